This is an optimization exercise on Yosys and OpenROAD, whose aim is small area, a short achievable clock period and few clock cycles per item, not a production implementation.
At most, simulation tests tie the RTL to the original design; equivalence was not proved.
Runs are listed by start time; runs that overlapped did not see each other's results, and the first one shown may already differ from the original design.
Some runs may be left out. An edit can pass the tests and still lose a function that they never use.
Function not checked in runs 2 to 7, 15 to 17 and 24: the RTL went through the layout flow alone.
Power is estimated from default activity; no workload was simulated.

[flow/run.sh]
#!/bin/bash
# synth_recipe.tcl (not shown) runs the flow's synth.tcl, then flattens the netlist and writes it again
# the make line also repeats each setting of config.mk as NAME=value (left out here)
make -C /OpenROAD-flow-scripts/flow DESIGN_CONFIG=/design/flow/config.mk WORK_HOME=/design/flow/orfs CLKGATE_MAP_FILE= SYNTH_SCRIPT=/design/flow/synth_recipe.tcl finish
[flow/config.mk]
export PLATFORM = sky130hd
export DESIGN_NAME = kg9_divider
export DESIGN_NICKNAME = kg9_divider
export VERILOG_FILES = /design/flow/design.v
export SDC_FILE = /design/flow/constraint.sdc
export NUM_CORES = 4
export LEC_CHECK = 0
export CAP_MARGIN = 20
export CORE_MARGIN = 2
export CORE_UTILIZATION = 40
export SLEW_MARGIN = 20
[flow/constraint.sdc]
create_clock -name core_clock -period 8.0 [get_ports {clk}]
set_input_delay 1.6000 -clock core_clock [delete_from_list [all_inputs] [get_ports {clk}]]
set_output_delay 1.6000 -clock core_clock [all_outputs]
set_load 0.01 [all_outputs]
[flow/design.v]
module kg9_divider (
    input  wire        clk,
    input  wire        rst,
    input  wire        start,
    input  wire        sgn,
    input  wire [63:0] a,
    input  wire [63:0] b,
    output wire        ready,
    output reg         done,
    output reg  [63:0] q,
    output reg  [63:0] r,
    output reg         exc
);
    localparam S_IDLE = 2'd0, S_SETUP = 2'd1, S_RUN = 2'd2, S_FIN = 2'd3;
    reg  [1:0]  state;
    reg         sgn_r;
    reg  [63:0] a_r, b_r;
    reg  [63:0] quo;        
    reg  [63:0] part;       
    reg  [63:0] dvs;        
    reg  [6:0]  cnt;
    reg         neg_q, neg_r;
    wire a_neg = sgn_r && a_r[63];
    wire b_neg = sgn_r && b_r[63];
    wire [63:0] a_mag = a_neg ? (~a_r + 64'd1) : a_r;
    wire [63:0] b_mag = b_neg ? (~b_r + 64'd1) : b_r;
    wire [64:0] shifted = {part[63:0], quo[63]};
    wire [64:0] diff    = shifted - {1'b0, dvs};
    wire        fits    = !diff[64];
    assign ready = (state == S_IDLE);
    always @(posedge clk) begin
        if (rst) begin
            state <= S_IDLE;
            done  <= 1'b0;
        end else begin
            done <= 1'b0;
            case (state)
                S_IDLE: begin
                    if (start) begin
                        sgn_r <= sgn;
                        a_r   <= a;
                        b_r   <= b;
                        state <= S_SETUP;
                    end
                end
                S_SETUP: begin
                    if (b_r == 64'd0 ||
                        (sgn_r && a_r == 64'h8000_0000_0000_0000 && b_r == 64'hFFFF_FFFF_FFFF_FFFF)) begin
                        exc   <= 1'b1;
                        done  <= 1'b1;
                        state <= S_IDLE;
                    end else begin
                        quo   <= a_mag;
                        dvs   <= b_mag;
                        part  <= 64'd0;
                        neg_q <= a_neg ^ b_neg;
                        neg_r <= a_neg;
                        cnt   <= 7'd0;
                        state <= S_RUN;
                    end
                end
                S_RUN: begin
                    part <= fits ? diff[63:0] : shifted[63:0];
                    quo  <= {quo[62:0], fits};
                    cnt  <= cnt + 7'd1;
                    if (cnt == 7'd63)
                        state <= S_FIN;
                end
                S_FIN: begin
                    q     <= neg_q ? (~quo + 64'd1) : quo;
                    r     <= neg_r ? (~part + 64'd1) : part;
                    exc   <= 1'b0;
                    done  <= 1'b1;
                    state <= S_IDLE;
                end
            endcase
        end
    end
endmodule
==> impl_metrics.toml, run 1 <==
[outcome]
status = "timing/DRC/antenna clean"

[place]
hpwl_um = 52300
place.gp.congestion = 0.914
numPortBuffers = 262

[logic_synthesis]
synthDistinctLibCells = 69
yosysSeqAreaShare_pct = 54.4
ys_ff_latch = 462
syn-num-nets = 2553
yosys-top-cells-count = "edfxtp_1, nand2_1, xnor2_1"
yosys-top-cells-area = "edfxtp_1, xnor2_1, nand2_1"
syn_area_um2 = 25400
netlist_instances = 2346
synth_warnings = 1
ys_async_sr_fraction_pct = 0
synth_edf_count = 459
synth_area_per_cell_um2 = 10.8
yosys.area.top_type_share_pct = 54.2
synth_top_flop_cell = "edfxtp_1"
yosys.area.top_type = "edfxtp_1"
post-synth-top-count-cell = "edfxtp_1"

[timing]
setup_tns_ns = 0
hold_viol = 0
finalCriticalPeriod_ns = 5.04
rsz0062_at_grt = "no"
drv_slew = 0
max_clock_freq_ghz = 0.198
period_share_pct = 63.1
slew-limit-headroom_pct = 30.9
worstMarginPinSlew_ns = 1.03
fin_skew_ns = 0.0467
setup_violations = 0

[power_and_ir_drop]
p_leak_uw = 0.0103
combPwrFrac_pct = 16.9
peakVddDrop_mv = 0.168
total_power_uw = 6530
p_sw_uw = 1830
intPower_uw = 4700
powerDensity_nw_per_um2 = 213
clockPowerShare_pct = 36.8
p_seq_share_pct = 46.3
sw_frac_of_total_pct = 28.0

[flow_run]
maxCapViolCount = 0

[clock_network]
tritoncts = "done"
cts.repair.resized = 0
clk_latency_ns = 0.63
clockBufferDepth = 3
cts.sinks = 462
cts_setup_buffers = 0
cts.htree.levels = 2
cts-root-buf = "clkbuf_16"
ctsHoldBuffers = 0
cts_buffers = 52
clkTransAtPathRegs_ns = 0.06

[worst_setup_path]
worst_r2r_path_depth = 10
rrSetupSlack_ns = 2.96
crit_path_end_kind = "flop"
critPathKind = "reg -> reg"
worstPathMaxFanout = 87
r2r_end = "part[41]"
reg2reg_from = "a_r[2]"
cp-start-kind = "flop"
crit_arrival_ns = 5.26
cp.required_ns = 8.22

[global_routing]
grt_pass1_vias = 18300
antenna_found_initial = 3
grt_overflow = 0
grt_pass1_wl_um = 108000
grt_usage_pct = 21.1
grt_max_degree = 109

[cells_and_area]
fill_cells = 5680
drive_gt1_share_pct = 4.91
area_delta_synth_final_pct = 20.8
nets = 2791

[worst_hold_path]
min_path_cells = 2
min-delay-start = "state[0]"
hold_path.class = "reg -> reg"

[floorplanning]
pin_count = 263
initial_core_util_pct = 40.4
die_width_um = 256
core_um2 = 63000
row_count = 92
die_area_um2 = 65600
die_h_um = 256

[drt]
first_pass_iters = 5
post_drt_wl_per_cell_um = 20.3
drtIter0Drc = 1530
post-route-drc-count = 0
routed_wl_um = 70400
vias = 19000
vias_per_cell = 5.46
ant_nets = 0
## how the worst max path moves through the flow
stage | start | end | slack [ns] | cells after the start
final | a_r[2] | part[41] | 2.96 | 10
after global routing | a_r[2] | part[41] | 2.65 | 10
after CTS | a_r[3] | part[41] | 3.03 | 10
after detailed placement | a_r[3] | quo[20] | 3.11 | 10
after global placement | a_r[2] | part[41] | 3.18 | 10
after floorplan | rst | q[0] | 0.28 | 2
## flip-flops by register name, summed over array words and instances (netlist names), named ones only
name / flops
done: 1
dvs: 64
b_r: 64
part: 64
sgn_r: 1
cnt: 7
q: 64
neg_r: 1
state: 1
quo: 64
a_r: 64
neg_q: 1
exc: 1
r: 64
## power by group through the flow
stage	clock network (uW)	logic (uW)	registers [uW]
2_1_floorplan	0	760	3040
3_3_place_gp	0	1080	3070
3_5_place_dp	0	1100	3070
4_1_cts	2460	1100	3020
5_1_grt	2560	1220	3040
6_report	2400	1100	3030
## worst max-delay path, stage by stage (launching register included)
cell and delay (ns):
edfxtp_1 0.45, or4_1 0.62, nor4b_1 0.60, or4b_2 0.69, nor3_1 0.55, nand4_1 0.44
nor2_1 0.37, a21oi_1 0.17, nand2_1 0.21, a21oi_4 0.09, buf_6 0.36
## cell usage in the layout, fill, tap and decap left out, drive strengths merged, types with 15 or more instances in the layout
| master | synthesis | layout |
|---|---|---|
| edfxtp | 459 | 459 |
| nand2 | 277 | 277 |
| clkdlybuf4s50 | 0 | 262 |
| xnor2 | 220 | 220 |
| o21ai | 207 | 207 |
| a21oi | 132 | 132 |
| nor2 | 111 | 111 |
| inv | 104 | 104 |
| xor2 | 83 | 83 |
| ha | 74 | 74 |
| clkbuf | 89 | 65 |
| o31ai | 61 | 61 |
| nand4 | 54 | 54 |
| nor3 | 54 | 54 |
| nand3 | 40 | 40 |
| a21boi | 36 | 36 |
| or3 | 36 | 36 |
| and2 | 31 | 31 |
| o41ai | 28 | 28 |
| or4 | 27 | 27 |
| nor4 | 25 | 25 |
| a21o | 24 | 24 |
| clkinv | 0 | 23 |
| nand2b | 18 | 18 |
| o21bai | 18 | 18 |
| o21a | 16 | 16 |
| buf | 5 | 15 |
## final cells by class
cell class	count	area, um^2	area share (%)
antenna	1	2.50	0.00815
clock buffer	64	1370	4.45
clock inverter	33	369	1.20
inverter	104	390	1.27
multi-input combinational	1686	10900	35.5
sequential	462	13800	45.1
tap	846	1060	3.45
timing repair buffer	278	2780	9.04
## layer usage
layer / vias to the layer above / global-route usage (%) / wire length (um)
li1: 9125 / - / -
met1: 9176 / 30.3 / 32600
met2: 566 / 33.4 / 32100
met3: 83 / 3.56 / 4290
met4: 4 / 4.94 / 1400
met5: - / 0 / 30
## kinds of logic (layout without fill, tap and decap cells)
| kind of cell | after synthesis | after routing | synth area share (%) |
|---|---|---|---|
| compound gates | 576 | 576 | 14.1 |
| fa+ha+maj | 75 | 75 | 3.72 |
| flops | 462 | 462 | 54.4 |
| buf+inv | 198 | 479 | 2.93 |
| simple gates | 728 | 728 | 14.2 |
| other cells | 0 | 1 | 0 |
| mux | 4 | 4 | 0.162 |
| xor+xnor | 303 | 303 | 10.4 |
## per-stage QoR
| step | worst slack [ns] | hold WS (ns) | instances | instance area, um^2 | util, % |
|---|---|---|---|---|---|
| floorplan | 0.283 | 0.469 | 2346 | 25400 | - |
| finish | 2.96 | 0.557 | 3474 | 30700 | 48.8 |
| detailed placement | 3.11 | 0.532 | 3374 | 28900 | 45.9 |
| CTS | 3.03 | 0.546 | 3471 | 30700 | 48.7 |
| global placement | 3.18 | 0.505 | 3374 | 28900 | 45.9 |
| global route | 2.65 | 0.568 | 3473 | 30700 | 48.8 |
Testbench counts, summed over its fixed seeds: cycles 214,400, ops 3,200.
==> inputs of run 2 (changes only) <==
==> flow/design.v (replaced) <==
module kg9_divider (
    input  wire        clk,
    input  wire        rst,
    input  wire        start,
    input  wire        sgn,
    input  wire [63:0] a,
    input  wire [63:0] b,
    output wire        ready,
    output reg         done,
    output wire [63:0] q,
    output wire [63:0] r,
    output reg         exc
);
    reg st_idle, st_s1, st_s2, st_it, st_f1;
    reg [63:0] R;       
    reg [63:0] E;       
    reg [63:0] Q;       
    reg [5:0]  cnt;     
    reg        a_neg, b_neg;
    reg        evp;     
    reg        ex;      
    assign ready = st_idle;
    assign q = Q;
    assign r = R;
    wire neg_q = a_neg ^ b_neg;
    wire x     = ~neg_q;        
    wire fill  = ~a_neg;        
    function [6:0] bitlen(input [63:0] v);
        integer i;
        begin
            bitlen = 7'd0;
            for (i = 0; i < 64; i = i + 1)
                if (v[i]) bitlen = i + 1;
        end
    endfunction
    wire [6:0] na = bitlen(R ^ {64{a_neg}});
    wire [6:0] nb = bitlen(E ^ {64{b_neg}});
    wire [7:0] dn = {1'b0, na} - {1'b0, nb};
    wire       b_zero = (nb == 7'd0) && !b_neg;
    wire       q_zero = a_neg ? ({1'b0, na} + 8'd1 < {1'b0, nb}) : (na < nb);
    wire [64:0] sum  = {1'b0, R} + {1'b0, E} + {64'd0, x};
    wire        fits = sum[64] ^ a_neg;
    wire        sum_zero = (sum[63:0] == 64'd0);
    wire s1_small = a_neg ? (!sum[63] && !sum_zero) : sum[63];
    wire newbit = ((ex | evp) ? 1'b0 : fits) ^ neg_q;
    always @(posedge clk) begin
        if (rst) begin
            st_idle <= 1'b1;
            st_s1 <= 1'b0; st_s2 <= 1'b0; st_it <= 1'b0; st_f1 <= 1'b0;
            done <= 1'b0;
        end else begin
            done <= 1'b0;
            if (st_idle && start) begin
                R <= a;
                E <= b;
                a_neg <= sgn & a[63];
                b_neg <= sgn & b[63];
                st_idle <= 1'b0;
                st_s1 <= 1'b1;
            end
            if (st_s1) begin
                st_s1 <= 1'b0;
                cnt <= dn[7] ? 6'd0 : dn[5:0];
                evp <= 1'b0;
                ex  <= 1'b0;
                if (b_zero || q_zero || (neg_q && s1_small)) begin
                    Q <= 64'd0;
                    exc <= b_zero;
                    done <= 1'b1;
                    st_idle <= 1'b1;
                end else if (a_neg && !b_neg && sum_zero) begin
                    Q <= {64{1'b1}};
                    R <= sum[63:0];
                    exc <= 1'b0;
                    done <= 1'b1;
                    st_idle <= 1'b1;
                end else begin
                    Q <= {64{neg_q}};
                    if (neg_q) R <= sum[63:0];
                    st_s2 <= 1'b1;
                end
            end
            if (st_s2) begin
                E <= (E << cnt) ^ {64{x}};
                st_s2 <= 1'b0;
                st_it <= 1'b1;
            end
            if (st_it) begin
                if (fits) R <= sum[63:0];
                Q <= {Q[62:1], Q[0] ^ evp, newbit};
                evp <= a_neg & sum_zero & !ex;
                if (evp) ex <= 1'b1;
                if (cnt != 6'd0) begin
                    E <= {fill, E[63:1]};
                    cnt <= cnt - 6'd1;
                end else begin
                    st_it <= 1'b0;
                    if (a_neg && (ex || evp || sum_zero)) begin
                        st_f1 <= 1'b1;
                    end else begin
                        exc <= 1'b0;
                        done <= 1'b1;
                        st_idle <= 1'b1;
                    end
                end
            end
            if (st_f1) begin
                R <= sum[63:0];
                Q <= {Q[63:1], Q[0] ^ evp};
                exc <= b_neg & Q[63];
                done <= 1'b1;
                st_f1 <= 1'b0;
                st_idle <= 1'b1;
            end
        end
    end
endmodule
==> impl_metrics.toml, run 2 <==
[global_routing]
met1_usage_pct = 40.1
grt_usage_pct = 28.8
grt_max_degree = 93
grt_overflow = 0
grtUsageMet3_pct = 2.88
grtUsageMet2_pct = 45.4
grt_pass1_vias = 22500
antenna_found_initial = 1
gr-max-usage-layer = "met2"
grt_pass1_wl_um = 135000

[floorplanning]
die_h_um = 246
initial_core_util_pct = 40.6
core_um2 = 57900
pin_count = 263
die_width_um = 246
row_count = 88
die_area_um2 = 60700

[worst_setup_path]
reg2reg_from = "a_neg"
cp.required_ns = 8.34
worst_r2r_path_depth = 25
crit_buf_inv = 2
r2r_end = "R[1]"
crit_arrival_ns = 7.60
rrSetupSlack_ns = 0.73
cp-start-kind = "flop"
slowest_delay_ns = 0.66
crit_slowest_cell = "buf_4"
critPathTopFamily = "compound AO/OA/AOI/OAI gates"
crit_path_end_kind = "flop"
worstPathMaxFanout = 92
critPathKind = "reg -> reg"

[timing]
max_clock_freq_ghz = 0.138
drv_slew = 0
setup_violations = 0
finalCriticalPeriod_ns = 7.27
slew-limit-headroom_pct = 20.0
setup_tns_ns = 0
period_share_pct = 90.8
fin_skew_ns = 0.0337
rsz0062_at_grt = "no"
whs_ns = 0.554
hold_viol = 0
worstMarginPinSlew_ns = 1.20

[worst_hold_path]
hold_path.class = "reg -> reg"
min-delay-start = "Q[9]"
min_path_cells = 1
holdPathEnd = "Q[10]"

[logic_synthesis]
synth_top_flop_cell = "edfxtp_1"
yosys-top-cells-count = "nand2_1, a21oi_1, nor2_1"
yosys-top-cells-area = "edfxtp_1, nand2_1, mux2i_1"
synthDistinctLibCells = 107
netlist_instances = 2948
post-synth-top-count-cell = "nand2_1"
ys_async_sr_fraction_pct = 0
syn-num-nets = 3163
synth_edf_count = 203
yosys.area.top_type = "edfxtp_1"
yosysSeqAreaShare_pct = 26.4
synth_warnings = 1
synth_area_per_cell_um2 = 7.98
syn_area_um2 = 23500
ys_ff_latch = 209
yosys.area.top_type_share_pct = 25.9

[cells_and_area]
final_cell_mix = "nand2_1, a21oi_1, clkdlybuf4s50_1, nor2_1, edfxtp_1"
area_delta_synth_final_pct = 16.8
fill_cells = 5695
regArea_um2 = 6220
mostFrequentLayoutCell = "nand2_1"
fin_util_pct = 47.4
num_antenna_cells = 0
reg.largest.list = "E x64, Q x64, R x64"
multiInputGateArea_um2 = 16000
drive_gt1_share_pct = 7.82
nets = 3251

[power_and_ir_drop]
powerDensity_nw_per_um2 = 223
peakVddDrop_mv = 0.173
p_leak_uw = 0.0106

[clock_network]
clockBufferDepth = 3
cts.sinks = 209
cts.htree.levels = 1
cts_buffers = 28
cts-root-buf = "clkbuf_16"
ctsHoldBuffers = 0
cts.repair.resized = 0
clkTransAtPathRegs_ns = 0.06
clk_latency_ns = 0.61
cts_setup_buffers = 0
tritoncts = "done"

[drt]
vias_per_cell = 6.23
drtIter0Drc = 2478
first_pass_iters = 6
routed_wl_um = 90400
ant_nets = 0
post_drt_wl_per_cell_um = 23.6
vias = 23800
post-route-drc-count = 0

[place]
place.gp.congestion = 1.01
numPortBuffers = 262
hpwl_um = 67900

[flow_run]
maxCapViolCount = 0

[outcome]
status = "timing/DRC/antenna clean"
## run 2: power breakdown
part	switching (uW)	internal, uW
Clock	561	838
Combinational	1820	1230
Sequential	288	1380
Total	2670	3450
## run 2: through the flow
| stage | std cells | total power (uW) | cell area, um^2 | setup WS (ns) |
|---|---|---|---|---|
| floorplan | 2948 | 3670 | 23500 | 1.31 |
| global placement | 3770 | 4630 | 26400 | 0.832 |
| detailed placement | 3771 | 4660 | 26500 | 0.791 |
| CTS | 3823 | 6080 | 27500 | 0.744 |
| global route | 3823 | 6440 | 27500 | 0.364 |
| finish | 3823 | 6120 | 27500 | 0.733 |
## run 2: kinds of logic (layout without fill, tap and decap cells)
family	count (synthesis)	count (layout)	share of synthesized area [%]
AND/OR/NAND/NOR	1077	1077	21.3
buffers and inverters	317	427	5.51
flip-flops	209	209	26.4
adder cells (fa/ha/maj)	83	83	4.51
XOR/XNOR	127	127	4.76
multiplexers	242	242	13.3
AO/OA/AOI/OAI	893	893	24.2
## run 2: cell type report
cell class / instances / area share [%]
clock inverters: 22 / 1.07
flip-flops and latches: 209 / 22.6
well taps: 765 / 3.48
repair buffers: 308 / 10.9
inverters: 67 / 0.924
multi-input cells: 2422 / 58.4
clock buffers: 30 / 2.58
## run 2: layer usage
| layer | up-vias | routed length, um |
|---|---|---|
| met5 | - | 0 |
| met4 | 0 | 3990 |
| met3 | 158 | 6670 |
| met2 | 1078 | 40800 |
| met1 | 11500 | 38900 |
| li1 | 11100 | - |
## run 2: worst max-delay path by stage
| stage | start | depth (start not counted) | endpoint |
|---|---|---|---|
| 6_report | a_neg | 25 | R[1] |
| 5_1_grt | a_neg | 25 | R[4] |
| 4_1_cts | a_neg | 25 | R[1] |
| 3_5_place_dp | a_neg | 25 | R[1] |
| 3_3_place_gp | a_neg | 25 | R[1] |
| 2_1_floorplan | rst | 2 | Q[10] |
==> inputs of run 3 (changes only) <==
--- a/flow/design.v
+++ b/flow/design.v
@@ -20,4 +20,5 @@
     reg        evp;     
     reg        ex;      
+    reg        f_exit, f_bz, f_m1;   
     assign ready = st_idle;
     assign q = Q;
@@ -61,13 +62,20 @@
             if (st_s1) begin
                 st_s1 <= 1'b0;
+                st_s2 <= 1'b1;
                 cnt <= dn[7] ? 6'd0 : dn[5:0];
+                f_exit <= b_zero || q_zero || (neg_q && s1_small);
+                f_bz <= b_zero;
+                f_m1 <= a_neg && !b_neg && sum_zero;
                 evp <= 1'b0;
                 ex  <= 1'b0;
-                if (b_zero || q_zero || (neg_q && s1_small)) begin
+            end
+            if (st_s2) begin
+                st_s2 <= 1'b0;
+                if (f_exit) begin
                     Q <= 64'd0;
-                    exc <= b_zero;
+                    exc <= f_bz;
                     done <= 1'b1;
                     st_idle <= 1'b1;
-                end else if (a_neg && !b_neg && sum_zero) begin
+                end else if (f_m1) begin
                     Q <= {64{1'b1}};
                     R <= sum[63:0];
@@ -78,11 +86,7 @@
                     Q <= {64{neg_q}};
                     if (neg_q) R <= sum[63:0];
-                    st_s2 <= 1'b1;
+                    E <= (E << cnt) ^ {64{x}};
+                    st_it <= 1'b1;
                 end
-            end
-            if (st_s2) begin
-                E <= (E << cnt) ^ {64{x}};
-                st_s2 <= 1'b0;
-                st_it <= 1'b1;
             end
             if (st_it) begin
--- a/flow/config.mk
+++ b/flow/config.mk
@@ -9,3 +9,4 @@
 export CORE_MARGIN = 2
 export CORE_UTILIZATION = 40
+export SETUP_SLACK_MARGIN = 4.5
 export SLEW_MARGIN = 20
==> impl_metrics.toml, run 3 <==
[logic_synthesis]
synth_area_per_cell_um2 = 7.37
yosys-top-cells-count = "nand2_1, a21oi_1, nor2_1"
yosys.area.top_type_share_pct = 27.0
yosys-top-cells-area = "edfxtp_1, nand2_1, a21oi_1"
yosysSeqAreaShare_pct = 27.5
synth_warnings = 1
ys_async_sr_fraction_pct = 0
syn_area_um2 = 22900
synth_top_flop_cell = "edfxtp_1"
yosys.area.top_type = "edfxtp_1"
synth_comb_area_leader = "simple AND/OR/NAND/NOR gates"
synthDistinctLibCells = 89
synthAdderAreaFrac_pct = 4.63
synth.area.mux_share_pct = 8.09
ys_ff_latch = 212
post-synth-top-count-cell = "nand2_1"
netlist_instances = 3111
synth_edf_count = 206
synthXorXnorAreaFrac_pct = 5.12
syn-num-nets = 3326
synth_compound_area_share_pct = 23.4
synth-simple-area-share_pct = 26.0

[worst_setup_path]
crit_arrival_ns = 6.15
slowest_delay_ns = 0.57
crit_path_end_kind = "flop"
critPathTopFamily = "compound AO/OA/AOI/OAI gates"
critPathKind = "reg -> reg"
cp.required_ns = 8.45
crit_buf_inv = 7
path_common_cell = "buf_4"
cp-start-kind = "flop"
worstPathMaxFanout = 5
crit_slowest_cell = "or4_1"

[cells_and_area]
stdcell_count = 4087
nets = 3523
area_delta_synth_final_pct = 29.1
design_area_um2 = 29600
num_antenna_cells = 0
fill_cells = 5382
final_cell_mix = "nand2_1, a21oi_1, clkdlybuf4s50_1, nor2_1, edfxtp_1"
drive_gt1_share_pct = 13.9
reg.largest.list = "E x64, Q x64, R x64"
mostFrequentLayoutCell = "nand2_1"

[place]
place_inst = 3900
numPortBuffers = 262
dpl_cell_area_um2 = 25900
place.gp.congestion = 0.973
hpwl_um = 66500

[timing]
period_share_pct = 71.2
setup_tns_ns = 0
drv_slew = 0
max_clock_freq_ghz = 0.175
fin_skew_ns = 0.0149
whs_ns = 0.544
slew-limit-headroom_pct = 29.3
setup_violations = 0
hold_viol = 0
rsz0062_at_grt = "yes"
worstMarginPinSlew_ns = 1.03
finalCriticalPeriod_ns = 5.70

[clock_network]
cts.htree.levels = 1
cts_buffers = 29
clk_latency_ns = 0.61
cts-root-buf = "clkbuf_16"
clkTransAtPathRegs_ns = 0.07
cts.sinks = 212
clockBufferDepth = 3
tritoncts = "done"

[global_routing]
grt_max_degree = 138
grt_pass1_vias = 23400
grt_usage_pct = 31.6
grt_overflow = 0
grt_pass1_wl_um = 145000
antenna_found_initial = 4

[outcome]
status = "timing/DRC/antenna clean"

[floorplanning]
die_width_um = 243
die_area_um2 = 59300
pin_count = 263
row_count = 87
initial_core_util_pct = 40.6
core_um2 = 56500
die_h_um = 243

[power_and_ir_drop]
intPower_uw = 3260
clockPowerShare_pct = 25.9
peakVddDrop_mv = 0.175
p_seq_share_pct = 28.5
p_leak_uw = 0.0113
p_sw_uw = 2260
sw_frac_of_total_pct = 40.9
combPwrFrac_pct = 45.6
powerDensity_nw_per_um2 = 186

[drt]
vias_per_cell = 6.20
post-route-drc-count = 0
vias = 25300
ant_nets = 0
post_drt_wl_per_cell_um = 24.9
drtIter0Drc = 2722
first_pass_iters = 6
routed_wl_um = 102000

[worst_hold_path]
hold_path.class = "reg -> reg"

[flow_run]
maxCapViolCount = 0
run 3: cell families after synthesis:
kind of cell | Yosys count
AO/OA/AOI/OAI | 881
XOR/XNOR | 134
adder cells (fa/ha/maj) | 83
buffers and inverters | 314
flip-flops | 212
multiplexers | 122
AND/OR/NAND/NOR | 1365
run 3: path summary, 6_finish.rpt:
| path | start | endpoint | slack [ns] | cells after the start |
|---|---|---|---|---|
| worst min register to register | Q[48] | Q[49] | 0.54 | 2 |
| worst min-delay path | Q[48] | Q[49] | 0.54 | 2 |
| worst max register to register | b_neg | st_idle | 2.30 | 25 |
| worst max-delay path | b_neg | st_idle | 2.30 | 25 |
run 3: final cells by class:
type / count / area, um^2 / share of cell area [%]
clock buffer: 39 / 793 / 2.68
multi-input combinational: 2589 / 16500 / 55.7
clock inverter: 15 / 221 / 0.748
timing repair buffer: 428 / 4650 / 15.7
inverter: 48 / 200 / 0.676
sequential: 212 / 6310 / 21.3
tap: 756 / 946 / 3.19
run 3: worst reg2reg max path: cells and delay by family, from the launching register on:
| kind | cells | cell delay (ns) |
|---|---|---|
| AO/OA/AOI/OAI | 9 | 1.64 |
| AND/OR/NAND/NOR | 5 | 1.61 |
| buffers and inverters | 7 | 0.91 |
| adder cells (fa/ha/maj) | 3 | 0.77 |
| flip-flops | 1 | 0.44 |
| XOR/XNOR | 1 | 0.18 |
run 3: through the flow:
step	setup slack [ns]	utilization (%)	total power (uW)
floorplan	2.25	-	2990
global placement	1.90	45.9	3700
detailed placement	1.78	45.9	3700
CTS	2.43	50.0	5320
global route	2.11	52.4	5770
finish	2.30	52.4	5520
run 3: repair_timing:
action                                  in CTS  in global routing
gates cloned                                13                 13
endpoints found under the setup margin     145                134
endpoints found under the hold margin        0                  0
pin swaps                                   45                 58
setup buffers                               71                 36
hold buffers                                 0                  0
resized for setup                           87                177
run 3: per-layer routing:
layer	routed length (um)	track usage (%)
met4	5080	12.2
met2	46200	50.6
met5	16	0
met1	42200	43.3
met3	8200	4.02
run 3: power by group through the flow:
stage	Combinational (uW)	Clock, uW	Sequential, uW
after CTS	2300	1460	1560
after floorplan	1550	0	1440
after global routing	2700	1490	1580
after detailed placement	2110	0	1600
final	2520	1430	1570
after global placement	2100	0	1590
==> inputs of run 4 (changes only) <==
==> flow/design.v (replaced) <==
module kg9_divider (
    input  wire        clk,
    input  wire        rst,
    input  wire        start,
    input  wire        sgn,
    input  wire [63:0] a,
    input  wire [63:0] b,
    output wire        ready,
    output reg         done,
    output wire [63:0] q,
    output wire [63:0] r,
    output reg         exc
);
    reg st_idle, st_s1, st_it, st_f1;
    reg [63:0] R;       
    reg [63:0] E;       
    reg [63:0] Q;       
    reg [6:0]  na, nb;  
    reg [5:0]  cnt;     
    reg        a_neg, b_neg;
    reg        inv;     
    reg        m1;      
    reg        evp;     
    reg        ex;      
    assign ready = st_idle;
    assign q = Q;
    assign r = R;
    wire neg_q = a_neg ^ b_neg;
    wire x     = ~neg_q;        
    wire fill  = ~a_neg;        
    function [6:0] bitlen(input [63:0] v);
        integer i;
        begin
            bitlen = 7'd0;
            for (i = 0; i < 64; i = i + 1)
                if (v[i]) bitlen = i + 1;
        end
    endfunction
    wire in_a_neg = sgn & a[63];
    wire in_b_neg = sgn & b[63];
    wire [7:0] dn = {1'b0, na} - {1'b0, nb};
    wire [5:0] sh = dn[7] ? 6'd0 : dn[5:0];
    wire       b_zero = (nb == 7'd0) && !b_neg;
    wire       q_zero = a_neg ? ({1'b0, na} + 8'd1 < {1'b0, nb}) : (na < nb);
    wire [64:0] sum  = {1'b0, R} + {1'b0, E} + {64'd0, x};
    wire        fits = sum[64] ^ a_neg;
    wire        sum_zero = (sum[63:0] == 64'd0);
    wire use_c = neg_q & (sum[63] ^ ~a_neg);
    wire newbit = ((ex | evp) ? 1'b0 : fits) ^ inv;
    always @(posedge clk) begin
        if (rst) begin
            st_idle <= 1'b1;
            st_s1 <= 1'b0; st_it <= 1'b0; st_f1 <= 1'b0;
            done <= 1'b0;
        end else begin
            done <= 1'b0;
            if (st_idle && start) begin
                R <= a;
                E <= b;
                a_neg <= in_a_neg;
                b_neg <= in_b_neg;
                na <= bitlen(a ^ {64{in_a_neg}});
                nb <= bitlen(b ^ {64{in_b_neg}});
                st_idle <= 1'b0;
                st_s1 <= 1'b1;
            end
            if (st_s1) begin
                st_s1 <= 1'b0;
                cnt <= sh;
                evp <= 1'b0;
                ex  <= 1'b0;
                m1  <= a_neg & ~b_neg & sum_zero;
                if (b_zero || q_zero) begin
                    Q <= 64'd0;
                    exc <= b_zero;
                    done <= 1'b1;
                    st_idle <= 1'b1;
                end else begin
                    inv <= use_c;
                    Q <= {64{use_c}};
                    if (use_c) R <= sum[63:0];
                    E <= (E << sh) ^ {64{x}};
                    st_it <= 1'b1;
                end
            end
            if (st_it) begin
                if (m1) begin
                    R <= sum[63:0];
                    Q <= {64{1'b1}};
                    exc <= 1'b0;
                    done <= 1'b1;
                    st_it <= 1'b0;
                    st_idle <= 1'b1;
                end else begin
                    if (fits) R <= sum[63:0];
                    Q <= {Q[62:1], Q[0] ^ evp, newbit};
                    evp <= a_neg & sum_zero & !ex;
                    if (evp) ex <= 1'b1;
                    if (cnt != 6'd0) begin
                        E <= {fill, E[63:1]};
                        cnt <= cnt - 6'd1;
                    end else begin
                        st_it <= 1'b0;
                        if (a_neg && (ex || evp || sum_zero)) begin
                            st_f1 <= 1'b1;
                        end else begin
                            exc <= 1'b0;
                            done <= 1'b1;
                            st_idle <= 1'b1;
                        end
                    end
                end
            end
            if (st_f1) begin
                R <= sum[63:0];
                Q <= {Q[63:1], Q[0] ^ evp};
                exc <= b_neg & Q[63];
                done <= 1'b1;
                st_f1 <= 1'b0;
                st_idle <= 1'b1;
            end
        end
    end
endmodule
--- a/flow/config.mk
+++ b/flow/config.mk
@@ -6,7 +6,8 @@
 export NUM_CORES = 4
 export LEC_CHECK = 0
+export ABC_AREA = 1
 export CAP_MARGIN = 20
 export CORE_MARGIN = 2
 export CORE_UTILIZATION = 40
-export SETUP_SLACK_MARGIN = 4.5
+export SETUP_SLACK_MARGIN = 5
 export SLEW_MARGIN = 20
==> impl_metrics.toml, run 4 <==
[drt]
routed_wl_um = 104000
drtIter0Drc = 2404
vias_per_cell = 5.72
vias = 25900
post-route-drc-count = 0
post_drt_wl_per_cell_um = 23.0
first_pass_iters = 6
ant_nets = 0

[floorplanning]
initial_core_util_pct = 40.5
die_h_um = 241
die_area_um2 = 58000
die_width_um = 241
core_um2 = 55300
pin_count = 263
row_count = 86

[power_and_ir_drop]
intPower_uw = 3920
peakVddDrop_mv = 0.193
p_seq_share_pct = 23.0
powerDensity_nw_per_um2 = 200
sw_frac_of_total_pct = 44.3
p_sw_uw = 3110
clockPowerShare_pct = 20.0
combPwrFrac_pct = 56.9
p_leak_uw = 0.0150

[outcome]
status = "timing/DRC/antenna clean"

[worst_setup_path]
slowest_delay_ns = 0.43
crit_slowest_cell = "edfxtp_1"
rrSetupSlack_ns = 2.23
critPathKind = "reg -> reg"
cp-start-kind = "flop"
worstPathMaxFanout = 6
crit_path_end_kind = "flop"
crit_arrival_ns = 6.23
worst_r2r_path_depth = 43
cp.required_ns = 8.46
path_common_cell = "nand2_2"

[timing]
hold_viol = 0
rsz0062_at_grt = "yes"
fin_skew_ns = 0.0144
max_clock_freq_ghz = 0.173
setup_violations = 0
drv_slew = 0
period_share_pct = 72.1
finalCriticalPeriod_ns = 5.77
setup_tns_ns = 0
slew-limit-headroom_pct = 26.3
worstMarginPinSlew_ns = 1.10

[clock_network]
clkTransAtPathRegs_ns = 0.07
cts.htree.levels = 1
cts-root-buf = "clkbuf_16"
cts.sinks = 224
clk_latency_ns = 0.62
cts_buffers = 29
clockBufferDepth = 3
tritoncts = "done"

[logic_synthesis]
post-synth-top-count-cell = "nand2_1"
syn-num-nets = 3451
synth_edf_count = 219
ys_ff_latch = 224
synth_area_per_cell_um2 = 6.93
yosys.area.top_type_share_pct = 29.3
yosys.area.top_type = "edfxtp_1"
synth_top_flop_cell = "edfxtp_1"
syn_area_um2 = 22400
synthDistinctLibCells = 63
yosys-top-cells-count = "nand2_1, nor2_1, o21ai_0"
yosysSeqAreaShare_pct = 29.8
synth_warnings = 1
yosys-top-cells-area = "edfxtp_1, nand2_1, o21ai_0"
netlist_instances = 3236
ys_async_sr_fraction_pct = 0

[global_routing]
grt_pass1_wl_um = 147000
grt_overflow = 0
grt_pass1_vias = 24300
antenna_found_initial = 2
grt_usage_pct = 33.2
grt_max_degree = 129

[cells_and_area]
mostFrequentLayoutCell = "nand2_1"
fill_cells = 4762
design_area_um2 = 35100
area_delta_synth_final_pct = 56.4
reg.largest.list = "E x64, Q x64, R x64"
drive_gt1_share_pct = 35.0
nets = 3974
final_cell_mix = "nand2_1, nor2_1, inv_1, edfxtp_1, buf_4"
num_antenna_cells = 0

[worst_hold_path]
min_path_cells = 2
hold_path.class = "reg -> reg"

[place]
dpl_cell_area_um2 = 25800
numPortBuffers = 262
place.gp.congestion = 0.959
hpwl_um = 65500

[flow_run]
maxCapViolCount = 0
-- run 4: path summary, 6_finish.rpt --
path,start,end
max reg2reg,a_neg,R[19]
max,a_neg,R[19]
min reg2reg,Q[16],Q[17]
min,Q[16],Q[17]
-- run 4: layout make-up --
class	instances	area [um^2]	area share, %
Clock buffer	32	737	2.10
Clock inverter	21	244	0.696
Inverter	315	1370	3.89
Multi-Input combinational cell	2521	17500	50.0
Sequential cell	224	6680	19.0
Tap cell	748	936	2.67
Timing Repair Buffer	650	7290	20.8
Timing Repair inverter	18	302	0.860
-- run 4: cells by family after synthesis --
| kind of cell | Yosys count | synth area share (%) |
|---|---|---|
| muxes | 30 | 1.45 |
| and+or+nand+nor | 1368 | 24.3 |
| xor gates and xnor gates | 232 | 9.06 |
| buffers and inverters | 496 | 8.94 |
| AOI/OAI and AO/OA | 803 | 21.7 |
| adders and majority gates | 83 | 4.73 |
| DFF | 224 | 29.8 |
-- run 4: power groups by stage --
stage | clock [uW] | sequential, uW | combinational, uW
after global placement | 0 | 1650 | 2590
after floorplan | 0 | 1600 | 1840
after CTS | 1410 | 1620 | 3450
after detailed placement | 0 | 1650 | 2600
after global routing | 1460 | 1620 | 4280
final | 1410 | 1620 | 4000
-- run 4: timing repair --
item                       4_1_cts  5_1_grt
setup buffers                  223       96
hold buffers                     0        0
setup endpoints to repair      559      287
pin swaps                      220      236
gates cloned                    47       19
resized for setup             1058      510
-- run 4: worst max-delay path: cells and delay by family (launching register included) --
family / cells / cell delay [ns]
XOR/XNOR: 1 / 0.08
AO/OA/AOI/OAI: 14 / 1.83
buffers and inverters: 5 / 0.72
AND/OR/NAND/NOR: 20 / 1.64
flip-flops: 1 / 0.43
adder cells (fa/ha/maj): 3 / 0.91
-- run 4: metrics by stage --
step                      instances  hold WS [ns]  util, %  worst slack, ns  power [uW]
after CTS                      4413         0.582     58.2             2.17        6470
after global placement         4090         0.561     46.6             1.21        4250
after floorplan                3236         0.519        -             2.56        3440
final                          4529         0.581     63.4             2.23        7030
after detailed placement       4090         0.573     46.6             1.23        4260
after global routing           4529         0.620     63.4             1.95        7360
-- run 4: layer usage --
| layer | part of all wire, % | track usage, % | vias to the layer above |
|---|---|---|---|
| li1 | - | - | 12000 |
| met1 | 40 | 43.1 | 12400 |
| met2 | 46 | 55.2 | 1241 |
| met3 | 8.3 | 5.08 | 269 |
| met4 | 5.5 | 14.1 | 2 |
| met5 | 0.0087 | 0 | - |
==> inputs of run 5 (changes only) <==
==> flow/design.v (replaced) <==
module kg9_divider (
    input  wire        clk,
    input  wire        rst,
    input  wire        start,
    input  wire        sgn,
    input  wire [63:0] a,
    input  wire [63:0] b,
    output wire        ready,
    output reg         done,
    output wire [63:0] q,
    output wire [63:0] r,
    output reg         exc
);
    reg st_idle, st_s1, st_it, st_f1;
    reg [63:0] R;       
    reg [63:0] E;       
    reg [63:0] Q;       
    reg [6:0]  na, nb;  
    reg [5:0]  cnt;     
    reg        a_neg, b_neg;
    reg        x;       
    reg        inv;     
    reg        m1;      
    reg        evp;     
    reg        ex;      
    assign ready = st_idle;
    assign q = Q;
    assign r = R;
    wire neg_q = ~x;
    wire fill  = ~a_neg;        
    function [6:0] bitlen(input [63:0] v);
        integer i;
        begin
            bitlen = 7'd0;
            for (i = 0; i < 64; i = i + 1)
                if (v[i]) bitlen = i + 1;
        end
    endfunction
    wire in_a_neg = sgn & a[63];
    wire in_b_neg = sgn & b[63];
    wire [7:0] dn = {1'b0, na} - {1'b0, nb};
    wire [5:0] sh = dn[7] ? 6'd0 : dn[5:0];
    wire       b_zero = (nb == 7'd0) && !b_neg;
    wire       q_zero = a_neg ? ({1'b0, na} + 8'd1 < {1'b0, nb}) : (na < nb);
    wire       s1_exit = b_zero | q_zero;
    wire [65:0] sum1 = {1'b0, R, 1'b1} + {1'b0, E, x};
    wire [64:0] sum  = sum1[65:1];       
    wire        fits = sum[64] ^ a_neg;
    wire        sum_zero = (sum[63:0] == 64'd0);
    wire use_c = neg_q & (sum[63] ^ ~a_neg);
    wire newbit = ((ex | evp) ? 1'b0 : fits) ^ inv;
    wire last   = (cnt == 6'd0);
    always @(posedge clk) begin
        if (rst) begin
            st_idle <= 1'b1;
            st_s1 <= 1'b0; st_it <= 1'b0; st_f1 <= 1'b0;
            done <= 1'b0;
        end else begin
            done <= 1'b0;
            if (st_idle && start) begin
                st_idle <= 1'b0;
                st_s1 <= 1'b1;
            end
            if (st_s1) begin
                st_s1 <= 1'b0;
                if (s1_exit) begin
                    done <= 1'b1;
                    st_idle <= 1'b1;
                end else begin
                    st_it <= 1'b1;
                end
            end
            if (st_it) begin
                if (m1 || (last && !a_neg)) begin
                    done <= 1'b1;
                    st_it <= 1'b0;
                    st_idle <= 1'b1;
                end else if (last) begin
                    st_it <= 1'b0;
                    st_f1 <= 1'b1;
                end
            end
            if (st_f1) begin
                done <= 1'b1;
                st_f1 <= 1'b0;
                st_idle <= 1'b1;
            end
        end
    end
    always @(posedge clk) begin
        if (st_idle) begin
            R <= a;
            E <= b;
            a_neg <= in_a_neg;
            b_neg <= in_b_neg;
            x <= ~(in_a_neg ^ in_b_neg);
            na <= bitlen(a ^ {64{in_a_neg}});
            nb <= bitlen(b ^ {64{in_b_neg}});
        end
        if (st_s1) begin
            cnt <= sh;
            evp <= 1'b0;
            ex  <= 1'b0;
            m1  <= a_neg & ~b_neg & sum_zero;
            inv <= use_c;
            exc <= b_zero;
            if (s1_exit) begin
                Q <= 64'd0;
            end else begin
                Q <= {64{use_c}};
                if (use_c) R <= sum[63:0];
                E <= (E << sh) ^ {64{x}};
            end
        end
        if (st_it) begin
            if (m1) begin
                R <= sum[63:0];
                Q <= {64{1'b1}};
            end else begin
                if (fits) R <= sum[63:0];
                Q <= {Q[62:1], Q[0] ^ evp, newbit};
                evp <= a_neg & sum_zero & !ex;
                if (evp) ex <= 1'b1;
                if (!last) begin
                    E <= {fill, E[63:1]};
                    cnt <= cnt - 6'd1;
                end
            end
        end
        if (st_f1) begin
            if (ex | evp) R <= sum[63:0];
            Q <= {Q[63:1], Q[0] ^ evp};
            exc <= b_neg & Q[63];
        end
    end
endmodule
--- a/flow/config.mk
+++ b/flow/config.mk
@@ -6,8 +6,7 @@
 export NUM_CORES = 4
 export LEC_CHECK = 0
-export ABC_AREA = 1
 export CAP_MARGIN = 20
 export CORE_MARGIN = 2
 export CORE_UTILIZATION = 40
-export SETUP_SLACK_MARGIN = 5
+export SETUP_SLACK_MARGIN = 4.5
 export SLEW_MARGIN = 20
==> impl_metrics.toml, run 5 <==
[global_routing]
grt_pass1_vias = 26300
grt_max_degree = 72
antenna_found_initial = 3
grtUsageMet2_pct = 58.7
grt_usage_pct = 37.1
met1_usage_pct = 47.4
grtUsageMet3_pct = 7.12
grt_pass1_wl_um = 170000
grt_overflow = 0
gr-max-usage-layer = "met2"

[cells_and_area]
mostFrequentLayoutCell = "nand2_1"
multiInputGateArea_um2 = 20300
fill_cells = 4769
nets = 3617
area_delta_synth_final_pct = 51.2
final_cell_mix = "nand2_1, mux2i_1, nor2_1, clkdlybuf4s50_1, buf_4"
drive_gt1_share_pct = 29.1
design_area_um2 = 35200
regArea_um2 = 5490
reg.largest.list = "E x64, Q x64, R x64"

[timing]
period_share_pct = 50.1
worstMarginPinSlew_ns = 1.13
slew-limit-headroom_pct = 24.8
rsz0062_at_grt = "yes"
setup_violations = 0
drv_slew = 0
fin_skew_ns = 0.0172
setup_tns_ns = 0
finalCriticalPeriod_ns = 4.01
max_clock_freq_ghz = 0.249
hold_viol = 0

[worst_setup_path]
cp-start-kind = "flop"
slowest_delay_ns = 0.45
rrSetupSlack_ns = 3.99
reg2reg_from = "E[31]"
critPathKind = "reg -> reg"
worstPathMaxFanout = 7
cp.required_ns = 8.46
crit_arrival_ns = 4.47
crit_path_end_kind = "flop"
worst_r2r_path_depth = 14
crit_slowest_cell = "dfxtp_2"
crit_buf_inv = 2
worstPathCellList = "ha_2, nand4_1, buf_4, o21ai_0, o22ai_2, o21ai_4, or3_4, a222oi_1, nand4_1, nor4_2, nand4_1, nor4_4, buf_4, and3b_1"
path_common_cell = "nand4_1"
r2r_end = "m1"
critPathTopFamily = "simple AND/OR/NAND/NOR gates"

[drt]
vias_per_cell = 6.82
routed_wl_um = 120000
ant_nets = 0
post_drt_wl_per_cell_um = 28.7
drtIter0Drc = 3724
first_pass_iters = 8
vias = 28600
post-route-drc-count = 0

[floorplanning]
core_um2 = 57600
die_h_um = 245
pin_count = 263
row_count = 88
die_width_um = 245
die_area_um2 = 60200
initial_core_util_pct = 40.4

[logic_synthesis]
yosys-top-cells-area = "dfxtp_1, mux2i_1, edfxtp_1"
synth-simple-area-share_pct = 20.4
ys_ff_latch = 225
yosys.area.top_type_share_pct = 12.1
synth_comb_area_leader = "compound AO/OA/AOI/OAI gates"
netlist_instances = 3000
synthAdderAreaFrac_pct = 4.47
yosys.area.top_type = "dfxtp_1"
syn-num-nets = 3214
synthDistinctLibCells = 94
synth_area_per_cell_um2 = 7.76
synthXorXnorAreaFrac_pct = 2.74
yosys-top-cells-count = "nand2_1, mux2i_1, nor2_1"
synth_warnings = 1
ys_async_sr_fraction_pct = 0
post-synth-top-count-cell = "nand2_1"
synth.area.mux_share_pct = 13.9
syn_area_um2 = 23300
synth_top_flop_cell = "dfxtp_1"
synth_compound_area_share_pct = 30.1
yosysSeqAreaShare_pct = 23.0
synth_edf_count = 84

[power_and_ir_drop]
peakVddDrop_mv = 0.168
powerDensity_nw_per_um2 = 337
total_power_uw = 11900
p_leak_uw = 0.0141

[worst_hold_path]
min_path_cells = 2
holdPathEnd = "ex"
hold_path.class = "reg -> reg"
min-delay-start = "ex"

[clock_network]
cts-root-buf = "clkbuf_16"
clk_latency_ns = 0.59
cts.htree.levels = 1
cts_buffers = 27
clkTransAtPathRegs_ns = 0.06
clockBufferDepth = 3
cts.sinks = 225
tritoncts = "done"

[flow_run]
maxCapViolCount = 0

[place]
hpwl_um = 77800
place.gp.congestion = 0.964
dpl_cell_area_um2 = 26400
numPortBuffers = 262

[outcome]
status = "timing/DRC/antenna clean"
## run 5: cell count changes in the layout (fill, tap and decap cells not counted), moves of 70 or more
cell and delta:
buf_6 -78, clkdlybuf4s50_1 +117, dfxtp_1 +73, edfxtp_1 -135, inv_1 -183, mux2i_1 +225, nand2_1 -384, nand2_2 -101
nor2_1 -70, o21a_1 +77, o21ai_2 -125, xor2_1 -130
## run 5: cell families (layout without fill, tap and decap cells)
family,count (synthesis),after routing
fa+ha+maj,82,82
other cells,0,2
flops,225,225
compound gates,1021,1021
xor+xnor,72,72
mux,313,313
simple gates,982,982
buf+inv,305,728
## run 5: metrics by stage
step	utilization [%]	instances	worst slack, ns	hold WS [ns]
5_1_grt	61.1	4190	3.92	0.518
3_5_place_dp	45.9	3843	2.43	0.480
4_1_cts	58.0	4125	4.13	0.489
2_1_floorplan	-	3000	4.36	0.450
6_report	61.1	4190	3.99	0.498
3_3_place_gp	45.9	3843	2.41	0.466
## run 5: layout make-up
class | count | share of cell area (%)
timing repair inverter | 3 | 0.139
tap | 765 | 2.72
inverter | 76 | 0.921
antenna | 2 | 0.0142
sequential | 225 | 15.6
clock buffer | 38 | 2.24
clock inverter | 11 | 0.462
multi-input combinational | 2470 | 57.6
timing repair buffer | 600 | 20.3
## run 5: how the worst max path moves through the flow
stage          start  endpoint  slack, ns  depth (start not counted)
2_1_floorplan  a[63]     na[0]       4.36                         13
3_3_place_gp   a[63]     na[1]       2.41                         14
3_5_place_dp   a[63]     na[1]       2.43                         14
4_1_cts        R[12]        m1       4.13                         13
5_1_grt        na[2]     E[30]       3.92                         16
6_report       E[31]        m1       3.99                         14
## run 5: power breakdown
| group | switching [uW] | internal [uW] | total, uW | leakage, uW |
|---|---|---|---|---|
| logic | 4780 | 3770 | 8550 | 0.0116 |
| clock network | 543 | 790 | 1330 | 0.000451 |
| registers | 482 | 1480 | 1960 | 0.00200 |
| total | 5810 | 6040 | 11900 | 0.0141 |
## run 5: worst register-to-register path, delay by kind of cell, from the launching register on
kind                     cells  cell delay, ns
flip-flops                   1            0.45
AO/OA/AOI/OAI                4            0.89
adder cells (fa/ha/maj)      1            0.36
buffers and inverters        2            0.34
AND/OR/NAND/NOR              7            1.84
## run 5: routing by layer
layer	share of wire [%]	vias to the layer above
li1	-	12400
met1	39	13800
met2	44	1868
met3	9.8	543
met4	7.7	2
met5	0.012	-
## run 5: what timing repair did
| action | 4_1_cts | 5_1_grt |
|---|---|---|
| endpoints found under the setup margin | 209 | 202 |
| gates cloned | 42 | 12 |
| hold buffers | 0 | 0 |
| setup buffers | 191 | 51 |
| gates resized for setup | 784 | 283 |
| pin swaps | 226 | 137 |
==> inputs of run 6 (changes only) <==
--- a/flow/design.v
+++ b/flow/design.v
@@ -21,6 +21,6 @@
     reg        x;       
     reg        inv;     
-    reg        m1;      
-    reg        evp;     
+    reg [7:0]  zg;      
+    reg        first;   
     reg        ex;      
     assign ready = st_idle;
@@ -40,13 +40,43 @@
     wire in_b_neg = sgn & b[63];
     wire [7:0] dn = {1'b0, na} - {1'b0, nb};
-    wire [5:0] sh = dn[7] ? 6'd0 : dn[5:0];
-    wire       b_zero = (nb == 7'd0) && !b_neg;
-    wire       q_zero = a_neg ? ({1'b0, na} + 8'd1 < {1'b0, nb}) : (na < nb);
+    wire [5:0] sh = dn[5:0];            
+    wire       b_zero = (nb == 7'd0);
+    wire       q_zero = dn[7];
     wire       s1_exit = b_zero | q_zero;
-    wire [65:0] sum1 = {1'b0, R, 1'b1} + {1'b0, E, x};
-    wire [64:0] sum  = sum1[65:1];       
+    reg  [64:0] kg, kp, kgn, kpn;
+    integer kl, kk;
+    always @* begin
+        kg = {R & E, x};
+        kp = {R ^ E, 1'b0};
+        for (kl = 0; kl < 7; kl = kl + 1) begin
+            kgn = kg; kpn = kp;
+            for (kk = 0; kk < 65; kk = kk + 1)
+                if (kk >= (1 << kl)) begin
+                    kgn[kk] = kg[kk] | (kp[kk] & kg[kk - (1 << kl)]);
+                    kpn[kk] = kp[kk] & kp[kk - (1 << kl)];
+                end
+            kg = kgn; kp = kpn;
+        end
+    end
+    wire [64:0] sum = {kg[64], (R ^ E) ^ kg[63:0]};
     wire        fits = sum[64] ^ a_neg;
-    wire        sum_zero = (sum[63:0] == 64'd0);
+    wire [7:0]  sum_nz;
+    genvar gi;
+    generate
+        for (gi = 0; gi < 8; gi = gi + 1) begin : g_nz
+            assign sum_nz[gi] = |sum[8*gi+7:8*gi];
+        end
+    endgenerate
+    wire        last_zero = (zg == 8'd0);
+    reg         m1;
+    wire        evp = ~first & last_zero & a_neg & ~ex;
     wire use_c = neg_q & (sum[63] ^ ~a_neg);
+    reg [63:0] eal;
+    integer si;
+    always @* begin
+        eal = E ^ {64{x}};
+        for (si = 0; si < 6; si = si + 1)
+            if (sh[si]) eal = (eal << (1 << si)) | ({64{x}} & ((64'd1 << (1 << si)) - 64'd1));
+    end
     wire newbit = ((ex | evp) ? 1'b0 : fits) ^ inv;
     wire last   = (cnt == 6'd0);
@@ -72,5 +102,5 @@
             end
             if (st_it) begin
-                if (m1 || (last && !a_neg)) begin
+                if (last && !a_neg) begin
                     done <= 1'b1;
                     st_it <= 1'b0;
@@ -95,12 +125,12 @@
             b_neg <= in_b_neg;
             x <= ~(in_a_neg ^ in_b_neg);
-            na <= bitlen(a ^ {64{in_a_neg}});
-            nb <= bitlen(b ^ {64{in_b_neg}});
+            na <= bitlen(in_a_neg ? {~a[62:0], 1'b1} : a);
+            nb <= bitlen(in_b_neg ? (~b | 64'd1) : b);
         end
         if (st_s1) begin
             cnt <= sh;
-            evp <= 1'b0;
             ex  <= 1'b0;
-            m1  <= a_neg & ~b_neg & sum_zero;
+            zg  <= sum_nz;
+            first <= 1'b1;
             inv <= use_c;
             exc <= b_zero;
@@ -110,15 +140,14 @@
                 Q <= {64{use_c}};
                 if (use_c) R <= sum[63:0];
-                E <= (E << sh) ^ {64{x}};
+                E <= eal;
             end
         end
         if (st_it) begin
-            if (m1) begin
-                R <= sum[63:0];
-                Q <= {64{1'b1}};
-            end else begin
+            begin
+                if (first) m1 <= last_zero & a_neg & ~b_neg;
                 if (fits) R <= sum[63:0];
                 Q <= {Q[62:1], Q[0] ^ evp, newbit};
-                evp <= a_neg & sum_zero & !ex;
+                zg <= sum_nz;
+                first <= 1'b0;
                 if (evp) ex <= 1'b1;
                 if (!last) begin
@@ -130,5 +159,5 @@
         if (st_f1) begin
             if (ex | evp) R <= sum[63:0];
-            Q <= {Q[63:1], Q[0] ^ evp};
+            Q <= m1 ? {64{1'b1}} : {Q[63:1], Q[0] ^ evp};
             exc <= b_neg & Q[63];
         end
--- a/flow/config.mk
+++ b/flow/config.mk
@@ -9,4 +9,3 @@
 export CORE_MARGIN = 2
 export CORE_UTILIZATION = 40
-export SETUP_SLACK_MARGIN = 4.5
 export SLEW_MARGIN = 20
==> impl_metrics.toml, run 6 <==
[logic_synthesis]
synth_edf_count = 92
yosys.area.top_type = "dfxtp_1"
synth_area_per_cell_um2 = 8.18
synth_warnings = 1
yosys.area.top_type_share_pct = 13.1
syn-num-nets = 2849
ys_async_sr_fraction_pct = 0
yosys-top-cells-count = "nand2_1, mux2i_1, a21oi_1"
netlist_instances = 2643
syn_area_um2 = 21600
synth_top_flop_cell = "dfxtp_1"
synthDistinctLibCells = 92
yosys-top-cells-area = "dfxtp_1, edfxtp_1, mux2i_1"
yosysSeqAreaShare_pct = 25.8
ys_ff_latch = 233
post-synth-top-count-cell = "nand2_1"

[cells_and_area]
reg.largest.list = "E x64, Q x64, R x64"
final_cell_mix = "nand2_1, clkdlybuf4s50_1, mux2i_1, a21oi_1, nor2_1"
mostFrequentLayoutCell = "nand2_1"
nets = 2989
drive_gt1_share_pct = 6.95
fill_cells = 5235
area_delta_synth_final_pct = 18.5
multiInputGateArea_um2 = 15100
regArea_um2 = 5590
design_area_um2 = 25600
num_antenna_cells = 0
stdcell_count = 3501

[drt]
vias_per_cell = 6.12
ant_nets = 0
vias = 21400
routed_wl_um = 76600
post_drt_wl_per_cell_um = 21.9
drtIter0Drc = 1909
post-route-drc-count = 0
first_pass_iters = 7

[floorplanning]
die_h_um = 236
die_area_um2 = 55900
initial_core_util_pct = 40.3
pin_count = 263
row_count = 85
die_width_um = 236
core_um2 = 53600

[clock_network]
cts.sinks = 233
clockBufferDepth = 3
clkTransAtPathRegs_ns = 0.06
cts_setup_buffers = 0
cts.htree.levels = 1
ctsHoldBuffers = 0
clk_latency_ns = 0.59
cts-root-buf = "clkbuf_16"
cts.repair.resized = 0
cts_buffers = 29
tritoncts = "done"

[worst_setup_path]
cp.required_ns = 8.47
crit_start = "x"
crit_arrival_ns = 6.04
critPathKind = "reg -> reg"
worst_r2r_path_depth = 16
cp-start-kind = "flop"
reg2reg_from = "x"
path_common_cell = "buf_4"
slowest_delay_ns = 0.69
r2r_end = "R[16]"
crit_path_end_kind = "flop"
worstPathCellList = "buf_4, inv_1, buf_4, fa_1, nor2b_1, o31a_2, o2111a_2, o2111ai_2, a2111oi_2, o311a_1, a31oi_2, xnor3_2, nor3_2, a221o_4, buf_4, mux2_1"
rrSetupSlack_ns = 2.43
crit_slowest_cell = "a2111oi_2"
worstPathMaxFanout = 47

[power_and_ir_drop]
clockPowerShare_pct = 17.5
combPwrFrac_pct = 58.7
sw_frac_of_total_pct = 46.1
p_leak_uw = 0.0101
total_power_uw = 7760
intPower_uw = 4190
p_seq_share_pct = 23.8
powerDensity_nw_per_um2 = 303
p_sw_uw = 3570
peakVddDrop_mv = 0.154

[global_routing]
grt_usage_pct = 26.4
grt_max_degree = 88
antenna_found_initial = 0
grt_pass1_vias = 20000
grt_overflow = 0
grt_pass1_wl_um = 117000

[worst_hold_path]
holdPathEnd = "cnt[0]"
min-delay-start = "cnt[0]"
hold_path.class = "reg -> reg"
min_path_cells = 1

[flow_run]
maxCapViolCount = 0

[place]
place.gp.congestion = 0.950
place_inst = 3448
numPortBuffers = 262
dpl_cell_area_um2 = 24600
hpwl_um = 58300
place_ws_ns = 2.31

[timing]
hold_viol = 0
worstMarginPinSlew_ns = 1.02
period_share_pct = 69.6
setup_tns_ns = 0
drv_slew = 0
max_clock_freq_ghz = 0.180
setup_slack_ns = 2.43
finalCriticalPeriod_ns = 5.57
rsz0062_at_grt = "no"
fin_skew_ns = 0.0172
setup_violations = 0
slew-limit-headroom_pct = 32.0

[outcome]
status = "timing/DRC/antenna clean"
run 6: cell type report:
class	count	area share [%]
clock inverters	15	0.582
well taps	696	3.40
repair buffers	290	11.1
flip-flops and latches	233	21.8
inverters	58	0.850
clock buffers	38	3.21
multi-input cells	2171	59.1
run 6: per-layer routing:
metal | vias to the layer above | part of all wire, % | track usage, %
li1 | 10100 | - | -
met1 | 10300 | 45 | 37.8
met2 | 905 | 45 | 41.7
met3 | 110 | 7.9 | 3.37
met4 | 0 | 2.4 | 6.90
met5 | - | 0 | 0
run 6: critical path, delay by kind of cell, from the launching register on:
kind                       cells  cell delay [ns]
AOI/OAI and AO/OA              7             2.46
buffers and inverters          4             1.16
adders and majority gates      1             0.43
muxes                          1             0.35
DFF                            1             0.32
and+or+nand+nor                2             0.31
xor gates and xnor gates       1             0.28
run 6: kinds of logic (layout without fill, tap and decap cells):
kind of cell / Yosys count / count (layout) / share of synthesized area (%)
DFF: 233 / 233 / 25.8
and+or+nand+nor: 935 / 935 / 19.8
AOI/OAI and AO/OA: 700 / 700 / 21.2
muxes: 320 / 320 / 18.2
adders and majority gates: 74 / 74 / 4.35
buffers and inverters: 239 / 401 / 4.79
xor gates and xnor gates: 142 / 142 / 5.82
run 6: how the worst max path moves through the flow:
stage,to,slack (ns),cells past startpoint
global placement,na[0],2.32,13
floorplan,Q[10],3.61,17
CTS,R[16],2.42,16
detailed placement,nb[0],2.31,15
global route,R[16],2.14,16
finish,R[16],2.43,16
run 6: through the flow:
stage | utilization (%) | hold slack [ns]
3_3_place_gp | 46.0 | 0.440
6_report | 47.8 | 0.476
3_5_place_dp | 46.0 | 0.438
4_1_cts | 47.8 | 0.476
2_1_floorplan | - | 0.420
5_1_grt | 47.8 | 0.518
run 6: power groups by stage:
stage          logic [uW]  clock network, uW  registers [uW]
3_3_place_gp         4430                  0            1850
2_1_floorplan        3200                  0            1720
4_1_cts              4480               1390            1830
5_1_grt              4920               1430            1870
6_report             4560               1360            1850
3_5_place_dp         4450                  0            1860
==> inputs of run 7 (changes only) <==
--- a/flow/design.v
+++ b/flow/design.v
@@ -27,4 +27,5 @@
     assign q = Q;
     assign r = R;
+    reg  xc;                    
     wire neg_q = ~x;
     wire fill  = ~a_neg;        
@@ -47,5 +48,5 @@
     integer kl, kk;
     always @* begin
-        kg = {R & E, x};
+        kg = {R & E, xc};
         kp = {R ^ E, 1'b0};
         for (kl = 0; kl < 7; kl = kl + 1) begin
@@ -125,4 +126,5 @@
             b_neg <= in_b_neg;
             x <= ~(in_a_neg ^ in_b_neg);
+            xc <= ~(in_a_neg ^ in_b_neg);
             na <= bitlen(in_a_neg ? {~a[62:0], 1'b1} : a);
             nb <= bitlen(in_b_neg ? (~b | 64'd1) : b);
--- a/flow/config.mk
+++ b/flow/config.mk
@@ -9,3 +9,4 @@
 export CORE_MARGIN = 2
 export CORE_UTILIZATION = 40
+export SETUP_SLACK_MARGIN = 4.0
 export SLEW_MARGIN = 20
==> impl_metrics.toml, run 7 <==
[outcome]
status = "timing/DRC/antenna clean"

[logic_synthesis]
netlist_instances = 2643
ys_ff_latch = 233
yosys-top-cells-area = "dfxtp_1, edfxtp_1, mux2i_1"
syn_area_um2 = 21600
synth_warnings = 1
synthDistinctLibCells = 92
yosysSeqAreaShare_pct = 25.8
synth_top_flop_cell = "dfxtp_1"
ys_async_sr_fraction_pct = 0
synth_area_per_cell_um2 = 8.18
yosys.area.top_type = "dfxtp_1"
post-synth-top-count-cell = "nand2_1"
yosys-top-cells-count = "nand2_1, mux2i_1, a21oi_1"
synth_edf_count = 92
yosys.area.top_type_share_pct = 13.1
syn-num-nets = 2849

[global_routing]
grt_overflow = 0
antenna_found_initial = 1
grt_max_degree = 83
grt_pass1_wl_um = 124000
grt_usage_pct = 28.0
grt_pass1_vias = 20900

[flow_run]
maxCapViolCount = 0

[clock_network]
cts.htree.levels = 1
cts_buffers = 31
cts.sinks = 233
cts-root-buf = "clkbuf_16"
clk_latency_ns = 0.60
tritoncts = "done"
clockBufferDepth = 3
clkTransAtPathRegs_ns = 0.06

[worst_setup_path]
critPathKind = "reg -> reg"
crit_path_end_kind = "flop"
crit_buf_inv = 4
cp-start-kind = "flop"
path_common_cell = "buf_12"
crit_slowest_cell = "a2111oi_4"
cp.required_ns = 8.49
worstPathCellList = "buf_12, inv_6, buf_12, fa_2, nor2b_2, o31a_2, o2111a_2, o2111ai_4, a2111oi_4, o311a_1, a31oi_4, xnor3_2, nor3_4, a221o_4, buf_8, mux2_4"
critPathTopFamily = "compound AO/OA/AOI/OAI gates"
crit_arrival_ns = 4.58
worstPathMaxFanout = 4
slowest_delay_ns = 0.47

[floorplanning]
die_h_um = 236
core_um2 = 53600
pin_count = 263
row_count = 85
initial_core_util_pct = 40.3
die_area_um2 = 55900
die_width_um = 236

[timing]
fin_skew_ns = 0.0203
worstMarginPinSlew_ns = 1.09
rsz0062_at_grt = "yes"
period_share_pct = 51.1
finalCriticalPeriod_ns = 4.09
slew-limit-headroom_pct = 27.1
max_clock_freq_ghz = 0.245
drv_slew = 0
setup_tns_ns = 0
setup_violations = 0
hold_viol = 0

[drt]
post_drt_wl_per_cell_um = 23.3
vias_per_cell = 6.20
vias = 22200
routed_wl_um = 83400
ant_nets = 0
first_pass_iters = 6
drtIter0Drc = 2185
post-route-drc-count = 0

[power_and_ir_drop]
p_leak_uw = 0.0109
powerDensity_nw_per_um2 = 306
peakVddDrop_mv = 0.188

[cells_and_area]
nets = 3059
mostFrequentLayoutCell = "nand2_1"
area_delta_synth_final_pct = 27.7
fin_util_pct = 51.5
reg.largest.list = "E x64, Q x64, R x64"
drive_gt1_share_pct = 15.1
final_cell_mix = "nand2_1, clkdlybuf4s50_1, mux2i_1, nor2_1, a21oi_1"

[place]
numPortBuffers = 262
hpwl_um = 58700
place.gp.congestion = 0.937

[worst_hold_path]
hold_path.class = "reg -> reg"
run 7: logic make-up after synthesis:
group	Yosys count	synth area share [%]
flip-flops	233	25.8
AND/OR/NAND/NOR	935	19.8
buffers and inverters	239	4.79
XOR/XNOR	142	5.82
AO/OA/AOI/OAI	700	21.2
adder cells (fa/ha/maj)	74	4.35
multiplexers	320	18.2
run 7: timing repair:
| action | CTS | global route |
|---|---|---|
| hold endpoints to repair | 0 | 0 |
| pin swaps | 19 | 26 |
| hold buffers | 0 | 0 |
| gates resized for setup | 92 | 210 |
| cloned | 7 | 12 |
| endpoints found under the setup margin | 195 | 191 |
| setup buffers | 36 | 15 |
run 7: worst reg2reg max path, delay by kind of cell, from the launching register on:
family                   cells  cell delay [ns]
adder cells (fa/ha/maj)      1             0.36
flip-flops                   1             0.39
AND/OR/NAND/NOR              2             0.21
XOR/XNOR                     1             0.32
AO/OA/AOI/OAI                7             1.94
buffers and inverters        4             0.46
multiplexers                 1             0.29
run 7: report_power, final:
part	internal (uW)	switching, uW	leakage (uW)
Sequential	1480	387	0.00205
Combinational	2250	2890	0.00829
Clock	863	576	0.000525
run 7: area by class of cell:
type	instances	area (um^2)
Fill cell	5021	26000
Timing Repair inverter	1	7.51
Timing Repair Buffer	352	3770
Inverter	58	234
Clock inverter	15	140
Multi-Input combinational cell	2176	16000
Antenna cell	1	2.50
Tap cell	696	871
Clock buffer	43	916
Sequential cell	233	5610
run 7: per-layer routing:
metal,GRT usage [%],wire [um],up-vias
met5,0,0,-
met1,39.6,35900,10700
met4,8.98,2860,0
met2,44.5,37900,1029
li1,-,-,10300
met3,3.36,6740,163
run 7: final timing paths:
| path | cells past startpoint | slack (ns) | endpoint | from |
|---|---|---|---|---|
| setup / recovery | 16 | 3.91 | R[49] | x |
| hold / removal | 1 | 0.46 | cnt[0] | cnt[0] |
| setup reg to reg | 16 | 3.91 | R[49] | x |
| hold reg to reg | 1 | 0.46 | cnt[0] | cnt[0] |
run 7: metrics by stage:
stage	cell area [um^2]	power (uW)	worst slack, ns	hold slack [ns]	cells
3_3_place_gp	24600	6260	2.07	0.438	3446
6_report	27600	8450	3.91	0.463	3575
2_1_floorplan	21600	4920	3.98	0.420	2643
3_5_place_dp	24600	6300	2.04	0.450	3446
4_1_cts	26500	8000	3.91	0.465	3547
5_1_grt	27600	8910	3.81	0.474	3575
==> inputs of run 8 (changes only) <==
--- a/flow/design.v
+++ b/flow/design.v
@@ -70,4 +70,5 @@
     endgenerate
     wire        last_zero = (zg == 8'd0);
+    wire        sum_zero  = (sum_nz == 8'd0);
     reg         m1;
     wire        evp = ~first & last_zero & a_neg & ~ex;
@@ -103,5 +104,5 @@
             end
             if (st_it) begin
-                if (last && !a_neg) begin
+                if (last && !(a_neg && (ex || evp || sum_zero || (first && last_zero)))) begin
                     done <= 1'b1;
                     st_it <= 1'b0;
==> impl_metrics.toml, run 8 <==
[clock_network]
clk_latency_ns = 0.61
cts.sinks = 233
clkTransAtPathRegs_ns = 0.06
cts.htree.levels = 1
cts_buffers = 30
clockBufferDepth = 3
cts-root-buf = "clkbuf_16"
tritoncts = "done"

[power_and_ir_drop]
combPwrFrac_pct = 64.1
intPower_uw = 4840
p_leak_uw = 0.0112
sw_frac_of_total_pct = 47.2
p_sw_uw = 4330
powerDensity_nw_per_um2 = 314
peakVddDrop_mv = 0.220
clockPowerShare_pct = 15.3
p_seq_share_pct = 20.6

[worst_hold_path]
min_path_cells = 1
min-delay-start = "cnt[0]"
hold_path.class = "reg -> reg"
holdPathEnd = "cnt[0]"

[logic_synthesis]
synthAdderAreaFrac_pct = 4.17
synthDistinctLibCells = 101
synth_comb_area_leader = "compound AO/OA/AOI/OAI gates"
ys_ff_latch = 233
post-synth-top-count-cell = "nand2_1"
syn-num-nets = 2971
yosysSeqAreaShare_pct = 24.7
syn_area_um2 = 22600
yosys.area.top_type = "dfxtp_1"
yosys-top-cells-count = "nand2_1, mux2i_1, a21oi_1"
netlist_instances = 2765
synth_edf_count = 92
synth_warnings = 1
synth_top_flop_cell = "dfxtp_1"
synth_compound_area_share_pct = 24.7
synth.area.mux_share_pct = 18.3
synth-simple-area-share_pct = 18.3
synth_area_per_cell_um2 = 8.17
synthXorXnorAreaFrac_pct = 5.23
yosys.area.top_type_share_pct = 12.5
yosys-top-cells-area = "dfxtp_1, edfxtp_1, mux2i_1"
ys_async_sr_fraction_pct = 0

[timing]
drv_slew = 0
setup_violations = 0
finalCriticalPeriod_ns = 4.16
period_share_pct = 52.0
setup_tns_ns = 0
whs_ns = 0.478
slew-limit-headroom_pct = 19.8
fin_skew_ns = 0.0119
worstMarginPinSlew_ns = 1.20
rsz0062_at_grt = "yes"
hold_viol = 0
max_clock_freq_ghz = 0.240

[global_routing]
antenna_found_initial = 0
grt_usage_pct = 29.1
grt_overflow = 0
grt_pass1_vias = 22300
grt_pass1_wl_um = 135000
grt_max_degree = 123

[worst_setup_path]
worstPathMaxFanout = 7
worst_r2r_path_depth = 18
cp.required_ns = 8.48
critPathKind = "reg -> reg"
crit_path_end_kind = "flop"
crit_arrival_ns = 4.64
rrSetupSlack_ns = 3.84
cp-start-kind = "flop"
reg2reg_from = "x"
r2r_end = "done"

[drt]
ant_nets = 0
drtIter0Drc = 2056
vias_per_cell = 6.26
first_pass_iters = 5
post_drt_wl_per_cell_um = 24.1
routed_wl_um = 90900
vias = 23600
post-route-drc-count = 0

[cells_and_area]
mostFrequentLayoutCell = "nand2_1"
multiInputGateArea_um2 = 17300
regArea_um2 = 5680
num_antenna_cells = 0
nets = 3193
area_delta_synth_final_pct = 29.1
drive_gt1_share_pct = 17.6
fill_cells = 5211
final_cell_mix = "nand2_1, clkdlybuf4s50_1, mux2i_1, a21oi_1, nor2_1"
reg.largest.list = "E x64, Q x64, R x64"
fin_util_pct = 52.0

[place]
hpwl_um = 63200
numPortBuffers = 262
place.gp.congestion = 0.958

[floorplanning]
die_area_um2 = 58400
core_um2 = 56100
initial_core_util_pct = 40.3
die_h_um = 242
die_width_um = 242
pin_count = 263
row_count = 87

[outcome]
status = "timing/DRC/antenna clean"

[flow_run]
maxCapViolCount = 0
-- run 8: layout make-up --
class / count / share of cell area, %
clock buffer: 39 / 2.90
clock inverter: 15 / 0.549
inverter: 62 / 0.901
multi-input combinational: 2281 / 59.5
sequential: 233 / 19.5
tap: 756 / 3.24
timing repair buffer: 377 / 13.4
timing repair inverter: 2 / 0.0601
-- run 8: critical path: stages, from the launching register on --
cell and delay, ns:
edfxtp_1 0.47, clkinv_4 0.12, fa_2 0.21, nor2b_2 0.06, o2111ai_4 0.22, nand3_2 0.13
a211oi_4 0.30, buf_12 0.17, a21boi_4 0.08, o211a_4 0.31, a2111oi_4 0.31, nand4_1 0.21
buf_4 0.19, buf_6 0.10, buf_6 0.10, buf_6 0.10, or4_4 0.58, o41ai_2 0.25
nand2_1 0.12
-- run 8: worst max path at each step --
stage | from | endpoint | slack (ns) | depth (start not counted)
5_1_grt | E[39] | st_f1 | 3.71 | 13
3_3_place_gp | b[63] | nb[0] | 2.19 | 13
3_5_place_dp | b[63] | nb[0] | 1.96 | 13
2_1_floorplan | x | st_f1 | 4.00 | 16
6_report | x | done | 3.84 | 18
4_1_cts | x | st_f1 | 3.75 | 15
-- run 8: stage by stage --
stage	setup slack (ns)	total power, uW	area (um^2)	cells
2_1_floorplan	4.00	5200	22600	2765
3_3_place_gp	2.19	6690	25700	3607
3_5_place_dp	1.96	6720	25700	3607
4_1_cts	3.75	8630	28200	3730
5_1_grt	3.71	9640	29200	3765
6_report	3.84	9170	29200	3765
-- run 8: layer usage --
layer  GRT usage (%)  part of all wire (%)  vias up
li1                -                     -    10900
met1            40.9                    44    11500
met2            45.9                    46     1020
met3            3.86                   7.4      168
met4            9.85                   3.4        0
met5               0                     0        -
-- run 8: power by group through the flow --
stage / sequential (uW) / clock (uW) / combinational [uW]
2_1_floorplan: 1720 / 0 / 3480
3_3_place_gp: 1860 / 0 / 4830
3_5_place_dp: 1860 / 0 / 4850
4_1_cts: 1860 / 1420 / 5350
5_1_grt: 1910 / 1460 / 6270
6_report: 1890 / 1400 / 5880
-- run 8: cells by family after synthesis --
| group | Yosys count |
|---|---|
| flops | 233 |
| xor+xnor | 134 |
| mux | 344 |
| fa+ha+maj | 74 |
| compound gates | 838 |
| buf+inv | 261 |
| simple gates | 881 |
-- run 8: timing repair --
item / in CTS / in global routing
setup buffers: 57 / 27
endpoints found under the setup margin: 206 / 193
cloned: 12 / 8
pin swaps: 48 / 61
hold buffers: 0 / 0
gates resized for setup: 197 / 145
Testbench counts for the RTL of run 8, summed over its fixed seeds: cycles 56,399, ops 3,200.
==> inputs of run 9 (changes only) <==
--- a/flow/design.v
+++ b/flow/design.v
@@ -6,5 +6,5 @@
     input  wire [63:0] a,
     input  wire [63:0] b,
-    output wire        ready,
+    output reg         ready,
     output reg         done,
     output wire [63:0] q,
@@ -24,5 +24,4 @@
     reg        first;   
     reg        ex;      
-    assign ready = st_idle;
     assign q = Q;
     assign r = R;
@@ -70,5 +69,4 @@
     endgenerate
     wire        last_zero = (zg == 8'd0);
-    wire        sum_zero  = (sum_nz == 8'd0);
     reg         m1;
     wire        evp = ~first & last_zero & a_neg & ~ex;
@@ -83,39 +81,18 @@
     wire newbit = ((ex | evp) ? 1'b0 : fits) ^ inv;
     wire last   = (cnt == 6'd0);
+    wire fin = (st_s1 & s1_exit) | (st_it & last & ~a_neg) | st_f1;
     always @(posedge clk) begin
         if (rst) begin
             st_idle <= 1'b1;
+            ready <= 1'b1;
             st_s1 <= 1'b0; st_it <= 1'b0; st_f1 <= 1'b0;
             done <= 1'b0;
         end else begin
-            done <= 1'b0;
-            if (st_idle && start) begin
-                st_idle <= 1'b0;
-                st_s1 <= 1'b1;
-            end
-            if (st_s1) begin
-                st_s1 <= 1'b0;
-                if (s1_exit) begin
-                    done <= 1'b1;
-                    st_idle <= 1'b1;
-                end else begin
-                    st_it <= 1'b1;
-                end
-            end
-            if (st_it) begin
-                if (last && !(a_neg && (ex || evp || sum_zero || (first && last_zero)))) begin
-                    done <= 1'b1;
-                    st_it <= 1'b0;
-                    st_idle <= 1'b1;
-                end else if (last) begin
-                    st_it <= 1'b0;
-                    st_f1 <= 1'b1;
-                end
-            end
-            if (st_f1) begin
-                done <= 1'b1;
-                st_f1 <= 1'b0;
-                st_idle <= 1'b1;
-            end
+            done    <= fin;
+            ready   <= (ready & ~start) | fin;
+            st_idle <= (st_idle & ~start) | fin;
+            st_s1   <= st_idle & start;
+            st_it   <= (st_s1 & ~s1_exit) | (st_it & ~last);
+            st_f1   <= st_it & last & a_neg;
         end
     end
==> impl_metrics.toml, run 9 <==
[global_routing]
grt_pass1_vias = 20500
grt_pass1_wl_um = 123000
grt_max_degree = 99
grt_usage_pct = 27.8
antenna_found_initial = 3
grt_overflow = 0

[cells_and_area]
drive_gt1_share_pct = 11.6
area_delta_synth_final_pct = 25.1
nets = 3046
multiInputGateArea_um2 = 15600
fin_util_pct = 50.4
reg.largest.list = "E x64, Q x64, R x64"
fill_cells = 5064
mostFrequentLayoutCell = "nand2_1"
regArea_um2 = 5620
final_cell_mix = "nand2_1, clkdlybuf4s50_1, a21oi_1, mux2i_1, nor2_1"

[clock_network]
cts_buffers = 28
tritoncts = "done"
cts.sinks = 234
clkTransAtPathRegs_ns = 0.06
cts.htree.levels = 1
cts-root-buf = "clkbuf_16"
clk_latency_ns = 0.60
clockBufferDepth = 3
ctsHoldBuffers = 0

[logic_synthesis]
synth_edf_count = 92
yosys-top-cells-area = "dfxtp_1, edfxtp_1, mux2i_1"
yosys.area.top_type_share_pct = 13.1
synthAdderAreaFrac_pct = 4.34
synth_area_per_cell_um2 = 8.20
synth.area.mux_share_pct = 18.8
post-synth-top-count-cell = "nand2_1"
synthXorXnorAreaFrac_pct = 5.90
yosysSeqAreaShare_pct = 25.9
yosys.area.top_type = "dfxtp_1"
synth_warnings = 1
syn_area_um2 = 21700
ys_ff_latch = 234
syn-num-nets = 2847
synthDistinctLibCells = 89
yosys-top-cells-count = "nand2_1, a21oi_1, mux2i_1"
netlist_instances = 2641
synth_top_flop_cell = "dfxtp_1"
synth-simple-area-share_pct = 17.9
synth_comb_area_leader = "compound AO/OA/AOI/OAI gates"
ys_async_sr_fraction_pct = 0
synth_compound_area_share_pct = 22.3

[power_and_ir_drop]
p_leak_uw = 0.0106
peakVddDrop_mv = 0.182
sw_frac_of_total_pct = 46.7
clockPowerShare_pct = 15.5
powerDensity_nw_per_um2 = 307
total_power_uw = 8330
p_seq_share_pct = 22.7
p_sw_uw = 3880
combPwrFrac_pct = 61.9
intPower_uw = 4440

[timing]
drv_slew = 0
fin_skew_ns = 0.0181
max_clock_freq_ghz = 0.251
slew-limit-headroom_pct = 30.2
hold_viol = 0
worstMarginPinSlew_ns = 1.05
rsz0062_at_grt = "yes"
setup_violations = 0
finalCriticalPeriod_ns = 3.98
period_share_pct = 49.7
setup_tns_ns = 0
setup_slack_ns = 4.02

[floorplanning]
core_um2 = 53700
pin_count = 263
die_h_um = 237
die_width_um = 237
initial_core_util_pct = 40.3
row_count = 85
die_area_um2 = 56000

[worst_setup_path]
worstPathMaxFanout = 14
rrSetupSlack_ns = 4.02
r2r_end = "E[49]"
slowest_delay_ns = 0.87
crit_slowest_cell = "fa_4"
cp-start-kind = "flop"
worstPathCellList = "inv_1, ha_4, inv_2, fa_4, buf_12, buf_4, mux4_2, xnor2_1, mux2i_1, mux2i_1, mux4_2, nor2_1, a21oi_1, o21ai_1"
cp.required_ns = 8.52
crit_arrival_ns = 4.50
crit_path_end_kind = "flop"
reg2reg_from = "na[0]"
worst_r2r_path_depth = 14
critPathKind = "reg -> reg"

[drt]
post-route-drc-count = 0
vias_per_cell = 6.26
ant_nets = 0
routed_wl_um = 83200
vias = 22300
first_pass_iters = 6
drtIter0Drc = 2034
post_drt_wl_per_cell_um = 23.4

[place]
place.gp.congestion = 0.961
hpwl_um = 59300
place_ws_ns = 2.50
numPortBuffers = 262

[worst_hold_path]
min-delay-start = "cnt[0]"
hold_path.class = "reg -> reg"
min_path_cells = 1
holdPathEnd = "cnt[0]"

[outcome]
status = "timing/DRC/antenna clean"

[flow_run]
maxCapViolCount = 0
-- run 9: cell types whose count changed in the layout (fill, tap and decap cells not counted), moves of 21 or more --
cell,change
a21o_1,-24
a21oi_1,+42
buf_4,-21
dfxtp_1,+41
dfxtp_2,-27
ha_1,+23
o21ai_0,-36
o21ai_1,+26
-- run 9: stage by stage --
| step | area [um^2] | hold slack (ns) | cells |
|---|---|---|---|
| after detailed placement | 24700 | 0.424 | 3444 |
| after global placement | 24700 | 0.419 | 3444 |
| final | 27100 | 0.435 | 3558 |
| after floorplan | 21700 | 0.406 | 2641 |
| after CTS | 26100 | 0.437 | 3514 |
| after global routing | 27100 | 0.465 | 3558 |
-- run 9: worst max-delay path by stage --
stage	from	to	slack, ns	cells past startpoint
floorplan	sgn	nb[0]	3.91	14
global placement	b[63]	nb[0]	2.57	14
detailed placement	b[63]	nb[0]	2.50	14
CTS	nb[0]	E[38]	4.00	12
global route	na[0]	E[49]	3.97	14
finish	na[0]	E[49]	4.02	14
-- run 9: power groups by stage --
stage / Sequential [uW] / Clock, uW / Combinational, uW
after global routing: 1910 / 1360 / 5530
final: 1890 / 1290 / 5150
after CTS: 1870 / 1310 / 4760
after detailed placement: 1890 / 0 / 4620
after floorplan: 1740 / 0 / 3340
after global placement: 1880 / 0 / 4580
-- run 9: area by class of cell --
type	count	area share, %
clock inverters	18	0.637
clock buffers	33	2.69
repair inverters	1	0.0600
flip-flops and latches	234	20.7
repair buffers	352	14.0
diodes	1	0.00924
multi-input cells	2160	57.6
inverters	63	1.04
well taps	696	3.21
-- run 9: per-layer routing --
| layer | vias to the layer above | wire length (um) | track usage, % | part of all wire [%] |
|---|---|---|---|---|
| li1 | 10200 | - | - | - |
| met1 | 10700 | 35500 | 38.1 | 43 |
| met2 | 1089 | 37500 | 44.6 | 45 |
| met3 | 185 | 7100 | 4.91 | 8.5 |
| met4 | 2 | 3020 | 8.40 | 3.6 |
| met5 | - | 8 | 0 | 0.0096 |
-- run 9: cells by family after synthesis --
group / after synthesis
simple gates: 849
compound gates: 763
mux: 328
buf+inv: 247
flops: 234
xor+xnor: 146
fa+ha+maj: 74
-- run 9: worst max-delay path: cells and delay by family (launching register included) --
family          cells  cell delay, ns
flops               1            0.41
xor+xnor            1            0.16
buf+inv             4            0.51
fa+ha+maj           2            1.01
simple gates        1            0.11
mux                 4            1.49
compound gates      2            0.19
-- run 9: repair_timing --
item                       in CTS  in global routing
pin swaps                       8                 32
gates resized for setup        54                101
setup buffers                  15                 33
cloned                          4                 10
setup endpoints to repair     206                191
Testbench counts for the RTL of run 9, summed over its fixed seeds: cycles 56,892, ops 3,200.
==> inputs of run 10 (changes only) <==
==> flow/flow/run.sh (new file) <==
#!/bin/bash
# Standard layout; the port buffers are plain buf_1 cells instead of the
# delay buffers ORFS picks by default. Each tool's output goes to the logs
# that standard.sh's make writes under orfs/logs; make's own output is kept
# in standard.log.
export BUFFER_PORTS_ARGS="-buffer_cell sky130_fd_sc_hd__buf_1"
bash standard.sh > standard.log 2>&1
==> flow/standard.sh (new file) <==
#!/bin/bash
# synth_recipe.tcl (not shown) runs the flow's synth.tcl, then flattens the netlist and writes it again
# the make line also repeats each setting of config.mk as NAME=value (left out here)
make -C /OpenROAD-flow-scripts/flow DESIGN_CONFIG=/design/flow/config.mk WORK_HOME=/design/flow/orfs CLKGATE_MAP_FILE= SYNTH_SCRIPT=/design/flow/synth_recipe.tcl "${@:-finish}"
removed: flow/run.sh
==> impl_metrics.toml, run 10 <==
[worst_setup_path]
critPathKind = "reg -> reg"
crit_path_end_kind = "flop"
worstPathMaxFanout = 13
crit_arrival_ns = 4.42
cp-start-kind = "flop"
cp.required_ns = 8.45

[power_and_ir_drop]
p_sw_uw = 3910
sw_frac_of_total_pct = 47.8
clockPowerShare_pct = 17.0
combPwrFrac_pct = 60.1
p_seq_share_pct = 23.0
p_leak_uw = 0.00953
peakVddDrop_mv = 0.201
powerDensity_nw_per_um2 = 327
intPower_uw = 4260
total_power_uw = 8160

[cells_and_area]
nets = 3009
reg.largest.list = "E x64, Q x64, R x64"
fill_cells = 5251
drive_gt1_share_pct = 10.3
final_cell_mix = "nand2_1, buf_1, a21oi_1, mux2i_1, nor2_1"
regArea_um2 = 5630
area_delta_synth_final_pct = 15.1
mostFrequentLayoutCell = "nand2_1"
multiInputGateArea_um2 = 15500

[timing]
slew-limit-headroom_pct = 33.9
finalCriticalPeriod_ns = 3.97
rsz0062_at_grt = "yes"
hold_viol = 0
period_share_pct = 49.6
setup_violations = 0
worstMarginPinSlew_ns = 0.992
drv_slew = 0
setup_tns_ns = 0
fin_skew_ns = 0.0383
max_clock_freq_ghz = 0.252

[floorplanning]
die_h_um = 237
core_um2 = 53700
row_count = 85
die_area_um2 = 56000
pin_count = 263
initial_core_util_pct = 40.3
die_width_um = 237

[global_routing]
grt_overflow = 0
grt_pass1_vias = 20300
grt_pass1_wl_um = 121000
grt_usage_pct = 27.4
grt_max_degree = 100
antenna_found_initial = 2

[drt]
routed_wl_um = 82700
post-route-drc-count = 0
ant_nets = 0
vias = 22000
drtIter0Drc = 2107
first_pass_iters = 6
vias_per_cell = 6.25
post_drt_wl_per_cell_um = 23.5

[logic_synthesis]
yosysSeqAreaShare_pct = 25.9
yosys-top-cells-area = "dfxtp_1, edfxtp_1, mux2i_1"
yosys.area.top_type_share_pct = 13.1
syn-num-nets = 2847
ys_async_sr_fraction_pct = 0
syn_area_um2 = 21700
synthDistinctLibCells = 89
ys_ff_latch = 234
yosys-top-cells-count = "nand2_1, a21oi_1, mux2i_1"
synth_top_flop_cell = "dfxtp_1"
yosys.area.top_type = "dfxtp_1"
synth_edf_count = 92
synth_area_per_cell_um2 = 8.20
synth_warnings = 1
netlist_instances = 2641
post-synth-top-count-cell = "nand2_1"

[clock_network]
cts.htree.levels = 1
tritoncts = "done"
clkTransAtPathRegs_ns = 0.06
clockBufferDepth = 3
ctsHoldBuffers = 0
cts-root-buf = "clkbuf_16"
cts.sinks = 234
clk_latency_ns = 0.61
cts_buffers = 30

[place]
place.gp.congestion = 0.954
hpwl_um = 59800
numPortBuffers = 262

[outcome]
status = "timing/DRC/antenna clean"

[flow_run]
maxCapViolCount = 0

[worst_hold_path]
hold_path.class = "reg -> reg"
## run 10: final timing paths
check / startpoint / to / slack, ns / cells after the start
max reg2reg: nb[0] / E[46] / 4.03 / 14
max: nb[0] / E[46] / 4.03 / 14
min reg2reg: cnt[0] / cnt[0] / 0.43 / 1
min: cnt[0] / cnt[0] / 0.43 / 1
## run 10: cell families (layout without fill, tap and decap cells)
logic type | Yosys count | in the layout | synth area share [%]
AOI/OAI and AO/OA | 763 | 765 | 22.3
xor gates and xnor gates | 146 | 146 | 5.90
adders and majority gates | 74 | 74 | 4.34
buffers and inverters | 247 | 431 | 4.90
DFF | 234 | 234 | 25.9
muxes | 328 | 328 | 18.8
other | 0 | 2 | 0
and+or+nand+nor | 849 | 849 | 17.9
## run 10: final cells by class
class                      count  share of cell area, %
inverter                      63                   1.07
clock inverter                17                  0.642
multi-input combinational   2162                   62.2
tap                          696                   3.49
sequential                   234                   22.6
antenna                        2                 0.0201
timing repair inverter         1                 0.0452
clock buffer                  39                   3.43
timing repair buffer         311                   6.53
## run 10: metrics by stage
step	cells	hold WS, ns	setup slack (ns)	area [um^2]	util [%]
2_1_floorplan	2641	0.406	3.91	21700	-
3_3_place_gp	3440	0.418	2.82	23100	42.9
3_5_place_dp	3440	0.430	2.72	23100	42.9
4_1_cts	3503	0.441	3.84	24300	45.3
5_1_grt	3524	0.469	3.96	24900	46.4
6_report	3525	0.434	4.03	24900	46.4
## run 10: worst max-delay path, cell delays in order, from the launching register on
cell and delay [ns]:
edfxtp_1 0.32, buf_4 0.16, ha_4 0.14, inv_2 0.04
fa_4 0.83, buf_12 0.16, mux2_2 0.34, a22oi_1 0.39
xnor2_2 0.17, nand2_1 0.11, o21ai_2 0.09, mux2i_2 0.35
a21oi_2 0.17, a211oi_1 0.40, o31ai_1 0.14
## run 10: timing repair
action                     in CTS  in global routing
gates cloned                    1                  9
setup buffers                   6                 11
pin swaps                       3                 10
gates resized for setup        35                 77
setup endpoints to repair     196                184
## run 10: power groups by stage
stage / combinational [uW] / sequential [uW] / clock (uW)
2_1_floorplan: 3340 / 1740 / 0
3_3_place_gp: 4460 / 1860 / 0
3_5_place_dp: 4500 / 1880 / 0
4_1_cts: 4600 / 1850 / 1410
5_1_grt: 5270 / 1900 / 1460
6_report: 4910 / 1870 / 1380
## run 10: metal layers
metal,up-vias,track usage (%),part of all wire [%]
met5,-,0,0
met4,0,8.59,3.5
met3,162,4.17,8.0
met2,959,42.7,45
met1,10700,38.9,44
li1,10200,-,-
==> inputs of run 11 (changes only) <==
--- a/flow/flow/run.sh
+++ b/flow/flow/run.sh
@@ -4,4 +4,4 @@
 # that standard.sh's make writes under orfs/logs; make's own output is kept
 # in standard.log.
-export BUFFER_PORTS_ARGS="-buffer_cell sky130_fd_sc_hd__buf_1"
+export BUFFER_PORTS_ARGS="-buffer_cell sky130_fd_sc_hd__buf_2"
 bash standard.sh > standard.log 2>&1
==> impl_metrics.toml, run 11 <==
[outcome]
status = "timing/DRC/antenna clean"

[clock_network]
cts_buffers = 29
clockBufferDepth = 3
cts.htree.levels = 1
clkTransAtPathRegs_ns = 0.06
tritoncts = "done"
ctsHoldBuffers = 0
cts-root-buf = "clkbuf_16"
clk_latency_ns = 0.58
cts.sinks = 234

[drt]
post-route-drc-count = 0
vias = 21900
first_pass_iters = 6
drtIter0Drc = 1840
post_drt_wl_per_cell_um = 23.5
vias_per_cell = 6.19
routed_wl_um = 83000
ant_nets = 0

[timing]
drv_slew = 0
period_share_pct = 49.5
finalCriticalPeriod_ns = 3.96
whs_ns = 0.428
slew-limit-headroom_pct = 28.4
rsz0062_at_grt = "yes"
worstMarginPinSlew_ns = 1.07
setup_violations = 0
setup_slack_ns = 4.04
setup_tns_ns = 0
fin_skew_ns = 0.0103
max_clock_freq_ghz = 0.253
hold_viol = 0

[logic_synthesis]
ys_async_sr_fraction_pct = 0
yosys.area.top_type_share_pct = 13.1
yosysSeqAreaShare_pct = 25.9
syn_area_um2 = 21700
synth_edf_count = 92
netlist_instances = 2641
synthDistinctLibCells = 89
synth_warnings = 1
syn-num-nets = 2847
synth_area_per_cell_um2 = 8.20
yosys-top-cells-count = "nand2_1, a21oi_1, mux2i_1"
post-synth-top-count-cell = "nand2_1"
synth_top_flop_cell = "dfxtp_1"
yosys-top-cells-area = "dfxtp_1, edfxtp_1, mux2i_1"
ys_ff_latch = 234
yosys.area.top_type = "dfxtp_1"

[power_and_ir_drop]
powerDensity_nw_per_um2 = 322
peakVddDrop_mv = 0.187
p_leak_uw = 0.0104

[cells_and_area]
final_cell_mix = "nand2_1, buf_2, mux2i_1, a21oi_1, nor2_1"
reg.largest.list = "E x64, Q x64, R x64"
mostFrequentLayoutCell = "nand2_1"
nets = 3016
design_area_um2 = 25500
area_delta_synth_final_pct = 17.9
fin_util_pct = 47.6
drive_gt1_share_pct = 20.6
fill_cells = 5213

[floorplanning]
die_h_um = 237
initial_core_util_pct = 40.3
pin_count = 263
core_um2 = 53700
row_count = 85
die_width_um = 237
die_area_um2 = 56000

[place]
numPortBuffers = 262
place.gp.congestion = 0.928
dpl_cell_area_um2 = 23400
place_ws_ns = 2.73
hpwl_um = 59200

[worst_setup_path]
crit_path_end_kind = "flop"
critPathKind = "reg -> reg"
cp-start-kind = "flop"
cp.required_ns = 8.43
crit_arrival_ns = 4.39
worstPathMaxFanout = 34

[global_routing]
antenna_found_initial = 2
grt_usage_pct = 27.9
grt_pass1_wl_um = 123000
grt_max_degree = 127
grt_overflow = 0
grt_pass1_vias = 20600

[worst_hold_path]
hold_path.class = "reg -> reg"

[flow_run]
maxCapViolCount = 0
## run 11: repair_timing
action | in CTS | in global routing
setup endpoints to repair | 201 | 190
cloned | 4 | 9
endpoints found under the hold margin | 0 | 0
setup buffers | 14 | 10
pin swaps | 8 | 17
resized for setup | 38 | 102
## run 11: logic make-up after synthesis
family                   after synthesis  synth area share (%)
adder cells (fa/ha/maj)               74                  4.34
XOR/XNOR                             146                  5.90
multiplexers                         328                  18.8
buffers and inverters                247                  4.90
flip-flops                           234                  25.9
AO/OA/AOI/OAI                        763                  22.3
AND/OR/NAND/NOR                      849                  17.9
## run 11: cell type report
class / count / area, um^2 / area share, %
antenna: 2 / 5.00 / 0.0196
clock buffer: 32 / 747 / 2.92
clock inverter: 22 / 248 / 0.970
inverter: 63 / 250 / 0.980
multi-input combinational: 2160 / 15600 / 61.0
sequential: 234 / 5620 / 22.0
tap: 696 / 871 / 3.41
timing repair buffer: 322 / 2230 / 8.73
## run 11: routing by layer
layer	wire length (um)	track usage (%)	vias up
met5	0	0	-
met4	2800	9.28	0
met3	6000	3.17	164
met2	37800	44.6	927
met1	36400	39.2	10600
li1	-	-	10200
## run 11: worst paths after layout
check,startpoint,endpoint,slack (ns),cells after the start
worst max register to register,nb[0],E[59],4.04,16
worst min-delay path,cnt[0],cnt[0],0.43,1
worst min register to register,cnt[0],cnt[0],0.43,1
worst max-delay path,nb[0],E[59],4.04,16
## run 11: power by group
part	switching, uW	leakage, uW	internal [uW]	total [uW]
sequential	388	0.00207	1490	1880
clock	560	0.000493	833	1390
combinational	2900	0.00783	2050	4950
total	3850	0.0104	4370	8220
## run 11: critical path, stage by stage, from the launching register on
cell and delay [ns]:
edfxtp_1 0.33, buf_4 0.17, ha_4 0.14, inv_2 0.04, fa_4 0.84, buf_8 0.16
buf_16 0.23, mux2_2 0.39, a21oi_1 0.19, xnor2_1 0.17, nand2_1 0.08, and3_1 0.23
a211oi_1 0.29, a311o_1 0.19, a21oi_1 0.12, a21oi_1 0.16, o21ai_1 0.07
## run 11: per-stage QoR
stage               power, uW  instances
floorplan                5080       2641
global placement         6360       3438
detailed placement       6410       3438
CTS                      7960       3510
global route             8690       3531
finish                   8220       3531
==> inputs of run 12 (changes only) <==
--- a/flow/flow/run.sh
+++ b/flow/flow/run.sh
@@ -4,4 +4,4 @@
 # that standard.sh's make writes under orfs/logs; make's own output is kept
 # in standard.log.
-export BUFFER_PORTS_ARGS="-buffer_cell sky130_fd_sc_hd__buf_2"
+export BUFFER_PORTS_ARGS="-buffer_cell sky130_fd_sc_hd__buf_1"
 bash standard.sh > standard.log 2>&1
--- a/flow/config.mk
+++ b/flow/config.mk
@@ -8,5 +8,5 @@
 export CAP_MARGIN = 20
 export CORE_MARGIN = 2
-export CORE_UTILIZATION = 40
+export CORE_UTILIZATION = 55
 export SETUP_SLACK_MARGIN = 4.0
 export SLEW_MARGIN = 20
==> impl_metrics.toml, run 12 <==
[drt]
post_drt_wl_per_cell_um = 23.0
first_pass_iters = 6
vias_per_cell = 6.57
vias = 22000
routed_wl_um = 76900
ant_nets = 0
post-route-drc-count = 0
drtIter0Drc = 2434

[global_routing]
grtUsageMet3_pct = 3.92
met1_usage_pct = 50.2
gr-max-usage-layer = "met2"
antenna_found_initial = 0
grt_max_degree = 111
grt_pass1_vias = 20200
grt_overflow = 0
grt_pass1_wl_um = 115000
grt_usage_pct = 35.4
grtUsageMet2_pct = 56.2

[power_and_ir_drop]
combPwrFrac_pct = 59.7
powerDensity_nw_per_um2 = 326
p_seq_share_pct = 23.5
clockPowerShare_pct = 16.8
p_sw_uw = 3780
sw_frac_of_total_pct = 47.2
total_power_uw = 8010
intPower_uw = 4230
peakVddDrop_mv = 0.220
p_leak_uw = 0.00950

[cells_and_area]
final_cell_mix = "nand2_1, buf_1, a21oi_1, mux2i_1, nor2_1"
drive_gt1_share_pct = 9.79
area_delta_synth_final_pct = 13.3
mostFrequentLayoutCell = "nand2_1"
nets = 3013
fin_util_pct = 63.4
stdcell_count = 3349
reg.largest.list = "E x64, Q x64, R x64"

[floorplanning]
pin_count = 263
die_h_um = 202
die_width_um = 202
row_count = 72
core_um2 = 38700
initial_core_util_pct = 55.9
die_area_um2 = 41000

[worst_setup_path]
r2r_end = "zg[6]"
critPathKind = "reg -> reg"
cp-start-kind = "flop"
crit_arrival_ns = 4.24
cp.required_ns = 8.26
rrSetupSlack_ns = 4.01
worstPathMaxFanout = 21
crit_path_end_kind = "flop"
worst_r2r_path_depth = 14
reg2reg_from = "x"

[logic_synthesis]
yosys.area.top_type = "dfxtp_1"
ys_ff_latch = 234
syn_area_um2 = 21700
yosysSeqAreaShare_pct = 25.9
synth_area_per_cell_um2 = 8.20
synth_warnings = 1
synth_top_flop_cell = "dfxtp_1"
synth_edf_count = 92
yosys-top-cells-count = "nand2_1, a21oi_1, mux2i_1"
syn-num-nets = 2847
synthDistinctLibCells = 89
post-synth-top-count-cell = "nand2_1"
ys_async_sr_fraction_pct = 0
yosys-top-cells-area = "dfxtp_1, edfxtp_1, mux2i_1"
netlist_instances = 2641
yosys.area.top_type_share_pct = 13.1

[timing]
hold_viol = 0
period_share_pct = 49.8
max_clock_freq_ghz = 0.251
setup_tns_ns = 0
rsz0062_at_grt = "yes"
fin_skew_ns = 0.0278
worstMarginPinSlew_ns = 1.11
slew-limit-headroom_pct = 25.3
drv_slew = 0
setup_violations = 0
setup_slack_ns = 4.01
finalCriticalPeriod_ns = 3.99

[clock_network]
tritoncts = "done"
clkTransAtPathRegs_ns = 0.06
cts.htree.levels = 1
clockBufferDepth = 3
cts_buffers = 29
cts-root-buf = "clkbuf_16"
clk_latency_ns = 0.59
ctsHoldBuffers = 0
cts.sinks = 234

[place]
place_ws_ns = 2.89
place_inst = 3263
hpwl_um = 56400
numPortBuffers = 262
place.gp.congestion = 0.981

[outcome]
status = "timing/DRC/antenna clean"

[worst_hold_path]
hold_path.class = "reg -> reg"
min-delay-start = "cnt[0]"
min_path_cells = 1
holdPathEnd = "cnt[0]"

[flow_run]
maxCapViolCount = 0
==> run 12: cell types whose count changed in the layout (fill, tap and decap cells not counted), sizes merged <==
| cell | delta |
|---|---|
| clkinv | -9 |
| diode | -1 |
| buf | +2 |
| xor2 | +1 |
| bufinv | -5 |
| clkinvlp | +1 |
| clkbuf | +8 |
| inv | +1 |
| bufbuf | -2 |
==> run 12: power groups by stage <==
stage,Sequential (uW),Clock [uW],Combinational (uW)
floorplan,1740,0,3340
global placement,1870,0,4380
detailed placement,1880,0,4420
CTS,1850,1360,4520
global route,1900,1400,5130
finish,1880,1340,4780
==> run 12: layer usage <==
layer	routed length, um	vias up	part of all wire, %
met4	3100	0	4.0
met1	32500	10500	42
li1	-	10200	-
met2	34500	1134	45
met3	6860	193	8.9
met5	0	-	0
==> run 12: final cells by class <==
type / instances / area [um^2]
clock inverters: 10 / 81.3
fillers: 3517 / 14200
flip-flops and latches: 234 / 5620
inverters: 63 / 258
multi-input cells: 2161 / 15400
repair buffers: 318 / 1630
diodes: 1 / 2.50
well taps: 518 / 648
clock buffers: 44 / 898
==> run 12: worst max-delay path, cell delays in order, from the launching register on <==
cell	delay [ns]
edfxtp_1	0.43
inv_1	0.10
buf_6	0.26
fa_2	0.29
nor2b_2	0.05
o31a_1	0.32
o21ai_4	0.26
a2111oi_4	0.16
or2_1	0.34
a21oi_2	0.23
nand2_1	0.17
a311o_1	0.39
a21oi_1	0.19
xor2_1	0.24
nand4_1	0.21
==> run 12: logic make-up after synthesis <==
group	share of synthesized area, %
AND/OR/NAND/NOR	17.9
buffers and inverters	4.90
flip-flops	25.9
XOR/XNOR	5.90
multiplexers	18.8
AO/OA/AOI/OAI	22.3
adder cells (fa/ha/maj)	4.34
==> run 12: worst max-delay path by stage <==
stage               start     to
finish                  x  zg[6]
global route         E[1]   R[3]
CTS                     x   R[3]
detailed placement      x   R[3]
global placement    b[63]  nb[0]
floorplan             sgn  nb[0]
==> run 12: what timing repair did <==
item / in CTS / in global routing
setup endpoints to repair: 179 / 179
resized for setup: 34 / 63
setup buffers: 10 / 16
pin swaps: 6 / 8
gates cloned: 1 / 4
==> run 12: metrics by stage <==
stage,area [um^2],hold WS (ns)
final,24500,0.439
after global routing,24500,0.470
after CTS,24100,0.437
after detailed placement,22800,0.431
after global placement,22800,0.418
after floorplan,21700,0.406
==> inputs of run 13 (changes only) <==
--- a/flow/config.mk
+++ b/flow/config.mk
@@ -8,5 +8,7 @@
 export CAP_MARGIN = 20
 export CORE_MARGIN = 2
-export CORE_UTILIZATION = 55
+export CORE_UTILIZATION = 40
+export CTS_CLUSTER_DIAMETER = 100
+export CTS_CLUSTER_SIZE = 30
 export SETUP_SLACK_MARGIN = 4.0
 export SLEW_MARGIN = 20
==> impl_metrics.toml, run 13 <==
[outcome]
status = "timing/DRC/antenna clean"

[power_and_ir_drop]
peakVddDrop_mv = 0.158
powerDensity_nw_per_um2 = 315
p_leak_uw = 0.00932

[logic_synthesis]
post-synth-top-count-cell = "nand2_1"
netlist_instances = 2641
synthXorXnorAreaFrac_pct = 5.90
synthDistinctLibCells = 89
syn-num-nets = 2847
ys_ff_latch = 234
yosysSeqAreaShare_pct = 25.9
yosys.area.top_type_share_pct = 13.1
synthAdderAreaFrac_pct = 4.34
synth_comb_area_leader = "compound AO/OA/AOI/OAI gates"
synth_warnings = 1
synth_top_flop_cell = "dfxtp_1"
synth-simple-area-share_pct = 17.9
yosys-top-cells-count = "nand2_1, a21oi_1, mux2i_1"
synth.area.mux_share_pct = 18.8
synth_edf_count = 92
syn_area_um2 = 21700
yosys-top-cells-area = "dfxtp_1, edfxtp_1, mux2i_1"
synth_compound_area_share_pct = 22.3
synth_area_per_cell_um2 = 8.20
ys_async_sr_fraction_pct = 0
yosys.area.top_type = "dfxtp_1"

[worst_setup_path]
crit_arrival_ns = 4.39
critPathTopFamily = "compound AO/OA/AOI/OAI gates"
cp.required_ns = 8.44
worstPathMaxFanout = 11
crit_slowest_cell = "dfxtp_1"
rrSetupSlack_ns = 4.05
crit_path_end_kind = "flop"
cp-start-kind = "flop"
slowest_delay_ns = 0.62
critPathKind = "reg -> reg"
crit_buf_inv = 2
worstPathCellList = "ha_1, a21oi_1, o21ai_0, and3_1, nor3_2, a211oi_2, o21a_4, o21ai_4, o31ai_4, xnor2_4, o221ai_4, buf_4, buf_12, mux2_1"

[drt]
vias_per_cell = 6.22
first_pass_iters = 6
post_drt_wl_per_cell_um = 23.3
ant_nets = 0
drtIter0Drc = 2061
post-route-drc-count = 0
vias = 21800
routed_wl_um = 81600

[floorplanning]
die_h_um = 237
core_um2 = 53700
die_width_um = 237
pin_count = 263
die_area_um2 = 56000
initial_core_util_pct = 40.3
row_count = 85

[cells_and_area]
nets = 3001
fin_util_pct = 45.6
area_delta_synth_final_pct = 13.0
mostFrequentLayoutCell = "nand2_1"
design_area_um2 = 24500
fill_cells = 5289
reg.largest.list = "E x64, Q x64, R x64"
regArea_um2 = 5630
final_cell_mix = "nand2_1, buf_1, a21oi_1, mux2i_1, nor2_1"
drive_gt1_share_pct = 9.84
multiInputGateArea_um2 = 15500

[timing]
max_clock_freq_ghz = 0.253
hold_viol = 0
finalCriticalPeriod_ns = 3.95
fin_skew_ns = 0.0446
worstMarginPinSlew_ns = 0.993
whs_ns = 0.441
drv_slew = 0
rsz0062_at_grt = "yes"
setup_violations = 0
setup_tns_ns = 0
period_share_pct = 49.4
slew-limit-headroom_pct = 33.8

[global_routing]
grt_pass1_vias = 20100
grt_max_degree = 100
grt_usage_pct = 27.2
antenna_found_initial = 2
grt_pass1_wl_um = 121000
grt_overflow = 0

[clock_network]
clkTransAtPathRegs_ns = 0.11
cts_buffers = 16
ctsHoldBuffers = 0
clockBufferDepth = 3
cts.sinks = 234
cts-root-buf = "clkbuf_16"
tritoncts = "done"
clk_latency_ns = 0.56
cts.htree.levels = 1

[flow_run]
maxCapViolCount = 0

[place]
hpwl_um = 59800
place.gp.congestion = 0.954
dpl_cell_area_um2 = 23100
numPortBuffers = 262

[worst_hold_path]
hold_path.class = "reg -> reg"
run 13: logic make-up after synthesis:
kind of cell / after synthesis
compound gates: 763
xor+xnor: 146
fa+ha+maj: 74
buf+inv: 247
flops: 234
mux: 328
simple gates: 849
run 13: path summary, 6_finish.rpt:
check / from / endpoint / cells past startpoint
setup reg to reg: E[21] / R[59] / 14
hold / removal: cnt[0] / cnt[0] / 1
setup / recovery: E[21] / R[59] / 14
hold reg to reg: cnt[0] / cnt[0] / 1
run 13: final cells by class:
class / count / share of cell area (%)
sequential: 234 / 23.0
timing repair inverter: 1 / 0.0460
clock inverter: 11 / 0.583
tap: 696 / 3.56
timing repair buffer: 316 / 6.48
antenna: 2 / 0.0204
inverter: 63 / 1.09
multi-input combinational: 2163 / 63.5
clock buffer: 17 / 1.74
run 13: repair_timing:
action                                  4_1_cts  5_1_grt
endpoints found under the setup margin      197      186
setup buffers                                 6       19
gates cloned                                  1        7
pin swaps                                     3        8
gates resized for setup                      35       82
run 13: metal layers:
metal	GRT usage (%)	vias up	share of wire, %
met5	0	-	0
met4	7.73	0	2.7
met3	3.73	115	7.7
met2	42.8	950	45
met1	39.0	10500	44
li1	-	10200	-
run 13: power breakdown:
| group | switching [uW] | internal [uW] |
|---|---|---|
| Combinational | 2920 | 1960 |
| Clock | 535 | 425 |
| Sequential | 385 | 1490 |
run 13: metrics by stage:
stage | total power (uW) | worst slack, ns | std cells
finish | 7710 | 4.05 | 3503
global route | 8160 | 3.89 | 3502
CTS | 7420 | 3.84 | 3475
detailed placement | 6370 | 2.72 | 3440
global placement | 6330 | 2.82 | 3440
floorplan | 5080 | 3.91 | 2641
==> inputs of run 14 (changes only) <==
--- a/flow/config.mk
+++ b/flow/config.mk
@@ -8,7 +8,7 @@
 export CAP_MARGIN = 20
 export CORE_MARGIN = 2
-export CORE_UTILIZATION = 40
-export CTS_CLUSTER_DIAMETER = 100
-export CTS_CLUSTER_SIZE = 30
-export SETUP_SLACK_MARGIN = 4.0
+export CORE_UTILIZATION = 55
+export CTS_CLUSTER_DIAMETER = 80
+export CTS_CLUSTER_SIZE = 20
+export SETUP_SLACK_MARGIN = 4.25
 export SLEW_MARGIN = 20
==> impl_metrics.toml, run 14 <==
[logic_synthesis]
ys_ff_latch = 234
synth_top_flop_cell = "dfxtp_1"
yosys.area.top_type = "dfxtp_1"
synth_warnings = 1
syn_area_um2 = 21700
netlist_instances = 2641
ys_async_sr_fraction_pct = 0
syn-num-nets = 2847
yosysSeqAreaShare_pct = 25.9
synth_edf_count = 92
yosys-top-cells-count = "nand2_1, a21oi_1, mux2i_1"
synth_area_per_cell_um2 = 8.20
yosys.area.top_type_share_pct = 13.1
yosys-top-cells-area = "dfxtp_1, edfxtp_1, mux2i_1"
post-synth-top-count-cell = "nand2_1"
synthDistinctLibCells = 89

[timing]
rsz0062_at_grt = "yes"
fin_skew_ns = 0.0255
finalCriticalPeriod_ns = 3.91
period_share_pct = 48.9
setup_tns_ns = 0
worstMarginPinSlew_ns = 1.13
slew-limit-headroom_pct = 24.7
setup_violations = 0
drv_slew = 0
hold_viol = 0
max_clock_freq_ghz = 0.256

[drt]
vias = 22900
post-route-drc-count = 0
first_pass_iters = 6
routed_wl_um = 83400
drtIter0Drc = 2647
post_drt_wl_per_cell_um = 24.5
ant_nets = 0
vias_per_cell = 6.71

[worst_setup_path]
worstPathCellList = "ha_4, inv_2, fa_4, buf_6, buf_12, buf_8, mux4_2, xnor2_2, mux2i_1, nand2_1, and3_4, a311o_1, a21oi_2, a21oi_2, o21ai_1"
worst_r2r_path_depth = 15
rrSetupSlack_ns = 4.09
cp-start-kind = "flop"
crit_buf_inv = 4
r2r_end = "E[51]"
worstPathMaxFanout = 5
slowest_delay_ns = 0.84
crit_arrival_ns = 4.39
crit_path_end_kind = "flop"
critPathTopFamily = "adder cells"
critPathKind = "reg -> reg"
reg2reg_from = "nb[0]"
crit_slowest_cell = "fa_4"
crit_cells = 15
crit_start = "nb[0]"
path_common_cell = "a21oi_2"
cp.required_ns = 8.48

[place]
place.gp.congestion = 0.960
numPortBuffers = 262
dpl_cell_area_um2 = 22900
hpwl_um = 55900

[floorplanning]
pin_count = 263
core_um2 = 38700
die_width_um = 202
die_area_um2 = 41000
die_h_um = 202
initial_core_util_pct = 55.9
row_count = 72

[cells_and_area]
area_delta_synth_final_pct = 21.2
nets = 3081
drive_gt1_share_pct = 17.4
reg.largest.list = "E x64, Q x64, R x64"
final_cell_mix = "nand2_1, buf_1, mux2i_1, a21oi_1, nor2_1"
design_area_um2 = 26300
fin_util_pct = 67.8
mostFrequentLayoutCell = "nand2_1"
fill_cells = 3236

[power_and_ir_drop]
peakVddDrop_mv = 0.220
combPwrFrac_pct = 65.4
p_sw_uw = 4100
p_leak_uw = 0.0101
clockPowerShare_pct = 11.9
intPower_uw = 4360
sw_frac_of_total_pct = 48.5
powerDensity_nw_per_um2 = 322
p_seq_share_pct = 22.7

[clock_network]
cts.sinks = 234
cts_buffers = 19
cts-root-buf = "clkbuf_16"
clk_latency_ns = 0.56
clockBufferDepth = 3
tritoncts = "done"
clkTransAtPathRegs_ns = 0.09
cts.htree.levels = 1

[global_routing]
antenna_found_initial = 1
grt_max_degree = 105
grt_overflow = 0
grt_usage_pct = 38.5
grt_pass1_vias = 21100
grt_pass1_wl_um = 124000

[worst_hold_path]
holdPathEnd = "cnt[0]"
min_path_cells = 1
hold_path.class = "reg -> reg"
min-delay-start = "cnt[0]"

[flow_run]
maxCapViolCount = 0

[outcome]
status = "timing/DRC/antenna clean"
[run 14: cell counts after synthesis]
Identical to the previous run, type by type.
[run 14: metal layers]
| layer | vias up | share of wire [%] | global-route usage [%] |
|---|---|---|---|
| met5 | - | 0 | 0 |
| met4 | 0 | 4.4 | 14.9 |
| met3 | 218 | 10 | 6.90 |
| met2 | 1340 | 45 | 61.0 |
| met1 | 10900 | 41 | 52.2 |
| li1 | 10400 | - | - |
[run 14: area by class of cell]
type                    count  area, um^2  share of cell area (%)
repair buffers            394        2770                    10.5
clock buffers              23         490                    1.87
diodes                      1        2.50                 0.00953
flip-flops and latches    234        5660                    21.6
inverters                  63         273                    1.04
multi-input cells        2162       16300                    62.0
clock inverters            11         121                   0.462
repair inverters            1        11.3                  0.0429
well taps                 518         648                    2.47
[run 14: power groups by stage]
| stage | Clock [uW] | Sequential (uW) | Combinational [uW] |
|---|---|---|---|
| global route | 1050 | 1930 | 5880 |
| detailed placement | 0 | 1880 | 4470 |
| floorplan | 0 | 1740 | 3340 |
| CTS | 1010 | 1860 | 5050 |
| finish | 1010 | 1920 | 5530 |
| global placement | 0 | 1870 | 4420 |
[run 14: how the worst max path moves through the flow]
stage / end / slack, ns
finish: E[51] / 4.09
global placement: R[3] / 2.09
detailed placement: R[3] / 2.08
CTS: Q[8] / 4.10
floorplan: nb[0] / 4.08
global route: E[49] / 3.98
[run 14: logic make-up after synthesis]
| family | share of synthesized area, % |
|---|---|
| fa+ha+maj | 4.34 |
| xor+xnor | 5.90 |
| compound gates | 22.3 |
| mux | 18.8 |
| flops | 25.9 |
| simple gates | 17.9 |
| buf+inv | 4.90 |
[run 14: what timing repair did]
item / CTS / global route
pin swaps: 45 / 41
setup buffers: 57 / 27
hold buffers: 0 / 0
gates cloned: 17 / 7
setup endpoints to repair: 211 / 200
gates resized for setup: 203 / 147
hold endpoints to repair: 0 / 0
[run 14: metrics by stage]
stage / worst slack [ns] / total power (uW) / hold WS [ns] / instances
2_1_floorplan: 4.08 / 5080 / 0.406 / 2641
3_3_place_gp: 2.09 / 6290 / 0.420 / 3264
3_5_place_dp: 2.08 / 6350 / 0.426 / 3264
4_1_cts: 4.10 / 7930 / 0.442 / 3372
5_1_grt: 3.98 / 8860 / 0.465 / 3406
6_report: 4.09 / 8450 / 0.447 / 3407
==> inputs of run 15 (changes only) <==
--- a/flow/design.v
+++ b/flow/design.v
@@ -12,5 +12,5 @@
     output reg         exc
 );
-    reg st_idle, st_s1, st_it, st_f1;
+    reg st_idle, st_s1, st_it;
     reg [63:0] R;       
     reg [63:0] E;       
@@ -20,11 +20,9 @@
     reg        a_neg, b_neg;
     reg        x;       
+    reg        xc;      
     reg        inv;     
-    reg [7:0]  zg;      
-    reg        first;   
     reg        ex;      
     assign q = Q;
     assign r = R;
-    reg  xc;                    
     wire neg_q = ~x;
     wire fill  = ~a_neg;        
@@ -60,16 +58,9 @@
     end
     wire [64:0] sum = {kg[64], (R ^ E) ^ kg[63:0]};
-    wire        fits = sum[64] ^ a_neg;
-    wire [7:0]  sum_nz;
-    genvar gi;
-    generate
-        for (gi = 0; gi < 8; gi = gi + 1) begin : g_nz
-            assign sum_nz[gi] = |sum[8*gi+7:8*gi];
-        end
-    endgenerate
-    wire        last_zero = (zg == 8'd0);
-    reg         m1;
-    wire        evp = ~first & last_zero & a_neg & ~ex;
+    wire        cout = sum[64];
+    wire        z = ((R ^ E) == {R[62:0] | E[62:0], xc});
+    wire fits = a_neg ? ((~cout | z) & ~ex) : cout;
     wire use_c = neg_q & (sum[63] ^ ~a_neg);
+    wire m1 = a_neg & ~b_neg & z;
     reg [63:0] eal;
     integer si;
@@ -79,12 +70,11 @@
             if (sh[si]) eal = (eal << (1 << si)) | ({64{x}} & ((64'd1 << (1 << si)) - 64'd1));
     end
-    wire newbit = ((ex | evp) ? 1'b0 : fits) ^ inv;
-    wire last   = (cnt == 6'd0);
-    wire fin = (st_s1 & s1_exit) | (st_it & last & ~a_neg) | st_f1;
+    wire last = (cnt == 6'd0);
+    wire fin = (st_s1 & s1_exit) | (st_it & last);
     always @(posedge clk) begin
         if (rst) begin
             st_idle <= 1'b1;
             ready <= 1'b1;
-            st_s1 <= 1'b0; st_it <= 1'b0; st_f1 <= 1'b0;
+            st_s1 <= 1'b0; st_it <= 1'b0;
             done <= 1'b0;
         end else begin
@@ -94,5 +84,4 @@
             st_s1   <= st_idle & start;
             st_it   <= (st_s1 & ~s1_exit) | (st_it & ~last);
-            st_f1   <= st_it & last & a_neg;
         end
     end
@@ -110,35 +99,25 @@
         if (st_s1) begin
             cnt <= sh;
-            ex  <= 1'b0;
-            zg  <= sum_nz;
-            first <= 1'b1;
-            inv <= use_c;
+            ex  <= m1;
+            inv <= use_c | m1;
             exc <= b_zero;
             if (s1_exit) begin
                 Q <= 64'd0;
             end else begin
-                Q <= {64{use_c}};
-                if (use_c) R <= sum[63:0];
+                Q <= {64{use_c | m1}};
+                if (use_c | m1) R <= sum[63:0];
                 E <= eal;
             end
+        end else begin
+            Q <= {Q[62:0], fits ^ inv};
         end
         if (st_it) begin
-            begin
-                if (first) m1 <= last_zero & a_neg & ~b_neg;
-                if (fits) R <= sum[63:0];
-                Q <= {Q[62:1], Q[0] ^ evp, newbit};
-                zg <= sum_nz;
-                first <= 1'b0;
-                if (evp) ex <= 1'b1;
-                if (!last) begin
-                    E <= {fill, E[63:1]};
-                    cnt <= cnt - 6'd1;
-                end
+            if (fits) R <= sum[63:0];
+            if (a_neg & z) ex <= 1'b1;
+            if (!last) begin
+                E <= {fill, E[63:1]};
+                cnt <= cnt - 6'd1;
             end
-        end
-        if (st_f1) begin
-            if (ex | evp) R <= sum[63:0];
-            Q <= m1 ? {64{1'b1}} : {Q[63:1], Q[0] ^ evp};
-            exc <= b_neg & Q[63];
+            exc <= a_neg & b_neg & Q[62];
         end
     end
--- a/flow/config.mk
+++ b/flow/config.mk
@@ -11,4 +11,4 @@
 export CTS_CLUSTER_DIAMETER = 80
 export CTS_CLUSTER_SIZE = 20
-export SETUP_SLACK_MARGIN = 4.25
+export SETUP_SLACK_MARGIN = 4.0
 export SLEW_MARGIN = 20
==> impl_metrics.toml, run 15 <==
[worst_setup_path]
cp.required_ns = 8.48
reg2reg_from = "na[0]"
rrSetupSlack_ns = 3.99
worstPathMaxFanout = 12
critPathKind = "reg -> reg"
crit_arrival_ns = 4.48
worst_r2r_path_depth = 14
r2r_end = "E[27]"
cp-start-kind = "flop"
crit_path_end_kind = "flop"

[place]
dpl_cell_area_um2 = 23300
place_ws_ns = 2.11
numPortBuffers = 262
place.gp.congestion = 1.04
hpwl_um = 64400

[cells_and_area]
reg.largest.list = "E x64, Q x64, R x64"
design_area_um2 = 25600
regArea_um2 = 4720
fin_util_pct = 64.4
num_antenna_cells = 0
nets = 3278
drive_gt1_share_pct = 13.0
mostFrequentLayoutCell = "nand2_1"
area_delta_synth_final_pct = 15.5
final_cell_mix = "nand2_1, buf_1, inv_1, o21ai_0, mux2i_1"
multiInputGateArea_um2 = 16500
fill_cells = 3591

[logic_synthesis]
yosys.area.top_type = "dfxtp_1"
synth_top_flop_cell = "dfxtp_1"
yosys.area.top_type_share_pct = 18.4
yosys-top-cells-area = "dfxtp_1, mux2i_1, ha_1"
post-synth-top-count-cell = "nand2_1"
netlist_instances = 2842
yosys-top-cells-count = "nand2_1, o21ai_0, mux2i_1"
synth_area_per_cell_um2 = 7.79
synth_edf_count = 19
syn-num-nets = 3111
synth_warnings = 1
ys_async_sr_fraction_pct = 0
yosysSeqAreaShare_pct = 21.0
ys_ff_latch = 223
synthDistinctLibCells = 78
syn_area_um2 = 22100

[global_routing]
antenna_found_initial = 1
grt_max_degree = 134
grt_pass1_vias = 21100
grt_usage_pct = 39.6
grt_overflow = 0
grt_pass1_wl_um = 127000

[timing]
setup_slack_ns = 3.99
setup_tns_ns = 0
period_share_pct = 50.1
max_clock_freq_ghz = 0.250
drv_slew = 0
hold_viol = 0
worstMarginPinSlew_ns = 1.10
finalCriticalPeriod_ns = 4.01
setup_violations = 0
slew-limit-headroom_pct = 26.7
rsz0062_at_grt = "yes"
fin_skew_ns = 0.0291

[outcome]
status = "timing/DRC/antenna clean"

[floorplanning]
die_area_um2 = 41900
row_count = 73
initial_core_util_pct = 55.7
core_um2 = 39700
die_width_um = 205
pin_count = 263
die_h_um = 205

[drt]
vias = 23400
vias_per_cell = 6.59
first_pass_iters = 6
drtIter0Drc = 3065
post-route-drc-count = 0
ant_nets = 0
post_drt_wl_per_cell_um = 24.8
routed_wl_um = 87800

[worst_hold_path]
hold_path.class = "reg -> reg"
min-delay-start = "Q[4]"
holdPathEnd = "Q[5]"
min_path_cells = 2

[clock_network]
clk_latency_ns = 0.57
cts-root-buf = "clkbuf_16"
clkTransAtPathRegs_ns = 0.09
ctsHoldBuffers = 0
cts.sinks = 223
cts_buffers = 20
cts.htree.levels = 1
clockBufferDepth = 3
tritoncts = "done"

[power_and_ir_drop]
p_leak_uw = 0.0106
peakVddDrop_mv = 0.175
powerDensity_nw_per_um2 = 332
total_power_uw = 8490

[flow_run]
maxCapViolCount = 0
## run 15: critical path: stages (launching register included)
cell and delay [ns]:
edfxtp_1 0.43, inv_4 0.13, ha_4 0.15, inv_2 0.04, fa_4 0.79, buf_12 0.15, clkbuf_16 0.17, mux4_2 0.53
xnor2_2 0.16, mux2i_2 0.30, mux2i_1 0.19, mux2i_2 0.33, nand2_1 0.09, a221o_1 0.37, o21ai_0 0.09
## run 15: final cells by class
type	count	share of cell area, %
multi-input cells	2165	64.6
flip-flops and latches	223	18.5
repair buffers	349	7.93
inverters	249	3.74
well taps	525	2.57
clock buffers	24	2.10
clock inverters	12	0.577
repair inverters	1	0.0196
## run 15: metal layers
metal	GRT usage [%]	vias to the layer above	part of all wire [%]
met4	16.7	0	4.8
met2	59.4	1447	43
met5	0	-	0
li1	-	10600	-
met3	7.03	235	11
met1	55.6	11100	41
## run 15: cell families (layout without fill, tap and decap cells)
kind of cell,Yosys count,in the layout,share of synthesized area (%)
AOI/OAI and AO/OA,821,822,23.5
buffers and inverters,455,635,8.14
muxes,321,321,17.7
adders and majority gates,137,137,7.81
xor gates and xnor gates,179,179,7.08
and+or+nand+nor,706,706,14.8
DFF,223,223,21.0
## run 15: per-stage QoR
stage	std cells	hold WS, ns
after floorplan	2842	0.420
after global placement	3447	0.431
after detailed placement	3448	0.444
after CTS	3510	0.445
after global routing	3548	0.456
final	3548	0.444
## run 15: worst max path at each step
stage / from / end / slack (ns) / cells past startpoint
global route: na[0] / E[43] / 3.93 / 15
global placement: sgn / nb[0] / 2.20 / 13
CTS: b[63] / nb[0] / 3.88 / 13
floorplan: b[63] / nb[2] / 4.00 / 12
detailed placement: sgn / nb[0] / 2.11 / 13
finish: na[0] / E[27] / 3.99 / 14
## run 15: power breakdown
part	total, uW	switching, uW	internal (uW)
clock	1070	551	516
sequential	1810	413	1400
combinational	5620	3330	2290
total	8490	4290	4200
## run 15: what timing repair did
item,CTS,global route
gates resized for setup,112,142
pin swaps,13,32
cloned,5,6
setup buffers,21,32
endpoints found under the setup margin,201,179
==> inputs of run 16 (changes only) <==
--- a/flow/design.v
+++ b/flow/design.v
@@ -39,7 +39,6 @@
     wire [7:0] dn = {1'b0, na} - {1'b0, nb};
     wire [5:0] sh = dn[5:0];            
-    wire       b_zero = (nb == 7'd0);
+    wire       b_zero = (nb == 7'd0) & ~b_neg;
     wire       q_zero = dn[7];
-    wire       s1_exit = b_zero | q_zero;
     reg  [64:0] kg, kp, kgn, kpn;
     integer kl, kk;
@@ -63,4 +62,5 @@
     wire use_c = neg_q & (sum[63] ^ ~a_neg);
     wire m1 = a_neg & ~b_neg & z;
+    wire s1_exit = b_zero | (q_zero & ~m1) | m1;
     reg [63:0] eal;
     integer si;
@@ -94,6 +94,6 @@
             x <= ~(in_a_neg ^ in_b_neg);
             xc <= ~(in_a_neg ^ in_b_neg);
-            na <= bitlen(in_a_neg ? {~a[62:0], 1'b1} : a);
-            nb <= bitlen(in_b_neg ? (~b | 64'd1) : b);
+            na <= bitlen(a ^ {64{in_a_neg}});
+            nb <= bitlen(b ^ {64{in_b_neg}});
         end
         if (st_s1) begin
@@ -102,5 +102,8 @@
             inv <= use_c | m1;
             exc <= b_zero;
-            if (s1_exit) begin
+            if (m1) begin
+                Q <= {64{1'b1}};
+                R <= sum[63:0];
+            end else if (s1_exit) begin
                 Q <= 64'd0;
             end else begin
==> impl_metrics.toml, run 16 <==
[worst_setup_path]
cp.required_ns = 8.38
cp-start-kind = "flop"
worst_r2r_path_depth = 12
rrSetupSlack_ns = 3.74
crit_path_end_kind = "flop"
worstPathMaxFanout = 129
crit_arrival_ns = 4.63
reg2reg_from = "E[3]"
r2r_end = "E[38]"
crit_start = "E[3]"
cp-endpoint = "E[38]"
critPathKind = "reg -> reg"

[timing]
period_share_pct = 53.2
max_clock_freq_ghz = 0.235
setup_violations = 0
rsz0062_at_grt = "yes"
hold_viol = 0
finalCriticalPeriod_ns = 4.26
drv_slew = 0
worstMarginPinSlew_ns = 1.11
fin_skew_ns = 0.0364
setup_tns_ns = 0
slew-limit-headroom_pct = 25.8
whs_ns = 0.444

[logic_synthesis]
synth_top_flop_cell = "dfxtp_1"
synthXorXnorAreaFrac_pct = 8.06
synth_edf_count = 19
ys_async_sr_fraction_pct = 0
synth-simple-area-share_pct = 15.9
yosys-top-cells-area = "dfxtp_1, mux2i_1, ha_1"
syn-num-nets = 3223
synth_warnings = 1
synth.area.mux_share_pct = 15.7
netlist_instances = 2954
ys_ff_latch = 223
yosys-top-cells-count = "nand2_1, o21ai_0, inv_1"
yosys.area.top_type = "dfxtp_1"
synthAdderAreaFrac_pct = 7.68
post-synth-top-count-cell = "nand2_1"
syn_area_um2 = 22500
synth_area_per_cell_um2 = 7.62
synth_compound_area_share_pct = 23.6
yosysSeqAreaShare_pct = 20.7
yosys.area.top_type_share_pct = 18.1
synth_comb_area_leader = "compound AO/OA/AOI/OAI gates"
synthDistinctLibCells = 85

[place]
place.gp.congestion = 0.980
hpwl_um = 62300
numPortBuffers = 262
dpl_cell_area_um2 = 23600

[cells_and_area]
drive_gt1_share_pct = 15.1
reg.largest.list = "E x64, Q x64, R x64"
final_cell_mix = "nand2_1, buf_1, o21ai_0, inv_1, mux2i_1"
nets = 3407
mostFrequentLayoutCell = "nand2_1"
design_area_um2 = 26700
area_delta_synth_final_pct = 18.5
num_antenna_cells = 0

[clock_network]
clockBufferDepth = 3
ctsHoldBuffers = 0
tritoncts = "done"
cts-root-buf = "clkbuf_16"
cts.htree.levels = 1
clk_latency_ns = 0.57
clkTransAtPathRegs_ns = 0.08
cts.sinks = 223
cts_buffers = 21

[drt]
drtIter0Drc = 3137
vias_per_cell = 6.47
routed_wl_um = 87200
ant_nets = 0
post_drt_wl_per_cell_um = 23.7
post-route-drc-count = 0
first_pass_iters = 6
vias = 23800

[floorplanning]
die_width_um = 206
die_area_um2 = 42600
core_um2 = 40600
row_count = 74
pin_count = 263
initial_core_util_pct = 55.4
die_h_um = 206

[global_routing]
antenna_found_initial = 0
grt_overflow = 0
grt_usage_pct = 38.5
grt_pass1_wl_um = 125000
grt_pass1_vias = 21300
grt_max_degree = 130

[worst_hold_path]
hold_path.class = "reg -> reg"

[power_and_ir_drop]
p_leak_uw = 0.0116
peakVddDrop_mv = 0.189
powerDensity_nw_per_um2 = 333

[outcome]
status = "timing/DRC/antenna clean"

[flow_run]
maxCapViolCount = 0
-- run 16: kinds of logic after synthesis --
kind of cell / Yosys count
multiplexers: 285
flip-flops: 223
AO/OA/AOI/OAI: 858
buffers and inverters: 466
adder cells (fa/ha/maj): 137
AND/OR/NAND/NOR: 778
XOR/XNOR: 207
-- run 16: cell type report --
cell class	count	area [um^2]
fillers	3550	14000
flip-flops and latches	223	4720
repair buffers	377	2460
clock inverters	12	176
clock buffers	25	551
multi-input cells	2267	17200
inverters	248	948
well taps	532	666
-- run 16: power breakdown --
part / total [uW] / internal (uW) / switching, uW
clock network: 1110 / 582 / 529
registers: 1800 / 1400 / 401
logic: 5980 / 2500 / 3470
-- run 16: worst min-delay path by stage --
stage | to | startpoint | depth (start not counted)
after floorplan | E[62] | E[63] | 2
after global placement | Q[19] | Q[18] | 2
after detailed placement | Q[46] | Q[45] | 2
after CTS | Q[46] | Q[45] | 2
after global routing | Q[60] | Q[59] | 2
final | Q[46] | Q[45] | 2
-- run 16: through the flow --
stage | setup WS, ns | cells | total power (uW) | utilization, %
floorplan | 4.01 | 2954 | 5160 | -
global placement | 2.13 | 3556 | 6500 | 58.0
detailed placement | 2.03 | 3556 | 6560 | 58.0
CTS | 3.87 | 3630 | 8010 | 62.2
global route | 3.68 | 3684 | 9300 | 65.6
finish | 3.74 | 3684 | 8880 | 65.6
-- run 16: routing by layer --
layer	wire length, um	vias up	GRT usage [%]
met1	36300	11300	53.4
met2	37000	1448	57.2
met4	3990	0	16.1
met5	0	-	0
li1	-	10900	-
met3	9820	230	8.81
-- run 16: timing repair --
action | in CTS | in global routing
setup buffers | 27 | 45
gates cloned | 10 | 9
pin swaps | 19 | 90
gates resized for setup | 140 | 234
endpoints found under the setup margin | 201 | 193
hold endpoints to repair | 0 | 0
-- run 16: worst max-delay path: stages, from the launching register on --
cell and delay, ns:
dfxtp_1 0.46, inv_1 0.16, ha_2 0.41, xor2_1 0.46, nand4_1 0.19, nor4_2 0.40
nand4_1 0.23, or3_1 0.47, nand2_1 0.17, nor2_4 0.06, buf_16 0.24, o211ai_1 0.52
o21ai_1 0.13
==> inputs of run 17 (changes only) <==
--- a/flow/design.v
+++ b/flow/design.v
@@ -12,5 +12,5 @@
     output reg         exc
 );
-    reg st_idle, st_s1, st_it;
+    reg st_idle, st_s1, st_it, st_f1;
     reg [63:0] R;       
     reg [63:0] E;       
@@ -20,9 +20,11 @@
     reg        a_neg, b_neg;
     reg        x;       
-    reg        xc;      
     reg        inv;     
+    reg [7:0]  zg;      
+    reg        first;   
     reg        ex;      
     assign q = Q;
     assign r = R;
+    reg  xc;                    
     wire neg_q = ~x;
     wire fill  = ~a_neg;        
@@ -38,7 +40,8 @@
     wire in_b_neg = sgn & b[63];
     wire [7:0] dn = {1'b0, na} - {1'b0, nb};
-    wire [5:0] sh = dn[5:0];            
+    wire [5:0] sh = dn[7] ? 6'd0 : dn[5:0];
     wire       b_zero = (nb == 7'd0) & ~b_neg;
-    wire       q_zero = dn[7];
+    wire       q_zero = dn[7] & ~(a_neg & (dn[6:0] == 7'h7f));
+    wire       s1_exit = b_zero | q_zero;
     reg  [64:0] kg, kp, kgn, kpn;
     integer kl, kk;
@@ -57,10 +60,16 @@
     end
     wire [64:0] sum = {kg[64], (R ^ E) ^ kg[63:0]};
-    wire        cout = sum[64];
-    wire        z = ((R ^ E) == {R[62:0] | E[62:0], xc});
-    wire fits = a_neg ? ((~cout | z) & ~ex) : cout;
+    wire        fits = sum[64] ^ a_neg;
+    wire [7:0]  sum_nz;
+    genvar gi;
+    generate
+        for (gi = 0; gi < 8; gi = gi + 1) begin : g_nz
+            assign sum_nz[gi] = |sum[8*gi+7:8*gi];
+        end
+    endgenerate
+    wire        last_zero = (zg == 8'd0);
+    reg         m1;
+    wire        evp = ~first & last_zero & a_neg & ~ex;
     wire use_c = neg_q & (sum[63] ^ ~a_neg);
-    wire m1 = a_neg & ~b_neg & z;
-    wire s1_exit = b_zero | (q_zero & ~m1) | m1;
     reg [63:0] eal;
     integer si;
@@ -70,11 +79,12 @@
             if (sh[si]) eal = (eal << (1 << si)) | ({64{x}} & ((64'd1 << (1 << si)) - 64'd1));
     end
-    wire last = (cnt == 6'd0);
-    wire fin = (st_s1 & s1_exit) | (st_it & last);
+    wire newbit = ((ex | evp) ? 1'b0 : fits) ^ inv;
+    wire last   = (cnt == 6'd0);
+    wire fin = (st_s1 & s1_exit) | (st_it & last & ~a_neg) | st_f1;
     always @(posedge clk) begin
         if (rst) begin
             st_idle <= 1'b1;
             ready <= 1'b1;
-            st_s1 <= 1'b0; st_it <= 1'b0;
+            st_s1 <= 1'b0; st_it <= 1'b0; st_f1 <= 1'b0;
             done <= 1'b0;
         end else begin
@@ -84,4 +94,5 @@
             st_s1   <= st_idle & start;
             st_it   <= (st_s1 & ~s1_exit) | (st_it & ~last);
+            st_f1   <= st_it & last & a_neg;
         end
     end
@@ -99,28 +110,35 @@
         if (st_s1) begin
             cnt <= sh;
-            ex  <= m1;
-            inv <= use_c | m1;
+            ex  <= 1'b0;
+            zg  <= sum_nz;
+            first <= 1'b1;
+            inv <= use_c;
             exc <= b_zero;
-            if (m1) begin
-                Q <= {64{1'b1}};
-                R <= sum[63:0];
-            end else if (s1_exit) begin
+            if (s1_exit) begin
                 Q <= 64'd0;
             end else begin
-                Q <= {64{use_c | m1}};
-                if (use_c | m1) R <= sum[63:0];
+                Q <= {64{use_c}};
+                if (use_c) R <= sum[63:0];
                 E <= eal;
             end
-        end else begin
-            Q <= {Q[62:0], fits ^ inv};
         end
         if (st_it) begin
-            if (fits) R <= sum[63:0];
-            if (a_neg & z) ex <= 1'b1;
-            if (!last) begin
-                E <= {fill, E[63:1]};
-                cnt <= cnt - 6'd1;
+            begin
+                if (first) m1 <= last_zero & a_neg & ~b_neg;
+                if (fits) R <= sum[63:0];
+                Q <= {Q[62:1], Q[0] ^ evp, newbit};
+                zg <= sum_nz;
+                first <= 1'b0;
+                if (evp) ex <= 1'b1;
+                if (!last) begin
+                    E <= {fill, E[63:1]};
+                    cnt <= cnt - 6'd1;
+                end
             end
-            exc <= a_neg & b_neg & Q[62];
+        end
+        if (st_f1) begin
+            if (ex | evp) R <= sum[63:0];
+            Q <= m1 ? {64{1'b1}} : {Q[63:1], Q[0] ^ evp};
+            exc <= b_neg & Q[63];
         end
     end
==> impl_metrics.toml, run 17 <==
[floorplanning]
die_width_um = 206
row_count = 74
die_h_um = 206
initial_core_util_pct = 55.5
core_um2 = 40600
die_area_um2 = 42500
pin_count = 263

[global_routing]
grt_pass1_wl_um = 140000
grt_usage_pct = 43.3
grt_pass1_vias = 23200
grt_overflow = 0
grt_max_degree = 88
antenna_found_initial = 26

[drt]
ant_nets = 0
first_pass_iters = 12
post-route-drc-count = 0
vias_per_cell = 7.13
drtIter0Drc = 4073
post_drt_wl_per_cell_um = 26.7
vias = 26200
routed_wl_um = 98100

[worst_setup_path]
crit_arrival_ns = 4.62
cp-start-kind = "flop"
critPathKind = "reg -> reg"
cp.required_ns = 8.48
crit_path_end_kind = "flop"
crit_start = "na[1]"
worstPathMaxFanout = 13
reg2reg_from = "na[1]"

[clock_network]
cts_buffers = 20
clockBufferDepth = 3
ctsHoldBuffers = 0
clkTransAtPathRegs_ns = 0.09
cts.htree.levels = 1
clk_latency_ns = 0.57
cts-root-buf = "clkbuf_16"
cts.sinks = 234
tritoncts = "done"

[cells_and_area]
mostFrequentLayoutCell = "a21oi_1"
nets = 3317
reg.largest.list = "E x64, Q x64, R x64"
drive_gt1_share_pct = 12.7
final_cell_mix = "a21oi_1, nand2_1, buf_1, mux2i_1, nor2_1"
area_delta_synth_final_pct = 17.4
regArea_um2 = 5650
design_area_um2 = 26400
multiInputGateArea_um2 = 16600
fill_cells = 3540

[logic_synthesis]
yosys-top-cells-area = "dfxtp_1, edfxtp_1, mux2i_1"
post-synth-top-count-cell = "a21oi_1"
synth_area_per_cell_um2 = 7.75
ys_ff_latch = 234
yosys-top-cells-count = "a21oi_1, nand2_1, mux2i_1"
yosys.area.top_type_share_pct = 12.6
synth_top_flop_cell = "dfxtp_1"
yosysSeqAreaShare_pct = 24.9
synthDistinctLibCells = 101
syn-num-nets = 3108
netlist_instances = 2902
synth_warnings = 1
ys_async_sr_fraction_pct = 0
syn_area_um2 = 22500
yosys.area.top_type = "dfxtp_1"
synth_edf_count = 92

[timing]
hold_viol = 0
max_clock_freq_ghz = 0.242
setup_tns_ns = 0
fin_skew_ns = 0.0374
finalCriticalPeriod_ns = 4.14
drv_slew = 0
setup_violations = 0
period_share_pct = 51.7
slew-limit-headroom_pct = 32.7
worstMarginPinSlew_ns = 1.01
rsz0062_at_grt = "yes"
whs_ns = 0.463

[power_and_ir_drop]
p_leak_uw = 0.0108
powerDensity_nw_per_um2 = 327
peakVddDrop_mv = 0.260
intPower_uw = 4200
combPwrFrac_pct = 64.8
sw_frac_of_total_pct = 51.4
p_sw_uw = 4440
clockPowerShare_pct = 12.4
p_seq_share_pct = 22.8

[place]
place.gp.congestion = 1.03
numPortBuffers = 262
dpl_cell_area_um2 = 23700
hpwl_um = 68800

[outcome]
status = "timing/DRC/antenna clean"

[flow_run]
maxCapViolCount = 0

[worst_hold_path]
hold_path.class = "reg -> reg"
min-delay-start = "cnt[4]"
run 17: cell count changes in the layout (fill, tap and decap cells not counted), moves of 48 or more:
cell / delta
dfxtp_1: -57
inv_1: -177
mux4_2: -48
o21ai_0: -73
o21ai_1: -49
a21oi_1: +134
edfxtp_1: +73
run 17: logic make-up (layout without fill, tap and decap cells):
| kind of cell | after synthesis | after routing | synth area share (%) |
|---|---|---|---|
| AOI/OAI and AO/OA | 994 | 994 | 28.4 |
| xor gates and xnor gates | 130 | 130 | 5.10 |
| adders and majority gates | 74 | 74 | 4.18 |
| buffers and inverters | 274 | 492 | 5.23 |
| DFF | 234 | 234 | 24.9 |
| muxes | 250 | 250 | 11.6 |
| other | 0 | 14 | 0 |
| and+or+nand+nor | 946 | 950 | 20.6 |
run 17: path summary, 6_finish.rpt:
| check | cells past startpoint | to | slack, ns |
|---|---|---|---|
| worst max-delay path | 13 | E[60] | 3.86 |
| worst min-delay path | 1 | cnt[4] | 0.46 |
| worst max register to register | 13 | E[60] | 3.86 |
| worst min register to register | 1 | cnt[4] | 0.46 |
run 17: area by class of cell:
type	count	area share (%)
Antenna cell	14	0.133
Clock buffer	23	1.94
Clock inverter	12	0.654
Inverter	64	1.03
Multi-Input combinational cell	2398	63.0
Sequential cell	234	21.4
Tap cell	532	2.52
Timing Repair Buffer	393	9.29
run 17: through the flow:
step           total power [uW]  cells  utilization [%]  worst slack (ns)
4_1_cts                    7960   3609             62.5              3.88
3_5_place_dp               6540   3530             58.3              2.12
5_1_grt                    8930   3663             65.1              3.83
2_1_floorplan              5070   2902                -              4.00
6_report                   8630   3670             65.1              3.86
3_3_place_gp               6470   3530             58.3              2.35
run 17: power groups by stage:
stage,Combinational (uW),Clock [uW],Sequential (uW)
final,5600,1070,1970
after global placement,4540,0,1930
after detailed placement,4600,0,1940
after CTS,4970,1070,1920
after global routing,5850,1110,1970
after floorplan,3300,0,1770
run 17: metal layers:
metal	track usage, %	share of wire, %	vias up	wire length, um
met5	0	0.19	-	187
met4	22.7	6.9	26	6730
met3	11.8	13	504	12400
met2	64.6	42	1912	41000
met1	57.0	38	12300	37700
li1	-	-	11400	-
run 17: critical path: stages (launching register included):
cell and delay [ns]:
edfxtp_1 0.52, ha_1 0.33, nor2b_1 0.15, o2111a_2 0.28, or3b_4 0.45, buf_12 0.19
and3_1 0.19, a211oi_1 0.28, a31oi_1 0.15, xnor2_2 0.22, a221oi_4 0.61, nand2_1 0.22
and4_1 0.28, nor3_1 0.18
run 17: what timing repair did:
action                     CTS  global route
setup buffers               32            42
setup endpoints to repair  204           192
pin swaps                   23            38
gates cloned                12             5
resized for setup          114           136
==> inputs of run 18 (changes only) <==
--- a/flow/design.v
+++ b/flow/design.v
@@ -40,7 +40,7 @@
     wire in_b_neg = sgn & b[63];
     wire [7:0] dn = {1'b0, na} - {1'b0, nb};
-    wire [5:0] sh = dn[7] ? 6'd0 : dn[5:0];
-    wire       b_zero = (nb == 7'd0) & ~b_neg;
-    wire       q_zero = dn[7] & ~(a_neg & (dn[6:0] == 7'h7f));
+    wire [5:0] sh = dn[5:0];            
+    wire       b_zero = (nb == 7'd0);
+    wire       q_zero = dn[7];
     wire       s1_exit = b_zero | q_zero;
     reg  [64:0] kg, kp, kgn, kpn;
@@ -105,6 +105,6 @@
             x <= ~(in_a_neg ^ in_b_neg);
             xc <= ~(in_a_neg ^ in_b_neg);
-            na <= bitlen(a ^ {64{in_a_neg}});
-            nb <= bitlen(b ^ {64{in_b_neg}});
+            na <= bitlen(in_a_neg ? {~a[62:0], 1'b1} : a);
+            nb <= bitlen(in_b_neg ? (~b | 64'd1) : b);
         end
         if (st_s1) begin
--- a/flow/config.mk
+++ b/flow/config.mk
@@ -11,4 +11,4 @@
 export CTS_CLUSTER_DIAMETER = 80
 export CTS_CLUSTER_SIZE = 20
-export SETUP_SLACK_MARGIN = 4.0
+export SETUP_SLACK_MARGIN = 3.8
 export SLEW_MARGIN = 20
==> impl_metrics.toml, run 18 <==
[cells_and_area]
drive_gt1_share_pct = 7.79
fin_util_pct = 61.8
area_delta_synth_final_pct = 10.5
final_cell_mix = "nand2_1, buf_1, a21oi_1, mux2i_1, nor2_1"
regArea_um2 = 5620
reg.largest.list = "E x64, Q x64, R x64"
multiInputGateArea_um2 = 15300
nets = 2989
mostFrequentLayoutCell = "nand2_1"
fill_cells = 3551

[place]
place.gp.congestion = 0.990
numPortBuffers = 262
hpwl_um = 56100
place_ws_ns = 2.64

[logic_synthesis]
post-synth-top-count-cell = "nand2_1"
synth_warnings = 1
synth_edf_count = 92
netlist_instances = 2641
yosysSeqAreaShare_pct = 25.9
synth_top_flop_cell = "dfxtp_1"
yosys-top-cells-count = "nand2_1, a21oi_1, mux2i_1"
yosys-top-cells-area = "dfxtp_1, edfxtp_1, mux2i_1"
yosys.area.top_type_share_pct = 13.1
synth_area_per_cell_um2 = 8.20
synthDistinctLibCells = 89
syn-num-nets = 2847
yosys.area.top_type = "dfxtp_1"
ys_ff_latch = 234
ys_async_sr_fraction_pct = 0
syn_area_um2 = 21700

[clock_network]
clk_latency_ns = 0.55
ctsHoldBuffers = 0
clockBufferDepth = 3
tritoncts = "done"
clkTransAtPathRegs_ns = 0.09
cts.sinks = 234
cts_buffers = 20
cts-root-buf = "clkbuf_16"
cts.htree.levels = 1

[worst_setup_path]
cp-start-kind = "flop"
crit_cells = 12
reg2reg_from = "E[19]"
crit_start = "E[19]"
slowest_delay_ns = 0.64
critPathKind = "reg -> reg"
cp.required_ns = 8.28
worstPathMaxFanout = 7
critPathTopFamily = "compound AO/OA/AOI/OAI gates"
crit_slowest_cell = "dfxtp_1"
r2r_end = "zg[7]"
cp-endpoint = "zg[7]"
crit_path_end_kind = "flop"
crit_arrival_ns = 4.48
worst_r2r_path_depth = 12
rrSetupSlack_ns = 3.80
worstPathCellList = "ha_1, a21oi_1, o21ai_0, and3_1, nor3_1, a211oi_1, o31ai_2, o21ai_1, a2111o_1, nand4_1, and3_1, nand4_1"
crit_buf_inv = 0

[timing]
period_share_pct = 52.5
worstMarginPinSlew_ns = 0.982
setup_slack_ns = 3.80
setup_tns_ns = 0
rsz0062_at_grt = "yes"
slew-limit-headroom_pct = 34.5
fin_skew_ns = 0.0273
hold_viol = 0
drv_slew = 0
setup_violations = 0
max_clock_freq_ghz = 0.238
finalCriticalPeriod_ns = 4.20

[global_routing]
grt_pass1_wl_um = 114000
grt_max_degree = 111
grt_pass1_vias = 19800
grt_overflow = 0
antenna_found_initial = 0
grt_usage_pct = 35.2

[drt]
vias_per_cell = 6.56
top_layer = "met4"
dr_wl_met2_um = 33400
first_pass_iters = 6
ant_nets = 0
vias = 21800
post-route-drc-count = 0
wl_met3_um = 6590
drtIter0Drc = 2386
post_drt_wl_per_cell_um = 22.8
routed_wl_um = 75600
wl_met1_um = 33100

[floorplanning]
row_count = 72
core_um2 = 38700
pin_count = 263
initial_core_util_pct = 55.9
die_width_um = 202
die_area_um2 = 41000
die_h_um = 202

[flow_run]
maxCapViolCount = 0

[power_and_ir_drop]
p_leak_uw = 0.00927
peakVddDrop_mv = 0.182
powerDensity_nw_per_um2 = 319

[worst_hold_path]
hold_path.class = "reg -> reg"

[outcome]
status = "timing/DRC/antenna clean"
[run 18: cell count changes after synthesis, moves of 22 or more]
cell / previous run / this run
nand2_1: 272 / 331
a31oi_1: 82 / 38
o21ai_1: 5 / 36
clkbuf_1: 163 / 138
or3_1: 41 / 19
nor3_1: 101 / 63
mux4_2: 7 / 60
and3_1: 62 / 35
nand3_1: 107 / 67
a21oi_1: 310 / 260
o21ai_0: 180 / 111
[run 18: area by class of cell]
class	instances	share of cell area [%]
diodes	1	0.0105
multi-input cells	2160	63.8
clock buffers	26	2.40
flip-flops and latches	234	23.5
well taps	518	2.71
repair buffers	304	6.14
clock inverters	10	0.450
inverters	63	1.02
[run 18: how the worst min path moves through the flow]
| stage | from | endpoint | slack, ns | depth (start not counted) |
|---|---|---|---|---|
| 6_report | cnt[0] | cnt[0] | 0.45 | 1 |
| 5_1_grt | cnt[0] | cnt[0] | 0.46 | 1 |
| 4_1_cts | cnt[0] | cnt[0] | 0.44 | 1 |
| 3_5_place_dp | cnt[0] | cnt[0] | 0.42 | 1 |
| 3_3_place_gp | cnt[0] | cnt[0] | 0.42 | 1 |
| 2_1_floorplan | cnt[0] | cnt[0] | 0.41 | 1 |
[run 18: logic make-up (layout without fill, tap and decap cells)]
logic type	Yosys count	in the layout	share of synthesized area, %
mux	328	328	18.8
flops	234	234	25.9
fa+ha+maj	74	74	4.34
compound gates	763	763	22.3
simple gates	849	849	17.9
other cells	0	1	0
buf+inv	247	403	4.90
xor+xnor	146	146	5.90
[run 18: power breakdown]
group	switching (uW)	internal (uW)	total, uW
clock network	527	531	1060
registers	391	1490	1880
logic	2800	1890	4690
[run 18: routing by layer]
layer / track usage (%) / up-vias
met5: 0 / -
met2: 54.9 / 1040
li1: - / 10100
met3: 4.80 / 166
met1: 50.8 / 10400
met4: 10.7 / 0
[run 18: metrics by stage]
step / std cells / cell area, um^2 / hold WS [ns] / total power [uW]
finish: 3316 / 23900 / 0.449 / 7630
global route: 3315 / 23900 / 0.463 / 8070
CTS: 3306 / 23700 / 0.440 / 7450
detailed placement: 3265 / 22900 / 0.425 / 6330
global placement: 3265 / 22800 / 0.416 / 6280
floorplan: 2641 / 21700 / 0.406 / 5080
[run 18: what timing repair did]
| item | CTS | global route |
|---|---|---|
| setup buffers | 5 | 6 |
| gates resized for setup | 21 | 30 |
| cloned | 0 | 2 |
| setup endpoints to repair | 171 | 154 |
| pin swaps | 1 | 4 |
Testbench counts for the RTL of run 18, summed over its fixed seeds: cycles 56,892, ops 3,200.
==> inputs of run 19 (changes only) <==
--- a/flow/config.mk
+++ b/flow/config.mk
@@ -11,4 +11,4 @@
 export CTS_CLUSTER_DIAMETER = 80
 export CTS_CLUSTER_SIZE = 20
-export SETUP_SLACK_MARGIN = 3.8
+export SETUP_SLACK_MARGIN = 4.0
 export SLEW_MARGIN = 20
==> impl_metrics.toml, run 19 <==
[timing]
period_share_pct = 49.7
setup_tns_ns = 0
setup_violations = 0
worstMarginPinSlew_ns = 1.09
drv_slew = 0
finalCriticalPeriod_ns = 3.98
max_clock_freq_ghz = 0.252
fin_skew_ns = 0.0367
hold_viol = 0
rsz0062_at_grt = "no"
setup_slack_ns = 4.02
slew-limit-headroom_pct = 26.6

[worst_setup_path]
cp-endpoint = "E[54]"
crit_slowest_cell = "fa_4"
crit_cells = 13
critPathKind = "reg -> reg"
r2r_end = "E[54]"
crit_path_end_kind = "flop"
cp.required_ns = 8.47
reg2reg_from = "nb[1]"
rrSetupSlack_ns = 4.02
crit_arrival_ns = 4.44
crit_buf_inv = 3
critPathTopFamily = "compound AO/OA/AOI/OAI gates"
crit_start = "nb[1]"
worst_r2r_path_depth = 13
cp-start-kind = "flop"
slowest_delay_ns = 0.87
worstPathMaxFanout = 16
worstPathCellList = "inv_1, fa_4, buf_4, buf_8, mux4_2, xnor2_1, mux2i_1, mux2i_1, o21ai_0, nand2_1, a21oi_1, a21oi_1, o21ai_1"

[clock_network]
tritoncts = "done"
clockBufferDepth = 3
cts_buffers = 20
cts.sinks = 234
cts.htree.levels = 1
clk_latency_ns = 0.56
clkTransAtPathRegs_ns = 0.08
cts-root-buf = "clkbuf_16"

[outcome]
status = "timing/DRC/antenna clean"

[power_and_ir_drop]
intPower_uw = 4030
combPwrFrac_pct = 61.4
sw_frac_of_total_pct = 48.1
p_sw_uw = 3740
p_leak_uw = 0.00936
clockPowerShare_pct = 14.4
peakVddDrop_mv = 0.240
p_seq_share_pct = 24.2
powerDensity_nw_per_um2 = 320
total_power_uw = 7770

[floorplanning]
die_area_um2 = 41000
row_count = 72
initial_core_util_pct = 55.9
pin_count = 263
core_um2 = 38700
die_width_um = 202
die_h_um = 202

[logic_synthesis]
synth_top_flop_cell = "dfxtp_1"
yosys.area.top_type_share_pct = 13.1
syn_area_um2 = 21700
syn-num-nets = 2847
post-synth-top-count-cell = "nand2_1"
synth_area_per_cell_um2 = 8.20
synthDistinctLibCells = 89
netlist_instances = 2641
yosysSeqAreaShare_pct = 25.9
ys_ff_latch = 234
yosys.area.top_type = "dfxtp_1"
yosys-top-cells-area = "dfxtp_1, edfxtp_1, mux2i_1"
synth_warnings = 1
synth_edf_count = 92
ys_async_sr_fraction_pct = 0
yosys-top-cells-count = "nand2_1, a21oi_1, mux2i_1"

[cells_and_area]
final_cell_mix = "nand2_1, buf_1, a21oi_1, mux2i_1, nor2_1"
area_delta_synth_final_pct = 12.2
mostFrequentLayoutCell = "nand2_1"
nets = 3000
stdcell_count = 3326
drive_gt1_share_pct = 9.37
fill_cells = 3521
num_antenna_cells = 0
reg.largest.list = "E x64, Q x64, R x64"

[drt]
first_pass_iters = 5
drtIter0Drc = 2203
post-route-drc-count = 0
post_drt_wl_per_cell_um = 23.0
vias = 22000
ant_nets = 0
routed_wl_um = 76600
vias_per_cell = 6.60

[global_routing]
grt_max_degree = 111
grt_pass1_vias = 20000
grt_pass1_wl_um = 115000
antenna_found_initial = 0
grt_overflow = 0
grt_usage_pct = 35.5

[worst_hold_path]
min-delay-start = "cnt[0]"
hold_path.class = "reg -> reg"

[place]
place_ws_ns = 2.89
place_inst = 3263
numPortBuffers = 262
hpwl_um = 56400
place.gp.congestion = 0.981

[flow_run]
maxCapViolCount = 0
==> run 19: routing by layer <==
metal	wire [um]	GRT usage, %	part of all wire [%]	vias to the layer above
met1	32700	50.5	43	10600
met5	0	0	0	-
met3	6590	4.04	8.6	188
met2	34300	56.0	45	1066
li1	-	-	-	10200
met4	2920	12.1	3.8	0
==> run 19: power groups by stage <==
stage	logic, uW	clock network (uW)	registers (uW)
5_1_grt	5120	1170	1900
2_1_floorplan	3340	0	1740
3_3_place_gp	4380	0	1870
6_report	4770	1120	1880
3_5_place_dp	4420	0	1880
4_1_cts	4540	1130	1850
==> run 19: final cells by class <==
type                       instances  area, um^2  area share (%)
inverter                          63         258            1.06
clock inverter                    11         170           0.700
sequential                       234        5630            23.2
tap                              518         648            2.67
multi-input combinational       2161       15400            63.4
clock buffer                      25         562            2.31
timing repair buffer             314        1620            6.68
==> run 19: worst min-delay path by stage <==
| stage | end | cells after the start | slack (ns) |
|---|---|---|---|
| 2_1_floorplan | cnt[0] | 1 | 0.41 |
| 3_3_place_gp | cnt[0] | 1 | 0.42 |
| 3_5_place_dp | cnt[0] | 1 | 0.43 |
| 4_1_cts | cnt[0] | 1 | 0.44 |
| 5_1_grt | cnt[0] | 1 | 0.47 |
| 6_report | cnt[0] | 1 | 0.44 |
==> run 19: worst register-to-register path, stage by stage, from the launching register on <==
cell,delay [ns]
edfxtp_1,0.48
inv_1,0.14
fa_4,0.87
buf_4,0.15
buf_8,0.17
mux4_2,0.33
xnor2_1,0.16
mux2i_1,0.26
mux2i_1,0.20
o21ai_0,0.53
nand2_1,0.11
a21oi_1,0.27
a21oi_1,0.08
o21ai_1,0.15
==> run 19: per-stage QoR <==
step / util, % / hold WS [ns] / area (um^2)
after global routing: 62.8 / 0.475 / 24300
after global placement: 58.9 / 0.418 / 22800
after CTS: 61.8 / 0.441 / 23900
after detailed placement: 58.9 / 0.431 / 22800
final: 62.8 / 0.443 / 24300
after floorplan: - / 0.406 / 21700
==> run 19: kinds of logic after synthesis <==
| kind of cell | count (synthesis) | share of synthesized area, % |
|---|---|---|
| AOI/OAI and AO/OA | 763 | 22.3 |
| xor gates and xnor gates | 146 | 5.90 |
| adders and majority gates | 74 | 4.34 |
| buffers and inverters | 247 | 4.90 |
| DFF | 234 | 25.9 |
| muxes | 328 | 18.8 |
| and+or+nand+nor | 849 | 17.9 |
==> run 19: timing repair <==
action | CTS | global route
pin swaps | 8 | 9
setup endpoints to repair | 181 | 170
setup buffers | 15 | 6
endpoints found under the hold margin | 0 | 0
cloned | 3 | 3
gates resized for setup | 35 | 69
hold buffers | 0 | 0
==> inputs of run 20 (changes only) <==
--- a/flow/config.mk
+++ b/flow/config.mk
@@ -6,4 +6,5 @@
 export NUM_CORES = 4
 export LEC_CHECK = 0
+export ABC_AREA = 1
 export CAP_MARGIN = 20
 export CORE_MARGIN = 2
==> impl_metrics.toml, run 20 <==
[outcome]
status = "timing/DRC/antenna clean"

[global_routing]
grt_overflow = 0
antenna_found_initial = 4
grt_usage_pct = 38.1
grt_pass1_wl_um = 118000
grt_pass1_vias = 21300
grt_max_degree = 93

[clock_network]
cts_buffers = 17
tritoncts = "done"
cts-root-buf = "clkbuf_16"
clk_latency_ns = 0.53
cts.htree.levels = 1
clkTransAtPathRegs_ns = 0.08
cts.sinks = 234
clockBufferDepth = 3

[logic_synthesis]
post-synth-top-count-cell = "nand2_1"
yosys-top-cells-count = "nand2_1, o21ai_0, inv_1"
synth_edf_count = 92
synth_comb_area_leader = "compound AO/OA/AOI/OAI gates"
synthAdderAreaFrac_pct = 4.49
yosys.area.top_type_share_pct = 14.6
synthDistinctLibCells = 57
synth_area_per_cell_um2 = 6.54
synth.area.mux_share_pct = 1.19
yosys-top-cells-area = "nand2_1, dfxtp_1, edfxtp_1"
yosysSeqAreaShare_pct = 26.7
synthXorXnorAreaFrac_pct = 8.15
synth_compound_area_share_pct = 26.8
netlist_instances = 3207
yosys.area.top_type = "nand2_1"
syn-num-nets = 3413
syn_area_um2 = 21000
synth-simple-area-share_pct = 23.5
synth_top_flop_cell = "dfxtp_1"
ys_async_sr_fraction_pct = 0
synth_warnings = 1
ys_ff_latch = 234

[cells_and_area]
fill_cells = 3397
num_antenna_cells = 0
area_delta_synth_final_pct = 22.1
reg.largest.list = "E x64, Q x64, R x64"
nets = 3686
stdcell_count = 4001
drive_gt1_share_pct = 14.8
mostFrequentLayoutCell = "nand2_1"
final_cell_mix = "nand2_1, o21ai_0, inv_1, buf_1, nor2_1"

[drt]
vias = 24100
top_layer = "met5"
post_drt_wl_per_cell_um = 20.6
drtIter0Drc = 2906
routed_wl_um = 82500
ant_nets = 0
vias_per_cell = 6.02
post-route-drc-count = 0
dr_wl_met2_um = 36500
first_pass_iters = 9
wl_met1_um = 32700
wl_met3_um = 8670

[worst_setup_path]
slowest_delay_ns = 0.44
crit_buf_inv = 6
worstPathMaxFanout = 6
crit_path_end_kind = "flop"
critPathKind = "reg -> reg"
crit_slowest_cell = "edfxtp_1"
path_common_cell = "nand2_2"
crit_arrival_ns = 5.68
cp.required_ns = 8.45
cp-start-kind = "flop"
critPathTopFamily = "simple AND/OR/NAND/NOR gates"

[floorplanning]
die_h_um = 199
die_width_um = 199
initial_core_util_pct = 55.8
core_um2 = 37600
pin_count = 263
die_area_um2 = 39700
row_count = 71

[place]
place_inst = 3812
numPortBuffers = 262
hpwl_um = 55200
place.gp.congestion = 1.00

[power_and_ir_drop]
peakVddDrop_mv = 0.199
total_power_uw = 7960
powerDensity_nw_per_um2 = 311
p_leak_uw = 0.0111

[timing]
setup_tns_ns = 0
fin_skew_ns = 0.0267
finalCriticalPeriod_ns = 5.23
rsz0062_at_grt = "yes"
setup_violations = 0
worstMarginPinSlew_ns = 1.20
period_share_pct = 65.3
max_clock_freq_ghz = 0.191
hold_viol = 0
slew-limit-headroom_pct = 19.8
drv_slew = 0

[worst_hold_path]
hold_path.class = "reg -> reg"

[flow_run]
maxCapViolCount = 0
==> run 20: changes by cell type after synthesis, sizes merged, moves of 52 or more <==
| cell | before | now |
|---|---|---|
| a21o | 54 | 1 |
| mux4 | 60 | 0 |
| xnor2 | 110 | 38 |
| mux2i | 243 | 25 |
| xor2 | 36 | 157 |
| nor2 | 194 | 269 |
| a211oi | 59 | 7 |
| nand2 | 331 | 826 |
| o21ai | 148 | 508 |
| inv | 63 | 292 |
==> run 20: worst paths after layout <==
kind          from    end  slack, ns  depth (start not counted)
max              x  R[53]       2.77                         46
min          ready  ready       0.49                          2
max reg2reg      x  R[53]       2.77                         46
min reg2reg  ready  ready       0.49                          2
==> run 20: cell families (layout without fill, tap and decap cells) <==
logic type	Yosys count	count (layout)
compound gates	958	958
simple gates	1230	1237
buf+inv	491	767
fa+ha+maj	74	74
flops	234	234
mux	25	25
xor+xnor	195	195
==> run 20: timing repair <==
item	CTS	global route
resized for setup	122	166
setup buffers	101	33
cloned	13	13
pin swaps	64	51
hold buffers	0	0
endpoints found under the setup margin	187	177
==> run 20: final cells by class <==
type,count,area [um^2],area share (%)
well taps,511,639,2.50
repair buffers,429,2930,11.4
flip-flops and latches,234,5630,22.0
clock buffers,23,448,1.75
multi-input cells,2489,14500,56.7
clock inverters,6,57.6,0.225
inverters,297,1160,4.52
repair inverters,12,211,0.826
==> run 20: through the flow <==
stage / area (um^2) / utilization (%) / setup slack (ns) / hold slack (ns)
after global routing: 25600 / 68.1 / 2.34 / 0.534
after detailed placement: 22400 / 59.6 / 1.61 / 0.472
after floorplan: 21500 / - / 3.04 / 0.450
after CTS: 24400 / 65.0 / 2.88 / 0.491
final: 25600 / 68.1 / 2.77 / 0.490
after global placement: 22400 / 59.5 / 1.67 / 0.453
==> run 20: report_power, final <==
part	switching (uW)	internal (uW)	leakage, uW
combinational	3260	1980	0.00874
sequential	347	1490	0.00207
clock	476	408	0.000243
total	4090	3880	0.0111
==> run 20: worst register-to-register path, delay by kind of cell (launching register included) <==
family | cells | cell delay [ns]
DFF | 1 | 0.44
buffers and inverters | 6 | 0.73
adders and majority gates | 1 | 0.20
xor gates and xnor gates | 1 | 0.22
and+or+nand+nor | 26 | 1.99
AOI/OAI and AO/OA | 12 | 1.57
==> run 20: routing by layer <==
layer  vias to the layer above  track usage [%]
met4                         8             14.5
met2                      1338             60.2
met1                     11200             52.1
met5                         -                0
li1                      11200                -
met3                       289             6.51
==> inputs of run 21 (changes only) <==
--- a/flow/config.mk
+++ b/flow/config.mk
@@ -6,10 +6,9 @@
 export NUM_CORES = 4
 export LEC_CHECK = 0
-export ABC_AREA = 1
 export CAP_MARGIN = 20
 export CORE_MARGIN = 2
 export CORE_UTILIZATION = 55
-export CTS_CLUSTER_DIAMETER = 80
-export CTS_CLUSTER_SIZE = 20
+export CTS_CLUSTER_DIAMETER = 100
+export CTS_CLUSTER_SIZE = 30
 export SETUP_SLACK_MARGIN = 4.0
 export SLEW_MARGIN = 20
==> impl_metrics.toml, run 21 <==
[outcome]
status = "timing/DRC/antenna clean"

[global_routing]
grt_pass1_wl_um = 115000
grtUsageMet2_pct = 55.9
gr-max-usage-layer = "met2"
antenna_found_initial = 1
grtUsageMet3_pct = 3.93
grt_overflow = 0
grt_pass1_vias = 20000
met1_usage_pct = 50.3
grt_max_degree = 111
grt_usage_pct = 35.3

[logic_synthesis]
synth_edf_count = 92
synth_top_flop_cell = "dfxtp_1"
netlist_instances = 2641
ys_async_sr_fraction_pct = 0
ys_ff_latch = 234
yosys.area.top_type_share_pct = 13.1
yosys-top-cells-count = "nand2_1, a21oi_1, mux2i_1"
syn-num-nets = 2847
synthDistinctLibCells = 89
syn_area_um2 = 21700
synth_area_per_cell_um2 = 8.20
yosys-top-cells-area = "dfxtp_1, edfxtp_1, mux2i_1"
post-synth-top-count-cell = "nand2_1"
yosys.area.top_type = "dfxtp_1"
yosysSeqAreaShare_pct = 25.9
synth_warnings = 1

[worst_setup_path]
crit_slowest_cell = "edfxtp_1"
crit_buf_inv = 2
worstPathMaxFanout = 21
rrSetupSlack_ns = 4.02
critPathTopFamily = "compound AO/OA/AOI/OAI gates"
critPathKind = "reg -> reg"
worstPathCellList = "inv_1, buf_8, fa_2, nor2b_2, o31a_1, o21ai_4, a2111oi_4, or2_1, a21oi_2, nand2_1, a311o_1, a21oi_1, xor2_1, nand4_1"
cp.required_ns = 8.20
crit_path_end_kind = "flop"
cp-start-kind = "flop"
crit_arrival_ns = 4.18
slowest_delay_ns = 0.45

[clock_network]
tritoncts = "done"
cts_buffers = 14
cts.sinks = 234
cts.htree.levels = 1
clockBufferDepth = 3
clkTransAtPathRegs_ns = 0.12
clk_latency_ns = 0.53
cts-root-buf = "clkbuf_16"

[drt]
vias_per_cell = 6.62
ant_nets = 0
post-route-drc-count = 0
routed_wl_um = 76600
first_pass_iters = 6
vias = 22000
drtIter0Drc = 2414
post_drt_wl_per_cell_um = 23.1

[floorplanning]
core_um2 = 38700
initial_core_util_pct = 55.9
row_count = 72
die_h_um = 202
die_area_um2 = 41000
pin_count = 263
die_width_um = 202

[cells_and_area]
num_antenna_cells = 0
nets = 2997
reg.largest.list = "E x64, Q x64, R x64"
mostFrequentLayoutCell = "nand2_1"
stdcell_count = 3317
drive_gt1_share_pct = 9.22
design_area_um2 = 24100
area_delta_synth_final_pct = 11.3
final_cell_mix = "nand2_1, buf_1, a21oi_1, mux2i_1, nor2_1"

[flow_run]
maxCapViolCount = 0

[timing]
fin_skew_ns = 0.0499
period_share_pct = 49.8
slew-limit-headroom_pct = 26.6
rsz0062_at_grt = "yes"
finalCriticalPeriod_ns = 3.98
setup_slack_ns = 4.02
worstMarginPinSlew_ns = 1.09
setup_tns_ns = 0
hold_viol = 0
max_clock_freq_ghz = 0.251
setup_violations = 0
drv_slew = 0

[power_and_ir_drop]
peakVddDrop_mv = 0.301
powerDensity_nw_per_um2 = 314
p_leak_uw = 0.00928
total_power_uw = 7570

[place]
place_inst = 3263
place.gp.congestion = 0.981
numPortBuffers = 262
dpl_cell_area_um2 = 22800
hpwl_um = 56400
place_ws_ns = 2.89

[worst_hold_path]
hold_path.class = "reg -> reg"
[run 21: worst paths after layout]
path,depth (start not counted),to,start
setup / recovery,14,zg[6],x
setup reg to reg,14,zg[6],x
hold / removal,1,cnt[0],cnt[0]
hold reg to reg,1,cnt[0],cnt[0]
[run 21: timing repair]
action	CTS	global route
pin swaps	8	7
endpoints found under the setup margin	182	171
cloned	2	4
setup buffers	12	12
hold buffers	0	0
hold endpoints to repair	0	0
resized for setup	43	70
[run 21: metal layers]
layer / vias up / wire, um
met2: 1128 / 34400
met1: 10500 / 32700
met3: 176 / 6470
li1: 10100 / -
met5: - / 0
met4: 0 / 3100
[run 21: logic make-up (layout without fill, tap and decap cells)]
| kind of cell | count (synthesis) | count (layout) | synth area share, % |
|---|---|---|---|
| and+or+nand+nor | 849 | 849 | 17.9 |
| AOI/OAI and AO/OA | 763 | 763 | 22.3 |
| muxes | 328 | 328 | 18.8 |
| buffers and inverters | 247 | 404 | 4.90 |
| DFF | 234 | 234 | 25.9 |
| xor gates and xnor gates | 146 | 147 | 5.90 |
| adders and majority gates | 74 | 74 | 4.34 |
[run 21: metrics by stage]
step	utilization (%)	hold slack (ns)
2_1_floorplan	-	0.406
3_3_place_gp	58.9	0.418
3_5_place_dp	58.9	0.431
4_1_cts	61.2	0.443
5_1_grt	62.3	0.478
6_report	62.3	0.444
[run 21: final cells by class]
type,instances,area [um^2]
clock inverter,7,108
multi-input combinational,2161,15500
timing repair buffer,317,1650
inverter,63,258
tap,518,648
clock buffer,17,383
fill,3551,14600
sequential,234,5620
[run 21: power breakdown]
part | leakage [uW] | internal (uW) | switching (uW)
Clock | 0.000235 | 394 | 469
Combinational | 0.00698 | 1980 | 2850
Sequential | 0.00207 | 1490 | 391
Total | 0.00928 | 3860 | 3710
==> inputs of run 22 (changes only) <==
--- a/flow/config.mk
+++ b/flow/config.mk
@@ -6,9 +6,9 @@
 export NUM_CORES = 4
 export LEC_CHECK = 0
-export CAP_MARGIN = 20
+export CAP_MARGIN = 10
 export CORE_MARGIN = 2
 export CORE_UTILIZATION = 55
-export CTS_CLUSTER_DIAMETER = 100
-export CTS_CLUSTER_SIZE = 30
+export CTS_CLUSTER_DIAMETER = 90
+export CTS_CLUSTER_SIZE = 26
 export SETUP_SLACK_MARGIN = 4.0
-export SLEW_MARGIN = 20
+export SLEW_MARGIN = 10
==> impl_metrics.toml, run 22 <==
[outcome]
status = "timing/DRC/antenna clean"

[clock_network]
ctsHoldBuffers = 0
cts-root-buf = "clkbuf_16"
cts.htree.levels = 1
clockBufferDepth = 3
tritoncts = "done"
clkTransAtPathRegs_ns = 0.11
clk_latency_ns = 0.54
cts_buffers = 16
cts.sinks = 234

[global_routing]
grt_max_degree = 111
antenna_found_initial = 0
grt_pass1_vias = 20000
grt_usage_pct = 35.2
grt_overflow = 0
grt_pass1_wl_um = 115000

[worst_hold_path]
hold_path.class = "reg -> reg"
min_path_cells = 1

[worst_setup_path]
slowest_delay_ns = 0.45
crit_arrival_ns = 4.21
crit_slowest_cell = "edfxtp_1"
worstPathCellList = "inv_1, buf_6, fa_2, nor2b_2, o31a_1, o21ai_4, a2111oi_4, or2_1, a21oi_2, nand2_1, a311o_1, a21oi_1, xor2_1, nand4_1"
worstPathMaxFanout = 21
cp-start-kind = "flop"
crit_path_end_kind = "flop"
cp.required_ns = 8.24
worst_r2r_path_depth = 14
critPathKind = "reg -> reg"

[cells_and_area]
design_area_um2 = 24000
fin_util_pct = 62.0
fill_cells = 3554
num_antenna_cells = 0
stdcell_count = 3309
drive_gt1_share_pct = 8.71
area_delta_synth_final_pct = 10.8
nets = 2987
mostFrequentLayoutCell = "nand2_1"
final_cell_mix = "nand2_1, buf_1, a21oi_1, mux2i_1, nor2_1"
reg.largest.list = "E x64, Q x64, R x64"

[logic_synthesis]
yosys.area.top_type_share_pct = 13.1
yosys.area.top_type = "dfxtp_1"
ys_ff_latch = 234
post-synth-top-count-cell = "nand2_1"
yosysSeqAreaShare_pct = 25.9
yosys-top-cells-count = "nand2_1, a21oi_1, mux2i_1"
syn_area_um2 = 21700
synth_top_flop_cell = "dfxtp_1"
syn-num-nets = 2847
synthDistinctLibCells = 89
synth_area_per_cell_um2 = 8.20
synth_warnings = 1
netlist_instances = 2641
synth_edf_count = 92
yosys-top-cells-area = "dfxtp_1, edfxtp_1, mux2i_1"
ys_async_sr_fraction_pct = 0

[timing]
rsz0062_at_grt = "yes"
fin_skew_ns = 0.0211
setup_tns_ns = 0
period_share_pct = 49.6
finalCriticalPeriod_ns = 3.97
drv_slew = 0
worstMarginPinSlew_ns = 1.07
slew-limit-headroom_pct = 28.3
setup_violations = 0
max_clock_freq_ghz = 0.252
hold_viol = 0

[place]
place.gp.congestion = 0.981
hpwl_um = 56400
numPortBuffers = 262
dpl_cell_area_um2 = 22800
place_inst = 3263

[drt]
routed_wl_um = 75700
vias_per_cell = 6.58
vias = 21800
drtIter0Drc = 2415
first_pass_iters = 6
post_drt_wl_per_cell_um = 22.9
ant_nets = 0
post-route-drc-count = 0

[floorplanning]
initial_core_util_pct = 55.9
die_area_um2 = 41000
core_um2 = 38700
die_h_um = 202
row_count = 72
pin_count = 263
die_width_um = 202

[power_and_ir_drop]
powerDensity_nw_per_um2 = 315
total_power_uw = 7550
p_leak_uw = 0.00922
peakVddDrop_mv = 0.260

[flow_run]
maxCapViolCount = 0
==> run 22: per-stage QoR <==
step                hold WS (ns)  setup slack, ns
finish                     0.449             4.03
global route               0.480             3.98
CTS                        0.445             3.89
detailed placement         0.431             2.89
global placement           0.418             2.92
floorplan                  0.406             3.91
==> run 22: repair_timing <==
item / 4_1_cts / 5_1_grt
gates resized for setup: 36 / 64
endpoints found under the setup margin: 182 / 180
cloned: 1 / 2
setup buffers: 11 / 4
pin swaps: 6 / 8
==> run 22: final timing paths <==
| kind | from | endpoint | slack [ns] |
|---|---|---|---|
| worst min register to register | cnt[0] | cnt[0] | 0.45 |
| worst max register to register | x | zg[6] | 4.03 |
| worst max-delay path | x | zg[6] | 4.03 |
| worst min-delay path | cnt[0] | cnt[0] | 0.45 |
==> run 22: layout make-up <==
class / count / area (um^2) / share of cell area [%]
Sequential cell: 234 / 5620 / 23.4
Clock buffer: 20 / 437 / 1.82
Timing Repair Buffer: 305 / 1500 / 6.27
Tap cell: 518 / 648 / 2.70
Clock inverter: 8 / 116 / 0.485
Inverter: 63 / 258 / 1.07
Multi-Input combinational cell: 2161 / 15400 / 64.2
==> run 22: cell families (layout without fill, tap and decap cells) <==
logic type | count (synthesis) | after routing | synth area share (%)
buffers and inverters | 247 | 396 | 4.90
AOI/OAI and AO/OA | 763 | 763 | 22.3
DFF | 234 | 234 | 25.9
muxes | 328 | 328 | 18.8
adders and majority gates | 74 | 74 | 4.34
and+or+nand+nor | 849 | 849 | 17.9
xor gates and xnor gates | 146 | 147 | 5.90
==> run 22: worst max-delay path, delay by kind of cell (launching register included) <==
family          cells  cell delay [ns]
flops               1             0.45
compound gates      6             1.53
simple gates        4             0.79
xor+xnor            1             0.24
fa+ha+maj           1             0.29
buf+inv             2             0.36
==> run 22: power by group <==
part	internal, uW	switching, uW	leakage [uW]
clock	425	515	0.000270
combinational	1930	2800	0.00688
sequential	1490	391	0.00207
total	3840	3710	0.00922
==> run 22: routing by layer <==
layer | GRT usage, % | routed length [um] | vias up | share of wire [%]
li1 | - | - | 10100 | -
met1 | 50.1 | 32100 | 10400 | 42
met2 | 55.4 | 33900 | 1058 | 45
met3 | 3.77 | 6630 | 164 | 8.8
met4 | 12.9 | 3030 | 0 | 4.0
met5 | 0 | 0 | - | 0
==> inputs of run 23 (changes only) <==
--- a/flow/config.mk
+++ b/flow/config.mk
@@ -6,5 +6,5 @@
 export NUM_CORES = 4
 export LEC_CHECK = 0
-export CAP_MARGIN = 10
+export CAP_MARGIN = 20
 export CORE_MARGIN = 2
 export CORE_UTILIZATION = 55
@@ -12,3 +12,3 @@
 export CTS_CLUSTER_SIZE = 26
 export SETUP_SLACK_MARGIN = 4.0
-export SLEW_MARGIN = 10
+export SLEW_MARGIN = 20
==> impl_metrics.toml, run 23 <==
[outcome]
status = "timing/DRC/antenna clean"

[place]
place_inst = 3263
hpwl_um = 56400
place.gp.congestion = 0.981
place_ws_ns = 2.89
numPortBuffers = 262

[worst_setup_path]
worstPathMaxFanout = 21
crit_slowest_cell = "edfxtp_1"
crit_path_end_kind = "flop"
crit_buf_inv = 2
critPathKind = "reg -> reg"
worstPathCellList = "inv_1, buf_6, fa_2, nor2b_2, o31a_1, o21ai_4, a2111oi_4, or2_1, a21oi_2, nand2_1, a311o_1, a21oi_1, xor2_1, nand4_1"
cp-start-kind = "flop"
cp.required_ns = 8.24
reg2reg_from = "x"
critPathTopFamily = "compound AO/OA/AOI/OAI gates"
crit_start = "x"
crit_arrival_ns = 4.21
slowest_delay_ns = 0.45

[drt]
vias_per_cell = 6.58
post-route-drc-count = 0
vias = 21800
ant_nets = 0
first_pass_iters = 6
drtIter0Drc = 2415
routed_wl_um = 75700
post_drt_wl_per_cell_um = 22.9

[cells_and_area]
stdcell_count = 3309
drive_gt1_share_pct = 8.71
mostFrequentLayoutCell = "nand2_1"
num_antenna_cells = 0
final_cell_mix = "nand2_1, buf_1, a21oi_1, mux2i_1, nor2_1"
reg.largest.list = "E x64, Q x64, R x64"
area_delta_synth_final_pct = 10.8
nets = 2987

[logic_synthesis]
yosys-top-cells-area = "dfxtp_1, edfxtp_1, mux2i_1"
synth_edf_count = 92
ys_ff_latch = 234
yosys.area.top_type = "dfxtp_1"
yosys.area.top_type_share_pct = 13.1
yosysSeqAreaShare_pct = 25.9
syn-num-nets = 2847
netlist_instances = 2641
synth_area_per_cell_um2 = 8.20
post-synth-top-count-cell = "nand2_1"
synth_top_flop_cell = "dfxtp_1"
synth_warnings = 1
syn_area_um2 = 21700
yosys-top-cells-count = "nand2_1, a21oi_1, mux2i_1"
synthDistinctLibCells = 89
ys_async_sr_fraction_pct = 0

[global_routing]
grt_usage_pct = 35.2
antenna_found_initial = 0
grt_overflow = 0
grt_pass1_vias = 20000
grt_pass1_wl_um = 115000
grt_max_degree = 111

[power_and_ir_drop]
p_sw_uw = 3710
combPwrFrac_pct = 62.7
powerDensity_nw_per_um2 = 315
sw_frac_of_total_pct = 49.1
intPower_uw = 3840
p_leak_uw = 0.00922
p_seq_share_pct = 24.9
peakVddDrop_mv = 0.260
clockPowerShare_pct = 12.4

[timing]
max_clock_freq_ghz = 0.252
slew-limit-headroom_pct = 28.3
fin_skew_ns = 0.0211
drv_slew = 0
finalCriticalPeriod_ns = 3.97
setup_tns_ns = 0
whs_ns = 0.449
hold_viol = 0
setup_slack_ns = 4.03
period_share_pct = 49.6
setup_violations = 0
rsz0062_at_grt = "yes"
worstMarginPinSlew_ns = 1.07

[floorplanning]
core_um2 = 38700
die_width_um = 202
die_h_um = 202
row_count = 72
initial_core_util_pct = 55.9
pin_count = 263
die_area_um2 = 41000

[clock_network]
tritoncts = "done"
clockBufferDepth = 3
cts_buffers = 16
cts-root-buf = "clkbuf_16"
clk_latency_ns = 0.54
ctsHoldBuffers = 0
clkTransAtPathRegs_ns = 0.11
cts.sinks = 234
cts.htree.levels = 1

[worst_hold_path]
hold_path.class = "reg -> reg"
min-delay-start = "cnt[0]"

[flow_run]
maxCapViolCount = 0
-- run 23: worst paths after layout --
check	endpoint	slack [ns]	cells after the start
setup reg to reg	zg[6]	4.03	14
hold / removal	cnt[0]	0.45	1
hold reg to reg	cnt[0]	0.45	1
setup / recovery	zg[6]	4.03	14
-- run 23: worst reg2reg max path: stages, from the launching register on --
cell and delay, ns:
edfxtp_1 0.45, inv_1 0.10, buf_6 0.26, fa_2 0.30, nor2b_2 0.06, o31a_1 0.32, o21ai_4 0.26, a2111oi_4 0.16
or2_1 0.34, a21oi_2 0.23, nand2_1 0.17, a311o_1 0.39, a21oi_1 0.19, xor2_1 0.24, nand4_1 0.22
-- run 23: power by group through the flow --
stage	registers, uW	logic [uW]	clock network, uW
6_report	1880	4730	940
5_1_grt	1900	5090	992
4_1_cts	1850	4530	953
3_5_place_dp	1880	4420	0
3_3_place_gp	1870	4380	0
2_1_floorplan	1740	3340	0
-- run 23: logic make-up (layout without fill, tap and decap cells) --
kind of cell	count (synthesis)	after routing	synth area share (%)
buf+inv	247	396	4.90
simple gates	849	849	17.9
flops	234	234	25.9
compound gates	763	763	22.3
fa+ha+maj	74	74	4.34
xor+xnor	146	147	5.90
mux	328	328	18.8
-- run 23: final cells by class --
type | instances | area (um^2)
Multi-Input combinational cell | 2161 | 15400
Fill cell | 3554 | 14700
Sequential cell | 234 | 5620
Timing Repair Buffer | 305 | 1500
Tap cell | 518 | 648
Clock buffer | 20 | 437
Inverter | 63 | 258
Clock inverter | 8 | 116
-- run 23: metrics by stage --
stage,util (%),area (um^2),power [uW]
after detailed placement,58.9,22800,6300
after global routing,62.0,24000,7980
final,62.0,24000,7550
after CTS,61.1,23700,7330
after floorplan,-,21700,5080
after global placement,58.9,22800,6250
-- run 23: layer usage --
metal / global-route usage [%] / share of wire, % / wire length, um
met2: 55.4 / 45 / 33900
met3: 3.77 / 8.8 / 6630
met5: 0 / 0 / 0
met1: 50.1 / 42 / 32100
met4: 12.9 / 4.0 / 3030
-- run 23: what timing repair did --
item | CTS | global route
gates resized for setup | 36 | 64
setup buffers | 11 | 4
pin swaps | 6 | 8
hold endpoints to repair | 0 | 0
endpoints found under the setup margin | 182 | 180
gates cloned | 1 | 2
==> inputs of run 24 (changes only) <==
--- a/flow/design.v
+++ b/flow/design.v
@@ -118,5 +118,4 @@
                 Q <= 64'd0;
             end else begin
-                Q <= {64{use_c}};
                 if (use_c) R <= sum[63:0];
                 E <= eal;
@@ -127,5 +126,5 @@
                 if (first) m1 <= last_zero & a_neg & ~b_neg;
                 if (fits) R <= sum[63:0];
-                Q <= {Q[62:1], Q[0] ^ evp, newbit};
+                Q <= first ? {{63{inv}}, newbit} : {Q[62:1], Q[0] ^ evp, newbit};
                 zg <= sum_nz;
                 first <= 1'b0;
==> impl_metrics.toml, run 24 <==
[drt]
wl_met1_um = 33400
vias_per_cell = 6.72
ant_nets = 0
post-route-drc-count = 0
first_pass_iters = 6
post_drt_wl_per_cell_um = 23.7
routed_wl_um = 79400
top_layer = "met4"
vias = 22500
drtIter0Drc = 2490
dr_wl_met2_um = 35900
wl_met3_um = 7180

[floorplanning]
die_h_um = 203
die_area_um2 = 41300
initial_core_util_pct = 55.4
core_um2 = 39500
row_count = 73
pin_count = 263
die_width_um = 203

[place]
place.gp.congestion = 0.948
numPortBuffers = 262
dpl_cell_area_um2 = 23100
place_inst = 3260
hpwl_um = 56700

[logic_synthesis]
yosys-top-cells-area = "dfxtp_1, edfxtp_1, mux2i_1"
post-synth-top-count-cell = "nand2_1"
ys_async_sr_fraction_pct = 0
yosys.area.top_type_share_pct = 13.0
netlist_instances = 2634
synth_top_flop_cell = "dfxtp_1"
yosys-top-cells-count = "nand2_1, mux2i_1, a21oi_1"
synth_area_per_cell_um2 = 8.29
synth_warnings = 1
ys_ff_latch = 234
syn-num-nets = 2840
synthDistinctLibCells = 91
yosys.area.top_type = "dfxtp_1"
synth_edf_count = 92
yosysSeqAreaShare_pct = 25.7
syn_area_um2 = 21800

[timing]
max_clock_freq_ghz = 0.246
whs_ns = 0.463
setup_violations = 0
hold_viol = 0
finalCriticalPeriod_ns = 4.07
setup_tns_ns = 0
slew-limit-headroom_pct = 25.4
fin_skew_ns = 0.0294
worstMarginPinSlew_ns = 1.11
period_share_pct = 50.8
drv_slew = 0
rsz0062_at_grt = "yes"

[cells_and_area]
area_delta_synth_final_pct = 15.2
final_cell_mix = "nand2_1, mux2i_1, buf_1, a21oi_1, o21ai_0"
nets = 3018
reg.largest.list = "E x64, Q x64, R x64"
regArea_um2 = 5630
drive_gt1_share_pct = 11.9
design_area_um2 = 25200
num_antenna_cells = 0
fill_cells = 3495
mostFrequentLayoutCell = "nand2_1"
multiInputGateArea_um2 = 16000
fin_util_pct = 63.8
stdcell_count = 3347

[worst_setup_path]
worst_r2r_path_depth = 15
r2r_end = "R[22]"
crit_arrival_ns = 4.53
worstPathCellList = "ha_2, nand4_1, nor2_4, nand2_1, a2111o_1, a21oi_4, o41a_4, a31oi_4, o41ai_4, xnor2_4, o211ai_4, buf_12, buf_12, buf_16, mux2i_1"
worstPathMaxFanout = 11
crit_path_end_kind = "flop"
slowest_delay_ns = 0.52
cp.required_ns = 8.46
crit_slowest_cell = "o41ai_4"
cp-start-kind = "flop"
path_common_cell = "buf_12"
critPathKind = "reg -> reg"
rrSetupSlack_ns = 3.93
crit_buf_inv = 3
reg2reg_from = "E[26]"
critPathTopFamily = "compound AO/OA/AOI/OAI gates"

[global_routing]
grt_pass1_vias = 20400
antenna_found_initial = 1
grt_overflow = 0
grt_max_degree = 86
grt_pass1_wl_um = 118000
grt_usage_pct = 36.2

[clock_network]
clockBufferDepth = 3
tritoncts = "done"
clkTransAtPathRegs_ns = 0.10
cts-root-buf = "clkbuf_16"
clk_latency_ns = 0.54
cts_buffers = 16
cts.sinks = 234
cts.htree.levels = 1

[power_and_ir_drop]
sw_frac_of_total_pct = 49.2
p_sw_uw = 3870
p_seq_share_pct = 23.7
peakVddDrop_mv = 0.224
clockPowerShare_pct = 12.0
combPwrFrac_pct = 64.3
p_leak_uw = 0.00987
intPower_uw = 4000
powerDensity_nw_per_um2 = 313

[worst_hold_path]
min_path_cells = 2
hold_path.class = "reg -> reg"
holdPathEnd = "ready"
min-delay-start = "ready"

[outcome]
status = "timing/DRC/antenna clean"

[flow_run]
maxCapViolCount = 0
-- run 24: cell types whose count changed in the layout (fill, tap and decap cells not counted), sizes merged, moves of 30 or more --
cell,delta
buf,+37
a21oi,-33
o21ai,+70
nand2,-41
mux2i,+30
nor2,-34
-- run 24: cell type report --
class,instances,share of cell area [%]
clock inverters,9,0.512
well taps,525,2.61
multi-input cells,2147,63.5
flip-flops and latches,234,22.4
repair buffers,346,8.08
inverters,67,1.16
clock buffers,19,1.72
-- run 24: worst max path at each step --
stage                     endpoint   from  cells after the start  slack [ns]
after global routing          R[2]  E[26]                     15        3.84
after CTS                    E[54]  nb[0]                     13        3.95
after floorplan              Q[10]  na[1]                     10        4.00
after global placement       R[36]      x                     15        2.30
final                        R[22]  E[26]                     15        3.93
after detailed placement     R[38]      x                     15        2.09
-- run 24: per-stage QoR --
stage / setup slack (ns) / power (uW)
finish: 3.93 / 7870
global route: 3.84 / 8290
CTS: 3.95 / 7420
detailed placement: 2.09 / 6260
global placement: 2.30 / 6220
floorplan: 4.00 / 5040
-- run 24: layer usage --
metal / vias to the layer above / global-route usage [%]
li1: 10300 / -
met1: 10800 / 50.9
met2: 1174 / 57.6
met3: 196 / 5.58
met4: 0 / 10.3
met5: - / 0
-- run 24: worst min-delay path, delay by kind of cell (launching register included) --
family / cells / cell delay (ns)
flip-flops: 1 / 0.32
AO/OA/AOI/OAI: 1 / 0.06
buffers and inverters: 1 / 0.04
-- run 24: logic make-up after synthesis --
kind of cell | Yosys count | synth area share [%]
and+or+nand+nor | 742 | 15.8
muxes | 347 | 19.4
adders and majority gates | 74 | 4.31
DFF | 234 | 25.7
buffers and inverters | 255 | 4.68
xor gates and xnor gates | 138 | 5.57
AOI/OAI and AO/OA | 844 | 24.6
-- run 24: timing repair --
action | 4_1_cts | 5_1_grt
pin swaps | 10 | 22
hold buffers | 0 | 0
cloned | 5 | 6
setup endpoints to repair | 125 | 117
gates resized for setup | 70 | 118
setup buffers | 21 | 26
-- run 24: power by group through the flow --
stage	Sequential, uW	Combinational [uW]	Clock [uW]
floorplan	1710	3330	0
global placement	1840	4380	0
detailed placement	1850	4410	0
CTS	1830	4630	957
global route	1880	5420	988
finish	1870	5060	941
==> inputs of run 25 (changes only) <==
--- a/flow/design.v
+++ b/flow/design.v
@@ -118,4 +118,5 @@
                 Q <= 64'd0;
             end else begin
+                Q <= {64{use_c}};
                 if (use_c) R <= sum[63:0];
                 E <= eal;
@@ -126,5 +127,5 @@
                 if (first) m1 <= last_zero & a_neg & ~b_neg;
                 if (fits) R <= sum[63:0];
-                Q <= first ? {{63{inv}}, newbit} : {Q[62:1], Q[0] ^ evp, newbit};
+                Q <= {Q[62:1], Q[0] ^ evp, newbit};
                 zg <= sum_nz;
                 first <= 1'b0;
--- a/flow/config.mk
+++ b/flow/config.mk
@@ -11,4 +11,4 @@
 export CTS_CLUSTER_DIAMETER = 90
 export CTS_CLUSTER_SIZE = 26
-export SETUP_SLACK_MARGIN = 4.0
+export SETUP_SLACK_MARGIN = 4.1
 export SLEW_MARGIN = 20
==> impl_metrics.toml, run 25 <==
[drt]
drtIter0Drc = 2708
routed_wl_um = 78700
post_drt_wl_per_cell_um = 23.5
ant_nets = 0
vias_per_cell = 6.63
post-route-drc-count = 0
first_pass_iters = 8
vias = 22200

[clock_network]
clockBufferDepth = 3
clk_latency_ns = 0.54
cts-root-buf = "clkbuf_16"
clkTransAtPathRegs_ns = 0.10
ctsHoldBuffers = 0
tritoncts = "done"
cts.htree.levels = 1
cts_buffers = 17
cts.sinks = 234

[worst_setup_path]
cp-start-kind = "flop"
crit_path_end_kind = "flop"
cp.required_ns = 8.47
crit_arrival_ns = 4.39
worstPathMaxFanout = 5
critPathKind = "reg -> reg"

[place]
numPortBuffers = 262
place.gp.congestion = 0.958
hpwl_um = 56100

[timing]
period_share_pct = 49.0
slew-limit-headroom_pct = 24.4
setup_violations = 0
fin_skew_ns = 0.0310
rsz0062_at_grt = "yes"
setup_tns_ns = 0
drv_slew = 0
finalCriticalPeriod_ns = 3.92
hold_viol = 0
worstMarginPinSlew_ns = 1.13
whs_ns = 0.451
max_clock_freq_ghz = 0.255

[global_routing]
grt_usage_pct = 36.1
grt_overflow = 0
grt_pass1_vias = 20200
antenna_found_initial = 1
grt_pass1_wl_um = 117000
grt_max_degree = 111

[floorplanning]
row_count = 72
pin_count = 263
die_area_um2 = 41000
die_width_um = 202
core_um2 = 38700
initial_core_util_pct = 55.9
die_h_um = 202

[logic_synthesis]
syn_area_um2 = 21700
synthDistinctLibCells = 89
yosysSeqAreaShare_pct = 25.9
yosys.area.top_type = "dfxtp_1"
synth_top_flop_cell = "dfxtp_1"
synth.area.mux_share_pct = 18.8
synth_comb_area_leader = "compound AO/OA/AOI/OAI gates"
synth_warnings = 1
synth-simple-area-share_pct = 17.9
synth_edf_count = 92
post-synth-top-count-cell = "nand2_1"
syn-num-nets = 2847
synth_compound_area_share_pct = 22.3
netlist_instances = 2641
yosys-top-cells-area = "dfxtp_1, edfxtp_1, mux2i_1"
ys_async_sr_fraction_pct = 0
synthAdderAreaFrac_pct = 4.34
synth_area_per_cell_um2 = 8.20
synthXorXnorAreaFrac_pct = 5.90
ys_ff_latch = 234
yosys-top-cells-count = "nand2_1, a21oi_1, mux2i_1"
yosys.area.top_type_share_pct = 13.1

[power_and_ir_drop]
peakVddDrop_mv = 0.225
p_sw_uw = 3890
clockPowerShare_pct = 12.4
combPwrFrac_pct = 63.8
p_leak_uw = 0.00951
total_power_uw = 7970
intPower_uw = 4070
powerDensity_nw_per_um2 = 321
p_seq_share_pct = 23.8
sw_frac_of_total_pct = 48.9

[flow_run]
maxCapViolCount = 0

[cells_and_area]
reg.largest.list = "E x64, Q x64, R x64"
nets = 3019
area_delta_synth_final_pct = 14.7
mostFrequentLayoutCell = "nand2_1"
final_cell_mix = "nand2_1, buf_1, a21oi_1, mux2i_1, nor2_1"
fin_util_pct = 64.1
drive_gt1_share_pct = 12.0

[outcome]
status = "timing/DRC/antenna clean"

[worst_hold_path]
hold_path.class = "reg -> reg"
==> run 25: cell types whose count changed in the layout (fill, tap and decap cells not counted), moves of 18 or more <==
cell     delta
a21oi_1    +30
mux2i_1    -32
nand2_1    +40
nand3_1    +18
nor2_1     +35
o21ai_0   -106
o21ai_1    +31
==> run 25: path summary, 6_finish.rpt <==
check              start     end  cells after the start  slack, ns
setup / recovery   na[0]   E[49]                     14       4.08
hold / removal    cnt[0]  cnt[0]                      1       0.45
setup reg to reg   na[0]   E[49]                     14       4.08
hold reg to reg   cnt[0]  cnt[0]                      1       0.45
==> run 25: routing by layer <==
layer | global-route usage, % | wire length (um) | share of wire (%) | vias to the layer above
met5 | 0 | 0 | 0 | -
met4 | 12.3 | 2880 | 3.7 | 0
met3 | 5.86 | 7210 | 9.2 | 185
met2 | 57.6 | 36000 | 46 | 1188
met1 | 49.7 | 32600 | 41 | 10600
li1 | - | - | - | 10200
==> run 25: stage by stage <==
stage                     setup slack, ns  cell area [um^2]  std cells
after floorplan                      3.91             21700       2641
after global placement               2.57             22800       3263
after detailed placement             2.40             22800       3263
after CTS                            4.07             24100       3316
after global routing                 3.98             24800       3342
final                                4.08             24800       3343
==> run 25: area by class of cell <==
cell class | count | area [um^2]
clock inverter | 10 | 145
antenna | 1 | 2.50
inverter | 63 | 258
timing repair buffer | 337 | 2020
tap | 518 | 648
clock buffer | 20 | 458
sequential | 234 | 5650
multi-input combinational | 2160 | 15700
fill | 3461 | 13900
==> run 25: repair_timing <==
item,4_1_cts,5_1_grt
setup buffers,17,19
gates resized for setup,90,106
gates cloned,6,6
setup endpoints to repair,198,194
pin swaps,12,23
==> run 25: logic make-up (layout without fill, tap and decap cells) <==
kind of cell | count (synthesis) | count (layout)
buffers and inverters | 247 | 430
multiplexers | 328 | 328
XOR/XNOR | 146 | 146
AND/OR/NAND/NOR | 849 | 849
flip-flops | 234 | 234
AO/OA/AOI/OAI | 763 | 763
other | 0 | 1
adder cells (fa/ha/maj) | 74 | 74
==> run 25: worst max-delay path, stage by stage (launching register included) <==
cell,delay (ns)
edfxtp_1,0.43
inv_2,0.09
ha_4,0.12
inv_2,0.04
fa_4,0.85
buf_12,0.14
buf_6,0.12
mux4_2,0.53
xnor2_2,0.17
mux2i_1,0.29
mux2i_2,0.17
mux4_2,0.59
nor2_4,0.16
a21oi_1,0.05
o21ai_1,0.13
==> run 25: power by group through the flow <==
stage          clock network, uW  logic, uW  registers, uW
3_3_place_gp                   0       4400           1870
6_report                     988       5080           1900
4_1_cts                     1000       4700           1860
3_5_place_dp                   0       4440           1880
5_1_grt                     1040       5440           1910
2_1_floorplan                  0       3340           1740
Testbench counts for the RTL of run 25, summed over its fixed seeds: cycles 56,892, ops 3,200.
==> inputs of run 26 (changes only) <==
--- a/flow/config.mk
+++ b/flow/config.mk
@@ -11,4 +11,4 @@
 export CTS_CLUSTER_DIAMETER = 90
 export CTS_CLUSTER_SIZE = 26
-export SETUP_SLACK_MARGIN = 4.1
+export SETUP_SLACK_MARGIN = 3.9
 export SLEW_MARGIN = 20
==> impl_metrics.toml, run 26 <==
[floorplanning]
row_count = 72
die_width_um = 202
die_h_um = 202
core_um2 = 38700
initial_core_util_pct = 55.9
die_area_um2 = 41000
pin_count = 263

[clock_network]
cts_buffers = 16
clockBufferDepth = 3
clk_latency_ns = 0.53
ctsHoldBuffers = 0
cts-root-buf = "clkbuf_16"
tritoncts = "done"
clkTransAtPathRegs_ns = 0.11
cts.htree.levels = 1
cts.sinks = 234

[worst_setup_path]
cp-start-kind = "flop"
crit_arrival_ns = 4.46
worstPathMaxFanout = 16
crit_start = "E[42]"
rrSetupSlack_ns = 3.95
reg2reg_from = "E[42]"
crit_path_end_kind = "flop"
cp.required_ns = 8.41
critPathKind = "reg -> reg"

[timing]
drv_slew = 0
rsz0062_at_grt = "yes"
worstMarginPinSlew_ns = 1.10
period_share_pct = 50.6
slew-limit-headroom_pct = 26.9
finalCriticalPeriod_ns = 4.05
setup_violations = 0
max_clock_freq_ghz = 0.247
fin_skew_ns = 0.0186
hold_viol = 0
setup_tns_ns = 0

[cells_and_area]
nets = 2983
reg.largest.list = "E x64, Q x64, R x64"
stdcell_count = 3305
mostFrequentLayoutCell = "nand2_1"
area_delta_synth_final_pct = 10.3
drive_gt1_share_pct = 8.07
num_antenna_cells = 0
final_cell_mix = "nand2_1, buf_1, a21oi_1, mux2i_1, nor2_1"

[drt]
wl_met3_um = 7020
wl_met1_um = 32300
routed_wl_um = 75900
drtIter0Drc = 2595
post-route-drc-count = 0
top_layer = "met5"
vias_per_cell = 6.59
post_drt_wl_per_cell_um = 23.0
dr_wl_met2_um = 34300
vias = 21800
ant_nets = 0
first_pass_iters = 5

[logic_synthesis]
synthDistinctLibCells = 89
yosys-top-cells-area = "dfxtp_1, edfxtp_1, mux2i_1"
netlist_instances = 2641
synth_top_flop_cell = "dfxtp_1"
synth_warnings = 1
synth_area_per_cell_um2 = 8.20
synthAdderAreaFrac_pct = 4.34
synthXorXnorAreaFrac_pct = 5.90
yosys.area.top_type_share_pct = 13.1
yosys.area.top_type = "dfxtp_1"
synth_edf_count = 92
synth_compound_area_share_pct = 22.3
ys_ff_latch = 234
syn_area_um2 = 21700
synth_comb_area_leader = "compound AO/OA/AOI/OAI gates"
ys_async_sr_fraction_pct = 0
post-synth-top-count-cell = "nand2_1"
yosysSeqAreaShare_pct = 25.9
synth.area.mux_share_pct = 18.8
syn-num-nets = 2847
yosys-top-cells-count = "nand2_1, a21oi_1, mux2i_1"
synth-simple-area-share_pct = 17.9

[power_and_ir_drop]
p_leak_uw = 0.00920
total_power_uw = 7470
powerDensity_nw_per_um2 = 313
peakVddDrop_mv = 0.200

[global_routing]
grt_max_degree = 93
grt_pass1_wl_um = 116000
grt_overflow = 0
antenna_found_initial = 4
grt_pass1_vias = 20000
grt_usage_pct = 35.5

[outcome]
status = "timing/DRC/antenna clean"

[worst_hold_path]
min-delay-start = "cnt[0]"
hold_path.class = "reg -> reg"

[place]
place_inst = 3263
place.gp.congestion = 0.963
hpwl_um = 55700
numPortBuffers = 262

[flow_run]
maxCapViolCount = 0
## run 26: kinds of logic after synthesis
kind of cell | after synthesis
mux | 328
xor+xnor | 146
buf+inv | 247
compound gates | 763
fa+ha+maj | 74
flops | 234
simple gates | 849
## run 26: critical path, stage by stage (launching register included)
cell,delay [ns]
dfxtp_1,0.62
ha_1,0.33
nand3_1,0.14
or2_1,0.32
or4_1,0.52
o22ai_1,0.18
a211o_1,0.17
o21a_4,0.17
o21ai_4,0.10
o31ai_4,0.28
xnor2_2,0.13
o221ai_4,0.23
buf_12,0.18
buf_12,0.19
mux2_1,0.33
## run 26: timing repair
item	CTS	global route
setup buffers	6	2
endpoints found under the setup margin	204	148
pin swaps	3	6
cloned	3	3
resized for setup	32	39
## run 26: where the power goes
group          switching (uW)  internal (uW)  leakage [uW]  total (uW)
combinational            2780           1900       0.00688        4680
sequential                394           1490       0.00207        1880
clock                     493            414      0.000260         907
## run 26: final timing paths
kind / to / cells past startpoint
max reg2reg: R[3] / 14
max: R[3] / 14
min: cnt[0] / 1
min reg2reg: cnt[0] / 1
## run 26: layer usage
metal	track usage [%]	up-vias
li1	-	10100
met1	50.5	10500
met2	56.4	1053
met3	4.75	143
met4	10.2	6
met5	0	-
## run 26: final cells by class
type / count / area, um^2
flip-flops and latches: 234 / 5620
clock buffers: 18 / 429
multi-input cells: 2160 / 15300
fillers: 3658 / 14800
repair inverters: 1 / 5.00
repair buffers: 301 / 1480
well taps: 518 / 648
clock inverters: 10 / 106
inverters: 63 / 264
## run 26: metrics by stage
stage / hold slack (ns) / worst slack [ns] / util [%] / cell area, um^2
3_3_place_gp: 0.415 / 2.65 / 59.0 / 22800
6_report: 0.452 / 3.95 / 61.7 / 23900
4_1_cts: 0.445 / 3.87 / 61.0 / 23600
2_1_floorplan: 0.406 / 3.91 / - / 21700
5_1_grt: 0.479 / 3.79 / 61.7 / 23900
3_5_place_dp: 0.430 / 2.54 / 59.0 / 22800
==> inputs of run 27 (changes only) <==
--- a/flow/config.mk
+++ b/flow/config.mk
@@ -11,4 +11,5 @@
 export CTS_CLUSTER_DIAMETER = 90
 export CTS_CLUSTER_SIZE = 26
-export SETUP_SLACK_MARGIN = 3.9
+export GPL_ROUTABILITY_DRIVEN = 0
+export SETUP_SLACK_MARGIN = 4.0
 export SLEW_MARGIN = 20
==> impl_metrics.toml, run 27 <==
[logic_synthesis]
synthXorXnorAreaFrac_pct = 5.90
synth-simple-area-share_pct = 17.9
synth_compound_area_share_pct = 22.3
synth_warnings = 1
yosys.area.top_type_share_pct = 13.1
yosysSeqAreaShare_pct = 25.9
synth_area_per_cell_um2 = 8.20
synth_top_flop_cell = "dfxtp_1"
synthAdderAreaFrac_pct = 4.34
yosys-top-cells-area = "dfxtp_1, edfxtp_1, mux2i_1"
post-synth-top-count-cell = "nand2_1"
synth_comb_area_leader = "compound AO/OA/AOI/OAI gates"
netlist_instances = 2641
ys_async_sr_fraction_pct = 0
yosys.area.top_type = "dfxtp_1"
yosys-top-cells-count = "nand2_1, a21oi_1, mux2i_1"
synth.area.mux_share_pct = 18.8
syn_area_um2 = 21700
ys_ff_latch = 234
synth_edf_count = 92
synthDistinctLibCells = 89
syn-num-nets = 2847

[worst_setup_path]
worstPathMaxFanout = 11
crit_path_end_kind = "flop"
critPathKind = "reg -> reg"
crit_slowest_cell = "dfxtp_4"
path_common_cell = "buf_12"
cp-start-kind = "flop"
worstPathCellList = "ha_1, a211oi_1, nor2_1, or3b_1, a21o_1, a211o_1, o21a_4, o21ai_4, o31ai_4, xnor2_2, o221ai_4, buf_12, buf_12, mux2_1"
cp.required_ns = 8.43
crit_arrival_ns = 4.37
slowest_delay_ns = 0.40

[outcome]
status = "timing/DRC/antenna clean"

[drt]
wl_met1_um = 32300
vias = 22100
wl_met3_um = 7240
drtIter0Drc = 2574
post-route-drc-count = 0
post_drt_wl_per_cell_um = 23.3
top_layer = "met4"
routed_wl_um = 77400
dr_wl_met2_um = 35400
vias_per_cell = 6.63
first_pass_iters = 6
ant_nets = 0

[cells_and_area]
nets = 3002
mostFrequentLayoutCell = "nand2_1"
final_cell_mix = "nand2_1, buf_1, a21oi_1, mux2i_1, nor2_1"
area_delta_synth_final_pct = 11.8
num_antenna_cells = 0
drive_gt1_share_pct = 9.30
reg.largest.list = "E x64, Q x64, R x64"

[clock_network]
clockBufferDepth = 3
cts-root-buf = "clkbuf_16"
tritoncts = "done"
ctsHoldBuffers = 0
clk_latency_ns = 0.57
clkTransAtPathRegs_ns = 0.10
cts.htree.levels = 1
cts.sinks = 234
cts_buffers = 17

[worst_hold_path]
hold_path.class = "reg -> reg"

[place]
hpwl_um = 55500
numPortBuffers = 262
place_ws_ns = 2.71

[timing]
setup_tns_ns = 0
fin_skew_ns = 0.0374
setup_violations = 0
period_share_pct = 49.2
setup_slack_ns = 4.06
worstMarginPinSlew_ns = 1.05
finalCriticalPeriod_ns = 3.94
drv_slew = 0
slew-limit-headroom_pct = 30.2
whs_ns = 0.448
rsz0062_at_grt = "yes"
max_clock_freq_ghz = 0.254
hold_viol = 0

[global_routing]
grt_pass1_vias = 19900
grt_pass1_wl_um = 116000
grt_overflow = 0
grt_max_degree = 136
antenna_found_initial = 0
grt_usage_pct = 36.0

[floorplanning]
core_um2 = 38700
die_width_um = 202
die_area_um2 = 41000
row_count = 72
pin_count = 263
initial_core_util_pct = 55.9
die_h_um = 202

[power_and_ir_drop]
powerDensity_nw_per_um2 = 316
peakVddDrop_mv = 0.211
p_leak_uw = 0.00936

[flow_run]
maxCapViolCount = 0
-- run 27: worst paths after layout --
path	from	to	slack, ns	depth (start not counted)
worst max-delay path	E[33]	R[3]	4.06	14
worst min-delay path	cnt[0]	cnt[0]	0.45	1
worst max register to register	E[33]	R[3]	4.06	14
worst min register to register	cnt[0]	cnt[0]	0.45	1
-- run 27: final cells by class --
type / instances / area, um^2
fill: 3553 / 14500
timing repair buffer: 320 / 1740
multi-input combinational: 2160 / 15400
clock buffer: 19 / 433
clock inverter: 11 / 138
tap: 518 / 648
inverter: 63 / 251
sequential: 234 / 5630
-- run 27: through the flow --
step	cell area [um^2]	util [%]	cells	power [uW]
after global routing	24200	62.5	3325	8090
after detailed placement	22900	59.0	3264	6300
after floorplan	21700	-	2641	5080
after CTS	23900	61.6	3307	7380
final	24200	62.5	3325	7660
after global placement	22900	59.0	3264	6250
-- run 27: cell families after synthesis --
group | after synthesis
flip-flops | 234
buffers and inverters | 247
XOR/XNOR | 146
adder cells (fa/ha/maj) | 74
AND/OR/NAND/NOR | 849
AO/OA/AOI/OAI | 763
multiplexers | 328
-- run 27: critical path, delay by kind of cell (launching register included) --
| kind | cells | cell delay [ns] |
|---|---|---|
| AO/OA/AOI/OAI | 7 | 1.65 |
| XOR/XNOR | 1 | 0.17 |
| adder cells (fa/ha/maj) | 1 | 0.40 |
| buffers and inverters | 2 | 0.36 |
| flip-flops | 1 | 0.40 |
| multiplexers | 1 | 0.33 |
| AND/OR/NAND/NOR | 2 | 0.47 |
-- run 27: power by group --
group	leakage (uW)	internal, uW	total [uW]	switching [uW]
combinational	0.00702	1980	4810	2830
clock	0.000277	424	958	534
sequential	0.00207	1490	1890	399
total	0.00936	3900	7660	3760
-- run 27: routing by layer --
layer	global-route usage, %	vias to the layer above
met2	58.1	1168
li1	-	10200
met5	0	-
met1	50.0	10500
met3	5.59	177
met4	10.5	0
-- run 27: what timing repair did --
action,4_1_cts,5_1_grt
resized for setup,52,53
gates cloned,5,2
setup endpoints to repair,205,175
setup buffers,8,16
pin swaps,5,9
==> inputs of run 28 (changes only) <==
--- a/flow/config.mk
+++ b/flow/config.mk
@@ -11,5 +11,5 @@
 export CTS_CLUSTER_DIAMETER = 90
 export CTS_CLUSTER_SIZE = 26
-export GPL_ROUTABILITY_DRIVEN = 0
+export PLACE_DENSITY_LB_ADDON = 0.2
 export SETUP_SLACK_MARGIN = 4.0
 export SLEW_MARGIN = 20
==> impl_metrics.toml, run 28 <==
[place]
numPortBuffers = 262
place.gp.congestion = 0.969
hpwl_um = 54500
dpl_cell_area_um2 = 22800

[timing]
worstMarginPinSlew_ns = 1.04
drv_slew = 0
max_clock_freq_ghz = 0.251
slew-limit-headroom_pct = 30.8
setup_violations = 0
setup_tns_ns = 0
finalCriticalPeriod_ns = 3.99
hold_viol = 0
whs_ns = 0.443
fin_skew_ns = 0.0237
rsz0062_at_grt = "yes"
period_share_pct = 49.8

[clock_network]
clk_latency_ns = 0.53
cts-root-buf = "clkbuf_16"
tritoncts = "done"
ctsHoldBuffers = 0
clockBufferDepth = 3
cts.sinks = 234
cts.htree.levels = 1
clkTransAtPathRegs_ns = 0.10
cts_buffers = 15

[power_and_ir_drop]
combPwrFrac_pct = 63.4
peakVddDrop_mv = 0.151
p_seq_share_pct = 25.0
clockPowerShare_pct = 11.6
intPower_uw = 3840
p_sw_uw = 3680
p_leak_uw = 0.00926
powerDensity_nw_per_um2 = 313
sw_frac_of_total_pct = 49.0

[logic_synthesis]
ys_ff_latch = 234
yosys-top-cells-count = "nand2_1, a21oi_1, mux2i_1"
post-synth-top-count-cell = "nand2_1"
synth_area_per_cell_um2 = 8.20
syn-num-nets = 2847
synth_edf_count = 92
netlist_instances = 2641
synthDistinctLibCells = 89
synth_top_flop_cell = "dfxtp_1"
synth_warnings = 1
syn_area_um2 = 21700
yosys-top-cells-area = "dfxtp_1, edfxtp_1, mux2i_1"
yosys.area.top_type_share_pct = 13.1
yosys.area.top_type = "dfxtp_1"
yosysSeqAreaShare_pct = 25.9
ys_async_sr_fraction_pct = 0

[drt]
first_pass_iters = 6
post_drt_wl_per_cell_um = 22.6
vias_per_cell = 6.62
vias = 22000
drtIter0Drc = 2476
post-route-drc-count = 0
routed_wl_um = 75100
ant_nets = 0

[worst_hold_path]
hold_path.class = "reg -> reg"

[cells_and_area]
reg.largest.list = "E x64, Q x64, R x64"
drive_gt1_share_pct = 9.22
area_delta_synth_final_pct = 11.0
design_area_um2 = 24000
num_antenna_cells = 0
final_cell_mix = "nand2_1, buf_1, a21oi_1, mux2i_1, nor2_1"
nets = 2995
fill_cells = 3608
fin_util_pct = 62.1
mostFrequentLayoutCell = "nand2_1"

[floorplanning]
core_um2 = 38700
pin_count = 263
row_count = 72
die_area_um2 = 41000
die_width_um = 202
die_h_um = 202
initial_core_util_pct = 55.9

[worst_setup_path]
worstPathMaxFanout = 13
critPathKind = "reg -> reg"
crit_arrival_ns = 4.46
cp.required_ns = 8.47
cp-start-kind = "flop"
crit_path_end_kind = "flop"

[global_routing]
grt_pass1_wl_um = 115000
grt_pass1_vias = 20200
antenna_found_initial = 0
grt_overflow = 0
grt_usage_pct = 35.2
grt_max_degree = 106

[outcome]
status = "timing/DRC/antenna clean"

[flow_run]
maxCapViolCount = 0
==> run 28: per-layer routing <==
layer  track usage, %  up-vias  routed length (um)
met5                0        -                   0
met4             11.8        0                2560
met3             4.54      173                6880
met2             54.5     1137               33100
met1             50.9    10500               32500
li1                 -    10100                   -
==> run 28: final timing paths <==
check        startpoint      to  slack, ns  cells past startpoint
max               nb[0]   E[29]       4.01                     13
min              cnt[0]  cnt[0]       0.44                      1
max reg2reg       nb[0]   E[29]       4.01                     13
min reg2reg      cnt[0]  cnt[0]       0.44                      1
==> run 28: critical path, cell delays in order (launching register included) <==
cell and delay (ns):
edfxtp_1 0.51, ha_4 0.18, inv_2 0.04, fa_4 0.86, buf_12 0.16, buf_4 0.13, mux4_2 0.50, xnor2_1 0.15
mux2i_1 0.24, mux2i_1 0.19, mux2i_1 0.36, nand2_1 0.09, a221oi_1 0.38, a21o_1 0.13
==> run 28: repair_timing <==
| item | 4_1_cts | 5_1_grt |
|---|---|---|
| pin swaps | 2 | 7 |
| setup buffers | 10 | 9 |
| gates cloned | 4 | 3 |
| setup endpoints to repair | 187 | 182 |
| resized for setup | 30 | 70 |
==> run 28: per-stage QoR <==
| stage | total power, uW | instances | worst slack [ns] |
|---|---|---|---|
| after floorplan | 5080 | 2641 | 3.91 |
| after global placement | 6200 | 3264 | 2.80 |
| after detailed placement | 6270 | 3264 | 2.67 |
| after CTS | 7230 | 3304 | 3.99 |
| after global routing | 7950 | 3316 | 3.85 |
| final | 7520 | 3316 | 4.01 |
==> run 28: layout make-up <==
type / instances / area, um^2 / area share, %
multi-input cells: 2160 / 15400 / 63.9
flip-flops and latches: 234 / 5630 / 23.4
repair buffers: 314 / 1630 / 6.79
well taps: 518 / 648 / 2.70
clock buffers: 18 / 408 / 1.70
inverters: 63 / 262 / 1.09
clock inverters: 8 / 86.3 / 0.359
repair inverters: 1 / 5.00 / 0.0208
==> run 28: cells by family (layout without fill, tap and decap cells) <==
logic type      after synthesis  after routing  synth area share, %
flops                       234            234                 25.9
fa+ha+maj                    74             74                 4.34
xor+xnor                    146            146                 5.90
compound gates              763            763                 22.3
buf+inv                     247            404                 4.90
simple gates                849            849                 17.9
mux                         328            328                 18.8
==> run 28: power by group through the flow <==
stage	logic, uW	registers [uW]	clock network, uW
2_1_floorplan	3340	1740	0
3_3_place_gp	4340	1860	0
3_5_place_dp	4400	1870	0
4_1_cts	4500	1840	880
5_1_grt	5140	1900	917
6_report	4770	1880	872

## port drivers added, routing unchanged
In the flow no input, the clock included, has a driving cell. The finished layouts below were timed again as built, in two steps. Step 1: set_driving_cell puts a clkbuf_16 on clk and a buf_2 on each other input, an assumption about the parent block. Step 2 moves the port delays by t, midway between the first and last clock arrival at a register: inputs arrive t later, outputs are due t later. That takes back most of the time a late clock gives input paths. Slacks: no drivers / after step 1 / after step 2; pairs: no drivers / after step 1.
run | shift t [ns] | setup slack, ns | latest minus earliest clock arrival (ns) | cell pins on the clock port's net
run 1 | 0.668 | 2.956 / 2.956 / 2.956 | 0.049 / 0.049 | 1
run 2 | 0.657 | 0.733 / 0.733 / 0.733 | 0.034 / 0.034 | 1
run 3 | 0.665 | 2.301 / 2.301 / 2.301 | 0.014 / 0.015 | 1
run 4 | 0.672 | 2.233 / 2.233 / 2.233 | 0.014 / 0.014 | 1
run 5 | 0.637 | 3.991 / 3.991 / 3.771 | 0.017 / 0.017 | 1
run 6 | 0.647 | 2.431 / 2.431 / 2.244 | 0.018 / 0.017 | 1
run 7 | 0.650 | 3.911 / 3.911 / 3.486 | 0.020 / 0.020 | 1
run 8 | 0.667 | 3.837 / 3.837 / 3.428 | 0.011 / 0.012 | 1
run 9 | 0.648 | 4.021 / 4.021 / 3.578 | 0.019 / 0.018 | 1
run 10 | 0.656 | 4.028 / 4.028 / 3.513 | 0.038 / 0.038 | 1
run 11 | 0.643 | 4.040 / 4.040 / 3.585 | 0.010 / 0.011 | 1
run 12 | 0.633 | 4.015 / 4.015 / 3.605 | 0.028 / 0.027 | 1
run 13 | 0.593 | 4.049 / 4.049 / 3.540 | 0.044 / 0.044 | 1
run 14 | 0.597 | 4.087 / 4.087 / 3.735 | 0.026 / 0.025 | 1
run 15 | 0.615 | 3.993 / 3.993 / 3.546 | 0.029 / 0.029 | 1
run 16 | 0.611 | 3.745 / 3.745 / 3.406 | 0.037 / 0.037 | 1
run 17 | 0.615 | 3.865 / 3.865 / 3.549 | 0.037 / 0.037 | 1
run 18 | 0.599 | 3.797 / 3.797 / 3.362 | 0.028 / 0.028 | 1
run 19 | 0.595 | 4.025 / 4.025 / 3.623 | 0.036 / 0.037 | 1
run 20 | 0.576 | 2.773 / 2.773 / 2.336 | 0.027 / 0.027 | 1
run 21 | 0.564 | 4.018 / 4.018 / 3.624 | 0.050 / 0.050 | 1
run 22 | 0.579 | 4.033 / 4.033 / 3.656 | 0.021 / 0.021 | 1
run 23 | 0.579 | 4.033 / 4.033 / 3.656 | 0.021 / 0.021 | 1
run 24 | 0.583 | 3.933 / 3.933 / 3.660 | 0.030 / 0.029 | 1
run 25 | 0.581 | 4.077 / 4.077 / 3.633 | 0.031 / 0.031 | 1
run 26 | 0.575 | 3.949 / 3.949 / 3.524 | 0.018 / 0.019 | 1
run 27 | 0.601 | 4.062 / 4.062 / 3.549 | 0.037 / 0.038 | 1
run 28 | 0.583 | 4.014 / 4.014 / 3.553 | 0.024 / 0.023 | 1
After both steps every run listed still meets setup and hold. The setup slack of run 10, which loses most, moves by 0.000 ns with the drivers and by -0.515 ns with both steps.
